What follows belongs to an exercise in optimizing a design on an open flow for small area, a short achievable clock period and few clock cycles; a production flow would make more cautious choices. Function was checked by simulation only, so behaviour that the tests miss may differ from the original. Order is by start time. A run may have started before the one above it ended, and the first run may already hold edits. The series may have gaps, and a smaller design here may also do less where the tests do not look.

[design.v]
module hive_fpu (
    input  wire        clk,
    input  wire        rst,
    input  wire        in_valid,
    output wire        in_ready,
    input  wire [4:0]  in_op,
    input  wire [31:0] in_a,
    input  wire [31:0] in_b,
    input  wire [31:0] in_c,
    output reg         out_valid,
    output reg  [31:0] out_result
);
    localparam [31:0] CANON_NAN = 32'h7FC0_0000;
    localparam [31:0] ONE       = 32'h3F80_0000;
    localparam [4:0] OP_FADD = 5'h00, OP_FSUB = 5'h01, OP_FMUL = 5'h02,
                     OP_FMIN = 5'h05, OP_FMAX = 5'h06, OP_FABS = 5'h07,
                     OP_FNEG = 5'h08, OP_FCSGN = 5'h09, OP_FEQ = 5'h0A,
                     OP_FLT = 5'h0B, OP_FLE = 5'h0C, OP_FTOI = 5'h0D,
                     OP_ITOF = 5'h0E, OP_UTOF = 5'h0F, OP_FMA = 5'h10,
                     OP_FMS = 5'h11;
    assign in_ready = 1'b1;
    reg        v_q;
    reg [4:0]  op_q;
    reg [31:0] a_q, b_q, c_q;
    always @(posedge clk) begin
        if (rst) begin
            v_q <= 1'b0;
        end else begin
            v_q <= in_valid;
        end
        if (in_valid) begin
            op_q <= in_op;
            a_q  <= in_a;
            b_q  <= in_b;
            c_q  <= in_c;
        end
    end
    function automatic is_nan(input [31:0] x);
        is_nan = (x[30:23] == 8'hFF) && (x[22:0] != 23'd0);
    endfunction
    function automatic is_inf(input [31:0] x);
        is_inf = (x[30:23] == 8'hFF) && (x[22:0] == 23'd0);
    endfunction
    function automatic is_zero(input [31:0] x);
        is_zero = (x[30:23] == 8'h00);
    endfunction
    function automatic [31:0] flush(input [31:0] x);
        flush = is_zero(x) ? {x[31], 31'd0} : x;
    endfunction
    function automatic [31:0] order_key(input [31:0] x);
        order_key = x[31] ? ~x : (x | 32'h8000_0000);
    endfunction
    reg [31:0] fa, fb, fc;
    always @(*) begin
        fa = a_q;
        fb = b_q;
        fc = c_q;
        case (op_q)
            OP_FADD: begin fb = ONE; fc = b_q; end
            OP_FSUB: begin fb = ONE; fc = {~b_q[31], b_q[30:0]}; end
            OP_FMUL: begin fc = 32'h8000_0000; end
            OP_FMS:  begin fc = {~c_q[31], c_q[30:0]}; end
            default: ;
        endcase
    end
    wire sa = fa[31], sb = fb[31], sc = fc[31];
    wire sp = sa ^ sb;
    wire [7:0] ea = fa[30:23], eb = fb[30:23], ec = fc[30:23];
    wire za = is_zero(fa), zb = is_zero(fb), zc = is_zero(fc);
    wire ia = is_inf(fa),  ib = is_inf(fb),  ic = is_inf(fc);
    wire na = is_nan(fa),  nb = is_nan(fb),  nc = is_nan(fc);
    wire [23:0] ma = {1'b1, fa[22:0]};
    wire [23:0] mb = {1'b1, fb[22:0]};
    wire [23:0] mc = zc ? 24'd0 : {1'b1, fc[22:0]};
    wire [47:0] prod = ma * mb;
    wire signed [11:0] rs_raw = $signed({4'd0, ea}) + $signed({4'd0, eb})
                              - $signed({4'd0, ec}) - 12'sd99;
    wire        p_sticky_mode = (rs_raw < 0) && !zc;
    wire [6:0]  rs = zc ? 7'd78 :
                     (rs_raw < 0) ? 7'd0 :
                     (rs_raw > 78) ? 7'd78 : rs_raw[6:0];
    wire [79:0] c_win  = {2'b00, mc, 54'd0};
    wire [79:0] c_shift = c_win >> rs;
    wire [79:0] c_lost_mask = ~(80'hFFFF_FFFF_FFFF_FFFF_FFFF << rs);
    wire        c_sticky = |(c_win & c_lost_mask);
    wire [79:0] c_al = {c_shift[79:1], c_shift[0] | c_sticky};
    wire [79:0] p_al = p_sticky_mode ? 80'd1 : {29'd0, prod, 3'd0};
    wire signed [11:0] e_base = p_sticky_mode ? ($signed({4'd0, ec}) - 12'sd28)
                                              : ($signed({4'd0, ea}) + $signed({4'd0, eb}) - 12'sd127);
    wire        eff_sub = sp ^ sc;
    wire [80:0] sum_add = {1'b0, p_al} + {1'b0, c_al};
    wire [80:0] sum_sub = {1'b0, p_al} - {1'b0, c_al};
    wire        sub_neg = sum_sub[80];
    wire [79:0] mag = eff_sub ? (sub_neg ? (~sum_sub[79:0] + 80'd1) : sum_sub[79:0])
                              : sum_add[79:0];
    wire        r_sign = eff_sub ? (sub_neg ? sc : sp) : sp;
    reg [6:0] lead;
    integer k;
    always @(*) begin
        lead = 7'd0;
        for (k = 0; k < 80; k = k + 1)
            if (mag[k]) lead = k[6:0];
    end
    wire [79:0] norm = mag << (7'd79 - lead);
    wire [23:0] m_keep = norm[79:56];
    wire        g_bit  = norm[55];
    wire        s_bit  = |norm[54:0];
    wire        rnd_up = g_bit & (s_bit | m_keep[0]);
    wire [24:0] m_rnd  = {1'b0, m_keep} + {24'd0, rnd_up};
    wire signed [11:0] e_norm = e_base + $signed({5'd0, lead}) - 12'sd49;
    wire signed [11:0] e_rnd  = m_rnd[24] ? e_norm + 12'sd1 : e_norm;
    wire [22:0] f_rnd = m_rnd[24] ? m_rnd[23:1] : m_rnd[22:0];
    reg [31:0] fma_res;
    always @(*) begin
        if (na || nb || nc)
            fma_res = CANON_NAN;
        else if ((ia && zb) || (ib && za))
            fma_res = CANON_NAN;
        else if (ia || ib)
            fma_res = (ic && (sc != sp)) ? CANON_NAN : {sp, 8'hFF, 23'd0};
        else if (ic)
            fma_res = {sc, 8'hFF, 23'd0};
        else if (za || zb)
            fma_res = zc ? {sp & sc, 31'd0} : fc;
        else if (mag == 80'd0)
            fma_res = 32'd0;
        else if (e_rnd >= 12'sd255)
            fma_res = {r_sign, 8'hFF, 23'd0};
        else if (e_rnd <= 12'sd0)
            fma_res = {r_sign, 31'd0};
        else
            fma_res = {r_sign, e_rnd[7:0], f_rnd};
    end
    wire [31:0] a_fl = flush(a_q);
    wire [31:0] b_fl = flush(b_q);
    wire        a_nan = is_nan(a_q);
    wire        b_nan = is_nan(b_q);
    wire        a_below_b = order_key(a_fl) < order_key(b_fl);
    reg [31:0] minmax_res;
    always @(*) begin
        if (a_nan && b_nan)
            minmax_res = CANON_NAN;
        else if (a_nan)
            minmax_res = b_fl;
        else if (b_nan)
            minmax_res = a_fl;
        else if (op_q == OP_FMIN)
            minmax_res = a_below_b ? a_fl : b_fl;
        else
            minmax_res = a_below_b ? b_fl : a_fl;
    end
    wire [31:0] a_cz = is_zero(a_q) ? 32'd0 : a_q;
    wire [31:0] b_cz = is_zero(b_q) ? 32'd0 : b_q;
    wire        cmp_eq = !a_nan && !b_nan && (a_cz == b_cz);
    wire        cmp_lt = !a_nan && !b_nan && (order_key(a_cz) < order_key(b_cz));
    reg [31:0] ftoi_res;
    reg [54:0] ti_shift;
    reg [31:0] ti_mag;
    always @(*) begin
        ti_shift = {31'd0, 1'b1, a_q[22:0]} << (a_q[30:23] - 8'd127);
        ti_mag   = ti_shift[54:23];
        if (a_nan)
            ftoi_res = 32'd0;
        else if (a_q[30:23] < 8'd127)
            ftoi_res = 32'd0;
        else if (a_q[30:23] >= 8'd158)
            ftoi_res = a_q[31] ? 32'h8000_0000 : 32'h7FFF_FFFF;
        else
            ftoi_res = a_q[31] ? (~ti_mag + 32'd1) : ti_mag;
    end
    wire        if_neg = (op_q == OP_ITOF) && a_q[31];
    wire [31:0] if_mag = if_neg ? (~a_q + 32'd1) : a_q;
    reg [4:0] if_lead;
    integer j;
    always @(*) begin
        if_lead = 5'd0;
        for (j = 0; j < 32; j = j + 1)
            if (if_mag[j]) if_lead = j[4:0];
    end
    wire [31:0] if_norm  = if_mag << (5'd31 - if_lead);
    wire        if_g     = if_norm[7];
    wire        if_s     = |if_norm[6:0];
    wire        if_up    = if_g & (if_s | if_norm[8]);
    wire [24:0] if_m     = {1'b0, if_norm[31:8]} + {24'd0, if_up};
    wire [7:0]  if_e     = 8'd127 + {3'd0, if_lead} + {7'd0, if_m[24]};
    wire [22:0] if_f     = if_m[24] ? if_m[23:1] : if_m[22:0];
    wire [31:0] itof_res = (if_mag == 32'd0) ? 32'd0 : {if_neg, if_e, if_f};
    reg [31:0] result;
    always @(*) begin
        case (op_q)
            OP_FADD, OP_FSUB, OP_FMUL, OP_FMA, OP_FMS: result = fma_res;
            OP_FMIN, OP_FMAX: result = minmax_res;
            OP_FABS:  result = {1'b0, a_q[30:0]};
            OP_FNEG:  result = {~a_q[31], a_q[30:0]};
            OP_FCSGN: result = {b_q[31], a_q[30:0]};
            OP_FEQ:   result = {31'd0, cmp_eq};
            OP_FLT:   result = {31'd0, cmp_lt};
            OP_FLE:   result = {31'd0, cmp_lt | cmp_eq};
            OP_FTOI:  result = ftoi_res;
            OP_ITOF, OP_UTOF: result = itof_res;
            default:  result = 32'd0;
        endcase
    end
    always @(posedge clk) begin
        if (rst) begin
            out_valid <= 1'b0;
        end else begin
            out_valid <= v_q;
        end
        if (v_q)
            out_result <= result;
    end
endmodule
[run.sh]
#!/bin/bash
# synth_recipe.tcl (not shown) runs the flow's synth.tcl, then flattens the netlist and writes it again
# the make line also repeats each setting of config.mk as NAME=value (left out here)
make -C /OpenROAD-flow-scripts/flow DESIGN_CONFIG=/design/flow/config.mk WORK_HOME=/design/flow/orfs CLKGATE_MAP_FILE= SYNTH_SCRIPT=/design/flow/synth_recipe.tcl finish
[config.mk]
export PLATFORM = sky130hd
export DESIGN_NAME = hive_fpu
export DESIGN_NICKNAME = hive_fpu
export VERILOG_FILES = /design/flow/design.v
export SDC_FILE = /design/flow/constraint.sdc
export NUM_CORES = 4
export LEC_CHECK = 0
export ABC_CLOCK_PERIOD_IN_PS = 16000
export CAP_MARGIN = 20
export CORE_MARGIN = 2
export CORE_UTILIZATION = 40
export PLACE_DENSITY = 0.6
export SETUP_SLACK_MARGIN = 2.0
export SLEW_MARGIN = 20
[constraint.sdc]
create_clock -name core_clock -period 22.0 [get_ports {clk}]
set_input_delay 4.4000 -clock core_clock [delete_from_list [all_inputs] [get_ports {clk}]]
set_output_delay 4.4000 -clock core_clock [all_outputs]
set_load 0.01 [all_outputs]
==> results of run 1 <==
-- routing by layer --
| metal | wire length [µm] | global-route usage | vias to the layer above | part of all wire |
|---|---|---|---|---|
| li1 | - | - | 31000 | - |
| met1 | 134000 | 0.551 | 35400 | 0.39 |
| met2 | 142000 | 0.614 | 5101 | 0.41 |
| met3 | 38700 | 0.0828 | 1156 | 0.11 |
| met4 | 27200 | 0.258 | 14 | 0.080 |
| met5 | 95 | 0 | - | 0.00028 |
-- worst max-delay path by stage --
stage	from	to	slack, ns	cells after the start
after floorplan	op_q[3]	out_result[18]	2.01	93
after global placement	op_q[3]	out_result[18]	0.17	87
after detailed placement	op_q[3]	out_result[18]	0.08	87
after CTS	op_q[2]	out_result[27]	2.01	86
after global routing	op_q[2]	out_result[13]	1.70	86
final	op_q[2]	out_result[13]	2.47	84
-- cell families after synthesis --
kind of cell,Yosys count,synth area share
AND/OR/NAND/NOR,3269,0.259
AO/OA/AOI/OAI,2288,0.253
buffers and inverters,1370,0.0857
adder cells (fa/ha/maj),879,0.236
XOR/XNOR,380,0.0539
multiplexers,269,0.0477
flip-flops,135,0.0650
other,1,0.0000604
-- registers in the layout (all words and copies together) (netlist names) --
register,count
b_q,32
op_q,5
c_q,32
v_q,1
out_result,32
a_q,32
out_valid,1
-- area by class of cell --
class                   instances  share of cell area
clock inverters                13             0.00170
well taps                    2044              0.0362
flip-flops and latches        135              0.0571
repair buffers                720              0.0878
multi-input cells            7088               0.769
diodes                          4            0.000142
clock buffers                  18             0.00607
inverters                     785              0.0420
-- cell usage in the layout, fill, tap and decap left out, types with 98 or more instances in the layout --
master,Yosys,routed
a21oi_1,544,514
a31oi_1,103,98
and2_1,132,127
and3_1,257,254
buf_4,11,534
clkdlybuf4s50_1,0,135
edfxtp_1,133,133
fa_1,485,485
ha_1,393,384
inv_1,766,764
mux2i_1,193,186
nand2_1,1060,1053
nand3_1,287,284
nand4_1,108,108
nor2_1,655,637
nor3_1,238,224
o21ai_0,419,394
xnor2_1,262,250
xor2_1,116,115
-- through the flow --
stage | cell area [µm²] | setup WS, ns | hold slack (ns) | util | cells
after global placement | 67200 | 0.171 | 0.798 | 0.436 | 10600
after floorplan | 62100 | 2.01 | 0.747 | - | 8591
final | 70700 | 2.47 | 0.807 | 0.459 | 10800
after CTS | 68700 | 2.01 | 0.809 | 0.446 | 10700
after detailed placement | 67200 | 0.0829 | 0.798 | 0.436 | 10600
after global routing | 70700 | 1.70 | 0.832 | 0.459 | 10800
-- worst reg2reg max path: cells and delay by family, from the launching register on --
kind / cells / cell delay [ns]
buf+inv: 10 / 1.51
flops: 1 / 0.45
compound gates: 44 / 8.23
simple gates: 19 / 4.86
xor+xnor: 1 / 0.21
fa+ha+maj: 10 / 4.12
-- timing repair --
action / 4_1_cts / 5_1_grt
setup endpoints to repair: 31 / 31
gates cloned: 3 / 11
setup buffers: 26 / 105
resized for setup: 148 / 231
pin swaps: 27 / 89
==> impl_metrics.tcl, run 1 <==
set metrics [dict create \
    core_area_um2 154000 \
    synth.area.top_cells "fa_1, ha_1, edfxtp_1" \
    initial_core_util 0.403 \
    postRouteAntennaNets 0 \
    holdPathStages 2 \
    required_ns 22.31 \
    avgViaCountPerCell 6.72 \
    slew_violations 0 \
    die_y_um 398 \
    grt_overflow 0 \
    max_freq_mhz 51.2 \
    synth_seq_cells 135 \
    synth_edf_count 133 \
    finalWirelength_um 341000 \
    worstPathArrival_ns 19.84 \
    yosysWarnings 1 \
    cts_tree "done" \
    numCtsBuffers 17 \
    worst_pin_slew_ns 1.24 \
    startpoint_type "register" \
    cts_max_path_buffers 2 \
    globalRouteTotalUtil 0.415 \
    path_max_fanout 14 \
    chipWidth_um 398 \
    synth_cells 8591 \
    die-area_um2 158000 \
    wl_per_cell_um 31.6 \
    hold_buffers 0 \
    cp-end-kind "register" \
    cp_num_buf_inv 10 \
    skew_ns 0.0251 \
    synth_top_area_frac 0.156 \
    clk_pin_slew_ns 0.08 \
    synth_cell_types 145 \
    setup_viol 0 \
    hold_start "v_q" \
    min_to "out_valid" \
    ys_seq_area_frac 0.0650 \
    worstSetupPathType "reg -> reg" \
    yosysTopAreaCell "fa_1" \
    rsz0062_at_grt "yes" \
    gp_congestion 1.06 \
    grt_pass1_vias 68400 \
    outcome "complete, no violations" \
    cap_violations 0 \
    syn_nets 9573 \
    io_pins 138 \
    yosys-top-cells-count "nand2_1, inv_1, nor2_1" \
    cts_sinks 135 \
    postSynth.asyncResetShare 0 \
    grt_max_degree 84 \
    syn_area_per_cell_um2 7.22 \
    rows 144 \
    cts_htree_levels 4 \
    crit_family "compound AO/OA/AOI/OAI gates" \
    r2r-end "out_result[13]" \
    critPathMostFrequentCell "o21ai_1" \
    final-seq-area_um2 4030 \
    worstRegToRegCells 84 \
    dp_hpwl_um 268000 \
    slew_headroom 0.176 \
    crit_path_max_incr_delay_ns 0.65 \
    finalCriticalPeriod_ns 19.53 \
    cts_root_buf "clkbuf_16" \
    hp-class "reg -> reg" \
    grt_pass1_wl_um 487000 \
    antenna_found_initial 12 \
    drive_above_1_share 0.131 \
    multi_input_area_um2 54400 \
    finalHoldViolations 0 \
    fillers 15800 \
    drc_errors 0 \
    ys.flop_type "edfxtp_1" \
    netlist_area_um2 62100 \
    nets 9729 \
    r2r_slack_ns 2.47 \
    finalSetupTns_ns 0 \
    fin_crit_sh 0.888 \
    first_pass_iters 10 \
    synth.most_common_cell "nand2_1" \
    first_iter_violations 10700 \
    insertion_delay_ns 0.50 \
    port_buffers 136 \
    r2r-start "op_q[2]" \
    areaGrowthSynthToFinish_pct 13.9 \
    critPathSlowestCell "or4_4" \
    num_vias 72600 \
]
Testbench counts, summed over its fixed seeds: cycles 20,008.
Power of run 1 is not shown: default switching activity piles up to over one toggle a cycle in this logic, so the estimate is an artifact.
==> run 2, diff against run 1 <==
==> design.v (replaced) <==
module hive_fpu (
    input  wire        clk,
    input  wire        rst,
    input  wire        in_valid,
    output wire        in_ready,
    input  wire [4:0]  in_op,
    input  wire [31:0] in_a,
    input  wire [31:0] in_b,
    input  wire [31:0] in_c,
    output reg         out_valid,
    output reg  [31:0] out_result
);
    localparam [31:0] CANON_NAN = 32'h7FC0_0000;
    localparam [4:0] OP_FADD = 5'h00, OP_FSUB = 5'h01, OP_FMUL = 5'h02,
                     OP_FMIN = 5'h05, OP_FMAX = 5'h06, OP_FABS = 5'h07,
                     OP_FNEG = 5'h08, OP_FCSGN = 5'h09, OP_FEQ = 5'h0A,
                     OP_FLT = 5'h0B, OP_FLE = 5'h0C, OP_FTOI = 5'h0D,
                     OP_ITOF = 5'h0E, OP_UTOF = 5'h0F, OP_FMA = 5'h10,
                     OP_FMS = 5'h11;
    assign in_ready = 1'b1;
    reg [31:0] fb_in, fc_in;
    always @(*) begin
        fb_in = in_b;
        fc_in = in_c;
        case (in_op)
            OP_FADD: begin fb_in = 32'h3F80_0000; fc_in = in_b; end
            OP_FSUB: begin fb_in = 32'h3F80_0000; fc_in = {~in_b[31], in_b[30:0]}; end
            OP_FMUL: begin fc_in = 32'h8000_0000; end
            OP_FMS:  begin fc_in = {~in_c[31], in_c[30:0]}; end
            default: ;
        endcase
    end
    wire [25:0] bx = {1'b1, fb_in[22:0], 1'b0};
    reg  [11:0] bneg_in, bone_in, btwo_in;
    integer q;
    always @(*) begin
        for (q = 0; q < 12; q = q + 1) begin
            bneg_in[q] = bx[2*q+2] & ~(bx[2*q+1] & bx[2*q]);
            bone_in[q] = bx[2*q+1] ^ bx[2*q];
            btwo_in[q] = (bx[2*q+2] & ~bx[2*q+1] & ~bx[2*q]) | (~bx[2*q+2] & bx[2*q+1] & bx[2*q]);
        end
    end
    reg        v1;
    reg [4:0]  op1;
    reg [31:0] a1, b1, c1;
    reg [11:0] bneg1, bone1, btwo1;
    always @(posedge clk) begin
        if (rst) v1 <= 1'b0;
        else     v1 <= in_valid;
        op1   <= in_op;
        a1    <= in_a;
        b1    <= fb_in;
        c1    <= fc_in;
        bneg1 <= bneg_in;
        bone1 <= bone_in;
        btwo1 <= btwo_in;
    end
    wire       sa = a1[31], sb = b1[31], sc = c1[31];
    wire       sp = sa ^ sb;
    wire [7:0] ea = a1[30:23], eb = b1[30:23], ec = c1[30:23];
    wire       za = (ea == 8'd0), zb = (eb == 8'd0), zc = (ec == 8'd0);
    wire       fza = (a1[22:0] == 23'd0), fzb = (b1[22:0] == 23'd0), fzc = (c1[22:0] == 23'd0);
    wire       xa = (ea == 8'hFF), xb = (eb == 8'hFF), xc = (ec == 8'hFF);
    wire       na = xa & ~fza, nb = xb & ~fzb, nc = xc & ~fzc;
    wire       ia = xa & fza,  ib = xb & fzb,  ic = xc & fzc;
    wire [23:0] ma = {1'b1, a1[22:0]};
    wire [23:0] mb = {1'b1, b1[22:0]};
    wire [47:0] prod;
    hive_fpu_mul u_mul (.ma(ma), .bneg(bneg1), .bone(bone1), .btwo(btwo1), .prod(prod));
    wire signed [10:0] sh_raw = $signed({3'd0, ea}) + $signed({3'd0, eb})
                              - $signed({3'd0, ec}) - 11'sd100;
    wire        p_sticky = sh_raw[10] & ~zc;
    wire [6:0]  sh = sh_raw[10] ? 7'd0 : (|sh_raw[9:7]) ? 7'd127 : sh_raw[6:0];
    wire [23:0] mc = zc ? 24'd0 : {1'b1, c1[22:0]};
    wire [75:0] c_sh = {mc, 52'd0} >> sh;
    wire [6:0]  sh_lo = sh - 7'd52;
    wire        c_stk = (sh > 7'd52) & |(mc & ~(24'hFF_FFFF << sh_lo));
    wire signed [10:0] e_top = p_sticky ? $signed({3'd0, ec})
                                        : ($signed({3'd0, ea}) + $signed({3'd0, eb}) - 11'sd100);
    reg        spec;
    reg [31:0] spec_res;
    always @(*) begin
        spec = 1'b1;
        if (na || nb || nc)
            spec_res = CANON_NAN;
        else if ((ia && zb) || (ib && za))
            spec_res = CANON_NAN;
        else if (ia || ib)
            spec_res = (ic && (sc != sp)) ? CANON_NAN : {sp, 8'hFF, 23'd0};
        else if (ic)
            spec_res = {sc, 8'hFF, 23'd0};
        else if (za || zb)
            spec_res = zc ? {sp & sc, 31'd0} : c1;
        else begin
            spec = 1'b0;
            spec_res = 32'd0;
        end
    end
    function automatic [31:0] order_key(input [31:0] x);
        order_key = x[31] ? ~x : (x | 32'h8000_0000);
    endfunction
    wire [31:0] a_fl = za ? {sa, 31'd0} : a1;
    wire [31:0] b_fl = zb ? {sb, 31'd0} : b1;
    wire        a_below_b = order_key(a_fl) < order_key(b_fl);
    wire        both_zero = za & zb;
    wire        cmp_eq = !na && !nb && ((a1 == b1) || both_zero);
    wire        cmp_lt = !na && !nb && a_below_b && !both_zero;
    reg [31:0] minmax_res;
    always @(*) begin
        if (na && nb)
            minmax_res = CANON_NAN;
        else if (na)
            minmax_res = b_fl;
        else if (nb)
            minmax_res = a_fl;
        else if (op1 == OP_FMIN)
            minmax_res = a_below_b ? a_fl : b_fl;
        else
            minmax_res = a_below_b ? b_fl : a_fl;
    end
    reg [31:0] ftoi_res;
    reg [54:0] ti_shift;
    reg [31:0] ti_mag;
    always @(*) begin
        ti_shift = {31'd0, 1'b1, a1[22:0]} << (ea - 8'd127);
        ti_mag   = ti_shift[54:23];
        if (na)
            ftoi_res = 32'd0;
        else if (ea < 8'd127)
            ftoi_res = 32'd0;
        else if (ea >= 8'd158)
            ftoi_res = sa ? 32'h8000_0000 : 32'h7FFF_FFFF;
        else
            ftoi_res = sa ? (~ti_mag + 32'd1) : ti_mag;
    end
    wire        if_neg = (op1 == OP_ITOF) && a1[31];
    wire [31:0] if_mag = if_neg ? (~a1 + 32'd1) : a1;
    reg [4:0] if_lead;
    integer j;
    always @(*) begin
        if_lead = 5'd0;
        for (j = 0; j < 32; j = j + 1)
            if (if_mag[j]) if_lead = j[4:0];
    end
    wire [31:0] if_norm  = if_mag << (5'd31 - if_lead);
    wire        if_up    = if_norm[7] & ((|if_norm[6:0]) | if_norm[8]);
    wire [24:0] if_m     = {1'b0, if_norm[31:8]} + {24'd0, if_up};
    wire [7:0]  if_e     = 8'd127 + {3'd0, if_lead} + {7'd0, if_m[24]};
    wire [22:0] if_f     = if_m[24] ? if_m[23:1] : if_m[22:0];
    wire [31:0] itof_res = (if_mag == 32'd0) ? 32'd0 : {if_neg, if_e, if_f};
    reg        is_fma;
    reg [31:0] misc_res;
    always @(*) begin
        is_fma = 1'b0;
        case (op1)
            OP_FADD, OP_FSUB, OP_FMUL, OP_FMA, OP_FMS: begin is_fma = 1'b1; misc_res = spec_res; end
            OP_FMIN, OP_FMAX: misc_res = minmax_res;
            OP_FABS:  misc_res = {1'b0, a1[30:0]};
            OP_FNEG:  misc_res = {~a1[31], a1[30:0]};
            OP_FCSGN: misc_res = {b1[31], a1[30:0]};
            OP_FEQ:   misc_res = {31'd0, cmp_eq};
            OP_FLT:   misc_res = {31'd0, cmp_lt};
            OP_FLE:   misc_res = {31'd0, cmp_lt | cmp_eq};
            OP_FTOI:  misc_res = ftoi_res;
            OP_ITOF, OP_UTOF: misc_res = itof_res;
            default:  misc_res = 32'd0;
        endcase
    end
    wire        esub = sp ^ sc;
    wire [76:0] c_al = {1'b0, c_sh[75:1], c_sh[0] | c_stk} ^ {77{esub}};
    reg        v2;
    reg        misc2;
    reg [31:0] mres2;
    reg [47:0] prod2;
    reg [76:0] cal2;
    reg        psticky2, esub2, sp2, sc2;
    reg signed [10:0] etop2;
    always @(posedge clk) begin
        if (rst) v2 <= 1'b0;
        else     v2 <= v1;
        misc2    <= ~is_fma | spec;
        mres2    <= misc_res;
        prod2    <= prod;
        cal2     <= c_al;
        psticky2 <= p_sticky;
        esub2    <= esub;
        sp2      <= sp;
        sc2      <= sc;
        etop2    <= e_top;
    end
    wire [75:0] p_al = psticky2 ? 76'd1 : {26'd0, prod2, 2'd0};
    wire [76:0] s0, s1;
    hive_fpu_cadd #(.W(77)) u_add (.a({1'b0, p_al}), .b(cal2), .s0(s0), .s1(s1));
    wire        neg  = esub2 & s0[76];
    wire [75:0] mag  = esub2 ? (neg ? ~s0[75:0] : s1[75:0]) : s0[75:0];
    wire        r_sign = neg ? sc2 : sp2;
    wire [6:0] lz;
    hive_fpu_lzc u_lzc (.x(mag), .n(lz));
    wire [75:0] n6 = lz[6] ? {mag[11:0], 64'd0} : mag;
    wire [75:0] n5 = lz[5] ? {n6[43:0], 32'd0} : n6;
    wire        k5 = |n5[19:0];
    wire [39:0] n4 = lz[4] ? n5[59:20] : n5[75:36];
    wire        k4 = |n5[35:20] & ~lz[4];
    wire signed [10:0] e_n = etop2 - $signed({4'd0, lz});
    reg        v3, misc3, sign3, stk3;
    reg [31:0] mres3;
    reg [39:0] n4_3;
    reg [3:0]  lz3;
    reg signed [10:0] e3;
    always @(posedge clk) begin
        if (rst) v3 <= 1'b0;
        else     v3 <= v2;
        misc3  <= misc2;
        mres3  <= mres2;
        sign3  <= r_sign;
        n4_3   <= n4;
        lz3    <= lz[3:0];
        stk3   <= k5 | k4;
        e3     <= e_n;
    end
    wire [31:0] n3 = lz3[3] ? n4_3[31:0] : n4_3[39:8];
    wire        k3 = |n4_3[7:0] & ~lz3[3];
    wire [27:0] n2 = lz3[2] ? n3[27:0] : n3[31:4];
    wire        k2 = |n3[3:0] & ~lz3[2];
    wire [25:0] n1 = lz3[1] ? n2[25:0] : n2[27:2];
    wire        k1 = |n2[1:0] & ~lz3[1];
    wire [24:0] n0 = lz3[0] ? n1[24:0] : n1[25:1];
    wire        k0 = n1[0] & ~lz3[0];
    wire        stk = stk3 | k3 | k2 | k1 | k0;
    wire        rnd_up = n0[0] & (stk | n0[1]);
    wire [24:0] m_rnd  = {1'b0, n0[24:1]} + {24'd0, rnd_up};
    wire        carry  = m_rnd[24];
    wire        zero   = ~n0[24];
    wire signed [10:0] e_rnd = e3 + $signed({10'd0, carry});
    wire [22:0] f_rnd  = carry ? m_rnd[23:1] : m_rnd[22:0];
    reg [31:0] result;
    always @(*) begin
        if (misc3)
            result = mres3;
        else if (zero)
            result = 32'd0;
        else if (e_rnd >= 11'sd255)
            result = {sign3, 8'hFF, 23'd0};
        else if (e_rnd <= 11'sd0)
            result = {sign3, 31'd0};
        else
            result = {sign3, e_rnd[7:0], f_rnd};
    end
    always @(posedge clk) begin
        if (rst) out_valid <= 1'b0;
        else     out_valid <= v3;
        out_result <= result;
    end
endmodule
module hive_fpu_cadd #(parameter integer W = 77) (
    input  wire [W-1:0] a,
    input  wire [W-1:0] b,
    output wire [W-1:0] s0,
    output wire [W-1:0] s1
);
    localparam integer LV = 7;
    wire [W-1:0] g [0:LV];
    wire [W-1:0] p [0:LV];
    assign g[0] = a & b;
    assign p[0] = a ^ b;
    genvar l, i;
    generate
        for (l = 0; l < LV; l = l + 1) begin : lvl
            for (i = 0; i < W; i = i + 1) begin : bt
                if (i >= (1 << l)) begin : comb
                    assign g[l+1][i] = g[l][i] | (p[l][i] & g[l][i - (1 << l)]);
                    assign p[l+1][i] = p[l][i] & p[l][i - (1 << l)];
                end else begin : pass
                    assign g[l+1][i] = g[l][i];
                    assign p[l+1][i] = p[l][i];
                end
            end
        end
    endgenerate
    wire [W-1:0] c0 = {g[LV][W-2:0], 1'b0};
    wire [W-1:0] c1 = {g[LV][W-2:0] | p[LV][W-2:0], 1'b1};
    assign s0 = p[0] ^ c0;
    assign s1 = p[0] ^ c1;
endmodule
module hive_fpu_lzc (
    input  wire [75:0] x,
    output wire [6:0]  n
);
    wire [127:0] y = {x, 52'hF_FFFF_FFFF_FFFF};
    wire [63:0]  v0;
    wire [63:0]  c0;
    genvar i;
    generate
        for (i = 0; i < 64; i = i + 1) begin : l0
            assign v0[i] = y[2*i+1] | y[2*i];
            assign c0[i] = ~y[2*i+1];
        end
    endgenerate
    wire [31:0] v1; wire [63:0] c1;
    generate
        for (i = 0; i < 32; i = i + 1) begin : l1
            assign v1[i] = v0[2*i+1] | v0[2*i];
            assign c1[2*i+1:2*i] = v0[2*i+1] ? {1'b0, c0[2*i+1]} : {1'b1, c0[2*i]};
        end
    endgenerate
    wire [15:0] v2; wire [47:0] c2;
    generate
        for (i = 0; i < 16; i = i + 1) begin : l2
            assign v2[i] = v1[2*i+1] | v1[2*i];
            assign c2[3*i+2:3*i] = v1[2*i+1] ? {1'b0, c1[4*i+3:4*i+2]} : {1'b1, c1[4*i+1:4*i]};
        end
    endgenerate
    wire [7:0] v3; wire [31:0] c3;
    generate
        for (i = 0; i < 8; i = i + 1) begin : l3
            assign v3[i] = v2[2*i+1] | v2[2*i];
            assign c3[4*i+3:4*i] = v2[2*i+1] ? {1'b0, c2[6*i+5:6*i+3]} : {1'b1, c2[6*i+2:6*i]};
        end
    endgenerate
    wire [3:0] v4; wire [19:0] c4;
    generate
        for (i = 0; i < 4; i = i + 1) begin : l4
            assign v4[i] = v3[2*i+1] | v3[2*i];
            assign c4[5*i+4:5*i] = v3[2*i+1] ? {1'b0, c3[8*i+7:8*i+4]} : {1'b1, c3[8*i+3:8*i]};
        end
    endgenerate
    wire [1:0] v5; wire [11:0] c5;
    generate
        for (i = 0; i < 2; i = i + 1) begin : l5
            assign v5[i] = v4[2*i+1] | v4[2*i];
            assign c5[6*i+5:6*i] = v4[2*i+1] ? {1'b0, c4[10*i+9:10*i+5]} : {1'b1, c4[10*i+4:10*i]};
        end
    endgenerate
    assign n = v5[1] ? {1'b0, c5[11:6]} : {1'b1, c5[5:0]};
endmodule
module hive_fpu_mul (
    input  wire [23:0] ma,
    input  wire [11:0] bneg,
    input  wire [11:0] bone,
    input  wire [11:0] btwo,
    output wire [47:0] prod
);
    wire [24:0] ma1 = {1'b0, ma};
    wire [24:0] ma2 = {ma, 1'b0};
    wire [24:0] pp0 = (({25{bone[0]}} & ma1) | ({25{btwo[0]}} & ma2)) ^ {25{bneg[0]}};
    wire [24:0] pp1 = (({25{bone[1]}} & ma1) | ({25{btwo[1]}} & ma2)) ^ {25{bneg[1]}};
    wire [24:0] pp2 = (({25{bone[2]}} & ma1) | ({25{btwo[2]}} & ma2)) ^ {25{bneg[2]}};
    wire [24:0] pp3 = (({25{bone[3]}} & ma1) | ({25{btwo[3]}} & ma2)) ^ {25{bneg[3]}};
    wire [24:0] pp4 = (({25{bone[4]}} & ma1) | ({25{btwo[4]}} & ma2)) ^ {25{bneg[4]}};
    wire [24:0] pp5 = (({25{bone[5]}} & ma1) | ({25{btwo[5]}} & ma2)) ^ {25{bneg[5]}};
    wire [24:0] pp6 = (({25{bone[6]}} & ma1) | ({25{btwo[6]}} & ma2)) ^ {25{bneg[6]}};
    wire [24:0] pp7 = (({25{bone[7]}} & ma1) | ({25{btwo[7]}} & ma2)) ^ {25{bneg[7]}};
    wire [24:0] pp8 = (({25{bone[8]}} & ma1) | ({25{btwo[8]}} & ma2)) ^ {25{bneg[8]}};
    wire [24:0] pp9 = (({25{bone[9]}} & ma1) | ({25{btwo[9]}} & ma2)) ^ {25{bneg[9]}};
    wire [24:0] pp10 = (({25{bone[10]}} & ma1) | ({25{btwo[10]}} & ma2)) ^ {25{bneg[10]}};
    wire [24:0] pp11 = (({25{bone[11]}} & ma1) | ({25{btwo[11]}} & ma2)) ^ {25{bneg[11]}};
    wire t1 = pp0[16] ^ pp1[14];
    wire t2 = pp0[16] & pp1[14];
    wire t3 = pp0[17] ^ pp1[15];
    wire t4 = pp0[17] & pp1[15];
    wire t5 = pp0[18] ^ pp1[16] ^ pp2[14];
    wire t6 = (pp0[18] & pp1[16]) | (pp0[18] & pp2[14]) | (pp1[16] & pp2[14]);
    wire t7 = pp3[12] ^ pp4[10];
    wire t8 = pp3[12] & pp4[10];
    wire t9 = pp0[19] ^ pp1[17] ^ pp2[15];
    wire t10 = (pp0[19] & pp1[17]) | (pp0[19] & pp2[15]) | (pp1[17] & pp2[15]);
    wire t11 = pp3[13] ^ pp4[11];
    wire t12 = pp3[13] & pp4[11];
    wire t13 = pp0[20] ^ pp1[18] ^ pp2[16];
    wire t14 = (pp0[20] & pp1[18]) | (pp0[20] & pp2[16]) | (pp1[18] & pp2[16]);
    wire t15 = pp3[14] ^ pp4[12] ^ pp5[10];
    wire t16 = (pp3[14] & pp4[12]) | (pp3[14] & pp5[10]) | (pp4[12] & pp5[10]);
    wire t17 = pp6[8] ^ pp7[6];
    wire t18 = pp6[8] & pp7[6];
    wire t19 = pp0[21] ^ pp1[19] ^ pp2[17];
    wire t20 = (pp0[21] & pp1[19]) | (pp0[21] & pp2[17]) | (pp1[19] & pp2[17]);
    wire t21 = pp3[15] ^ pp4[13] ^ pp5[11];
    wire t22 = (pp3[15] & pp4[13]) | (pp3[15] & pp5[11]) | (pp4[13] & pp5[11]);
    wire t23 = pp6[9] ^ pp7[7];
    wire t24 = pp6[9] & pp7[7];
    wire t25 = pp0[22] ^ pp1[20] ^ pp2[18];
    wire t26 = (pp0[22] & pp1[20]) | (pp0[22] & pp2[18]) | (pp1[20] & pp2[18]);
    wire t27 = pp3[16] ^ pp4[14] ^ pp5[12];
    wire t28 = (pp3[16] & pp4[14]) | (pp3[16] & pp5[12]) | (pp4[14] & pp5[12]);
    wire t29 = pp6[10] ^ pp7[8] ^ pp8[6];
    wire t30 = (pp6[10] & pp7[8]) | (pp6[10] & pp8[6]) | (pp7[8] & pp8[6]);
    wire t31 = pp9[4] ^ pp10[2];
    wire t32 = pp9[4] & pp10[2];
    wire t33 = pp0[23] ^ pp1[21] ^ pp2[19];
    wire t34 = (pp0[23] & pp1[21]) | (pp0[23] & pp2[19]) | (pp1[21] & pp2[19]);
    wire t35 = pp3[17] ^ pp4[15] ^ pp5[13];
    wire t36 = (pp3[17] & pp4[15]) | (pp3[17] & pp5[13]) | (pp4[15] & pp5[13]);
    wire t37 = pp6[11] ^ pp7[9] ^ pp8[7];
    wire t38 = (pp6[11] & pp7[9]) | (pp6[11] & pp8[7]) | (pp7[9] & pp8[7]);
    wire t39 = pp9[5] ^ pp10[3];
    wire t40 = pp9[5] & pp10[3];
    wire t41 = pp0[24] ^ pp1[22] ^ pp2[20];
    wire t42 = (pp0[24] & pp1[22]) | (pp0[24] & pp2[20]) | (pp1[22] & pp2[20]);
    wire t43 = pp3[18] ^ pp4[16] ^ pp5[14];
    wire t44 = (pp3[18] & pp4[16]) | (pp3[18] & pp5[14]) | (pp4[16] & pp5[14]);
    wire t45 = pp6[12] ^ pp7[10] ^ pp8[8];
    wire t46 = (pp6[12] & pp7[10]) | (pp6[12] & pp8[8]) | (pp7[10] & pp8[8]);
    wire t47 = pp9[6] ^ pp10[4] ^ pp11[2];
    wire t48 = (pp9[6] & pp10[4]) | (pp9[6] & pp11[2]) | (pp10[4] & pp11[2]);
    wire t49 = bneg[0] ^ pp1[23] ^ pp2[21];
    wire t50 = (bneg[0] & pp1[23]) | (bneg[0] & pp2[21]) | (pp1[23] & pp2[21]);
    wire t51 = pp3[19] ^ pp4[17] ^ pp5[15];
    wire t52 = (pp3[19] & pp4[17]) | (pp3[19] & pp5[15]) | (pp4[17] & pp5[15]);
    wire t53 = pp6[13] ^ pp7[11] ^ pp8[9];
    wire t54 = (pp6[13] & pp7[11]) | (pp6[13] & pp8[9]) | (pp7[11] & pp8[9]);
    wire t55 = pp9[7] ^ pp10[5] ^ pp11[3];
    wire t56 = (pp9[7] & pp10[5]) | (pp9[7] & pp11[3]) | (pp10[5] & pp11[3]);
    wire t57 = bneg[0] ^ pp1[24] ^ pp2[22];
    wire t58 = (bneg[0] & pp1[24]) | (bneg[0] & pp2[22]) | (pp1[24] & pp2[22]);
    wire t59 = pp3[20] ^ pp4[18] ^ pp5[16];
    wire t60 = (pp3[20] & pp4[18]) | (pp3[20] & pp5[16]) | (pp4[18] & pp5[16]);
    wire t61 = pp6[14] ^ pp7[12] ^ pp8[10];
    wire t62 = (pp6[14] & pp7[12]) | (pp6[14] & pp8[10]) | (pp7[12] & pp8[10]);
    wire t63 = pp9[8] ^ pp10[6] ^ pp11[4];
    wire t64 = (pp9[8] & pp10[6]) | (pp9[8] & pp11[4]) | (pp10[6] & pp11[4]);
    wire t65 = ~bneg[0] ^ ~bneg[1] ^ pp2[23];
    wire t66 = (~bneg[0] & ~bneg[1]) | (~bneg[0] & pp2[23]) | (~bneg[1] & pp2[23]);
    wire t67 = pp3[21] ^ pp4[19] ^ pp5[17];
    wire t68 = (pp3[21] & pp4[19]) | (pp3[21] & pp5[17]) | (pp4[19] & pp5[17]);
    wire t69 = pp6[15] ^ pp7[13] ^ pp8[11];
    wire t70 = (pp6[15] & pp7[13]) | (pp6[15] & pp8[11]) | (pp7[13] & pp8[11]);
    wire t71 = pp9[9] ^ pp10[7] ^ pp11[5];
    wire t72 = (pp9[9] & pp10[7]) | (pp9[9] & pp11[5]) | (pp10[7] & pp11[5]);
    wire t73 = 1'b1 ^ pp2[24] ^ pp3[22];
    wire t74 = (1'b1 & pp2[24]) | (1'b1 & pp3[22]) | (pp2[24] & pp3[22]);
    wire t75 = pp4[20] ^ pp5[18] ^ pp6[16];
    wire t76 = (pp4[20] & pp5[18]) | (pp4[20] & pp6[16]) | (pp5[18] & pp6[16]);
    wire t77 = pp7[14] ^ pp8[12] ^ pp9[10];
    wire t78 = (pp7[14] & pp8[12]) | (pp7[14] & pp9[10]) | (pp8[12] & pp9[10]);
    wire t79 = pp10[8] ^ pp11[6];
    wire t80 = pp10[8] & pp11[6];
    wire t81 = ~bneg[2] ^ pp3[23] ^ pp4[21];
    wire t82 = (~bneg[2] & pp3[23]) | (~bneg[2] & pp4[21]) | (pp3[23] & pp4[21]);
    wire t83 = pp5[19] ^ pp6[17] ^ pp7[15];
    wire t84 = (pp5[19] & pp6[17]) | (pp5[19] & pp7[15]) | (pp6[17] & pp7[15]);
    wire t85 = pp8[13] ^ pp9[11] ^ pp10[9];
    wire t86 = (pp8[13] & pp9[11]) | (pp8[13] & pp10[9]) | (pp9[11] & pp10[9]);
    wire t87 = 1'b1 ^ pp3[24] ^ pp4[22];
    wire t88 = (1'b1 & pp3[24]) | (1'b1 & pp4[22]) | (pp3[24] & pp4[22]);
    wire t89 = pp5[20] ^ pp6[18] ^ pp7[16];
    wire t90 = (pp5[20] & pp6[18]) | (pp5[20] & pp7[16]) | (pp6[18] & pp7[16]);
    wire t91 = pp8[14] ^ pp9[12];
    wire t92 = pp8[14] & pp9[12];
    wire t93 = ~bneg[3] ^ pp4[23] ^ pp5[21];
    wire t94 = (~bneg[3] & pp4[23]) | (~bneg[3] & pp5[21]) | (pp4[23] & pp5[21]);
    wire t95 = pp6[19] ^ pp7[17] ^ pp8[15];
    wire t96 = (pp6[19] & pp7[17]) | (pp6[19] & pp8[15]) | (pp7[17] & pp8[15]);
    wire t97 = 1'b1 ^ pp4[24] ^ pp5[22];
    wire t98 = (1'b1 & pp4[24]) | (1'b1 & pp5[22]) | (pp4[24] & pp5[22]);
    wire t99 = pp6[20] ^ pp7[18];
    wire t100 = pp6[20] & pp7[18];
    wire t101 = ~bneg[4] ^ pp5[23] ^ pp6[21];
    wire t102 = (~bneg[4] & pp5[23]) | (~bneg[4] & pp6[21]) | (pp5[23] & pp6[21]);
    wire t103 = 1'b1 ^ pp5[24];
    wire t104 = 1'b1 & pp5[24];
    wire t105 = pp0[10] ^ pp1[8];
    wire t106 = pp0[10] & pp1[8];
    wire t107 = pp0[11] ^ pp1[9];
    wire t108 = pp0[11] & pp1[9];
    wire t109 = pp0[12] ^ pp1[10] ^ pp2[8];
    wire t110 = (pp0[12] & pp1[10]) | (pp0[12] & pp2[8]) | (pp1[10] & pp2[8]);
    wire t111 = pp3[6] ^ pp4[4];
    wire t112 = pp3[6] & pp4[4];
    wire t113 = pp0[13] ^ pp1[11] ^ pp2[9];
    wire t114 = (pp0[13] & pp1[11]) | (pp0[13] & pp2[9]) | (pp1[11] & pp2[9]);
    wire t115 = pp3[7] ^ pp4[5];
    wire t116 = pp3[7] & pp4[5];
    wire t117 = pp0[14] ^ pp1[12] ^ pp2[10];
    wire t118 = (pp0[14] & pp1[12]) | (pp0[14] & pp2[10]) | (pp1[12] & pp2[10]);
    wire t119 = pp3[8] ^ pp4[6] ^ pp5[4];
    wire t120 = (pp3[8] & pp4[6]) | (pp3[8] & pp5[4]) | (pp4[6] & pp5[4]);
    wire t121 = pp6[2] ^ pp7[0];
    wire t122 = pp6[2] & pp7[0];
    wire t123 = pp0[15] ^ pp1[13] ^ pp2[11];
    wire t124 = (pp0[15] & pp1[13]) | (pp0[15] & pp2[11]) | (pp1[13] & pp2[11]);
    wire t125 = pp3[9] ^ pp4[7] ^ pp5[5];
    wire t126 = (pp3[9] & pp4[7]) | (pp3[9] & pp5[5]) | (pp4[7] & pp5[5]);
    wire t127 = pp6[3] ^ pp7[1];
    wire t128 = pp6[3] & pp7[1];
    wire t129 = t1 ^ pp2[12] ^ pp3[10];
    wire t130 = (t1 & pp2[12]) | (t1 & pp3[10]) | (pp2[12] & pp3[10]);
    wire t131 = pp4[8] ^ pp5[6] ^ pp6[4];
    wire t132 = (pp4[8] & pp5[6]) | (pp4[8] & pp6[4]) | (pp5[6] & pp6[4]);
    wire t133 = pp7[2] ^ pp8[0] ^ bneg[8];
    wire t134 = (pp7[2] & pp8[0]) | (pp7[2] & bneg[8]) | (pp8[0] & bneg[8]);
    wire t135 = t2 ^ t3 ^ pp2[13];
    wire t136 = (t2 & t3) | (t2 & pp2[13]) | (t3 & pp2[13]);
    wire t137 = pp3[11] ^ pp4[9] ^ pp5[7];
    wire t138 = (pp3[11] & pp4[9]) | (pp3[11] & pp5[7]) | (pp4[9] & pp5[7]);
    wire t139 = pp6[5] ^ pp7[3] ^ pp8[1];
    wire t140 = (pp6[5] & pp7[3]) | (pp6[5] & pp8[1]) | (pp7[3] & pp8[1]);
    wire t141 = t4 ^ t5 ^ t7;
    wire t142 = (t4 & t5) | (t4 & t7) | (t5 & t7);
    wire t143 = pp5[8] ^ pp6[6] ^ pp7[4];
    wire t144 = (pp5[8] & pp6[6]) | (pp5[8] & pp7[4]) | (pp6[6] & pp7[4]);
    wire t145 = pp8[2] ^ pp9[0] ^ bneg[9];
    wire t146 = (pp8[2] & pp9[0]) | (pp8[2] & bneg[9]) | (pp9[0] & bneg[9]);
    wire t147 = t6 ^ t8 ^ t9;
    wire t148 = (t6 & t8) | (t6 & t9) | (t8 & t9);
    wire t149 = t11 ^ pp5[9] ^ pp6[7];
    wire t150 = (t11 & pp5[9]) | (t11 & pp6[7]) | (pp5[9] & pp6[7]);
    wire t151 = pp7[5] ^ pp8[3] ^ pp9[1];
    wire t152 = (pp7[5] & pp8[3]) | (pp7[5] & pp9[1]) | (pp8[3] & pp9[1]);
    wire t153 = t10 ^ t12 ^ t13;
    wire t154 = (t10 & t12) | (t10 & t13) | (t12 & t13);
    wire t155 = t15 ^ t17 ^ pp8[4];
    wire t156 = (t15 & t17) | (t15 & pp8[4]) | (t17 & pp8[4]);
    wire t157 = pp9[2] ^ pp10[0] ^ bneg[10];
    wire t158 = (pp9[2] & pp10[0]) | (pp9[2] & bneg[10]) | (pp10[0] & bneg[10]);
    wire t159 = t14 ^ t16 ^ t18;
    wire t160 = (t14 & t16) | (t14 & t18) | (t16 & t18);
    wire t161 = t19 ^ t21 ^ t23;
    wire t162 = (t19 & t21) | (t19 & t23) | (t21 & t23);
    wire t163 = pp8[5] ^ pp9[3] ^ pp10[1];
    wire t164 = (pp8[5] & pp9[3]) | (pp8[5] & pp10[1]) | (pp9[3] & pp10[1]);
    wire t165 = t20 ^ t22 ^ t24;
    wire t166 = (t20 & t22) | (t20 & t24) | (t22 & t24);
    wire t167 = t25 ^ t27 ^ t29;
    wire t168 = (t25 & t27) | (t25 & t29) | (t27 & t29);
    wire t169 = t31 ^ pp11[0] ^ bneg[11];
    wire t170 = (t31 & pp11[0]) | (t31 & bneg[11]) | (pp11[0] & bneg[11]);
    wire t171 = t26 ^ t28 ^ t30;
    wire t172 = (t26 & t28) | (t26 & t30) | (t28 & t30);
    wire t173 = t32 ^ t33 ^ t35;
    wire t174 = (t32 & t33) | (t32 & t35) | (t33 & t35);
    wire t175 = t37 ^ t39 ^ pp11[1];
    wire t176 = (t37 & t39) | (t37 & pp11[1]) | (t39 & pp11[1]);
    wire t177 = t34 ^ t36 ^ t38;
    wire t178 = (t34 & t36) | (t34 & t38) | (t36 & t38);
    wire t179 = t40 ^ t41 ^ t43;
    wire t180 = (t40 & t41) | (t40 & t43) | (t41 & t43);
    wire t181 = t45 ^ t47 ^ ma[0];
    wire t182 = (t45 & t47) | (t45 & ma[0]) | (t47 & ma[0]);
    wire t183 = t42 ^ t44 ^ t46;
    wire t184 = (t42 & t44) | (t42 & t46) | (t44 & t46);
    wire t185 = t48 ^ t49 ^ t51;
    wire t186 = (t48 & t49) | (t48 & t51) | (t49 & t51);
    wire t187 = t53 ^ t55 ^ ma[1];
    wire t188 = (t53 & t55) | (t53 & ma[1]) | (t55 & ma[1]);
    wire t189 = t50 ^ t52 ^ t54;
    wire t190 = (t50 & t52) | (t50 & t54) | (t52 & t54);
    wire t191 = t56 ^ t57 ^ t59;
    wire t192 = (t56 & t57) | (t56 & t59) | (t57 & t59);
    wire t193 = t61 ^ t63 ^ ma[2];
    wire t194 = (t61 & t63) | (t61 & ma[2]) | (t63 & ma[2]);
    wire t195 = t58 ^ t60 ^ t62;
    wire t196 = (t58 & t60) | (t58 & t62) | (t60 & t62);
    wire t197 = t64 ^ t65 ^ t67;
    wire t198 = (t64 & t65) | (t64 & t67) | (t65 & t67);
    wire t199 = t69 ^ t71 ^ ma[3];
    wire t200 = (t69 & t71) | (t69 & ma[3]) | (t71 & ma[3]);
    wire t201 = t66 ^ t68 ^ t70;
    wire t202 = (t66 & t68) | (t66 & t70) | (t68 & t70);
    wire t203 = t72 ^ t73 ^ t75;
    wire t204 = (t72 & t73) | (t72 & t75) | (t73 & t75);
    wire t205 = t77 ^ t79 ^ ma[4];
    wire t206 = (t77 & t79) | (t77 & ma[4]) | (t79 & ma[4]);
    wire t207 = t74 ^ t76 ^ t78;
    wire t208 = (t74 & t76) | (t74 & t78) | (t76 & t78);
    wire t209 = t80 ^ t81 ^ t83;
    wire t210 = (t80 & t81) | (t80 & t83) | (t81 & t83);
    wire t211 = t85 ^ pp11[7] ^ ma[5];
    wire t212 = (t85 & pp11[7]) | (t85 & ma[5]) | (pp11[7] & ma[5]);
    wire t213 = t82 ^ t84 ^ t86;
    wire t214 = (t82 & t84) | (t82 & t86) | (t84 & t86);
    wire t215 = t87 ^ t89 ^ t91;
    wire t216 = (t87 & t89) | (t87 & t91) | (t89 & t91);
    wire t217 = pp10[10] ^ pp11[8] ^ ma[6];
    wire t218 = (pp10[10] & pp11[8]) | (pp10[10] & ma[6]) | (pp11[8] & ma[6]);
    wire t219 = t88 ^ t90 ^ t92;
    wire t220 = (t88 & t90) | (t88 & t92) | (t90 & t92);
    wire t221 = t93 ^ t95 ^ pp9[13];
    wire t222 = (t93 & t95) | (t93 & pp9[13]) | (t95 & pp9[13]);
    wire t223 = pp10[11] ^ pp11[9] ^ ma[7];
    wire t224 = (pp10[11] & pp11[9]) | (pp10[11] & ma[7]) | (pp11[9] & ma[7]);
    wire t225 = t94 ^ t96 ^ t97;
    wire t226 = (t94 & t96) | (t94 & t97) | (t96 & t97);
    wire t227 = t99 ^ pp8[16] ^ pp9[14];
    wire t228 = (t99 & pp8[16]) | (t99 & pp9[14]) | (pp8[16] & pp9[14]);
    wire t229 = pp10[12] ^ pp11[10] ^ ma[8];
    wire t230 = (pp10[12] & pp11[10]) | (pp10[12] & ma[8]) | (pp11[10] & ma[8]);
    wire t231 = t98 ^ t100 ^ t101;
    wire t232 = (t98 & t100) | (t98 & t101) | (t100 & t101);
    wire t233 = pp7[19] ^ pp8[17] ^ pp9[15];
    wire t234 = (pp7[19] & pp8[17]) | (pp7[19] & pp9[15]) | (pp8[17] & pp9[15]);
    wire t235 = pp10[13] ^ pp11[11] ^ ma[9];
    wire t236 = (pp10[13] & pp11[11]) | (pp10[13] & ma[9]) | (pp11[11] & ma[9]);
    wire t237 = t102 ^ t103 ^ pp6[22];
    wire t238 = (t102 & t103) | (t102 & pp6[22]) | (t103 & pp6[22]);
    wire t239 = pp7[20] ^ pp8[18] ^ pp9[16];
    wire t240 = (pp7[20] & pp8[18]) | (pp7[20] & pp9[16]) | (pp8[18] & pp9[16]);
    wire t241 = pp10[14] ^ pp11[12] ^ ma[10];
    wire t242 = (pp10[14] & pp11[12]) | (pp10[14] & ma[10]) | (pp11[12] & ma[10]);
    wire t243 = t104 ^ ~bneg[5] ^ pp6[23];
    wire t244 = (t104 & ~bneg[5]) | (t104 & pp6[23]) | (~bneg[5] & pp6[23]);
    wire t245 = pp7[21] ^ pp8[19] ^ pp9[17];
    wire t246 = (pp7[21] & pp8[19]) | (pp7[21] & pp9[17]) | (pp8[19] & pp9[17]);
    wire t247 = pp10[15] ^ pp11[13] ^ ma[11];
    wire t248 = (pp10[15] & pp11[13]) | (pp10[15] & ma[11]) | (pp11[13] & ma[11]);
    wire t249 = 1'b1 ^ pp6[24] ^ pp7[22];
    wire t250 = (1'b1 & pp6[24]) | (1'b1 & pp7[22]) | (pp6[24] & pp7[22]);
    wire t251 = pp8[20] ^ pp9[18] ^ pp10[16];
    wire t252 = (pp8[20] & pp9[18]) | (pp8[20] & pp10[16]) | (pp9[18] & pp10[16]);
    wire t253 = pp11[14] ^ ma[12];
    wire t254 = pp11[14] & ma[12];
    wire t255 = ~bneg[6] ^ pp7[23] ^ pp8[21];
    wire t256 = (~bneg[6] & pp7[23]) | (~bneg[6] & pp8[21]) | (pp7[23] & pp8[21]);
    wire t257 = pp9[19] ^ pp10[17] ^ pp11[15];
    wire t258 = (pp9[19] & pp10[17]) | (pp9[19] & pp11[15]) | (pp10[17] & pp11[15]);
    wire t259 = 1'b1 ^ pp7[24] ^ pp8[22];
    wire t260 = (1'b1 & pp7[24]) | (1'b1 & pp8[22]) | (pp7[24] & pp8[22]);
    wire t261 = pp9[20] ^ pp10[18];
    wire t262 = pp9[20] & pp10[18];
    wire t263 = ~bneg[7] ^ pp8[23] ^ pp9[21];
    wire t264 = (~bneg[7] & pp8[23]) | (~bneg[7] & pp9[21]) | (pp8[23] & pp9[21]);
    wire t265 = 1'b1 ^ pp8[24];
    wire t266 = 1'b1 & pp8[24];
    wire t267 = pp0[6] ^ pp1[4];
    wire t268 = pp0[6] & pp1[4];
    wire t269 = pp0[7] ^ pp1[5];
    wire t270 = pp0[7] & pp1[5];
    wire t271 = pp0[8] ^ pp1[6] ^ pp2[4];
    wire t272 = (pp0[8] & pp1[6]) | (pp0[8] & pp2[4]) | (pp1[6] & pp2[4]);
    wire t273 = pp3[2] ^ pp4[0];
    wire t274 = pp3[2] & pp4[0];
    wire t275 = pp0[9] ^ pp1[7] ^ pp2[5];
    wire t276 = (pp0[9] & pp1[7]) | (pp0[9] & pp2[5]) | (pp1[7] & pp2[5]);
    wire t277 = pp3[3] ^ pp4[1];
    wire t278 = pp3[3] & pp4[1];
    wire t279 = t105 ^ pp2[6] ^ pp3[4];
    wire t280 = (t105 & pp2[6]) | (t105 & pp3[4]) | (pp2[6] & pp3[4]);
    wire t281 = pp4[2] ^ pp5[0] ^ bneg[5];
    wire t282 = (pp4[2] & pp5[0]) | (pp4[2] & bneg[5]) | (pp5[0] & bneg[5]);
    wire t283 = t106 ^ t107 ^ pp2[7];
    wire t284 = (t106 & t107) | (t106 & pp2[7]) | (t107 & pp2[7]);
    wire t285 = pp3[5] ^ pp4[3] ^ pp5[1];
    wire t286 = (pp3[5] & pp4[3]) | (pp3[5] & pp5[1]) | (pp4[3] & pp5[1]);
    wire t287 = t108 ^ t109 ^ t111;
    wire t288 = (t108 & t109) | (t108 & t111) | (t109 & t111);
    wire t289 = pp5[2] ^ pp6[0] ^ bneg[6];
    wire t290 = (pp5[2] & pp6[0]) | (pp5[2] & bneg[6]) | (pp6[0] & bneg[6]);
    wire t291 = t110 ^ t112 ^ t113;
    wire t292 = (t110 & t112) | (t110 & t113) | (t112 & t113);
    wire t293 = t115 ^ pp5[3] ^ pp6[1];
    wire t294 = (t115 & pp5[3]) | (t115 & pp6[1]) | (pp5[3] & pp6[1]);
    wire t295 = t114 ^ t116 ^ t117;
    wire t296 = (t114 & t116) | (t114 & t117) | (t116 & t117);
    wire t297 = t119 ^ t121 ^ bneg[7];
    wire t298 = (t119 & t121) | (t119 & bneg[7]) | (t121 & bneg[7]);
    wire t299 = t118 ^ t120 ^ t122;
    wire t300 = (t118 & t120) | (t118 & t122) | (t120 & t122);
    wire t301 = t123 ^ t125 ^ t127;
    wire t302 = (t123 & t125) | (t123 & t127) | (t125 & t127);
    wire t303 = t124 ^ t126 ^ t128;
    wire t304 = (t124 & t126) | (t124 & t128) | (t126 & t128);
    wire t305 = t129 ^ t131 ^ t133;
    wire t306 = (t129 & t131) | (t129 & t133) | (t131 & t133);
    wire t307 = t130 ^ t132 ^ t134;
    wire t308 = (t130 & t132) | (t130 & t134) | (t132 & t134);
    wire t309 = t135 ^ t137 ^ t139;
    wire t310 = (t135 & t137) | (t135 & t139) | (t137 & t139);
    wire t311 = t136 ^ t138 ^ t140;
    wire t312 = (t136 & t138) | (t136 & t140) | (t138 & t140);
    wire t313 = t141 ^ t143 ^ t145;
    wire t314 = (t141 & t143) | (t141 & t145) | (t143 & t145);
    wire t315 = t142 ^ t144 ^ t146;
    wire t316 = (t142 & t144) | (t142 & t146) | (t144 & t146);
    wire t317 = t147 ^ t149 ^ t151;
    wire t318 = (t147 & t149) | (t147 & t151) | (t149 & t151);
    wire t319 = t148 ^ t150 ^ t152;
    wire t320 = (t148 & t150) | (t148 & t152) | (t150 & t152);
    wire t321 = t153 ^ t155 ^ t157;
    wire t322 = (t153 & t155) | (t153 & t157) | (t155 & t157);
    wire t323 = t154 ^ t156 ^ t158;
    wire t324 = (t154 & t156) | (t154 & t158) | (t156 & t158);
    wire t325 = t159 ^ t161 ^ t163;
    wire t326 = (t159 & t161) | (t159 & t163) | (t161 & t163);
    wire t327 = t160 ^ t162 ^ t164;
    wire t328 = (t160 & t162) | (t160 & t164) | (t162 & t164);
    wire t329 = t165 ^ t167 ^ t169;
    wire t330 = (t165 & t167) | (t165 & t169) | (t167 & t169);
    wire t331 = t166 ^ t168 ^ t170;
    wire t332 = (t166 & t168) | (t166 & t170) | (t168 & t170);
    wire t333 = t171 ^ t173 ^ t175;
    wire t334 = (t171 & t173) | (t171 & t175) | (t173 & t175);
    wire t335 = t172 ^ t174 ^ t176;
    wire t336 = (t172 & t174) | (t172 & t176) | (t174 & t176);
    wire t337 = t177 ^ t179 ^ t181;
    wire t338 = (t177 & t179) | (t177 & t181) | (t179 & t181);
    wire t339 = t178 ^ t180 ^ t182;
    wire t340 = (t178 & t180) | (t178 & t182) | (t180 & t182);
    wire t341 = t183 ^ t185 ^ t187;
    wire t342 = (t183 & t185) | (t183 & t187) | (t185 & t187);
    wire t343 = t184 ^ t186 ^ t188;
    wire t344 = (t184 & t186) | (t184 & t188) | (t186 & t188);
    wire t345 = t189 ^ t191 ^ t193;
    wire t346 = (t189 & t191) | (t189 & t193) | (t191 & t193);
    wire t347 = t190 ^ t192 ^ t194;
    wire t348 = (t190 & t192) | (t190 & t194) | (t192 & t194);
    wire t349 = t195 ^ t197 ^ t199;
    wire t350 = (t195 & t197) | (t195 & t199) | (t197 & t199);
    wire t351 = t196 ^ t198 ^ t200;
    wire t352 = (t196 & t198) | (t196 & t200) | (t198 & t200);
    wire t353 = t201 ^ t203 ^ t205;
    wire t354 = (t201 & t203) | (t201 & t205) | (t203 & t205);
    wire t355 = t202 ^ t204 ^ t206;
    wire t356 = (t202 & t204) | (t202 & t206) | (t204 & t206);
    wire t357 = t207 ^ t209 ^ t211;
    wire t358 = (t207 & t209) | (t207 & t211) | (t209 & t211);
    wire t359 = t208 ^ t210 ^ t212;
    wire t360 = (t208 & t210) | (t208 & t212) | (t210 & t212);
    wire t361 = t213 ^ t215 ^ t217;
    wire t362 = (t213 & t215) | (t213 & t217) | (t215 & t217);
    wire t363 = t214 ^ t216 ^ t218;
    wire t364 = (t214 & t216) | (t214 & t218) | (t216 & t218);
    wire t365 = t219 ^ t221 ^ t223;
    wire t366 = (t219 & t221) | (t219 & t223) | (t221 & t223);
    wire t367 = t220 ^ t222 ^ t224;
    wire t368 = (t220 & t222) | (t220 & t224) | (t222 & t224);
    wire t369 = t225 ^ t227 ^ t229;
    wire t370 = (t225 & t227) | (t225 & t229) | (t227 & t229);
    wire t371 = t226 ^ t228 ^ t230;
    wire t372 = (t226 & t228) | (t226 & t230) | (t228 & t230);
    wire t373 = t231 ^ t233 ^ t235;
    wire t374 = (t231 & t233) | (t231 & t235) | (t233 & t235);
    wire t375 = t232 ^ t234 ^ t236;
    wire t376 = (t232 & t234) | (t232 & t236) | (t234 & t236);
    wire t377 = t237 ^ t239 ^ t241;
    wire t378 = (t237 & t239) | (t237 & t241) | (t239 & t241);
    wire t379 = t238 ^ t240 ^ t242;
    wire t380 = (t238 & t240) | (t238 & t242) | (t240 & t242);
    wire t381 = t243 ^ t245 ^ t247;
    wire t382 = (t243 & t245) | (t243 & t247) | (t245 & t247);
    wire t383 = t244 ^ t246 ^ t248;
    wire t384 = (t244 & t246) | (t244 & t248) | (t246 & t248);
    wire t385 = t249 ^ t251 ^ t253;
    wire t386 = (t249 & t251) | (t249 & t253) | (t251 & t253);
    wire t387 = t250 ^ t252 ^ t254;
    wire t388 = (t250 & t252) | (t250 & t254) | (t252 & t254);
    wire t389 = t255 ^ t257 ^ ma[13];
    wire t390 = (t255 & t257) | (t255 & ma[13]) | (t257 & ma[13]);
    wire t391 = t256 ^ t258 ^ t259;
    wire t392 = (t256 & t258) | (t256 & t259) | (t258 & t259);
    wire t393 = t261 ^ pp11[16] ^ ma[14];
    wire t394 = (t261 & pp11[16]) | (t261 & ma[14]) | (pp11[16] & ma[14]);
    wire t395 = t260 ^ t262 ^ t263;
    wire t396 = (t260 & t262) | (t260 & t263) | (t262 & t263);
    wire t397 = pp10[19] ^ pp11[17] ^ ma[15];
    wire t398 = (pp10[19] & pp11[17]) | (pp10[19] & ma[15]) | (pp11[17] & ma[15]);
    wire t399 = t264 ^ t265 ^ pp9[22];
    wire t400 = (t264 & t265) | (t264 & pp9[22]) | (t265 & pp9[22]);
    wire t401 = pp10[20] ^ pp11[18] ^ ma[16];
    wire t402 = (pp10[20] & pp11[18]) | (pp10[20] & ma[16]) | (pp11[18] & ma[16]);
    wire t403 = t266 ^ ~bneg[8] ^ pp9[23];
    wire t404 = (t266 & ~bneg[8]) | (t266 & pp9[23]) | (~bneg[8] & pp9[23]);
    wire t405 = pp10[21] ^ pp11[19] ^ ma[17];
    wire t406 = (pp10[21] & pp11[19]) | (pp10[21] & ma[17]) | (pp11[19] & ma[17]);
    wire t407 = 1'b1 ^ pp9[24] ^ pp10[22];
    wire t408 = (1'b1 & pp9[24]) | (1'b1 & pp10[22]) | (pp9[24] & pp10[22]);
    wire t409 = pp11[20] ^ ma[18];
    wire t410 = pp11[20] & ma[18];
    wire t411 = ~bneg[9] ^ pp10[23] ^ pp11[21];
    wire t412 = (~bneg[9] & pp10[23]) | (~bneg[9] & pp11[21]) | (pp10[23] & pp11[21]);
    wire t413 = 1'b1 ^ pp10[24];
    wire t414 = 1'b1 & pp10[24];
    wire t415 = pp0[4] ^ pp1[2];
    wire t416 = pp0[4] & pp1[2];
    wire t417 = pp0[5] ^ pp1[3];
    wire t418 = pp0[5] & pp1[3];
    wire t419 = t267 ^ pp2[2] ^ pp3[0];
    wire t420 = (t267 & pp2[2]) | (t267 & pp3[0]) | (pp2[2] & pp3[0]);
    wire t421 = t268 ^ t269 ^ pp2[3];
    wire t422 = (t268 & t269) | (t268 & pp2[3]) | (t269 & pp2[3]);
    wire t423 = t270 ^ t271 ^ t273;
    wire t424 = (t270 & t271) | (t270 & t273) | (t271 & t273);
    wire t425 = t272 ^ t274 ^ t275;
    wire t426 = (t272 & t274) | (t272 & t275) | (t274 & t275);
    wire t427 = t276 ^ t278 ^ t279;
    wire t428 = (t276 & t278) | (t276 & t279) | (t278 & t279);
    wire t429 = t280 ^ t282 ^ t283;
    wire t430 = (t280 & t282) | (t280 & t283) | (t282 & t283);
    wire t431 = t284 ^ t286 ^ t287;
    wire t432 = (t284 & t286) | (t284 & t287) | (t286 & t287);
    wire t433 = t288 ^ t290 ^ t291;
    wire t434 = (t288 & t290) | (t288 & t291) | (t290 & t291);
    wire t435 = t292 ^ t294 ^ t295;
    wire t436 = (t292 & t294) | (t292 & t295) | (t294 & t295);
    wire t437 = t296 ^ t298 ^ t299;
    wire t438 = (t296 & t298) | (t296 & t299) | (t298 & t299);
    wire t439 = t300 ^ t302 ^ t303;
    wire t440 = (t300 & t302) | (t300 & t303) | (t302 & t303);
    wire t441 = t304 ^ t306 ^ t307;
    wire t442 = (t304 & t306) | (t304 & t307) | (t306 & t307);
    wire t443 = t308 ^ t310 ^ t311;
    wire t444 = (t308 & t310) | (t308 & t311) | (t310 & t311);
    wire t445 = t312 ^ t314 ^ t315;
    wire t446 = (t312 & t314) | (t312 & t315) | (t314 & t315);
    wire t447 = t316 ^ t318 ^ t319;
    wire t448 = (t316 & t318) | (t316 & t319) | (t318 & t319);
    wire t449 = t320 ^ t322 ^ t323;
    wire t450 = (t320 & t322) | (t320 & t323) | (t322 & t323);
    wire t451 = t324 ^ t326 ^ t327;
    wire t452 = (t324 & t326) | (t324 & t327) | (t326 & t327);
    wire t453 = t328 ^ t330 ^ t331;
    wire t454 = (t328 & t330) | (t328 & t331) | (t330 & t331);
    wire t455 = t332 ^ t334 ^ t335;
    wire t456 = (t332 & t334) | (t332 & t335) | (t334 & t335);
    wire t457 = t336 ^ t338 ^ t339;
    wire t458 = (t336 & t338) | (t336 & t339) | (t338 & t339);
    wire t459 = t340 ^ t342 ^ t343;
    wire t460 = (t340 & t342) | (t340 & t343) | (t342 & t343);
    wire t461 = t344 ^ t346 ^ t347;
    wire t462 = (t344 & t346) | (t344 & t347) | (t346 & t347);
    wire t463 = t348 ^ t350 ^ t351;
    wire t464 = (t348 & t350) | (t348 & t351) | (t350 & t351);
    wire t465 = t352 ^ t354 ^ t355;
    wire t466 = (t352 & t354) | (t352 & t355) | (t354 & t355);
    wire t467 = t356 ^ t358 ^ t359;
    wire t468 = (t356 & t358) | (t356 & t359) | (t358 & t359);
    wire t469 = t360 ^ t362 ^ t363;
    wire t470 = (t360 & t362) | (t360 & t363) | (t362 & t363);
    wire t471 = t364 ^ t366 ^ t367;
    wire t472 = (t364 & t366) | (t364 & t367) | (t366 & t367);
    wire t473 = t368 ^ t370 ^ t371;
    wire t474 = (t368 & t370) | (t368 & t371) | (t370 & t371);
    wire t475 = t372 ^ t374 ^ t375;
    wire t476 = (t372 & t374) | (t372 & t375) | (t374 & t375);
    wire t477 = t376 ^ t378 ^ t379;
    wire t478 = (t376 & t378) | (t376 & t379) | (t378 & t379);
    wire t479 = t380 ^ t382 ^ t383;
    wire t480 = (t380 & t382) | (t380 & t383) | (t382 & t383);
    wire t481 = t384 ^ t386 ^ t387;
    wire t482 = (t384 & t386) | (t384 & t387) | (t386 & t387);
    wire t483 = t388 ^ t390 ^ t391;
    wire t484 = (t388 & t390) | (t388 & t391) | (t390 & t391);
    wire t485 = t392 ^ t394 ^ t395;
    wire t486 = (t392 & t394) | (t392 & t395) | (t394 & t395);
    wire t487 = t396 ^ t398 ^ t399;
    wire t488 = (t396 & t398) | (t396 & t399) | (t398 & t399);
    wire t489 = t400 ^ t402 ^ t403;
    wire t490 = (t400 & t402) | (t400 & t403) | (t402 & t403);
    wire t491 = t404 ^ t406 ^ t407;
    wire t492 = (t404 & t406) | (t404 & t407) | (t406 & t407);
    wire t493 = t408 ^ t410 ^ t411;
    wire t494 = (t408 & t410) | (t408 & t411) | (t410 & t411);
    wire t495 = t412 ^ t413 ^ pp11[22];
    wire t496 = (t412 & t413) | (t412 & pp11[22]) | (t413 & pp11[22]);
    wire t497 = t414 ^ ~bneg[10] ^ pp11[23];
    wire t498 = (t414 & ~bneg[10]) | (t414 & pp11[23]) | (~bneg[10] & pp11[23]);
    wire t499 = 1'b1 ^ pp11[24];
    wire t500 = 1'b1 & pp11[24];
    wire t501 = pp0[2] ^ pp1[0];
    wire t502 = pp0[2] & pp1[0];
    wire t503 = pp0[3] ^ pp1[1];
    wire t504 = pp0[3] & pp1[1];
    wire t505 = t415 ^ pp2[0] ^ bneg[2];
    wire t506 = (t415 & pp2[0]) | (t415 & bneg[2]) | (pp2[0] & bneg[2]);
    wire t507 = t416 ^ t417 ^ pp2[1];
    wire t508 = (t416 & t417) | (t416 & pp2[1]) | (t417 & pp2[1]);
    wire t509 = t418 ^ t419 ^ bneg[3];
    wire t510 = (t418 & t419) | (t418 & bneg[3]) | (t419 & bneg[3]);
    wire t511 = t420 ^ t421 ^ pp3[1];
    wire t512 = (t420 & t421) | (t420 & pp3[1]) | (t421 & pp3[1]);
    wire t513 = t422 ^ t423 ^ bneg[4];
    wire t514 = (t422 & t423) | (t422 & bneg[4]) | (t423 & bneg[4]);
    wire t515 = t424 ^ t425 ^ t277;
    wire t516 = (t424 & t425) | (t424 & t277) | (t425 & t277);
    wire t517 = t426 ^ t427 ^ t281;
    wire t518 = (t426 & t427) | (t426 & t281) | (t427 & t281);
    wire t519 = t428 ^ t429 ^ t285;
    wire t520 = (t428 & t429) | (t428 & t285) | (t429 & t285);
    wire t521 = t430 ^ t431 ^ t289;
    wire t522 = (t430 & t431) | (t430 & t289) | (t431 & t289);
    wire t523 = t432 ^ t433 ^ t293;
    wire t524 = (t432 & t433) | (t432 & t293) | (t433 & t293);
    wire t525 = t434 ^ t435 ^ t297;
    wire t526 = (t434 & t435) | (t434 & t297) | (t435 & t297);
    wire t527 = t436 ^ t437 ^ t301;
    wire t528 = (t436 & t437) | (t436 & t301) | (t437 & t301);
    wire t529 = t438 ^ t439 ^ t305;
    wire t530 = (t438 & t439) | (t438 & t305) | (t439 & t305);
    wire t531 = t440 ^ t441 ^ t309;
    wire t532 = (t440 & t441) | (t440 & t309) | (t441 & t309);
    wire t533 = t442 ^ t443 ^ t313;
    wire t534 = (t442 & t443) | (t442 & t313) | (t443 & t313);
    wire t535 = t444 ^ t445 ^ t317;
    wire t536 = (t444 & t445) | (t444 & t317) | (t445 & t317);
    wire t537 = t446 ^ t447 ^ t321;
    wire t538 = (t446 & t447) | (t446 & t321) | (t447 & t321);
    wire t539 = t448 ^ t449 ^ t325;
    wire t540 = (t448 & t449) | (t448 & t325) | (t449 & t325);
    wire t541 = t450 ^ t451 ^ t329;
    wire t542 = (t450 & t451) | (t450 & t329) | (t451 & t329);
    wire t543 = t452 ^ t453 ^ t333;
    wire t544 = (t452 & t453) | (t452 & t333) | (t453 & t333);
    wire t545 = t454 ^ t455 ^ t337;
    wire t546 = (t454 & t455) | (t454 & t337) | (t455 & t337);
    wire t547 = t456 ^ t457 ^ t341;
    wire t548 = (t456 & t457) | (t456 & t341) | (t457 & t341);
    wire t549 = t458 ^ t459 ^ t345;
    wire t550 = (t458 & t459) | (t458 & t345) | (t459 & t345);
    wire t551 = t460 ^ t461 ^ t349;
    wire t552 = (t460 & t461) | (t460 & t349) | (t461 & t349);
    wire t553 = t462 ^ t463 ^ t353;
    wire t554 = (t462 & t463) | (t462 & t353) | (t463 & t353);
    wire t555 = t464 ^ t465 ^ t357;
    wire t556 = (t464 & t465) | (t464 & t357) | (t465 & t357);
    wire t557 = t466 ^ t467 ^ t361;
    wire t558 = (t466 & t467) | (t466 & t361) | (t467 & t361);
    wire t559 = t468 ^ t469 ^ t365;
    wire t560 = (t468 & t469) | (t468 & t365) | (t469 & t365);
    wire t561 = t470 ^ t471 ^ t369;
    wire t562 = (t470 & t471) | (t470 & t369) | (t471 & t369);
    wire t563 = t472 ^ t473 ^ t373;
    wire t564 = (t472 & t473) | (t472 & t373) | (t473 & t373);
    wire t565 = t474 ^ t475 ^ t377;
    wire t566 = (t474 & t475) | (t474 & t377) | (t475 & t377);
    wire t567 = t476 ^ t477 ^ t381;
    wire t568 = (t476 & t477) | (t476 & t381) | (t477 & t381);
    wire t569 = t478 ^ t479 ^ t385;
    wire t570 = (t478 & t479) | (t478 & t385) | (t479 & t385);
    wire t571 = t480 ^ t481 ^ t389;
    wire t572 = (t480 & t481) | (t480 & t389) | (t481 & t389);
    wire t573 = t482 ^ t483 ^ t393;
    wire t574 = (t482 & t483) | (t482 & t393) | (t483 & t393);
    wire t575 = t484 ^ t485 ^ t397;
    wire t576 = (t484 & t485) | (t484 & t397) | (t485 & t397);
    wire t577 = t486 ^ t487 ^ t401;
    wire t578 = (t486 & t487) | (t486 & t401) | (t487 & t401);
    wire t579 = t488 ^ t489 ^ t405;
    wire t580 = (t488 & t489) | (t488 & t405) | (t489 & t405);
    wire t581 = t490 ^ t491 ^ t409;
    wire t582 = (t490 & t491) | (t490 & t409) | (t491 & t409);
    wire t583 = t492 ^ t493 ^ ma[19];
    wire t584 = (t492 & t493) | (t492 & ma[19]) | (t493 & ma[19]);
    wire t585 = t494 ^ t495 ^ ma[20];
    wire t586 = (t494 & t495) | (t494 & ma[20]) | (t495 & ma[20]);
    wire t587 = t496 ^ t497 ^ ma[21];
    wire t588 = (t496 & t497) | (t496 & ma[21]) | (t497 & ma[21]);
    wire t589 = t498 ^ t499 ^ ma[22];
    wire t590 = (t498 & t499) | (t498 & ma[22]) | (t499 & ma[22]);
    wire t591 = t500 ^ ~bneg[11] ^ ma[23];
    wire t592 = (t500 & ~bneg[11]) | (t500 & ma[23]) | (~bneg[11] & ma[23]);
    wire [47:0] ra = {t590, t588, t586, t584, t582, t580, t578, t576, t574, t572, t570, t568, t566, t564, t562, t560, t558, t556, t554, t552, t550, t548, t546, t544, t542, t540, t538, t536, t534, t532, t530, t528, t526, t524, t522, t520, t518, t516, t514, t512, t510, t508, t506, t504, t502, t501, pp0[1], pp0[0]};
    wire [47:0] rb = {t591, t589, t587, t585, t583, t581, t579, t577, t575, t573, t571, t569, t567, t565, t563, t561, t559, t557, t555, t553, t551, t549, t547, t545, t543, t541, t539, t537, t535, t533, t531, t529, t527, t525, t523, t521, t519, t517, t515, t513, t511, t509, t507, t505, t503, bneg[1], 1'b0, bneg[0]};
    wire [47:0] g0 = ra & rb;
    wire [47:0] p0 = ra ^ rb;
    wire [47:0] g1 = g0 | (p0 & {g0[46:0], 1'd0});
    wire [47:0] p1 = p0 & {p0[46:0], {1{1'b1}}};
    wire [47:0] g2 = g1 | (p1 & {g1[45:0], 2'd0});
    wire [47:0] p2 = p1 & {p1[45:0], {2{1'b1}}};
    wire [47:0] g3 = g2 | (p2 & {g2[43:0], 4'd0});
    wire [47:0] p3 = p2 & {p2[43:0], {4{1'b1}}};
    wire [47:0] g4 = g3 | (p3 & {g3[39:0], 8'd0});
    wire [47:0] p4 = p3 & {p3[39:0], {8{1'b1}}};
    wire [47:0] g5 = g4 | (p4 & {g4[31:0], 16'd0});
    wire [47:0] p5 = p4 & {p4[31:0], {16{1'b1}}};
    wire [47:0] g6 = g5 | (p5 & {g5[15:0], 32'd0});
    wire [47:0] p6 = p5 & {p5[15:0], {32{1'b1}}};
    assign prod = p0 ^ {g6[46:0], 1'b0};
endmodule
==> config.mk (replaced) <==
export PLATFORM = sky130hd
export DESIGN_NAME = hive_fpu
export DESIGN_NICKNAME = hive_fpu
export VERILOG_FILES = /design/flow/design.v
export SDC_FILE = /design/flow/constraint.sdc
export NUM_CORES = 4
export LEC_CHECK = 0
export ABC_CLOCK_PERIOD_IN_PS = 4500
export CAP_MARGIN = 20
export CORE_MARGIN = 2
export CORE_UTILIZATION = 55
export PLACE_DENSITY = 0.7
export SETUP_SLACK_MARGIN = 0
export SLEW_MARGIN = 60
==> impl_metrics.tcl, run 2 <==
set metrics [dict create \
    synthXorXnorAreaFrac 0.117 \
    synth_top_area_frac 0.170 \
    largest_reg_flops 77 \
    initial_core_util 0.555 \
    cts_root_buf "clkbuf_16" \
    setup_viol 0 \
    r2r-start "psticky2" \
    cts_max_path_buffers 3 \
    crit_path_max_incr_delay_ns 0.68 \
    final_util 0.603 \
    num_vias 50800 \
    synth_edf_count 0 \
    critPathMostFrequentCell "buf_4" \
    crit_path_start "psticky2" \
    grt_overflow 0 \
    antenna_cells 0 \
    drive_above_1_share 0.0896 \
    dp_slack_ns 13.30 \
    worst-path-stages 29 \
    required_ns 22.54 \
    hp-class "reg -> reg" \
    synth_cell_types 117 \
    worstPathArrival_ns 9.34 \
    port_buffers 136 \
    cts_tree "done" \
    skew_ns 0.0944 \
    critPathSlowestCell "or4b_1" \
    worstRegToRegCells 29 \
    fin_crit_sh 0.400 \
    syn_nets 7026 \
    synth_fa_ha_area_frac 0.153 \
    synth.area.top_cells "dfxtp_1, fa_1, xnor2_1" \
    slew_headroom 0.565 \
    outcome "complete, no violations" \
    avgViaCountPerCell 6.75 \
    grt_max_degree 72 \
    areaGrowthSynthToFinish_pct 8.66 \
    ys.flop_type "dfxtp_1" \
    cp-end-kind "register" \
    syn_area_per_cell_um2 7.87 \
    numCtsBuffers 47 \
    globalRouteTotalUtil 0.413 \
    path_max_fanout 50 \
    largest_register "cal2" \
    post_cts_buffers 0 \
    fillers 8309 \
    wl_per_cell_um 26.8 \
    clk_pin_slew_ns 0.06 \
    insertion_delay_ns 0.66 \
    yosysTopAreaCell "dfxtp_1" \
    slew_violations 0 \
    cts_sinks 432 \
    hold_buffers 0 \
    grt_pass1_wl_um 300000 \
    finalWirelength_um 202000 \
    first_iter_violations 6510 \
    synth-compound-area-share 0.241 \
    crit_end "e3[8]" \
    die_y_um 308 \
    r2r-end "e3[8]" \
    crit_family "compound AO/OA/AOI/OAI gates" \
    io_pins 138 \
    fin_ws_ns 13.20 \
    core_area_um2 91500 \
    grt_pass1_vias 47200 \
    final_cell_mix "nand2_1, xnor2_1, nor2_1" \
    timing.hold.ws_ns 0.327 \
    yosys-top-cells-count "nand2_1, xnor2_1, nor2_1" \
    finalSetupTns_ns 0 \
    layout_commonest_cell "nand2_1" \
    first_pass_iters 8 \
    multi_input_area_um2 39500 \
    gp_congestion 1.07 \
    synth_seq_cells 432 \
    finalHoldViolations 0 \
    worst_pin_slew_ns 0.648 \
    worstSetupPathType "reg -> reg" \
    nets 6883 \
    final-seq-area_um2 8690 \
    largestRegisters "cal2: 77 flops, prod2: 48 flops, n4_3: 40 flops" \
    cts_resized 0 \
    yosysWarnings 2 \
    die-area_um2 94800 \
    cap_violations 0 \
    r2r_slack_ns 13.20 \
    postRouteAntennaNets 0 \
    rsz0062_at_grt "no" \
    rows 111 \
    chipWidth_um 308 \
    synth_comb_area_leader "compound AO/OA/AOI/OAI gates" \
    antenna_found_initial 6 \
    cp_num_buf_inv 4 \
    cts_htree_levels 2 \
    synth.most_common_cell "nand2_1" \
    max_freq_mhz 114 \
    ys_seq_area_frac 0.170 \
    synth-simple-area-share 0.190 \
    dp_hpwl_um 152000 \
    finalCriticalPeriod_ns 8.80 \
    netlist_area_um2 50800 \
    drc_errors 0 \
    postSynth.asyncResetShare 0 \
    startpoint_type "register" \
    synthMuxAreaShare 0.0615 \
    synth_cells 6450 \
]
[run 2: cells by family after synthesis]
logic type               count (synthesis)
AND/OR/NAND/NOR                       1952
AO/OA/AOI/OAI                         1820
buffers and inverters                  826
XOR/XNOR                               677
adder cells (fa/ha/maj)                472
flip-flops                             432
multiplexers                           270
other                                    1
[run 2: worst min-delay path by stage]
stage / depth (start not counted) / slack, ns / end / start
floorplan: 0 / 0.31 / misc3 / misc2
global placement: 0 / 0.31 / misc3 / misc2
detailed placement: 0 / 0.31 / mres3[13] / mres2[13]
CTS: 0 / 0.33 / mres3[13] / mres2[13]
global route: 0 / 0.33 / mres3[31] / mres2[31]
finish: 0 / 0.33 / mres3[26] / mres2[26]
[run 2: metrics by stage]
| step | area, µm² | instances |
|---|---|---|
| 2_1_floorplan | 50800 | 6450 |
| 3_3_place_gp | 52600 | 7420 |
| 3_5_place_dp | 53300 | 7434 |
| 4_1_cts | 54900 | 7517 |
| 5_1_grt | 55200 | 7527 |
| 6_report | 55200 | 7527 |
[run 2: cell type report]
| cell class | instances | share of cell area |
|---|---|---|
| multi-input combinational | 5192 | 0.715 |
| sequential | 432 | 0.158 |
| timing repair buffer | 298 | 0.0482 |
| tap | 1186 | 0.0269 |
| clock buffer | 59 | 0.0234 |
| inverter | 336 | 0.0230 |
| clock inverter | 24 | 0.00590 |
[run 2: metal layers]
layer  share of wire  GRT usage  wire length (µm)
met2            0.43      0.614             85800
met4           0.064      0.237             13000
met5        0.000069          0                14
met3            0.11     0.0804             21600
met1            0.40      0.559             81200
Testbench counts for the RTL of run 2, summed over its fixed seeds: cycles 28,016.
Power of run 2 is left out for the same reason.
==> run 3, diff against run 2 <==
--- a/design.v
+++ b/design.v
@@ -18,26 +18,27 @@
                      OP_ITOF = 5'h0E, OP_UTOF = 5'h0F, OP_FMA = 5'h10,
                      OP_FMS = 5'h11;
     assign in_ready = 1'b1;
+    wire in_addsub = (in_op == OP_FADD) || (in_op == OP_FSUB);
     reg [31:0] fb_in, fc_in;
     always @(*) begin
-        fb_in = in_b;
-        fc_in = in_c;
+        fb_in = in_addsub ? 32'h3F80_0000 : in_b;
         case (in_op)
-            OP_FADD: begin fb_in = 32'h3F80_0000; fc_in = in_b; end
-            OP_FSUB: begin fb_in = 32'h3F80_0000; fc_in = {~in_b[31], in_b[30:0]}; end
-            OP_FMUL: begin fc_in = 32'h8000_0000; end
-            OP_FMS:  begin fc_in = {~in_c[31], in_c[30:0]}; end
-            default: ;
+            OP_FADD: fc_in = in_b;
+            OP_FSUB: fc_in = {~in_b[31], in_b[30:0]};
+            OP_FMUL: fc_in = 32'h8000_0000;
+            OP_FMS:  fc_in = {~in_c[31], in_c[30:0]};
+            default: fc_in = in_c;
         endcase
     end
-    wire [25:0] bx = {1'b1, fb_in[22:0], 1'b0};
+    wire [24:0] bx = {1'b1, in_b[22:0], 1'b0};
     reg  [11:0] bneg_in, bone_in, btwo_in;
     integer q;
     always @(*) begin
         for (q = 0; q < 12; q = q + 1) begin
-            bneg_in[q] = bx[2*q+2] & ~(bx[2*q+1] & bx[2*q]);
-            bone_in[q] = bx[2*q+1] ^ bx[2*q];
-            btwo_in[q] = (bx[2*q+2] & ~bx[2*q+1] & ~bx[2*q]) | (~bx[2*q+2] & bx[2*q+1] & bx[2*q]);
+            bneg_in[q] = in_addsub ? (q == 11) : bx[2*q+2] & ~(bx[2*q+1] & bx[2*q]);
+            bone_in[q] = ~in_addsub & (bx[2*q+1] ^ bx[2*q]);
+            btwo_in[q] = in_addsub ? (q == 11) : (bx[2*q+2] & ~bx[2*q+1] & ~bx[2*q]) |
+                                                 (~bx[2*q+2] & bx[2*q+1] & bx[2*q]);
         end
     end
     reg        v1;
@@ -63,20 +64,42 @@
     wire       xa = (ea == 8'hFF), xb = (eb == 8'hFF), xc = (ec == 8'hFF);
     wire       na = xa & ~fza, nb = xb & ~fzb, nc = xc & ~fzc;
     wire       ia = xa & fza,  ib = xb & fzb,  ic = xc & fzc;
-    wire [23:0] ma = {1'b1, a1[22:0]};
-    wire [23:0] mb = {1'b1, b1[22:0]};
-    wire [47:0] prod;
-    hive_fpu_mul u_mul (.ma(ma), .bneg(bneg1), .bone(bone1), .btwo(btwo1), .prod(prod));
+    wire is_fma  = (op1 == OP_FADD) || (op1 == OP_FSUB) || (op1 == OP_FMUL) ||
+                   (op1 == OP_FMA) || (op1 == OP_FMS);
+    wire is_itof = (op1 == OP_ITOF) || (op1 == OP_UTOF);
+    wire is_ftoi = (op1 == OP_FTOI);
+    wire [74:0] ra, rb;
+    hive_fpu_mul u_mul (.ma({~is_itof, a1[22:0] & {23{~is_itof}}}),
+                        .bneg(bneg1), .bone(bone1), .btwo(btwo1), .ra(ra), .rb(rb));
     wire signed [10:0] sh_raw = $signed({3'd0, ea}) + $signed({3'd0, eb})
                               - $signed({3'd0, ec}) - 11'sd100;
-    wire        p_sticky = sh_raw[10] & ~zc;
-    wire [6:0]  sh = sh_raw[10] ? 7'd0 : (|sh_raw[9:7]) ? 7'd127 : sh_raw[6:0];
-    wire [23:0] mc = zc ? 24'd0 : {1'b1, c1[22:0]};
-    wire [75:0] c_sh = {mc, 52'd0} >> sh;
-    wire [6:0]  sh_lo = sh - 7'd52;
-    wire        c_stk = (sh > 7'd52) & |(mc & ~(24'hFF_FFFF << sh_lo));
-    wire signed [10:0] e_top = p_sticky ? $signed({3'd0, ec})
-                                        : ($signed({3'd0, ea}) + $signed({3'd0, eb}) - 11'sd100);
+    wire        sh_neg = sh_raw[10];
+    wire        sh_big = ~sh_raw[10] & (|sh_raw[9:7]);
+    wire        if_neg = (op1 == OP_ITOF) && a1[31];
+    wire [31:0] if_mag = if_neg ? (~a1 + 32'd1) : a1;
+    wire [23:0] mc   = zc ? 24'd0 : {1'b1, c1[22:0]};
+    wire [75:0] c_win = {mc, 52'd0};
+    wire [75:0] c_shr = c_win >> sh_raw[6:0];
+    wire [75:0] c_sh  = is_itof ? {if_mag, 44'd0} :
+                        sh_neg  ? c_win : (sh_big ? 76'd0 : c_shr);
+    reg [6:0] c_tz;
+    integer t;
+    always @(*) begin
+        c_tz = 7'd75;
+        for (t = 22; t >= 0; t = t - 1)
+            if (c1[t]) c_tz = 7'd52 + t[6:0];
+        if (zc) c_tz = 7'd127;
+    end
+    wire        c_stk = ~is_itof & ~sh_neg & (sh_big ? ~zc : (sh_raw[6:0] > c_tz));
+    wire        esub = (sp ^ sc) & ~is_itof;
+    wire [76:0] c_al = {1'b0, c_sh[75:1], c_sh[0] | c_stk} ^ {77{esub}};
+    wire [76:0] pa = {ra, 2'b00};
+    wire [76:0] pb = {rb, 2'b00};
+    wire [76:0] cs_s = pa ^ pb ^ c_al;
+    wire [76:0] cs_c = {(pa[75:0] & pb[75:0]) | (pa[75:0] & c_al[75:0]) | (pb[75:0] & c_al[75:0]), 1'b0};
+    wire signed [10:0] e_top = is_itof          ? 11'sd158 :
+                               (sh_neg & ~zc)   ? $signed({3'd0, ec}) :
+                               ($signed({3'd0, ea}) + $signed({3'd0, eb}) - 11'sd100);
     reg        spec;
     reg [31:0] spec_res;
     always @(*) begin
@@ -118,42 +141,24 @@
         else
             minmax_res = a_below_b ? b_fl : a_fl;
     end
-    reg [31:0] ftoi_res;
-    reg [54:0] ti_shift;
-    reg [31:0] ti_mag;
+    wire [4:0]  ti_amt   = ea[4:0] + 5'd1;       
+    wire [54:0] ti_shift = {31'd0, 1'b1, a1[22:0]} << ti_amt;
+    reg  [31:0] ftoi_mag;
+    reg         ftoi_neg;
     always @(*) begin
-        ti_shift = {31'd0, 1'b1, a1[22:0]} << (ea - 8'd127);
-        ti_mag   = ti_shift[54:23];
-        if (na)
-            ftoi_res = 32'd0;
-        else if (ea < 8'd127)
-            ftoi_res = 32'd0;
+        ftoi_neg = 1'b0;
+        if (na || ea < 8'd127)
+            ftoi_mag = 32'd0;
         else if (ea >= 8'd158)
-            ftoi_res = sa ? 32'h8000_0000 : 32'h7FFF_FFFF;
-        else
-            ftoi_res = sa ? (~ti_mag + 32'd1) : ti_mag;
+            ftoi_mag = sa ? 32'h8000_0000 : 32'h7FFF_FFFF;
+        else begin
+            ftoi_mag = ti_shift[54:23];
+            ftoi_neg = sa;
+        end
     end
-    wire        if_neg = (op1 == OP_ITOF) && a1[31];
-    wire [31:0] if_mag = if_neg ? (~a1 + 32'd1) : a1;
-    reg [4:0] if_lead;
-    integer j;
-    always @(*) begin
-        if_lead = 5'd0;
-        for (j = 0; j < 32; j = j + 1)
-            if (if_mag[j]) if_lead = j[4:0];
-    end
-    wire [31:0] if_norm  = if_mag << (5'd31 - if_lead);
-    wire        if_up    = if_norm[7] & ((|if_norm[6:0]) | if_norm[8]);
-    wire [24:0] if_m     = {1'b0, if_norm[31:8]} + {24'd0, if_up};
-    wire [7:0]  if_e     = 8'd127 + {3'd0, if_lead} + {7'd0, if_m[24]};
-    wire [22:0] if_f     = if_m[24] ? if_m[23:1] : if_m[22:0];
-    wire [31:0] itof_res = (if_mag == 32'd0) ? 32'd0 : {if_neg, if_e, if_f};
-    reg        is_fma;
     reg [31:0] misc_res;
     always @(*) begin
-        is_fma = 1'b0;
         case (op1)
-            OP_FADD, OP_FSUB, OP_FMUL, OP_FMA, OP_FMS: begin is_fma = 1'b1; misc_res = spec_res; end
             OP_FMIN, OP_FMAX: misc_res = minmax_res;
             OP_FABS:  misc_res = {1'b0, a1[30:0]};
             OP_FNEG:  misc_res = {~a1[31], a1[30:0]};
@@ -161,62 +166,59 @@
             OP_FEQ:   misc_res = {31'd0, cmp_eq};
             OP_FLT:   misc_res = {31'd0, cmp_lt};
             OP_FLE:   misc_res = {31'd0, cmp_lt | cmp_eq};
-            OP_FTOI:  misc_res = ftoi_res;
-            OP_ITOF, OP_UTOF: misc_res = itof_res;
-            default:  misc_res = 32'd0;
+            OP_FTOI:  misc_res = ftoi_mag;
+            OP_ITOF, OP_UTOF: misc_res = 32'd0;
+            default:  misc_res = spec_res;
         endcase
     end
-    wire        esub = sp ^ sc;
-    wire [76:0] c_al = {1'b0, c_sh[75:1], c_sh[0] | c_stk} ^ {77{esub}};
-    reg        v2;
-    reg        misc2;
+    reg        v2, fp2, mneg2, esub2, sp2, sc2;
     reg [31:0] mres2;
-    reg [47:0] prod2;
-    reg [76:0] cal2;
-    reg        psticky2, esub2, sp2, sc2;
+    reg [76:0] css2, csc2;
     reg signed [10:0] etop2;
     always @(posedge clk) begin
         if (rst) v2 <= 1'b0;
         else     v2 <= v1;
-        misc2    <= ~is_fma | spec;
-        mres2    <= misc_res;
-        prod2    <= prod;
-        cal2     <= c_al;
-        psticky2 <= p_sticky;
-        esub2    <= esub;
-        sp2      <= sp;
-        sc2      <= sc;
-        etop2    <= e_top;
+        fp2   <= (is_fma & ~spec) | (is_itof & (|a1));
+        mneg2 <= is_ftoi & ftoi_neg;
+        mres2 <= misc_res;
+        css2  <= cs_s;
+        csc2  <= cs_c;
+        esub2 <= esub;
+        sp2   <= is_itof ? if_neg : sp;
+        sc2   <= sc;
+        etop2 <= e_top;
     end
-    wire [75:0] p_al = psticky2 ? 76'd1 : {26'd0, prod2, 2'd0};
     wire [76:0] s0, s1;
-    hive_fpu_cadd #(.W(77)) u_add (.a({1'b0, p_al}), .b(cal2), .s0(s0), .s1(s1));
+    hive_fpu_cadd u_add (.a(css2), .b(csc2), .s0(s0), .s1(s1));
     wire        neg  = esub2 & s0[76];
     wire [75:0] mag  = esub2 ? (neg ? ~s0[75:0] : s1[75:0]) : s0[75:0];
     wire        r_sign = neg ? sc2 : sp2;
-    wire [6:0] lz;
-    hive_fpu_lzc u_lzc (.x(mag), .n(lz));
+    wire [6:0] lz_p, lz_n;
+    hive_fpu_lzc u_lzp (.x(s0[75:0]), .n(lz_p));
+    hive_fpu_lzc u_lzn (.x(~s0[75:0]), .n(lz_n));
+    wire [6:0] lz = neg ? lz_n : lz_p;
+    wire       exact0 = neg & (&s0[75:0]);
     wire [75:0] n6 = lz[6] ? {mag[11:0], 64'd0} : mag;
     wire [75:0] n5 = lz[5] ? {n6[43:0], 32'd0} : n6;
     wire        k5 = |n5[19:0];
     wire [39:0] n4 = lz[4] ? n5[59:20] : n5[75:36];
     wire        k4 = |n5[35:20] & ~lz[4];
-    wire signed [10:0] e_n = etop2 - $signed({4'd0, lz});
-    reg        v3, misc3, sign3, stk3;
+    reg        v3, fp3, sign3, stk3, zero3;
     reg [31:0] mres3;
     reg [39:0] n4_3;
-    reg [3:0]  lz3;
-    reg signed [10:0] e3;
+    reg [6:0]  lz3;
+    reg signed [10:0] etop3;
     always @(posedge clk) begin
         if (rst) v3 <= 1'b0;
         else     v3 <= v2;
-        misc3  <= misc2;
-        mres3  <= mres2;
-        sign3  <= r_sign;
-        n4_3   <= n4;
-        lz3    <= lz[3:0];
-        stk3   <= k5 | k4;
-        e3     <= e_n;
+        fp3   <= fp2;
+        mres3 <= mneg2 ? (~mres2 + 32'd1) : mres2;
+        sign3 <= r_sign;
+        n4_3  <= n4;
+        lz3   <= lz;
+        stk3  <= k5 | k4;
+        zero3 <= exact0;
+        etop3 <= etop2;
     end
     wire [31:0] n3 = lz3[3] ? n4_3[31:0] : n4_3[39:8];
     wire        k3 = |n4_3[7:0] & ~lz3[3];
@@ -227,24 +229,29 @@
     wire [24:0] n0 = lz3[0] ? n1[24:0] : n1[25:1];
     wire        k0 = n1[0] & ~lz3[0];
     wire        stk = stk3 | k3 | k2 | k1 | k0;
+    wire signed [10:0] e_n = etop3 - $signed({4'd0, lz3});
+    wire        pow2   = ~n0[24] & ~zero3;
     wire        rnd_up = n0[0] & (stk | n0[1]);
-    wire [24:0] m_rnd  = {1'b0, n0[24:1]} + {24'd0, rnd_up};
-    wire        carry  = m_rnd[24];
-    wire        zero   = ~n0[24];
-    wire signed [10:0] e_rnd = e3 + $signed({10'd0, carry});
-    wire [22:0] f_rnd  = carry ? m_rnd[23:1] : m_rnd[22:0];
+    wire [23:0] m_inc  = n0[24:1] + 24'd1;
+    wire        all1   = &n0[24:1];
+    wire        carry  = (rnd_up & all1) | pow2;
+    wire        zero   = zero3;
+    wire [22:0] f_rnd  = rnd_up ? m_inc[22:0] : n0[23:1];
+    wire        e_ovf  = (e_n >= 11'sd255) || (carry && e_n == 11'sd254);
+    wire        e_unf  = (e_n < 11'sd0) || (!carry && e_n == 11'sd0);
+    wire [7:0]  e_rnd  = e_n[7:0] + {7'd0, carry};
     reg [31:0] result;
     always @(*) begin
-        if (misc3)
+        if (!fp3)
             result = mres3;
         else if (zero)
             result = 32'd0;
-        else if (e_rnd >= 11'sd255)
+        else if (e_ovf)
             result = {sign3, 8'hFF, 23'd0};
-        else if (e_rnd <= 11'sd0)
+        else if (e_unf)
             result = {sign3, 31'd0};
         else
-            result = {sign3, e_rnd[7:0], f_rnd};
+            result = {sign3, e_rnd, f_rnd};
     end
     always @(posedge clk) begin
         if (rst) out_valid <= 1'b0;
@@ -252,12 +259,13 @@
         out_result <= result;
     end
 endmodule
-module hive_fpu_cadd #(parameter integer W = 77) (
-    input  wire [W-1:0] a,
-    input  wire [W-1:0] b,
-    output wire [W-1:0] s0,
-    output wire [W-1:0] s1
+module hive_fpu_cadd (
+    input  wire [76:0] a,
+    input  wire [76:0] b,
+    output wire [76:0] s0,
+    output wire [76:0] s1
 );
+    localparam integer W = 77;
     localparam integer LV = 7;
     wire [W-1:0] g [0:LV];
     wire [W-1:0] p [0:LV];
@@ -338,7 +346,8 @@
     input  wire [11:0] bneg,
     input  wire [11:0] bone,
     input  wire [11:0] btwo,
-    output wire [47:0] prod
+    output wire [74:0] ra,
+    output wire [74:0] rb
 );
     wire [24:0] ma1 = {1'b0, ma};
     wire [24:0] ma2 = {ma, 1'b0};
@@ -946,21 +955,6 @@
     wire t590 = (t498 & t499) | (t498 & ma[22]) | (t499 & ma[22]);
     wire t591 = t500 ^ ~bneg[11] ^ ma[23];
     wire t592 = (t500 & ~bneg[11]) | (t500 & ma[23]) | (~bneg[11] & ma[23]);
-    wire [47:0] ra = {t590, t588, t586, t584, t582, t580, t578, t576, t574, t572, t570, t568, t566, t564, t562, t560, t558, t556, t554, t552, t550, t548, t546, t544, t542, t540, t538, t536, t534, t532, t530, t528, t526, t524, t522, t520, t518, t516, t514, t512, t510, t508, t506, t504, t502, t501, pp0[1], pp0[0]};
-    wire [47:0] rb = {t591, t589, t587, t585, t583, t581, t579, t577, t575, t573, t571, t569, t567, t565, t563, t561, t559, t557, t555, t553, t551, t549, t547, t545, t543, t541, t539, t537, t535, t533, t531, t529, t527, t525, t523, t521, t519, t517, t515, t513, t511, t509, t507, t505, t503, bneg[1], 1'b0, bneg[0]};
-    wire [47:0] g0 = ra & rb;
-    wire [47:0] p0 = ra ^ rb;
-    wire [47:0] g1 = g0 | (p0 & {g0[46:0], 1'd0});
-    wire [47:0] p1 = p0 & {p0[46:0], {1{1'b1}}};
-    wire [47:0] g2 = g1 | (p1 & {g1[45:0], 2'd0});
-    wire [47:0] p2 = p1 & {p1[45:0], {2{1'b1}}};
-    wire [47:0] g3 = g2 | (p2 & {g2[43:0], 4'd0});
-    wire [47:0] p3 = p2 & {p2[43:0], {4{1'b1}}};
-    wire [47:0] g4 = g3 | (p3 & {g3[39:0], 8'd0});
-    wire [47:0] p4 = p3 & {p3[39:0], {8{1'b1}}};
-    wire [47:0] g5 = g4 | (p4 & {g4[31:0], 16'd0});
-    wire [47:0] p5 = p4 & {p4[31:0], {16{1'b1}}};
-    wire [47:0] g6 = g5 | (p5 & {g5[15:0], 32'd0});
-    wire [47:0] p6 = p5 & {p5[15:0], {32{1'b1}}};
-    assign prod = p0 ^ {g6[46:0], 1'b0};
+    assign ra = {1'b1, 1'b1, 1'b1, 1'b1, 1'b1, 1'b1, 1'b1, 1'b1, 1'b1, 1'b1, 1'b1, 1'b1, 1'b1, 1'b1, 1'b1, 1'b1, 1'b1, 1'b1, 1'b1, 1'b1, 1'b1, 1'b1, 1'b1, 1'b1, 1'b1, 1'b1, t592, t590, t588, t586, t584, t582, t580, t578, t576, t574, t572, t570, t568, t566, t564, t562, t560, t558, t556, t554, t552, t550, t548, t546, t544, t542, t540, t538, t536, t534, t532, t530, t528, t526, t524, t522, t520, t518, t516, t514, t512, t510, t508, t506, t504, t502, t501, pp0[1], pp0[0]};
+    assign rb = {1'b0, 1'b0, 1'b0, 1'b0, 1'b0, 1'b0, 1'b0, 1'b0, 1'b0, 1'b0, 1'b0, 1'b0, 1'b0, 1'b0, 1'b0, 1'b0, 1'b0, 1'b0, 1'b0, 1'b0, 1'b0, 1'b0, 1'b0, 1'b0, 1'b0, 1'b0, 1'b1, t591, t589, t587, t585, t583, t581, t579, t577, t575, t573, t571, t569, t567, t565, t563, t561, t559, t557, t555, t553, t551, t549, t547, t545, t543, t541, t539, t537, t535, t533, t531, t529, t527, t525, t523, t521, t519, t517, t515, t513, t511, t509, t507, t505, t503, bneg[1], 1'b0, bneg[0]};
 endmodule
==> impl_metrics.tcl, run 3 <==
set metrics [dict create \
    globalRouteTotalUtil 0.487 \
    first_pass_iters 10 \
    clk_pin_slew_ns 0.06 \
    chipWidth_um 303 \
    cap_violations 0 \
    synth.most_common_cell "nand2_1" \
    layout_commonest_cell "nand2_1" \
    multi_input_area_um2 37400 \
    skew_ns 0.0608 \
    finalHoldViolations 0 \
    finalWirelength_um 227000 \
    rsz0062_at_grt "no" \
    yosysTopAreaCell "dfxtp_1" \
    ys_seq_area_frac 0.188 \
    antenna_found_initial 10 \
    cts_tree "done" \
    largest_reg_flops 77 \
    path_max_fanout 47 \
    worstSetupPathType "reg -> reg" \
    syn_area_per_cell_um2 8.10 \
    avgViaCountPerCell 6.90 \
    insertion_delay_ns 0.69 \
    ys.flop_type "dfxtp_1" \
    max_freq_mhz 162 \
    grt_overflow 0 \
    die_y_um 303 \
    postSynth.asyncResetShare 0 \
    core_area_um2 88600 \
    yosysWarnings 2 \
    startpoint_type "register" \
    largest_register "css2" \
    drc_errors 0 \
    setup_viol 0 \
    rows 109 \
    fin_crit_sh 0.281 \
    final_cell_mix "nand2_1, xnor2_1, inv_1" \
    finalSetupTns_ns 0 \
    numCtsBuffers 50 \
    gp_congestion 1.09 \
    largestRegisters "css2: 77 flops, csc2: 74 flops, n4_3: 40 flops" \
    grt_max_degree 61 \
    synth_top_area_frac 0.188 \
    dp_hpwl_um 173000 \
    port_buffers 136 \
    post_cts_buffers 0 \
    drive_above_1_share 0.105 \
    slew_headroom 0.544 \
    postRouteAntennaNets 0 \
    slew_violations 0 \
    synth_edf_count 0 \
    synth.area.top_cells "dfxtp_1, fa_1, xnor2_1" \
    synth_cells 6083 \
    syn_nets 6687 \
    initial_core_util 0.556 \
    required_ns 22.52 \
    worst_pin_slew_ns 0.684 \
    num_vias 49400 \
    first_iter_violations 7201 \
    outcome "complete, no violations" \
    netlist_area_um2 49300 \
    worstPathArrival_ns 6.70 \
    final-seq-area_um2 9310 \
    yosys-top-cells-count "nand2_1, xnor2_1, inv_1" \
    hp-class "reg -> reg" \
    cts_root_buf "clkbuf_16" \
    grt_pass1_vias 47600 \
    synth_seq_cells 463 \
    areaGrowthSynthToFinish_pct 10.1 \
    cts_sinks 463 \
    nets 6558 \
    hold_buffers 0 \
    wl_per_cell_um 31.7 \
    cts_max_path_buffers 3 \
    cts_htree_levels 2 \
    cts_resized 0 \
    finalCriticalPeriod_ns 6.18 \
    cp-end-kind "register" \
    synth_cell_types 133 \
    io_pins 138 \
    fillers 7890 \
    grt_pass1_wl_um 326000 \
    die-area_um2 92000 \
]
==> run 3: cell count changes in the layout (fill, tap and decap cells not counted), moves of 47 or more <==
| cell | before | now |
|---|---|---|
| a21oi_1 | 391 | 311 |
| fa_1 | 250 | 297 |
| inv_1 | 319 | 472 |
| mux2i_1 | 203 | 133 |
| nand3_1 | 183 | 117 |
| nor2_1 | 437 | 385 |
| nor2b_1 | 128 | 45 |
| o21ai_0 | 297 | 242 |
==> run 3: cell type report <==
class                   instances  area share
flip-flops and latches        463       0.171
inverters                     486      0.0338
clock inverters                26     0.00712
clock buffers                  65      0.0261
diodes                          2   0.0000922
multi-input cells            4667       0.688
repair buffers                286      0.0464
well taps                    1165      0.0269
==> run 3: logic make-up (layout without fill, tap and decap cells) <==
| group | Yosys count | after routing | synth area share |
|---|---|---|---|
| fa+ha+maj | 500 | 500 | 0.172 |
| compound gates | 1614 | 1614 | 0.224 |
| mux | 194 | 194 | 0.0505 |
| xor+xnor | 705 | 705 | 0.126 |
| buf+inv | 953 | 863 | 0.0768 |
| flops | 463 | 463 | 0.188 |
| simple gates | 1653 | 1653 | 0.163 |
| other cells | 1 | 3 | 0.0000761 |
==> run 3: path summary, 6_finish.rpt <==
check / startpoint / endpoint / slack, ns / depth (start not counted)
min: etop2[4] / etop3[4] / 0.32 / 0
max reg2reg: op1[4] / css2[34] / 15.82 / 15
min reg2reg: etop2[4] / etop3[4] / 0.32 / 0
max: op1[4] / css2[34] / 15.82 / 15
==> run 3: routing by layer <==
metal | global-route usage | vias up | wire length (µm)
met5 | 0.00880 | - | 184
met4 | 0.390 | 16 | 23100
met3 | 0.175 | 1131 | 30500
met2 | 0.702 | 3850 | 92200
met1 | 0.585 | 23400 | 81100
li1 | - | 21000 | -
==> run 3: worst max-delay path, stage by stage, from the launching register on <==
cell and delay (ns):
dfxtp_1 0.58, nand2b_1 0.37, or2_4 0.19, buf_6 0.20, buf_12 0.25, and2_1 0.52
buf_4 0.36, a22oi_1 0.14, xor2_1 0.20, fa_1 0.53, fa_1 0.54, fa_1 0.45
fa_1 0.43, fa_1 0.66, inv_1 0.09, fa_1 0.49
==> run 3: stage by stage <==
stage | area (µm²) | setup WS [ns] | std cells | utilization | hold slack [ns]
2_1_floorplan | 49300 | 16.19 | 6083 | - | 0.310
3_3_place_gp | 51300 | 15.54 | 7048 | 0.578 | 0.311
3_5_place_dp | 52200 | 15.73 | 7059 | 0.588 | 0.312
4_1_cts | 54000 | 15.88 | 7150 | 0.609 | 0.322
5_1_grt | 54300 | 15.56 | 7158 | 0.612 | 0.326
6_report | 54300 | 15.82 | 7160 | 0.612 | 0.324
Testbench counts for the RTL of run 3, summed over its fixed seeds: cycles 28,016.
Power of run 3 is left out for the same reason.
==> run 4, diff against run 3 <==
--- a/design.v
+++ b/design.v
@@ -19,10 +19,13 @@
                      OP_FMS = 5'h11;
     assign in_ready = 1'b1;
     wire in_addsub = (in_op == OP_FADD) || (in_op == OP_FSUB);
-    reg [31:0] fb_in, fc_in;
+    wire in_ftoi   = (in_op == OP_FTOI);
+    reg [31:0] fa_in, fb_in, fc_in;
     always @(*) begin
-        fb_in = in_addsub ? 32'h3F80_0000 : in_b;
+        fa_in = in_ftoi ? 32'h4080_0000 : in_a;
+        fb_in = in_addsub ? 32'h3F80_0000 : in_ftoi ? 32'h4080_0000 : in_b;
         case (in_op)
+            OP_FTOI: fc_in = in_a;
             OP_FADD: fc_in = in_b;
             OP_FSUB: fc_in = {~in_b[31], in_b[30:0]};
             OP_FMUL: fc_in = 32'h8000_0000;
@@ -41,7 +44,7 @@
                                                  (~bx[2*q+2] & bx[2*q+1] & bx[2*q]);
         end
     end
-    reg        v1;
+    reg        v1, itof1;
     reg [4:0]  op1;
     reg [31:0] a1, b1, c1;
     reg [11:0] bneg1, bone1, btwo1;
@@ -49,7 +52,8 @@
         if (rst) v1 <= 1'b0;
         else     v1 <= in_valid;
         op1   <= in_op;
-        a1    <= in_a;
+        itof1 <= (in_op == OP_ITOF) || (in_op == OP_UTOF);
+        a1    <= fa_in;
         b1    <= fb_in;
         c1    <= fc_in;
         bneg1 <= bneg_in;
@@ -66,22 +70,20 @@
     wire       ia = xa & fza,  ib = xb & fzb,  ic = xc & fzc;
     wire is_fma  = (op1 == OP_FADD) || (op1 == OP_FSUB) || (op1 == OP_FMUL) ||
                    (op1 == OP_FMA) || (op1 == OP_FMS);
-    wire is_itof = (op1 == OP_ITOF) || (op1 == OP_UTOF);
     wire is_ftoi = (op1 == OP_FTOI);
     wire [74:0] ra, rb;
-    hive_fpu_mul u_mul (.ma({~is_itof, a1[22:0] & {23{~is_itof}}}),
+    hive_fpu_mul u_mul (.ma({~itof1, a1[22:0] & {23{~itof1}}}),
                         .bneg(bneg1), .bone(bone1), .btwo(btwo1), .ra(ra), .rb(rb));
     wire signed [10:0] sh_raw = $signed({3'd0, ea}) + $signed({3'd0, eb})
                               - $signed({3'd0, ec}) - 11'sd100;
     wire        sh_neg = sh_raw[10];
     wire        sh_big = ~sh_raw[10] & (|sh_raw[9:7]);
-    wire        if_neg = (op1 == OP_ITOF) && a1[31];
-    wire [31:0] if_mag = if_neg ? (~a1 + 32'd1) : a1;
     wire [23:0] mc   = zc ? 24'd0 : {1'b1, c1[22:0]};
     wire [75:0] c_win = {mc, 52'd0};
     wire [75:0] c_shr = c_win >> sh_raw[6:0];
-    wire [75:0] c_sh  = is_itof ? {if_mag, 44'd0} :
-                        sh_neg  ? c_win : (sh_big ? 76'd0 : c_shr);
+    wire [75:0] c_sh  = itof1  ? {a1, 44'd0} :
+                        sh_neg ? c_win : (sh_big ? 76'd0 : c_shr);
+    wire        c_top = itof1 & (op1 == OP_ITOF) & a1[31];
     reg [6:0] c_tz;
     integer t;
     always @(*) begin
@@ -90,14 +92,14 @@
             if (c1[t]) c_tz = 7'd52 + t[6:0];
         if (zc) c_tz = 7'd127;
     end
-    wire        c_stk = ~is_itof & ~sh_neg & (sh_big ? ~zc : (sh_raw[6:0] > c_tz));
-    wire        esub = (sp ^ sc) & ~is_itof;
-    wire [76:0] c_al = {1'b0, c_sh[75:1], c_sh[0] | c_stk} ^ {77{esub}};
+    wire        c_stk = ~itof1 & ~sh_neg & (sh_big ? ~zc : (sh_raw[6:0] > c_tz));
+    wire        esub = (sp ^ sc) | itof1;
+    wire [76:0] c_al = {c_top, c_sh[75:1], c_sh[0] | c_stk} ^ {77{esub}};
     wire [76:0] pa = {ra, 2'b00};
     wire [76:0] pb = {rb, 2'b00};
     wire [76:0] cs_s = pa ^ pb ^ c_al;
     wire [76:0] cs_c = {(pa[75:0] & pb[75:0]) | (pa[75:0] & c_al[75:0]) | (pb[75:0] & c_al[75:0]), 1'b0};
-    wire signed [10:0] e_top = is_itof          ? 11'sd158 :
+    wire signed [10:0] e_top = itof1            ? 11'sd158 :
                                (sh_neg & ~zc)   ? $signed({3'd0, ec}) :
                                ($signed({3'd0, ea}) + $signed({3'd0, eb}) - 11'sd100);
     reg        spec;
@@ -141,19 +143,17 @@
         else
             minmax_res = a_below_b ? b_fl : a_fl;
     end
-    wire [4:0]  ti_amt   = ea[4:0] + 5'd1;       
-    wire [54:0] ti_shift = {31'd0, 1'b1, a1[22:0]} << ti_amt;
     reg  [31:0] ftoi_mag;
     reg         ftoi_neg;
     always @(*) begin
         ftoi_neg = 1'b0;
-        if (na || ea < 8'd127)
+        if (nc || ec < 8'd127)
             ftoi_mag = 32'd0;
-        else if (ea >= 8'd158)
-            ftoi_mag = sa ? 32'h8000_0000 : 32'h7FFF_FFFF;
+        else if (ec >= 8'd158)
+            ftoi_mag = sc ? 32'h8000_0000 : 32'h7FFF_FFFF;
         else begin
-            ftoi_mag = ti_shift[54:23];
-            ftoi_neg = sa;
+            ftoi_mag = c_sh[75:44];
+            ftoi_neg = sc;
         end
     end
     reg [31:0] misc_res;
@@ -178,14 +178,14 @@
     always @(posedge clk) begin
         if (rst) v2 <= 1'b0;
         else     v2 <= v1;
-        fp2   <= (is_fma & ~spec) | (is_itof & (|a1));
+        fp2   <= (is_fma & ~spec) | itof1;
         mneg2 <= is_ftoi & ftoi_neg;
         mres2 <= misc_res;
         css2  <= cs_s;
         csc2  <= cs_c;
         esub2 <= esub;
-        sp2   <= is_itof ? if_neg : sp;
-        sc2   <= sc;
+        sp2   <= sp | itof1;
+        sc2   <= sc & ~itof1;
         etop2 <= e_top;
     end
     wire [76:0] s0, s1;
==> impl_metrics.tcl, run 4 <==
set metrics [dict create \
    outcome "complete, no violations" \
    hp-class "reg -> reg" \
    initial_core_util 0.554 \
    final_cell_mix "nand2_1, inv_1, dfxtp_1" \
    yosysWarnings 2 \
    largest_register "css2" \
    core_area_um2 85000 \
    crit_path_start "css2[31]" \
    ys.flop_type "dfxtp_1" \
    cts_sinks 465 \
    rsz0062_at_grt "no" \
    cts_resized 0 \
    cts_max_path_buffers 3 \
    r2r-start "css2[31]" \
    io_pins 138 \
    post_cts_buffers 0 \
    cts_root_buf "clkbuf_16" \
    num_vias 46500 \
    avgViaCountPerCell 6.74 \
    rows 107 \
    areaGrowthSynthToFinish_pct 10.5 \
    ys_seq_area_frac 0.197 \
    dp_hpwl_um 162000 \
    skew_ns 0.0300 \
    yosysTopAreaCell "dfxtp_1" \
    clk_pin_slew_ns 0.06 \
    synth_top_area_frac 0.197 \
    layout_commonest_cell "nand2_1" \
    drc_errors 0 \
    r2r_slack_ns 15.72 \
    synth_seq_cells 465 \
    wl_per_cell_um 30.2 \
    die_y_um 297 \
    fin_crit_sh 0.285 \
    grt_overflow 0 \
    cap_violations 0 \
    grt_max_degree 63 \
    hold_start "etop2[9]" \
    largest_reg_flops 77 \
    max_freq_mhz 159 \
    antenna_found_initial 6 \
    synth.area.top_cells "dfxtp_1, fa_1, xnor2_1" \
    setup_viol 0 \
    finalSetupTns_ns 0 \
    syn_nets 6411 \
    grt_pass1_vias 44200 \
    synth_edf_count 0 \
    slew_headroom 0.493 \
    fillers 7803 \
    worstRegToRegCells 14 \
    required_ns 22.51 \
    finalCriticalPeriod_ns 6.28 \
    worstPathArrival_ns 6.79 \
    cp-end-kind "register" \
    chipWidth_um 297 \
    synth_cells 5812 \
    port_buffers 136 \
    nets 6313 \
    finalWirelength_um 209000 \
    globalRouteTotalUtil 0.462 \
    cts_tree "done" \
    numCtsBuffers 50 \
    slew_violations 0 \
    die-area_um2 88100 \
    netlist_area_um2 47100 \
    postSynth.asyncResetShare 0 \
    finalHoldViolations 0 \
    largestRegisters "css2: 77 flops, csc2: 74 flops, n4_3: 40 flops" \
    cts_htree_levels 2 \
    yosys-top-cells-count "nand2_1, dfxtp_1, xnor2_1" \
    first_pass_iters 10 \
    startpoint_type "register" \
    grt_pass1_wl_um 303000 \
    drive_above_1_share 0.0966 \
    postRouteAntennaNets 0 \
    syn_area_per_cell_um2 8.11 \
    synth_cell_types 117 \
    worstSetupPathType "reg -> reg" \
    first_iter_violations 6415 \
    gp_congestion 1.10 \
    min_to "etop3[9]" \
    hold_buffers 0 \
    synth.most_common_cell "nand2_1" \
    worst_pin_slew_ns 0.755 \
    insertion_delay_ns 0.65 \
    holdPathStages 0 \
    r2r-end "n4_3[38]" \
    path_max_fanout 36 \
]
run 4: worst max path at each step:
| stage | endpoint | cells after the start | slack, ns |
|---|---|---|---|
| final | n4_3[38] | 14 | 15.72 |
| after global routing | n4_3[38] | 14 | 15.50 |
| after CTS | css2[5] | 20 | 16.05 |
| after detailed placement | c1[0] | 7 | 15.55 |
| after global placement | c1[5] | 7 | 15.44 |
| after floorplan | c1[16] | 6 | 16.27 |
run 4: cells by family (layout without fill, tap and decap cells):
group | after synthesis | in the layout | synth area share
AOI/OAI and AO/OA | 1589 | 1589 | 0.226
xor gates and xnor gates | 676 | 676 | 0.126
adders and majority gates | 495 | 495 | 0.179
buffers and inverters | 892 | 834 | 0.0743
DFF | 465 | 465 | 0.197
muxes | 130 | 130 | 0.0362
other | 1 | 6 | 0.0000796
and+or+nand+nor | 1564 | 1564 | 0.162
run 4: final cells by class:
class                   count  area [µm²]  area share
flip-flops and latches    465        9350       0.180
multi-input cells        4455       35200       0.676
well taps                1144        1430      0.0275
diodes                      5        12.5    0.000240
repair buffers            274        2470      0.0474
clock inverters            29         455     0.00875
clock buffers              63        1370      0.0263
inverters                 468        1770      0.0340
run 4: layer usage:
metal	global-route usage	up-vias	part of all wire
li1	-	20100	-
met1	0.576	22200	0.37
met2	0.687	3414	0.42
met3	0.0993	807	0.11
met4	0.378	4	0.10
met5	0	-	0.00015
run 4: critical path, stage by stage (launching register included):
cell,delay [ns]
dfxtp_1,0.31
ha_1,0.59
nand4_1,0.35
or4_4,0.62
or2_1,0.30
o22a_1,0.34
nand2b_1,0.42
xor2_1,0.25
nor4_2,0.52
or4bb_1,0.58
nor2_4,0.24
o32a_4,0.38
clkinv_2,0.49
a22o_1,0.38
a221o_1,0.34
run 4: metrics by stage:
step / std cells / hold slack, ns / util / cell area [µm²] / setup slack [ns]
global route: 6898 / 0.332 / 0.612 / 52100 / 15.50
finish: 6903 / 0.327 / 0.612 / 52100 / 15.72
detailed placement: 6802 / 0.314 / 0.587 / 49900 / 15.55
floorplan: 5812 / 0.310 / - / 47100 / 16.27
CTS: 6894 / 0.328 / 0.609 / 51800 / 16.05
global placement: 6788 / 0.316 / 0.579 / 49200 / 15.44
Testbench counts for the RTL of run 4, summed over its fixed seeds: cycles 28,016.
Power of run 4 is left out for the same reason.
==> run 5, diff against run 4 <==
--- a/config.mk
+++ b/config.mk
@@ -8,7 +8,7 @@
 export ABC_CLOCK_PERIOD_IN_PS = 4500
 export CAP_MARGIN = 20
 export CORE_MARGIN = 2
-export CORE_UTILIZATION = 55
-export PLACE_DENSITY = 0.7
+export CORE_UTILIZATION = 60
+export PLACE_DENSITY = 0.75
 export SETUP_SLACK_MARGIN = 0
-export SLEW_MARGIN = 60
+export SLEW_MARGIN = 40
==> impl_metrics.tcl, run 5 <==
set metrics [dict create \
    rsz0062_at_grt "no" \
    nets 6294 \
    largestRegisters "css2: 77 flops, csc2: 74 flops, n4_3: 40 flops" \
    yosysTopAreaCell "dfxtp_1" \
    ys.flop_type "dfxtp_1" \
    drive_above_1_share 0.0734 \
    dp.cells 6683 \
    cp-end-kind "register" \
    cp_num_buf_inv 1 \
    io_pins 138 \
    crit_path_max_incr_delay_ns 0.66 \
    worstRegToRegCells 20 \
    grt_pass1_wl_um 300000 \
    slew_headroom 0.325 \
    drc_errors 0 \
    port_buffers 136 \
    path_max_fanout 18 \
    cts_resized 0 \
    holdPathStages 0 \
    finalSetupTns_ns 0 \
    crit_family "simple AND/OR/NAND/NOR gates" \
    multi_input_area_um2 34600 \
    r2r-end "css2[9]" \
    layout_commonest_cell "nand2_1" \
    required_ns 22.47 \
    synth_cells 5812 \
    fin_crit_sh 0.301 \
    max_freq_mhz 151 \
    syn_area_per_cell_um2 8.11 \
    gp_congestion 1.14 \
    initial_core_util 0.607 \
    fillers 6767 \
    hold_start "etop2[8]" \
    final-seq-area_um2 9330 \
    slew_violations 0 \
    outcome "complete, no violations" \
    synth_seq_cells 465 \
    clk_pin_slew_ns 0.06 \
    final_cell_mix "nand2_1, xnor2_1, dfxtp_1" \
    ys_seq_area_frac 0.197 \
    die_y_um 284 \
    largest_register "css2" \
    core_area_um2 77600 \
    worstSetupPathType "reg -> reg" \
    finalHoldViolations 0 \
    dp_hpwl_um 157000 \
    first_iter_violations 7390 \
    numCtsBuffers 50 \
    grt_overflow 0 \
    insertion_delay_ns 0.65 \
    areaGrowthSynthToFinish_pct 8.00 \
    avgViaCountPerCell 6.96 \
    r2r_slack_ns 15.37 \
    cts_tree "done" \
    worst_pin_slew_ns 1.01 \
    instances_no_fill 6779 \
    post_cts_buffers 0 \
    hp-class "reg -> reg" \
    synth_top_area_frac 0.197 \
    netlist_area_um2 47100 \
    finalCriticalPeriod_ns 6.63 \
    cts_root_buf "clkbuf_16" \
    grt_pass1_vias 45200 \
    yosys-top-cells-count "nand2_1, dfxtp_1, xnor2_1" \
    startpoint_type "register" \
    skew_ns 0.0359 \
    critPathSlowestCell "or4b_2" \
    postRouteAntennaNets 0 \
    synth.area.top_cells "dfxtp_1, fa_1, xnor2_1" \
    cts_htree_levels 2 \
    r2r-start "a1[24]" \
    chipWidth_um 284 \
    num_vias 47200 \
    syn_nets 6411 \
    grt_max_degree 66 \
    timing.hold.ws_ns 0.327 \
    synth_edf_count 0 \
    cts_max_path_buffers 3 \
    first_pass_iters 8 \
    die-area_um2 80800 \
    finalWirelength_um 207000 \
    min_to "etop3[8]" \
    worstPathArrival_ns 7.10 \
    yosysWarnings 2 \
    cap_violations 0 \
    wl_per_cell_um 30.5 \
    postSynth.asyncResetShare 0 \
    rows 102 \
    antenna_found_initial 10 \
    globalRouteTotalUtil 0.498 \
    crit_chain "ha_1, a21o_1, a21oi_1, o21bai_1, a21oi_1, o21bai_1, a21oi_1, xor2_1, ha_1, inv_1, ha_1, or4b_2, o21ai_0, a22oi_1, nor3_1, nand2b_1, nor2_1, a22oi_1, xnor2_1, fa_1" \
    largest_reg_flops 77 \
    synth.most_common_cell "nand2_1" \
    synth_cell_types 117 \
    setup_viol 0 \
    hold_buffers 0 \
    cts_sinks 465 \
]
run 5: cell type report:
class | count | share of cell area
Tap cell | 1040 | 0.0256
Clock buffer | 68 | 0.0281
Antenna cell | 3 | 0.000147
Multi-Input combinational cell | 4455 | 0.679
Inverter | 468 | 0.0345
Clock inverter | 25 | 0.00548
Sequential cell | 465 | 0.183
Timing Repair Buffer | 255 | 0.0442
run 5: worst max path at each step:
stage | startpoint | to | slack [ns] | cells past startpoint
6_report | a1[24] | css2[9] | 15.37 | 20
4_1_cts | a1[24] | css2[6] | 15.57 | 20
3_3_place_gp | in_op[2] | c1[0] | 15.38 | 7
3_5_place_dp | in_op[2] | c1[0] | 15.31 | 7
5_1_grt | a1[24] | css2[9] | 15.13 | 20
2_1_floorplan | in_op[2] | c1[16] | 16.27 | 6
run 5: metal layers:
layer  global-route usage  share of wire
met1                0.596           0.35
met2                0.729           0.41
met3                0.151           0.13
met4                0.424           0.11
met5                    0        0.00032
run 5: cell families after synthesis:
logic type | after synthesis | share of synthesized area
multiplexers | 130 | 0.0362
other | 1 | 0.0000796
AND/OR/NAND/NOR | 1564 | 0.162
buffers and inverters | 892 | 0.0743
AO/OA/AOI/OAI | 1589 | 0.226
flip-flops | 465 | 0.197
adder cells (fa/ha/maj) | 495 | 0.179
XOR/XNOR | 676 | 0.126
run 5: stage by stage:
stage,area [µm²],utilization,setup WS (ns)
final,50900,0.656,15.37
after global routing,50900,0.656,15.13
after CTS,50800,0.655,15.57
after floorplan,47100,-,16.27
after detailed placement,49100,0.633,15.31
after global placement,49000,0.632,15.38
Power of run 5 is left out for the same reason.
==> run 6, diff against run 5 <==
--- a/design.v
+++ b/design.v
@@ -44,7 +44,11 @@
                                                  (~bx[2*q+2] & bx[2*q+1] & bx[2*q]);
         end
     end
+    wire signed [10:0] eab_in = in_ftoi   ? 11'sd158 :
+                                in_addsub ? $signed({3'd0, in_a[30:23]}) + 11'sd27 :
+                                $signed({3'd0, in_a[30:23]}) + $signed({3'd0, in_b[30:23]}) - 11'sd100;
     reg        v1, itof1;
+    reg signed [10:0] eab1;
     reg [4:0]  op1;
     reg [31:0] a1, b1, c1;
     reg [11:0] bneg1, bone1, btwo1;
@@ -53,6 +57,7 @@
         else     v1 <= in_valid;
         op1   <= in_op;
         itof1 <= (in_op == OP_ITOF) || (in_op == OP_UTOF);
+        eab1  <= eab_in;
         a1    <= fa_in;
         b1    <= fb_in;
         c1    <= fc_in;
@@ -74,8 +79,7 @@
     wire [74:0] ra, rb;
     hive_fpu_mul u_mul (.ma({~itof1, a1[22:0] & {23{~itof1}}}),
                         .bneg(bneg1), .bone(bone1), .btwo(btwo1), .ra(ra), .rb(rb));
-    wire signed [10:0] sh_raw = $signed({3'd0, ea}) + $signed({3'd0, eb})
-                              - $signed({3'd0, ec}) - 11'sd100;
+    wire signed [10:0] sh_raw = eab1 - $signed({3'd0, ec});
     wire        sh_neg = sh_raw[10];
     wire        sh_big = ~sh_raw[10] & (|sh_raw[9:7]);
     wire [23:0] mc   = zc ? 24'd0 : {1'b1, c1[22:0]};
@@ -101,7 +105,7 @@
     wire [76:0] cs_c = {(pa[75:0] & pb[75:0]) | (pa[75:0] & c_al[75:0]) | (pb[75:0] & c_al[75:0]), 1'b0};
     wire signed [10:0] e_top = itof1            ? 11'sd158 :
                                (sh_neg & ~zc)   ? $signed({3'd0, ec}) :
-                               ($signed({3'd0, ea}) + $signed({3'd0, eb}) - 11'sd100);
+                               eab1;
     reg        spec;
     reg [31:0] spec_res;
     always @(*) begin
@@ -173,7 +177,8 @@
     end
     reg        v2, fp2, mneg2, esub2, sp2, sc2;
     reg [31:0] mres2;
-    reg [76:0] css2, csc2;
+    reg [76:0] css2;
+    reg [51:0] csc2;     
     reg signed [10:0] etop2;
     always @(posedge clk) begin
         if (rst) v2 <= 1'b0;
@@ -182,14 +187,14 @@
         mneg2 <= is_ftoi & ftoi_neg;
         mres2 <= misc_res;
         css2  <= cs_s;
-        csc2  <= cs_c;
+        csc2  <= cs_c[51:0];
         esub2 <= esub;
         sp2   <= sp | itof1;
         sc2   <= sc & ~itof1;
         etop2 <= e_top;
     end
     wire [76:0] s0, s1;
-    hive_fpu_cadd u_add (.a(css2), .b(csc2), .s0(s0), .s1(s1));
+    hive_fpu_cadd u_add (.a(css2), .b({~css2[75:51], csc2}), .s0(s0), .s1(s1));
     wire        neg  = esub2 & s0[76];
     wire [75:0] mag  = esub2 ? (neg ? ~s0[75:0] : s1[75:0]) : s0[75:0];
     wire        r_sign = neg ? sc2 : sp2;
@@ -201,11 +206,9 @@
     wire [75:0] n6 = lz[6] ? {mag[11:0], 64'd0} : mag;
     wire [75:0] n5 = lz[5] ? {n6[43:0], 32'd0} : n6;
     wire        k5 = |n5[19:0];
-    wire [39:0] n4 = lz[4] ? n5[59:20] : n5[75:36];
-    wire        k4 = |n5[35:20] & ~lz[4];
     reg        v3, fp3, sign3, stk3, zero3;
     reg [31:0] mres3;
-    reg [39:0] n4_3;
+    reg [55:0] n5_3;
     reg [6:0]  lz3;
     reg signed [10:0] etop3;
     always @(posedge clk) begin
@@ -214,21 +217,23 @@
         fp3   <= fp2;
         mres3 <= mneg2 ? (~mres2 + 32'd1) : mres2;
         sign3 <= r_sign;
-        n4_3  <= n4;
+        n5_3  <= n5[75:20];
         lz3   <= lz;
-        stk3  <= k5 | k4;
+        stk3  <= k5;
         zero3 <= exact0;
         etop3 <= etop2;
     end
-    wire [31:0] n3 = lz3[3] ? n4_3[31:0] : n4_3[39:8];
-    wire        k3 = |n4_3[7:0] & ~lz3[3];
+    wire [39:0] n4 = lz3[4] ? n5_3[39:0] : n5_3[55:16];
+    wire        k4 = |n5_3[15:0] & ~lz3[4];
+    wire [31:0] n3 = lz3[3] ? n4[31:0] : n4[39:8];
+    wire        k3 = |n4[7:0] & ~lz3[3];
     wire [27:0] n2 = lz3[2] ? n3[27:0] : n3[31:4];
     wire        k2 = |n3[3:0] & ~lz3[2];
     wire [25:0] n1 = lz3[1] ? n2[25:0] : n2[27:2];
     wire        k1 = |n2[1:0] & ~lz3[1];
     wire [24:0] n0 = lz3[0] ? n1[24:0] : n1[25:1];
     wire        k0 = n1[0] & ~lz3[0];
-    wire        stk = stk3 | k3 | k2 | k1 | k0;
+    wire        stk = stk3 | k4 | k3 | k2 | k1 | k0;
     wire signed [10:0] e_n = etop3 - $signed({4'd0, lz3});
     wire        pow2   = ~n0[24] & ~zero3;
     wire        rnd_up = n0[0] & (stk | n0[1]);
--- a/config.mk
+++ b/config.mk
@@ -8,7 +8,7 @@
 export ABC_CLOCK_PERIOD_IN_PS = 4500
 export CAP_MARGIN = 20
 export CORE_MARGIN = 2
-export CORE_UTILIZATION = 60
-export PLACE_DENSITY = 0.75
+export CORE_UTILIZATION = 55
+export PLACE_DENSITY = 0.7
 export SETUP_SLACK_MARGIN = 0
-export SLEW_MARGIN = 40
+export SLEW_MARGIN = 60
==> impl_metrics.tcl, run 6 <==
set metrics [dict create \
    post_cts_buffers 0 \
    grt_overflow 0 \
    worstSetupPathType "in -> reg" \
    cp-end-kind "register" \
    critPathSlowestCell "clkdlybuf4s50_1" \
    rows 108 \
    synth_seq_cells 466 \
    final-seq-area_um2 9370 \
    die_y_um 300 \
    port_buffers 136 \
    postSynth.asyncResetShare 0 \
    drive_above_1_share 0.0945 \
    crit_chain "clkdlybuf4s50_1, inv_1, ha_1, inv_1, ha_1, a21o_1, a21oi_1, o21bai_1, a21oi_1, o21bai_1, a21oi_1, xnor2_1, nand2_1, a21oi_1" \
    crit_path_max_incr_delay_ns 0.57 \
    wl_per_cell_um 30.1 \
    finalWirelength_um 213000 \
    cap_violations 0 \
    skew_ns 0.0299 \
    rsz0062_at_grt "no" \
    crit_end "eab1[8]" \
    largest_reg_flops 77 \
    synth.most_common_cell "nand2_1" \
    yosys-top-cells-count "nand2_1, inv_1, dfxtp_1" \
    postRouteAntennaNets 0 \
    ys_seq_area_frac 0.194 \
    yosysWarnings 2 \
    crit_family "compound AO/OA/AOI/OAI gates" \
    grt_pass1_wl_um 308000 \
    drc_errors 0 \
    core_area_um2 86800 \
    clk_pin_slew_ns 0.07 \
    syn_area_per_cell_um2 8.03 \
    final_cell_mix "nand2_1, inv_1, dfxtp_1" \
    worstPathArrival_ns 7.06 \
    num_vias 47800 \
    largestRegisters "css2: 77 flops, n5_3: 56 flops, csc2: 49 flops" \
    finalCriticalPeriod_ns 6.50 \
    slew_violations 0 \
    slew_headroom 0.567 \
    multi_input_area_um2 36200 \
    synth_cell_types 114 \
    path_max_fanout 4 \
    cts_root_buf "clkbuf_16" \
    worst-path-stages 14 \
    largest_register "css2" \
    finalHoldViolations 0 \
    max_freq_mhz 154 \
    chipWidth_um 300 \
    insertion_delay_ns 0.64 \
    netlist_area_um2 48100 \
    synth_cells 5998 \
    die-area_um2 89900 \
    ys.flop_type "dfxtp_1" \
    dp_hpwl_um 164000 \
    worst_pin_slew_ns 0.632 \
    stdcell_area_um2 53200 \
    startpoint_type "input pin" \
    nets 6479 \
    areaGrowthSynthToFinish_pct 10.5 \
    cp_num_buf_inv 3 \
    first_pass_iters 9 \
    io_pins 138 \
    hp-class "reg -> reg" \
    critPathMostFrequentCell "a21oi_1" \
    yosysTopAreaCell "dfxtp_1" \
    first_iter_violations 6700 \
    cts_sinks 466 \
    worstRegToRegCells 15 \
    cts_htree_levels 2 \
    cts_resized 0 \
    antenna_found_initial 21 \
    dp.cells 6977 \
    outcome "complete, no violations" \
    grt_max_degree 64 \
    finalSetupTns_ns 0 \
    layout_commonest_cell "nand2_1" \
    r2r-start "css2[13]" \
    initial_core_util 0.555 \
    synth_top_area_frac 0.194 \
    synth_edf_count 0 \
    avgViaCountPerCell 6.74 \
    required_ns 22.56 \
    r2r_slack_ns 16.12 \
    crit_path_start "in_a[25]" \
    timing.hold.ws_ns 0.390 \
    gp_congestion 1.09 \
    fin_crit_sh 0.295 \
    syn_nets 6596 \
    globalRouteTotalUtil 0.463 \
    hold_buffers 0 \
    cts_tree "done" \
    fillers 7791 \
    numCtsBuffers 51 \
    grt_pass1_vias 45200 \
    dpl-instance-area_um2 51100 \
    instances_no_fill 7090 \
    setup_viol 0 \
    cts_max_path_buffers 3 \
    synth.area.top_cells "dfxtp_1, fa_1, xnor2_1" \
    r2r-end "n5_3[10]" \
]
-- run 6: changes by cell type after synthesis, moves of 14 or more --
cell,change
a21oi_1,-25
o22ai_1,+33
a22oi_1,-14
o211ai_1,+16
nand2_1,+54
nand2b_1,+16
a211oi_1,-19
o221ai_1,+14
inv_1,+44
o2bb2ai_2,-20
buf_1,+20
-- run 6: cell type report --
cell class,count,share of cell area
Sequential cell,466,0.176
Inverter,510,0.0363
Timing Repair Buffer,273,0.0470
Antenna cell,12,0.000565
Clock inverter,29,0.00616
Clock buffer,66,0.0260
Multi-Input combinational cell,4579,0.681
Tap cell,1155,0.0272
-- run 6: metrics by stage --
stage / utilization / setup WS (ns)
global placement: 0.579 / 14.91
detailed placement: 0.589 / 14.84
global route: 0.613 / 15.23
floorplan: - / 15.64
finish: 0.613 / 15.50
CTS: 0.608 / 15.49
-- run 6: logic make-up after synthesis --
group	share of synthesized area
AO/OA/AOI/OAI	0.222
multiplexers	0.0393
XOR/XNOR	0.124
adder cells (fa/ha/maj)	0.175
other	0.0000779
AND/OR/NAND/NOR	0.169
buffers and inverters	0.0767
flip-flops	0.194
-- run 6: worst reg2reg max path, cell delays in order, from the launching register on --
cell	delay, ns
dfxtp_1	0.31
ha_1	0.62
nand4_2	0.27
or4_1	0.61
a2bb2oi_4	0.22
a21oi_1	0.36
o21ai_0	0.19
and3_1	0.27
nor2_1	0.46
nand4_1	0.32
nor3_1	0.54
nand4_1	0.33
o31a_2	0.37
buf_4	0.28
nand2_1	0.49
nor2_1	0.09
-- run 6: worst min-delay path by stage --
stage,to,slack [ns],from,depth (start not counted)
2_1_floorplan,etop3[0],0.31,etop2[0],0
3_3_place_gp,fp3,0.38,fp2,0
3_5_place_dp,fp3,0.37,fp2,0
4_1_cts,fp3,0.38,fp2,0
5_1_grt,fp3,0.39,fp2,0
6_report,fp3,0.39,fp2,0
-- run 6: metal layers --
layer  vias to the layer above  part of all wire  track usage
met2                      3403              0.43        0.697
met3                       886              0.11        0.104
met4                        14              0.10        0.375
li1                      20800                 -            -
met1                     22700              0.36        0.569
met5                         -           0.00040            0
Testbench counts for the RTL of run 6, summed over its fixed seeds: cycles 28,016.
Power of run 6 is left out for the same reason.
==> run 7, diff against run 6 <==
--- a/config.mk
+++ b/config.mk
@@ -11,4 +11,4 @@
 export CORE_UTILIZATION = 55
 export PLACE_DENSITY = 0.7
 export SETUP_SLACK_MARGIN = 0
-export SLEW_MARGIN = 60
+export SLEW_MARGIN = 75
==> impl_metrics.tcl, run 7 <==
set metrics [dict create \
    outcome "complete, no violations" \
    layout_commonest_cell "nand2_1" \
    postSynth.asyncResetShare 0 \
    synth_cell_types 114 \
    antenna_found_initial 21 \
    r2r-end "n5_3[44]" \
    fillers 7244 \
    hp-class "reg -> reg" \
    finalSetupTns_ns 0 \
    yosysTopAreaCell "dfxtp_1" \
    worst_pin_slew_ns 0.513 \
    yosys-top-cells-count "nand2_1, inv_1, dfxtp_1" \
    post_cts_buffers 0 \
    holdPathStages 0 \
    multi_input_area_um2 39100 \
    worstSetupPathType "in -> reg" \
    r2r-start "css2[3]" \
    hold_buffers 0 \
    fin_ws_ns 15.52 \
    grt_pass1_wl_um 314000 \
    cts_max_path_buffers 3 \
    path_max_fanout 4 \
    crit_family "adder cells" \
    die-area_um2 89900 \
    gp_congestion 1.09 \
    finalHoldViolations 0 \
    cap_violations 0 \
    syn_area_per_cell_um2 8.03 \
    numCtsBuffers 49 \
    syn_nets 6596 \
    final_cell_mix "nand2_1, inv_1, dfxtp_1" \
    rsz0062_at_grt "no" \
    dp_hpwl_um 168000 \
    yosysWarnings 2 \
    rows 108 \
    nets 6637 \
    drive_above_1_share 0.182 \
    cts_htree_levels 2 \
    synth_seq_cells 466 \
    hold_start "fp2" \
    first_iter_violations 6822 \
    insertion_delay_ns 0.63 \
    required_ns 22.51 \
    cts_root_buf "clkbuf_16" \
    first_pass_iters 10 \
    max_freq_mhz 154 \
    dp_slack_ns 14.83 \
    slew_headroom 0.658 \
    largest_reg_flops 77 \
    slew_violations 0 \
    chipWidth_um 300 \
    final-seq-area_um2 9430 \
    drc_errors 0 \
    grt_overflow 0 \
    synth_top_area_frac 0.194 \
    synth_cells 5998 \
    avgViaCountPerCell 6.78 \
    min_to "fp3" \
    wl_per_cell_um 30.1 \
    synth_edf_count 0 \
    cp_num_buf_inv 1 \
    crit_chain "clkdlybuf4s50_1, ha_1, ha_1, fa_1, a21oi_1, nor2_1, nor2_1, nor2b_1, o21ai_0, nand2b_1, a2111oi_2" \
    cp-end-kind "register" \
    num_vias 49100 \
    initial_core_util 0.555 \
    die_y_um 300 \
    cts_tree "done" \
    areaGrowthSynthToFinish_pct 19.1 \
    largest_register "css2" \
    crit_path_max_incr_delay_ns 0.50 \
    ys.flop_type "dfxtp_1" \
    io_pins 138 \
    globalRouteTotalUtil 0.471 \
    r2r_slack_ns 15.97 \
    postRouteAntennaNets 0 \
    core_area_um2 86800 \
    startpoint_type "input pin" \
    ys_seq_area_frac 0.194 \
    cts_resized 0 \
    critPathSlowestCell "clkdlybuf4s50_1" \
    skew_ns 0.0305 \
    synth.most_common_cell "nand2_1" \
    finalCriticalPeriod_ns 6.48 \
    grt_max_degree 59 \
    netlist_area_um2 48100 \
    port_buffers 136 \
    grt_pass1_vias 46700 \
    worstPathArrival_ns 6.99 \
    fin_crit_sh 0.295 \
    clk_pin_slew_ns 0.08 \
    worstRegToRegCells 22 \
    setup_viol 0 \
    cts_sinks 466 \
    finalWirelength_um 218000 \
    synth.area.top_cells "dfxtp_1, fa_1, xnor2_1" \
    largestRegisters "css2: 77 flops, n5_3: 56 flops, csc2: 49 flops" \
]
[run 7: cell counts after synthesis]
No cell type changed its count.
[run 7: layer usage]
| metal | GRT usage | vias up | share of wire |
|---|---|---|---|
| li1 | - | 21100 | - |
| met1 | 0.577 | 23400 | 0.36 |
| met3 | 0.111 | 989 | 0.11 |
| met5 | 0 | - | 0.00043 |
| met2 | 0.704 | 3564 | 0.42 |
| met4 | 0.392 | 12 | 0.10 |
[run 7: per-stage QoR]
step	cells	hold WS [ns]	instance area, µm²	utilization
finish	7244	0.392	57400	0.661
global route	7235	0.387	57300	0.661
CTS	7213	0.386	56300	0.649
detailed placement	7125	0.375	54700	0.630
global placement	6960	0.376	50200	0.579
floorplan	5998	0.310	48100	-
[run 7: layout make-up]
type | count | share of cell area
flip-flops and latches | 466 | 0.164
clock buffers | 63 | 0.0237
clock inverters | 25 | 0.00484
multi-input cells | 4579 | 0.681
repair buffers | 433 | 0.0659
diodes | 13 | 0.000567
inverters | 510 | 0.0342
well taps | 1155 | 0.0252
[run 7: worst max path at each step]
stage / start / endpoint / slack [ns] / depth (start not counted)
3_3_place_gp: in_a[25] / eab1[8] / 14.91 / 14
4_1_cts: in_a[24] / eab1[9] / 15.47 / 11
5_1_grt: in_a[25] / eab1[8] / 15.33 / 14
2_1_floorplan: in_a[24] / eab1[9] / 15.64 / 10
3_5_place_dp: in_a[24] / eab1[9] / 14.83 / 11
6_report: in_a[24] / eab1[9] / 15.52 / 11
[run 7: cell families (layout without fill, tap and decap cells)]
kind of cell / Yosys count / in the layout / share of synthesized area
other cells: 1 / 14 / 0.0000779
buf+inv: 953 / 1031 / 0.0767
mux: 143 / 143 / 0.0393
compound gates: 1602 / 1602 / 0.222
flops: 466 / 466 / 0.194
xor+xnor: 680 / 680 / 0.124
simple gates: 1659 / 1659 / 0.169
fa+ha+maj: 494 / 494 / 0.175
Power of run 7 is left out for the same reason.
==> run 8, diff against run 7 <==
--- a/design.v
+++ b/design.v
@@ -44,11 +44,7 @@
                                                  (~bx[2*q+2] & bx[2*q+1] & bx[2*q]);
         end
     end
-    wire signed [10:0] eab_in = in_ftoi   ? 11'sd158 :
-                                in_addsub ? $signed({3'd0, in_a[30:23]}) + 11'sd27 :
-                                $signed({3'd0, in_a[30:23]}) + $signed({3'd0, in_b[30:23]}) - 11'sd100;
-    reg        v1, itof1;
-    reg signed [10:0] eab1;
+    reg        v1, itof1, quick1;
     reg [4:0]  op1;
     reg [31:0] a1, b1, c1;
     reg [11:0] bneg1, bone1, btwo1;
@@ -57,7 +53,7 @@
         else     v1 <= in_valid;
         op1   <= in_op;
         itof1 <= (in_op == OP_ITOF) || (in_op == OP_UTOF);
-        eab1  <= eab_in;
+        quick1 <= (in_op >= OP_FMIN) && (in_op <= OP_FLE);
         a1    <= fa_in;
         b1    <= fb_in;
         c1    <= fc_in;
@@ -79,7 +75,8 @@
     wire [74:0] ra, rb;
     hive_fpu_mul u_mul (.ma({~itof1, a1[22:0] & {23{~itof1}}}),
                         .bneg(bneg1), .bone(bone1), .btwo(btwo1), .ra(ra), .rb(rb));
-    wire signed [10:0] sh_raw = eab1 - $signed({3'd0, ec});
+    wire signed [10:0] sh_raw = $signed({3'd0, ea}) + $signed({3'd0, eb})
+                              - $signed({3'd0, ec}) - 11'sd100;
     wire        sh_neg = sh_raw[10];
     wire        sh_big = ~sh_raw[10] & (|sh_raw[9:7]);
     wire [23:0] mc   = zc ? 24'd0 : {1'b1, c1[22:0]};
@@ -105,7 +102,7 @@
     wire [76:0] cs_c = {(pa[75:0] & pb[75:0]) | (pa[75:0] & c_al[75:0]) | (pb[75:0] & c_al[75:0]), 1'b0};
     wire signed [10:0] e_top = itof1            ? 11'sd158 :
                                (sh_neg & ~zc)   ? $signed({3'd0, ec}) :
-                               eab1;
+                               ($signed({3'd0, ea}) + $signed({3'd0, eb}) - 11'sd100);
     reg        spec;
     reg [31:0] spec_res;
     always @(*) begin
@@ -175,6 +172,8 @@
             default:  misc_res = spec_res;
         endcase
     end
+    reg        v3, fp3, sign3, stk3, zero3;
+    wire       quick = v1 & quick1 & ~v2 & ~v3;
     reg        v2, fp2, mneg2, esub2, sp2, sc2;
     reg [31:0] mres2;
     reg [76:0] css2;
@@ -182,7 +181,7 @@
     reg signed [10:0] etop2;
     always @(posedge clk) begin
         if (rst) v2 <= 1'b0;
-        else     v2 <= v1;
+        else     v2 <= v1 & ~quick;
         fp2   <= (is_fma & ~spec) | itof1;
         mneg2 <= is_ftoi & ftoi_neg;
         mres2 <= misc_res;
@@ -206,7 +205,6 @@
     wire [75:0] n6 = lz[6] ? {mag[11:0], 64'd0} : mag;
     wire [75:0] n5 = lz[5] ? {n6[43:0], 32'd0} : n6;
     wire        k5 = |n5[19:0];
-    reg        v3, fp3, sign3, stk3, zero3;
     reg [31:0] mres3;
     reg [55:0] n5_3;
     reg [6:0]  lz3;
@@ -260,8 +258,8 @@
     end
     always @(posedge clk) begin
         if (rst) out_valid <= 1'b0;
-        else     out_valid <= v3;
-        out_result <= result;
+        else     out_valid <= v3 | quick;
+        out_result <= quick ? misc_res : result;
     end
 endmodule
 module hive_fpu_cadd (
--- a/config.mk
+++ b/config.mk
@@ -11,4 +11,4 @@
 export CORE_UTILIZATION = 55
 export PLACE_DENSITY = 0.7
 export SETUP_SLACK_MARGIN = 0
-export SLEW_MARGIN = 75
+export SLEW_MARGIN = 60
==> impl_metrics.tcl, run 8 <==
set metrics [dict create \
    first_iter_violations 7385 \
    r2r_slack_ns 15.92 \
    chipWidth_um 303 \
    synth-compound-area-share 0.231 \
    synth.area.top_cells "dfxtp_1, fa_1, xnor2_1" \
    dp_hpwl_um 163000 \
    synth_comb_area_leader "compound AO/OA/AOI/OAI gates" \
    finalWirelength_um 213000 \
    initial_core_util 0.556 \
    cts_htree_levels 2 \
    worst_pin_slew_ns 0.683 \
    dpl-instance-area_um2 52000 \
    die_y_um 303 \
    gp_congestion 1.08 \
    cts_resized 0 \
    fillers 7889 \
    rsz0062_at_grt "no" \
    syn_nets 6657 \
    fin_crit_sh 0.276 \
    drive_above_1_share 0.101 \
    core_area_um2 88500 \
    r2r-end "css2[5]" \
    syn_area_per_cell_um2 8.13 \
    postRouteAntennaNets 0 \
    yosysTopAreaCell "dfxtp_1" \
    port_buffers 136 \
    largest_reg_flops 77 \
    synth_cell_types 121 \
    largestRegisters "css2: 77 flops, n5_3: 56 flops, csc2: 49 flops" \
    grt_max_degree 56 \
    crit_path_max_incr_delay_ns 0.53 \
    grt_pass1_vias 46900 \
    skew_ns 0.0322 \
    ys_seq_area_frac 0.186 \
    synth_edf_count 0 \
    antenna_found_initial 15 \
    cp_num_buf_inv 2 \
    crit_chain "ha_1, inv_1, fa_1, inv_1, a21oi_1, o21bai_1, a21oi_1, o21bai_1, xor2_1, ha_1, ha_1, nand2_1, nand2_1, a31o_2, o221a_2, o21ai_1, nand2_1, nand3_2, nor2_4, a22oi_1, xnor2_1, fa_1" \
    path_max_fanout 22 \
    drc_errors 0 \
    outcome "complete, no violations" \
    areaGrowthSynthToFinish_pct 10.1 \
    post_cts_buffers 0 \
    first_pass_iters 9 \
    synth.most_common_cell "nand2_1" \
    cts_max_path_buffers 3 \
    finalCriticalPeriod_ns 6.08 \
    numCtsBuffers 50 \
    hold_buffers 0 \
    netlist_area_um2 49200 \
    startpoint_type "register" \
    ys.flop_type "dfxtp_1" \
    synth_top_area_frac 0.186 \
    hp-class "reg -> reg" \
    synth-simple-area-share 0.171 \
    instances_no_fill 7141 \
    yosys-top-cells-count "nand2_1, xnor2_1, inv_1" \
    postSynth.asyncResetShare 0 \
    max_freq_mhz 164 \
    grt_overflow 0 \
    globalRouteTotalUtil 0.452 \
    cap_violations 0 \
    worstPathArrival_ns 6.55 \
    num_vias 49500 \
    crit_family "compound AO/OA/AOI/OAI gates" \
    cts_root_buf "clkbuf_16" \
    worst-path-stages 22 \
    wl_per_cell_um 29.8 \
    synth_fa_ha_area_frac 0.171 \
    critPathSlowestCell "fa_1" \
    setup_viol 0 \
    die-area_um2 91900 \
    synthMuxAreaShare 0.0482 \
    clk_pin_slew_ns 0.07 \
    r2r-start "b1[23]" \
    final_cell_mix "nand2_1, inv_1, xnor2_1" \
    finalHoldViolations 0 \
    cts_tree "done" \
    synth_cells 6058 \
    slew_headroom 0.543 \
    dp.cells 7032 \
    finalSetupTns_ns 0 \
    nets 6528 \
    largest_register "css2" \
    synth_seq_cells 457 \
    cp-end-kind "register" \
    crit_end "css2[5]" \
    avgViaCountPerCell 6.93 \
    synthXorXnorAreaFrac 0.118 \
    yosysWarnings 2 \
    grt_pass1_wl_um 308000 \
    worstRegToRegCells 22 \
    layout_commonest_cell "nand2_1" \
    worstSetupPathType "reg -> reg" \
    insertion_delay_ns 0.66 \
    rows 109 \
    required_ns 22.47 \
    cts_sinks 457 \
    io_pins 138 \
    slew_violations 0 \
    stdcell_area_um2 54200 \
    crit_path_start "b1[23]" \
]
-- run 8: cell count changes after synthesis, sizes merged, moves of 18 or more --
cell    change
nand2      -67
nor2       +42
xor2       -38
o21ai      -37
o22ai      -36
inv        -34
nor3       +33
a22oi      +28
o211ai     -22
nand2b     -19
xnor2      +19
o21a       +18
-- run 8: cells by family (layout without fill, tap and decap cells) --
logic type | after synthesis | count (layout)
AO/OA/AOI/OAI | 1639 | 1639
XOR/XNOR | 661 | 661
adder cells (fa/ha/maj) | 495 | 495
buffers and inverters | 939 | 852
flip-flops | 457 | 457
multiplexers | 172 | 172
other | 1 | 6
AND/OR/NAND/NOR | 1694 | 1694
-- run 8: area by class of cell --
cell class,count,area (µm²),share of cell area
antenna,5,12.5,0.000231
clock buffer,60,1370,0.0253
clock inverter,34,462,0.00852
inverter,477,1800,0.0332
multi-input combinational,4662,37400,0.689
sequential,457,9190,0.170
tap,1165,1460,0.0269
timing repair buffer,281,2560,0.0472
-- run 8: worst min-delay path by stage --
stage	from	end	slack, ns	depth (start not counted)
6_report	etop2[9]	etop3[9]	0.33	0
5_1_grt	etop2[9]	etop3[9]	0.33	0
4_1_cts	etop2[0]	etop3[0]	0.33	0
3_5_place_dp	etop2[0]	etop3[0]	0.31	0
3_3_place_gp	fp2	fp3	0.31	0
2_1_floorplan	etop2[0]	etop3[0]	0.31	0
-- run 8: per-stage QoR --
| stage | utilization | setup WS [ns] | hold slack (ns) |
|---|---|---|---|
| 2_1_floorplan | - | 16.29 | 0.310 |
| 3_3_place_gp | 0.578 | 15.56 | 0.311 |
| 3_5_place_dp | 0.587 | 15.55 | 0.312 |
| 4_1_cts | 0.608 | 15.62 | 0.327 |
| 5_1_grt | 0.612 | 15.59 | 0.330 |
| 6_report | 0.613 | 15.92 | 0.327 |
-- run 8: layer usage --
layer | part of all wire | global-route usage | up-vias
met5 | 0.00060 | 0 | -
met4 | 0.078 | 0.285 | 18
met3 | 0.12 | 0.110 | 869
met2 | 0.42 | 0.675 | 3600
met1 | 0.38 | 0.586 | 23800
li1 | - | - | 21300
Testbench counts for the RTL of run 8, summed over its fixed seeds: cycles 25,988.
Power of run 8 is left out for the same reason.
==> run 9, diff against run 8 <==
--- a/config.mk
+++ b/config.mk
@@ -11,4 +11,4 @@
 export CORE_UTILIZATION = 55
 export PLACE_DENSITY = 0.7
 export SETUP_SLACK_MARGIN = 0
-export SLEW_MARGIN = 60
+export SLEW_MARGIN = 50
==> impl_metrics.tcl, run 9 <==
set metrics [dict create \
    finalCriticalPeriod_ns 6.32 \
    cts_htree_levels 2 \
    ys.flop_type "dfxtp_1" \
    finalWirelength_um 213000 \
    yosysTopAreaCell "dfxtp_1" \
    worst_pin_slew_ns 0.841 \
    globalRouteTotalUtil 0.454 \
    fin_crit_sh 0.287 \
    worstSetupPathType "reg -> reg" \
    grt_max_degree 56 \
    worstPathArrival_ns 6.79 \
    synth_fa_ha_area_frac 0.171 \
    outcome "complete, no violations" \
    core_area_um2 88500 \
    numCtsBuffers 49 \
    hold_buffers 0 \
    cts_root_buf "clkbuf_16" \
    chipWidth_um 303 \
    startpoint_type "register" \
    drive_above_1_share 0.0825 \
    antenna_found_initial 14 \
    synth_top_area_frac 0.186 \
    synth-simple-area-share 0.171 \
    largest_reg_flops 77 \
    finalSetupTns_ns 0 \
    crit_family "compound AO/OA/AOI/OAI gates" \
    largestRegisters "css2: 77 flops, n5_3: 56 flops, csc2: 49 flops" \
    drc_errors 0 \
    wl_per_cell_um 29.9 \
    synth_edf_count 0 \
    max_freq_mhz 158 \
    synth_seq_cells 457 \
    yosysWarnings 2 \
    first_pass_iters 10 \
    required_ns 22.47 \
    initial_core_util 0.556 \
    postRouteAntennaNets 0 \
    cts_sinks 457 \
    die_y_um 303 \
    cp_num_buf_inv 2 \
    synth.area.top_cells "dfxtp_1, fa_1, xnor2_1" \
    largest_register "css2" \
    postSynth.asyncResetShare 0 \
    synth_cell_types 121 \
    crit_chain "ha_1, inv_1, fa_1, inv_1, a21oi_1, o21bai_1, a21oi_1, o21bai_1, xor2_1, ha_1, ha_1, nand2_1, nand2_1, a31o_2, o221a_2, o21ai_1, nand2_1, nand3_1, nor2_4, a22oi_1, xnor2_1, fa_1" \
    yosys-top-cells-count "nand2_1, xnor2_1, inv_1" \
    skew_ns 0.0435 \
    setup_viol 0 \
    clk_pin_slew_ns 0.06 \
    grt_overflow 0 \
    synth_cells 6058 \
    insertion_delay_ns 0.66 \
    slew_violations 0 \
    synth.most_common_cell "nand2_1" \
    cp-end-kind "register" \
    dp_hpwl_um 162000 \
    synth-compound-area-share 0.231 \
    synth_comb_area_leader "compound AO/OA/AOI/OAI gates" \
    hp-class "reg -> reg" \
    synthMuxAreaShare 0.0482 \
    cap_violations 0 \
    nets 6513 \
    cts_resized 0 \
    cts_max_path_buffers 3 \
    syn_area_per_cell_um2 8.13 \
    grt_pass1_wl_um 310000 \
    post_cts_buffers 0 \
    avgViaCountPerCell 6.97 \
    areaGrowthSynthToFinish_pct 8.55 \
    synthXorXnorAreaFrac 0.118 \
    rsz0062_at_grt "no" \
    syn_nets 6657 \
    final_cell_mix "nand2_1, xnor2_1, inv_1" \
    netlist_area_um2 49200 \
    ys_seq_area_frac 0.186 \
    num_vias 49700 \
    gp_congestion 1.08 \
    slew_headroom 0.434 \
    layout_commonest_cell "nand2_1" \
    critPathSlowestCell "a22oi_1" \
    die-area_um2 91900 \
    io_pins 138 \
    first_iter_violations 7392 \
    path_max_fanout 22 \
    cts_tree "done" \
    rows 109 \
    port_buffers 136 \
    finalHoldViolations 0 \
    grt_pass1_vias 47100 \
    crit_path_max_incr_delay_ns 0.55 \
]
run 9: cell counts after synthesis:
Identical to the previous run, type by type.
run 9: worst paths after layout:
path / start / endpoint / slack, ns / depth (start not counted)
max: b1[23] / css2[5] / 15.68 / 22
min: etop2[9] / etop3[9] / 0.33 / 0
max reg2reg: b1[23] / css2[5] / 15.68 / 22
min reg2reg: etop2[9] / etop3[9] / 0.33 / 0
run 9: metal layers:
layer	routed length, µm	global-route usage	vias up
met5	89	0.00207	-
met4	16300	0.286	12
met3	25900	0.112	906
met2	90300	0.676	3783
met1	80500	0.589	23700
li1	-	-	21200
run 9: area by class of cell:
type | count | area, µm²
timing repair buffer | 267 | 2370
clock buffer | 66 | 1370
inverter | 477 | 1790
antenna | 5 | 12.5
multi-input combinational | 4662 | 36800
sequential | 457 | 9170
clock inverter | 26 | 457
tap | 1165 | 1460
fill | 8013 | 35100
run 9: stage by stage:
stage | cells | area, µm² | hold WS [ns] | setup slack (ns) | util
after global routing | 7120 | 53400 | 0.330 | 15.36 | 0.604
after CTS | 7117 | 53300 | 0.327 | 15.64 | 0.602
after floorplan | 6058 | 49200 | 0.310 | 16.29 | -
after detailed placement | 7025 | 51500 | 0.313 | 15.56 | 0.581
final | 7125 | 53400 | 0.327 | 15.68 | 0.604
after global placement | 7023 | 51200 | 0.311 | 15.56 | 0.578
run 9: logic make-up after synthesis:
kind of cell | Yosys count
and+or+nand+nor | 1694
buffers and inverters | 939
AOI/OAI and AO/OA | 1639
DFF | 457
other | 1
muxes | 172
adders and majority gates | 495
xor gates and xnor gates | 661
Power of run 9 is left out for the same reason.
==> run 10, diff against run 9 <==
--- a/config.mk
+++ b/config.mk
@@ -8,7 +8,7 @@
 export ABC_CLOCK_PERIOD_IN_PS = 4500
 export CAP_MARGIN = 20
 export CORE_MARGIN = 2
-export CORE_UTILIZATION = 55
-export PLACE_DENSITY = 0.7
+export CORE_UTILIZATION = 48
+export PLACE_DENSITY = 0.62
 export SETUP_SLACK_MARGIN = 0
-export SLEW_MARGIN = 50
+export SLEW_MARGIN = 60
==> impl_metrics.tcl, run 10 <==
set metrics [dict create \
    finalCriticalPeriod_ns 6.01 \
    grt_pass1_wl_um 312000 \
    num_vias 48700 \
    layout_commonest_cell "nand2_1" \
    worstRegToRegCells 23 \
    synth.most_common_cell "nand2_1" \
    synth_edf_count 0 \
    first_iter_violations 6710 \
    numCtsBuffers 51 \
    port_buffers 136 \
    final_cell_mix "nand2_1, inv_1, xnor2_1" \
    worstPathArrival_ns 6.53 \
    ys_seq_area_frac 0.186 \
    synth_top_area_frac 0.186 \
    slew_violations 0 \
    yosysTopAreaCell "dfxtp_1" \
    drive_above_1_share 0.100 \
    drc_errors 0 \
    cts_resized 0 \
    worstSetupPathType "reg -> reg" \
    max_freq_mhz 166 \
    synth_seq_cells 457 \
    rows 117 \
    postRouteAntennaNets 0 \
    path_max_fanout 22 \
    antenna_found_initial 8 \
    required_ns 22.52 \
    largest_reg_flops 77 \
    grt_use_met3 0.0820 \
    cap_violations 0 \
    rsz0062_at_grt "no" \
    finalWirelength_um 216000 \
    dp_hpwl_um 165000 \
    hp-class "reg -> reg" \
    largest_register "css2" \
    multi_input_area_um2 37300 \
    synth_cell_types 121 \
    final-seq-area_um2 9180 \
    first_pass_iters 10 \
    hold_buffers 0 \
    syn_nets 6657 \
    io_pins 138 \
    holdPathStages 0 \
    cts_sinks 457 \
    die-area_um2 105000 \
    grtUsageMet2 0.602 \
    fillers 9733 \
    netlist_area_um2 49200 \
    grt-busiest-layer "met2" \
    nets 6530 \
    insertion_delay_ns 0.69 \
    wl_per_cell_um 29.4 \
    postSynth.asyncResetShare 0 \
    met1_usage 0.533 \
    setup_viol 0 \
    finalSetupTns_ns 0 \
    grt_overflow 0 \
    initial_core_util 0.484 \
    yosysWarnings 2 \
    synth.area.top_cells "dfxtp_1, fa_1, xnor2_1" \
    skew_ns 0.0755 \
    synth_cells 6058 \
    core_area_um2 102000 \
    cts_tree "done" \
    worst_pin_slew_ns 0.664 \
    final_util 0.535 \
    post_cts_buffers 0 \
    clk_pin_slew_ns 0.06 \
    cp-end-kind "register" \
    startpoint_type "register" \
    cts_root_buf "clkbuf_16" \
    chipWidth_um 324 \
    yosys-top-cells-count "nand2_1, xnor2_1, inv_1" \
    gp_congestion 1.08 \
    areaGrowthSynthToFinish_pct 10.6 \
    grt_pass1_vias 46100 \
    cts_htree_levels 2 \
    avgViaCountPerCell 6.64 \
    syn_area_per_cell_um2 8.13 \
    largestRegisters "css2: 77 flops, n5_3: 56 flops, csc2: 49 flops" \
    slew_headroom 0.556 \
    globalRouteTotalUtil 0.401 \
    die_y_um 324 \
    ys.flop_type "dfxtp_1" \
    outcome "complete, no violations" \
    cts_max_path_buffers 3 \
    grt_max_degree 72 \
    finalHoldViolations 0 \
    fin_crit_sh 0.273 \
]
-- run 10: cell counts after synthesis --
No cell type changed its count.
-- run 10: path summary, 6_finish.rpt --
path / startpoint / to / slack [ns]
hold / removal: etop2[5] / etop3[5] / 0.33
setup / recovery: b1[23] / css2[5] / 15.99
setup reg to reg: b1[23] / css2[5] / 15.99
hold reg to reg: etop2[5] / etop3[5] / 0.33
-- run 10: final cells by class --
| cell class | instances | area share |
|---|---|---|
| clock inverter | 30 | 0.00843 |
| multi-input combinational | 4662 | 0.686 |
| sequential | 457 | 0.169 |
| inverter | 477 | 0.0332 |
| tap | 1368 | 0.0314 |
| timing repair buffer | 282 | 0.0466 |
| clock buffer | 64 | 0.0258 |
| antenna | 4 | 0.000184 |
-- run 10: cells by family (layout without fill, tap and decap cells) --
logic type	count (synthesis)	in the layout	synth area share
buffers and inverters	939	853	0.0760
AND/OR/NAND/NOR	1694	1694	0.171
adder cells (fa/ha/maj)	495	495	0.171
AO/OA/AOI/OAI	1639	1639	0.231
XOR/XNOR	661	661	0.118
other	1	5	0.0000762
multiplexers	172	172	0.0482
flip-flops	457	457	0.186
-- run 10: through the flow --
stage,hold slack (ns),cells,worst slack (ns),area [µm²]
after global routing,0.333,7340,15.75,54400
after detailed placement,0.315,7235,15.69,52300
after global placement,0.314,7225,15.70,51500
after floorplan,0.310,6058,16.29,49200
after CTS,0.330,7329,15.89,54200
final,0.332,7344,15.99,54400
-- run 10: per-layer routing --
metal / routed length, µm / vias to the layer above / share of wire
li1: - / 21300 / -
met1: 85800 / 23600 / 0.40
met2: 91900 / 3152 / 0.43
met3: 22700 / 749 / 0.10
met4: 15200 / 12 / 0.071
met5: 80 / - / 0.00037
-- run 10: worst max-delay path, cell delays in order, from the launching register on --
cell,delay (ns)
dfxtp_1,0.49
ha_1,0.24
inv_1,0.06
fa_1,0.41
inv_1,0.07
a21oi_1,0.07
o21bai_1,0.21
a21oi_1,0.10
o21bai_1,0.21
xor2_1,0.37
ha_1,0.31
ha_1,0.40
nand2_1,0.08
nand2_1,0.06
a31o_2,0.11
a21o_1,0.18
a21oi_1,0.09
buf_4,0.17
nor2_1,0.34
nand3_2,0.35
nor2_4,0.54
a22oi_1,0.21
xnor2_1,0.28
fa_1,0.53
Power of run 10 is left out for the same reason.
==> run 11, diff against run 10 <==
--- a/config.mk
+++ b/config.mk
@@ -8,7 +8,7 @@
 export ABC_CLOCK_PERIOD_IN_PS = 4500
 export CAP_MARGIN = 20
 export CORE_MARGIN = 2
-export CORE_UTILIZATION = 48
-export PLACE_DENSITY = 0.62
+export CORE_UTILIZATION = 62
+export PLACE_DENSITY = 0.78
 export SETUP_SLACK_MARGIN = 0
 export SLEW_MARGIN = 60
==> impl_metrics.tcl, run 11 <==
set metrics [dict create \
    cts_sinks 457 \
    syn_area_per_cell_um2 8.13 \
    crit_path_max_incr_delay_ns 0.48 \
    cts_root_buf "clkbuf_16" \
    grt_max_degree 56 \
    hold_start "fp2" \
    finalHoldViolations 0 \
    nets 6528 \
    largestRegisters "css2: 77 flops, n5_3: 56 flops, csc2: 49 flops" \
    worstPathArrival_ns 6.54 \
    synth_edf_count 0 \
    yosysWarnings 2 \
    final_cell_mix "nand2_1, inv_1, xnor2_1" \
    post_cts_buffers 0 \
    max_freq_mhz 166 \
    synth_cell_types 121 \
    grt_overflow 0 \
    dpl-instance-area_um2 51700 \
    drive_above_1_share 0.0989 \
    stdcell_area_um2 53800 \
    fin_ws_ns 15.97 \
    gp_congestion 1.07 \
    drc_errors 0 \
    largest_reg_flops 77 \
    worst_pin_slew_ns 0.737 \
    globalRouteTotalUtil 0.496 \
    startpoint_type "register" \
    synth.area.top_cells "dfxtp_1, fa_1, xnor2_1" \
    cts_htree_levels 2 \
    die_y_um 286 \
    core_area_um2 78700 \
    postSynth.asyncResetShare 0 \
    timing.hold.ws_ns 0.323 \
    wl_per_cell_um 29.8 \
    largest_register "css2" \
    fin_crit_sh 0.274 \
    critPathSlowestCell "dfxtp_1" \
    initial_core_util 0.625 \
    finalSetupTns_ns 0 \
    rsz0062_at_grt "no" \
    synth_cells 6058 \
    clk_pin_slew_ns 0.06 \
    io_pins 138 \
    hold_buffers 0 \
    num_vias 50400 \
    skew_ns 0.0477 \
    dp_slack_ns 15.53 \
    cts_resized 0 \
    first_pass_iters 13 \
    netlist_area_um2 49200 \
    hp-class "reg -> reg" \
    areaGrowthSynthToFinish_pct 9.29 \
    finalCriticalPeriod_ns 6.03 \
    synth.most_common_cell "nand2_1" \
    synth_seq_cells 457 \
    r2r-start "b1[23]" \
    syn_nets 6657 \
    crit_family "compound AO/OA/AOI/OAI gates" \
    numCtsBuffers 48 \
    rows 103 \
    synth_top_area_frac 0.186 \
    cts_max_path_buffers 3 \
    insertion_delay_ns 0.65 \
    antenna_found_initial 8 \
    first_iter_violations 8519 \
    slew_headroom 0.506 \
    crit_path_start "b1[23]" \
    cap_violations 0 \
    chipWidth_um 286 \
    ys_seq_area_frac 0.186 \
    grt_pass1_wl_um 306000 \
    slew_violations 0 \
    cp-end-kind "register" \
    dp_hpwl_um 157000 \
    grt_pass1_vias 48000 \
    path_max_fanout 15 \
    setup_viol 0 \
    postRouteAntennaNets 0 \
    avgViaCountPerCell 7.18 \
    yosys-top-cells-count "nand2_1, xnor2_1, inv_1" \
    layout_commonest_cell "nand2_1" \
    required_ns 22.52 \
    port_buffers 136 \
    crit_chain "ha_1, inv_1, fa_1, inv_1, a21oi_1, o21bai_1, a21oi_1, o21bai_1, xor2_1, ha_1, ha_1, nand2_1, nand2_1, a31o_2, o221a_2, o21ai_1, nand2_1, nand3_2, nor2_4, buf_8, a31oi_1, xnor2_1, fa_1" \
    worstSetupPathType "reg -> reg" \
    finalWirelength_um 209000 \
    ys.flop_type "dfxtp_1" \
    cp_num_buf_inv 3 \
    die-area_um2 81700 \
    yosysTopAreaCell "dfxtp_1" \
    outcome "complete, no violations" \
    cts_tree "done" \
]
run 11: cell counts after synthesis:
Identical to the previous run, type by type.
run 11: worst paths after layout:
path         endpoint  slack (ns)  depth (start not counted)
max          css2[29]       15.97                         23
min               fp3        0.32                          0
max reg2reg  css2[29]       15.97                         23
min reg2reg       fp3        0.32                          0
run 11: layer usage:
layer	GRT usage	wire length, µm	vias to the layer above
li1	-	-	21200
met1	0.626	75000	23800
met2	0.743	88100	4201
met3	0.128	27400	1120
met4	0.347	19000	8
met5	0	45	-
run 11: logic make-up (layout without fill, tap and decap cells):
group | after synthesis | after routing | synth area share
mux | 172 | 172 | 0.0482
simple gates | 1694 | 1694 | 0.171
other cells | 1 | 4 | 0.0000762
fa+ha+maj | 495 | 495 | 0.171
compound gates | 1639 | 1639 | 0.231
buf+inv | 939 | 847 | 0.0760
xor+xnor | 661 | 661 | 0.118
flops | 457 | 457 | 0.186
run 11: area by class of cell:
class | count | area, µm²
fillers | 6400 | 24900
clock inverters | 26 | 380
clock buffers | 61 | 1310
inverters | 477 | 1800
repair buffers | 283 | 2530
multi-input cells | 4662 | 37300
flip-flops and latches | 457 | 9190
diodes | 3 | 7.51
well taps | 1050 | 1310
run 11: worst reg2reg max path: cells and delay by family, from the launching register on:
| family | cells | cell delay (ns) |
|---|---|---|
| compound gates | 8 | 1.86 |
| simple gates | 5 | 0.89 |
| xor+xnor | 2 | 0.58 |
| flops | 1 | 0.48 |
| fa+ha+maj | 5 | 1.77 |
| buf+inv | 3 | 0.31 |
run 11: per-stage QoR:
stage           util  std cells
2_1_floorplan      -       6058
3_3_place_gp   0.648       6909
3_5_place_dp   0.656       6918
4_1_cts        0.678       7005
5_1_grt        0.683       7016
6_report       0.683       7019
Power of run 11 is left out for the same reason.
==> run 12, diff against run 11 <==
--- a/design.v
+++ b/design.v
@@ -122,28 +122,18 @@
             spec_res = 32'd0;
         end
     end
-    function automatic [31:0] order_key(input [31:0] x);
-        order_key = x[31] ? ~x : (x | 32'h8000_0000);
-    endfunction
-    wire [31:0] a_fl = za ? {sa, 31'd0} : a1;
-    wire [31:0] b_fl = zb ? {sb, 31'd0} : b1;
-    wire        a_below_b = order_key(a_fl) < order_key(b_fl);
+    wire        mag_lt = a1[30:0] < b1[30:0];
+    wire        mag_eq = a1[30:0] == b1[30:0];
     wire        both_zero = za & zb;
-    wire        cmp_eq = !na && !nb && ((a1 == b1) || both_zero);
+    wire        a_below_b = both_zero  ? (sa & ~sb) :
+                            (sa != sb) ? sa :
+                            sa         ? ~mag_lt & ~mag_eq : mag_lt;
+    wire        cmp_eq = !na && !nb && ((mag_eq && sa == sb) || both_zero);
     wire        cmp_lt = !na && !nb && a_below_b && !both_zero;
-    reg [31:0] minmax_res;
-    always @(*) begin
-        if (na && nb)
-            minmax_res = CANON_NAN;
-        else if (na)
-            minmax_res = b_fl;
-        else if (nb)
-            minmax_res = a_fl;
-        else if (op1 == OP_FMIN)
-            minmax_res = a_below_b ? a_fl : b_fl;
-        else
-            minmax_res = a_below_b ? b_fl : a_fl;
-    end
+    wire        pick_a = nb | (~na & ((op1 == OP_FMIN) ? a_below_b : ~a_below_b));
+    wire [31:0] picked = pick_a ? a1 : b1;
+    wire        pick_z = pick_a ? za : zb;
+    wire [31:0] minmax_res = (na & nb) ? CANON_NAN : {picked[31], picked[30:0] & {31{~pick_z}}};
     reg  [31:0] ftoi_mag;
     reg         ftoi_neg;
     always @(*) begin
@@ -193,7 +183,13 @@
         etop2 <= e_top;
     end
     wire [76:0] s0, s1;
-    hive_fpu_cadd u_add (.a(css2), .b({~css2[75:51], csc2}), .s0(s0), .s1(s1));
+    wire [52:0] l0, l1;
+    hive_fpu_cadd u_add (.a({2'b00, css2[50:0]}), .b({1'b0, csc2}), .s0(l0), .s1(l1));
+    wire [25:0] c_hi  = ~css2[76:51];
+    wire [25:0] c_hm  = c_hi - 26'd1;
+    wire [25:0] c_hp  = c_hi + 26'd1;
+    assign s0 = {l0[52] ? c_hp : l0[51] ? c_hi : c_hm, l0[50:0]};
+    assign s1 = {l1[52] ? c_hp : l1[51] ? c_hi : c_hm, l1[50:0]};
     wire        neg  = esub2 & s0[76];
     wire [75:0] mag  = esub2 ? (neg ? ~s0[75:0] : s1[75:0]) : s0[75:0];
     wire        r_sign = neg ? sc2 : sp2;
@@ -263,13 +259,13 @@
     end
 endmodule
 module hive_fpu_cadd (
-    input  wire [76:0] a,
-    input  wire [76:0] b,
-    output wire [76:0] s0,
-    output wire [76:0] s1
+    input  wire [52:0] a,
+    input  wire [52:0] b,
+    output wire [52:0] s0,
+    output wire [52:0] s1
 );
-    localparam integer W = 77;
-    localparam integer LV = 7;
+    localparam integer W = 53;
+    localparam integer LV = 6;
     wire [W-1:0] g [0:LV];
     wire [W-1:0] p [0:LV];
     assign g[0] = a & b;
--- a/config.mk
+++ b/config.mk
@@ -8,7 +8,7 @@
 export ABC_CLOCK_PERIOD_IN_PS = 4500
 export CAP_MARGIN = 20
 export CORE_MARGIN = 2
-export CORE_UTILIZATION = 62
-export PLACE_DENSITY = 0.78
+export CORE_UTILIZATION = 48
+export PLACE_DENSITY = 0.62
 export SETUP_SLACK_MARGIN = 0
 export SLEW_MARGIN = 60
==> impl_metrics.tcl, run 12 <==
set metrics [dict create \
    netlist_area_um2 46200 \
    antenna_found_initial 7 \
    postRouteAntennaNets 0 \
    met2WireLength_um 82600 \
    ys.flop_type "dfxtp_1" \
    hold_start "etop2[5]" \
    initial_core_util 0.485 \
    finalWirelength_um 194000 \
    skew_ns 0.0591 \
    areaGrowthSynthToFinish_pct 11.0 \
    cp-end-kind "register" \
    cts_sinks 457 \
    fin_crit_sh 0.285 \
    finalCriticalPeriod_ns 6.27 \
    cap_violations 0 \
    cts_htree_levels 2 \
    largestRegisters "css2: 77 flops, n5_3: 56 flops, csc2: 49 flops" \
    nets 6073 \
    die-area_um2 98700 \
    yosysTopAreaCell "dfxtp_1" \
    slew_headroom 0.558 \
    met1Wirelength_um 79500 \
    grt_pass1_vias 42200 \
    grt_max_degree 70 \
    layout_commonest_cell "nand2_1" \
    final_cell_mix "nand2_1, inv_1, dfxtp_1" \
    grt_pass1_wl_um 283000 \
    post_cts_buffers 0 \
    worstPathArrival_ns 6.78 \
    path_max_fanout 12 \
    die_y_um 314 \
    largest_reg_flops 77 \
    gp_congestion 1.04 \
    synth_top_area_frac 0.198 \
    largest_register "css2" \
    grt_overflow 0 \
    cts_tree "done" \
    syn_area_per_cell_um2 8.23 \
    startpoint_type "register" \
    yosysWarnings 2 \
    max_freq_mhz 160 \
    num_vias 44000 \
    required_ns 22.51 \
    slew_violations 0 \
    fillers 9029 \
    drc_errors 0 \
    dp_hpwl_um 149000 \
    wl_per_cell_um 28.5 \
    worst_pin_slew_ns 0.644 \
    outcome "complete, no violations" \
    r2r-start "a1[23]" \
    synth_seq_cells 457 \
    crit_path_start "a1[23]" \
    avgViaCountPerCell 6.47 \
    rsz0062_at_grt "no" \
    synth.area.top_cells "dfxtp_1, fa_1, xnor2_1" \
    multi_input_area_um2 34500 \
    final-seq-area_um2 9180 \
    rows 113 \
    worstSetupPathType "reg -> reg" \
    core_area_um2 95200 \
    numCtsBuffers 50 \
    insertion_delay_ns 0.68 \
    chipWidth_um 314 \
    synth_edf_count 0 \
    synth_cells 5608 \
    maxUsedRoutingLayer "met5" \
    postSynth.asyncResetShare 0 \
    synth_cell_types 111 \
    cts_max_path_buffers 3 \
    setup_viol 0 \
    cts_root_buf "clkbuf_16" \
    io_pins 138 \
    cts_resized 0 \
    hold_buffers 0 \
    hp-class "reg -> reg" \
    first_pass_iters 6 \
    wl_met3_um 20100 \
    clk_pin_slew_ns 0.06 \
    synth.most_common_cell "nand2_1" \
    first_iter_violations 6050 \
    globalRouteTotalUtil 0.384 \
    drive_above_1_share 0.102 \
    ys_seq_area_frac 0.198 \
    syn_nets 6185 \
    finalSetupTns_ns 0 \
    yosys-top-cells-count "nand2_1, dfxtp_1, inv_1" \
    finalHoldViolations 0 \
    port_buffers 136 \
]
-- run 12: path summary, 6_finish.rpt --
check	cells past startpoint	end	slack, ns
max reg2reg	20	css2[32]	15.73
max	20	css2[32]	15.73
min reg2reg	0	etop3[5]	0.33
min	0	etop3[5]	0.33
-- run 12: kinds of logic after synthesis --
| family | synth area share |
|---|---|
| buf+inv | 0.0773 |
| compound gates | 0.220 |
| xor+xnor | 0.110 |
| mux | 0.0600 |
| other cells | 0.0000812 |
| fa+ha+maj | 0.176 |
| simple gates | 0.157 |
| flops | 0.198 |
-- run 12: layout make-up --
type	instances	share of cell area
multi-input combinational	4250	0.673
sequential	457	0.179
timing repair buffer	267	0.0465
inverter	470	0.0348
tap	1265	0.0309
clock buffer	67	0.0282
clock inverter	25	0.00784
antenna	1	0.0000488
-- run 12: layer usage --
metal	vias to the layer above	track usage
met4	6	0.207
met2	2654	0.572
met1	21300	0.519
li1	19500	-
met3	537	0.0818
met5	-	0
-- run 12: through the flow --
stage | worst slack, ns | std cells | cell area [µm²] | hold slack (ns) | utilization
floorplan | 16.01 | 5608 | 46200 | 0.310 | -
global placement | 15.36 | 6696 | 48300 | 0.311 | 0.508
detailed placement | 15.61 | 6706 | 49200 | 0.317 | 0.517
CTS | 15.87 | 6798 | 51000 | 0.328 | 0.536
global route | 15.41 | 6801 | 51300 | 0.333 | 0.539
finish | 15.73 | 6802 | 51300 | 0.327 | 0.539
-- run 12: worst max-delay path: stages, from the launching register on --
cell	delay, ns
dfxtp_1	0.49
ha_1	0.24
inv_1	0.06
fa_1	0.41
xnor2_1	0.34
ha_1	0.33
inv_1	0.07
ha_1	0.22
a21o_1	0.18
a21oi_1	0.26
o21ai_0	0.13
a21oi_1	0.35
xnor2_1	0.18
buf_4	0.25
clkinv_1	0.40
nor2_1	0.56
nand2_1	0.35
nor2_1	0.45
a21oi_1	0.18
xnor2_1	0.22
fa_1	0.44
Testbench counts for the RTL of run 12, summed over its fixed seeds: cycles 25,988.
Power of run 12 is not shown: the default activity estimate is doubtful for this run.
==> run 13, diff against run 12 <==
--- a/design.v
+++ b/design.v
@@ -44,7 +44,11 @@
                                                  (~bx[2*q+2] & bx[2*q+1] & bx[2*q]);
         end
     end
+    wire signed [9:0] d_in = in_addsub ? 10'sd127 - $signed({2'd0, in_b[30:23]}) :
+                             in_ftoi   ? 10'sd129 - $signed({2'd0, in_a[30:23]}) :
+                             $signed({2'd0, in_b[30:23]}) - $signed({2'd0, in_c[30:23]});
     reg        v1, itof1, quick1;
+    reg signed [9:0] d1;
     reg [4:0]  op1;
     reg [31:0] a1, b1, c1;
     reg [11:0] bneg1, bone1, btwo1;
@@ -54,6 +58,7 @@
         op1   <= in_op;
         itof1 <= (in_op == OP_ITOF) || (in_op == OP_UTOF);
         quick1 <= (in_op >= OP_FMIN) && (in_op <= OP_FLE);
+        d1     <= d_in;
         a1    <= fa_in;
         b1    <= fb_in;
         c1    <= fc_in;
@@ -75,8 +80,7 @@
     wire [74:0] ra, rb;
     hive_fpu_mul u_mul (.ma({~itof1, a1[22:0] & {23{~itof1}}}),
                         .bneg(bneg1), .bone(bone1), .btwo(btwo1), .ra(ra), .rb(rb));
-    wire signed [10:0] sh_raw = $signed({3'd0, ea}) + $signed({3'd0, eb})
-                              - $signed({3'd0, ec}) - 11'sd100;
+    wire signed [10:0] sh_raw = $signed({3'd0, ea}) + d1 - 11'sd100;
     wire        sh_neg = sh_raw[10];
     wire        sh_big = ~sh_raw[10] & (|sh_raw[9:7]);
     wire [23:0] mc   = zc ? 24'd0 : {1'b1, c1[22:0]};
@@ -122,8 +126,8 @@
             spec_res = 32'd0;
         end
     end
-    wire        mag_lt = a1[30:0] < b1[30:0];
-    wire        mag_eq = a1[30:0] == b1[30:0];
+    wire        mag_lt, mag_eq;
+    hive_fpu_cmp u_cmp (.a({1'b0, a1[30:0]}), .b({1'b0, b1[30:0]}), .lt(mag_lt), .eq(mag_eq));
     wire        both_zero = za & zb;
     wire        a_below_b = both_zero  ? (sa & ~sb) :
                             (sa != sb) ? sa :
@@ -289,6 +293,40 @@
     assign s0 = p[0] ^ c0;
     assign s1 = p[0] ^ c1;
 endmodule
+module hive_fpu_cmp (
+    input  wire [31:0] a,
+    input  wire [31:0] b,
+    output wire        lt,
+    output wire        eq
+);
+    wire [31:0] l0 = ~a & b;
+    wire [31:0] e0 = ~(a ^ b);
+    wire [15:0] l1, e1;
+    wire [7:0]  l2, e2;
+    wire [3:0]  l3, e3;
+    wire [1:0]  l4, e4;
+    genvar i;
+    generate
+        for (i = 0; i < 16; i = i + 1) begin : c1
+            assign l1[i] = l0[2*i+1] | (e0[2*i+1] & l0[2*i]);
+            assign e1[i] = e0[2*i+1] & e0[2*i];
+        end
+        for (i = 0; i < 8; i = i + 1) begin : c2
+            assign l2[i] = l1[2*i+1] | (e1[2*i+1] & l1[2*i]);
+            assign e2[i] = e1[2*i+1] & e1[2*i];
+        end
+        for (i = 0; i < 4; i = i + 1) begin : c3
+            assign l3[i] = l2[2*i+1] | (e2[2*i+1] & l2[2*i]);
+            assign e3[i] = e2[2*i+1] & e2[2*i];
+        end
+        for (i = 0; i < 2; i = i + 1) begin : c4
+            assign l4[i] = l3[2*i+1] | (e3[2*i+1] & l3[2*i]);
+            assign e4[i] = e3[2*i+1] & e3[2*i];
+        end
+    endgenerate
+    assign lt = l4[1] | (e4[1] & l4[0]);
+    assign eq = e4[1] & e4[0];
+endmodule
 module hive_fpu_lzc (
     input  wire [75:0] x,
     output wire [6:0]  n
==> impl_metrics.tcl, run 13 <==
set metrics [dict create \
    outcome "complete, no violations" \
    finalWirelength_um 191000 \
    synth_comb_area_leader "compound AO/OA/AOI/OAI gates" \
    path_max_fanout 3 \
    port_buffers 136 \
    initial_core_util 0.482 \
    largest_reg_flops 77 \
    synthMuxAreaShare 0.0422 \
    required_ns 22.51 \
    crit_path_max_incr_delay_ns 0.52 \
    chipWidth_um 315 \
    rsz0062_at_grt "no" \
    setup_viol 0 \
    clk_pin_slew_ns 0.06 \
    synthXorXnorAreaFrac 0.110 \
    cp-end-kind "register" \
    synth_seq_cells 466 \
    antenna_found_initial 9 \
    die_y_um 315 \
    numCtsBuffers 52 \
    cts_tree "done" \
    finalSetupTns_ns 0 \
    avgViaCountPerCell 6.41 \
    cts_root_buf "clkbuf_16" \
    synth_cell_types 116 \
    synth_fa_ha_area_frac 0.180 \
    postSynth.asyncResetShare 0 \
    io_pins 138 \
    cts_max_path_buffers 3 \
    yosys-top-cells-count "nand2_1, inv_1, dfxtp_1" \
    netlist_area_um2 46400 \
    synth-compound-area-share 0.220 \
    worst-path-stages 14 \
    nets 6221 \
    layout_commonest_cell "nand2_1" \
    largestRegisters "css2: 77 flops, n5_3: 56 flops, csc2: 49 flops" \
    synth-simple-area-share 0.169 \
    cp_num_buf_inv 2 \
    finalCriticalPeriod_ns 6.25 \
    synth_edf_count 0 \
    grt_pass1_vias 42100 \
    finalHoldViolations 0 \
    synth_cells 5735 \
    crit_family "adder cells" \
    worst_pin_slew_ns 0.630 \
    rows 114 \
    synth.area.top_cells "dfxtp_1, fa_1, xnor2_1" \
    grt_pass1_wl_um 279000 \
    post_cts_buffers 0 \
    largest_register "css2" \
    die-area_um2 99200 \
    cts_htree_levels 2 \
    cts_sinks 466 \
    num_vias 44500 \
    crit_chain "clkdlybuf4s50_1, inv_1, ha_1, fa_1, nor2b_1, o21ai_0, nand2b_1, and2_1, o21ai_0, nand2b_1, xnor2_1, nor2_1, a211oi_1, a21oi_1" \
    yosysWarnings 2 \
    first_pass_iters 7 \
    slew_headroom 0.576 \
    synth.most_common_cell "nand2_1" \
    yosysTopAreaCell "dfxtp_1" \
    first_iter_violations 5872 \
    slew_violations 0 \
    worstPathArrival_ns 6.75 \
    cap_violations 0 \
    postRouteAntennaNets 0 \
    insertion_delay_ns 0.66 \
    hp-class "reg -> reg" \
    areaGrowthSynthToFinish_pct 10.9 \
    hold_buffers 0 \
    synth_top_area_frac 0.201 \
    final_cell_mix "nand2_1, inv_1, dfxtp_1" \
    max_freq_mhz 160 \
    grt_max_degree 77 \
    wl_per_cell_um 27.5 \
    critPathSlowestCell "clkdlybuf4s50_1" \
    fin_crit_sh 0.284 \
    skew_ns 0.0627 \
    drive_above_1_share 0.0928 \
    syn_nets 6328 \
    startpoint_type "input pin" \
    globalRouteTotalUtil 0.375 \
    gp_congestion 1.01 \
    ys_seq_area_frac 0.201 \
    cts_resized 0 \
    worstSetupPathType "in -> reg" \
    dp_hpwl_um 146000 \
    drc_errors 0 \
    ys.flop_type "dfxtp_1" \
    grt_overflow 0 \
    core_area_um2 96300 \
    syn_area_per_cell_um2 8.10 \
    holdPathStages 0 \
    worstRegToRegCells 17 \
]
## run 13: cell count changes in the layout (fill, tap and decap cells not counted), moves of 28 or more
cell     previous run  this run
and2_1             28        64
nor2b_1            91        47
nand2_1           459       498
nand3_1            70       119
o21ai_0           239       267
mux2i_1           110        65
nor2_1            365       393
## run 13: kinds of logic after synthesis
family | count (synthesis)
compound gates | 1506
xor+xnor | 580
fa+ha+maj | 489
buf+inv | 933
flops | 466
mux | 143
other cells | 1
simple gates | 1617
## run 13: cell type report
cell class / count / area [µm²]
Fill cell: 9187 / 44800
Multi-Input combinational cell: 4336 / 34300
Sequential cell: 466 / 9370
Timing Repair Buffer: 276 / 2450
Inverter: 496 / 1880
Tap cell: 1276 / 1600
Clock buffer: 70 / 1490
Clock inverter: 24 / 397
Antenna cell: 1 / 2.50
## run 13: per-layer routing
layer / wire, µm / GRT usage
met5: 78 / 0
met4: 11600 / 0.188
met3: 20300 / 0.0841
met2: 80900 / 0.556
met1: 77800 / 0.511
## run 13: worst paths after layout
kind	startpoint	end	slack [ns]
worst min-delay path	etop2[8]	etop3[8]	0.33
worst max-delay path	in_b[23]	d1[6]	15.75
worst min register to register	etop2[8]	etop3[8]	0.33
worst max register to register	csc2[41]	n5_3[35]	15.91
## run 13: worst reg2reg max path, stage by stage, from the launching register on
cell and delay [ns]:
dfxtp_1 0.31, ha_1 0.64, nand4_1 0.23, nor2_1 0.27
nand4_1 0.34, a311o_1 0.46, o211a_1 0.16, buf_4 0.29
nor2_1 0.20, mux2_2 0.37, a2111oi_4 0.47, buf_2 0.28
nand4_2 0.16, or4_4 0.56, nor3_1 0.33, a32oi_2 0.19
buf_4 0.35, o221ai_1 0.36
## run 13: stage by stage
step	utilization	hold WS, ns	cell area, µm²	setup WS (ns)	std cells
6_report	0.535	0.326	51500	15.75	6945
3_3_place_gp	0.505	0.311	48700	15.12	6836
5_1_grt	0.535	0.330	51500	15.61	6944
2_1_floorplan	-	0.310	46400	15.87	5735
3_5_place_dp	0.513	0.312	49400	15.13	6846
4_1_cts	0.532	0.325	51200	15.79	6940
Testbench counts for the RTL of run 13, summed over its fixed seeds: cycles 25,988.
Power of run 13 is not shown: the default activity estimate is doubtful for this run.
==> run 14, diff against run 13 <==
--- a/design.v
+++ b/design.v
@@ -22,8 +22,8 @@
     wire in_ftoi   = (in_op == OP_FTOI);
     reg [31:0] fa_in, fb_in, fc_in;
     always @(*) begin
-        fa_in = in_ftoi ? 32'h4080_0000 : in_a;
-        fb_in = in_addsub ? 32'h3F80_0000 : in_ftoi ? 32'h4080_0000 : in_b;
+        fa_in = in_ftoi ? 32'h4180_0000 : in_a;
+        fb_in = in_addsub ? 32'h3F80_0000 : in_b;
         case (in_op)
             OP_FTOI: fc_in = in_a;
             OP_FADD: fc_in = in_b;
@@ -44,11 +44,10 @@
                                                  (~bx[2*q+2] & bx[2*q+1] & bx[2*q]);
         end
     end
-    wire signed [9:0] d_in = in_addsub ? 10'sd127 - $signed({2'd0, in_b[30:23]}) :
-                             in_ftoi   ? 10'sd129 - $signed({2'd0, in_a[30:23]}) :
-                             $signed({2'd0, in_b[30:23]}) - $signed({2'd0, in_c[30:23]});
+    wire signed [9:0] d_in = $signed({2'd0, in_b[30:23]}) - $signed({2'd0, in_c[30:23]});
     reg        v1, itof1, quick1;
     reg signed [9:0] d1;
+    reg        adds1;
     reg [4:0]  op1;
     reg [31:0] a1, b1, c1;
     reg [11:0] bneg1, bone1, btwo1;
@@ -59,6 +58,7 @@
         itof1 <= (in_op == OP_ITOF) || (in_op == OP_UTOF);
         quick1 <= (in_op >= OP_FMIN) && (in_op <= OP_FLE);
         d1     <= d_in;
+        adds1  <= in_addsub | in_ftoi;
         a1    <= fa_in;
         b1    <= fb_in;
         c1    <= fc_in;
@@ -80,7 +80,8 @@
     wire [74:0] ra, rb;
     hive_fpu_mul u_mul (.ma({~itof1, a1[22:0] & {23{~itof1}}}),
                         .bneg(bneg1), .bone(bone1), .btwo(btwo1), .ra(ra), .rb(rb));
-    wire signed [10:0] sh_raw = $signed({3'd0, ea}) + d1 - 11'sd100;
+    wire signed [10:0] sh_raw = adds1 ? $signed({3'd0, ea}) - $signed({3'd0, ec}) + 11'sd27
+                                      : $signed({3'd0, ea}) + d1 - 11'sd100;
     wire        sh_neg = sh_raw[10];
     wire        sh_big = ~sh_raw[10] & (|sh_raw[9:7]);
     wire [23:0] mc   = zc ? 24'd0 : {1'b1, c1[22:0]};
==> impl_metrics.tcl, run 14 <==
set metrics [dict create \
    outcome "complete, no violations" \
    post_cts_buffers 0 \
    worst_pin_slew_ns 0.650 \
    finalHoldViolations 0 \
    cts_sinks 466 \
    synth_top_area_frac 0.197 \
    hp-class "reg -> reg" \
    cts_resized 0 \
    synth_seq_cells 466 \
    cap_violations 0 \
    synth_edf_count 0 \
    grt_max_degree 87 \
    synth.most_common_cell "inv_1" \
    globalRouteTotalUtil 0.388 \
    worstSetupPathType "reg -> reg" \
    largestRegisters "css2: 77 flops, n5_3: 56 flops, csc2: 49 flops" \
    yosysWarnings 2 \
    required_ns 22.52 \
    core_area_um2 98100 \
    chipWidth_um 318 \
    syn_area_per_cell_um2 8.13 \
    synth_cells 5840 \
    slew_headroom 0.563 \
    finalCriticalPeriod_ns 6.05 \
    startpoint_type "register" \
    io_pins 138 \
    timing.hold.ws_ns 0.327 \
    insertion_delay_ns 0.67 \
    slew_violations 0 \
    largest_register "css2" \
    wl_per_cell_um 28.6 \
    initial_core_util 0.484 \
    cts_tree "done" \
    first_iter_violations 6106 \
    worstPathArrival_ns 6.57 \
    numCtsBuffers 50 \
    grt_overflow 0 \
    areaGrowthSynthToFinish_pct 11.2 \
    largest_reg_flops 77 \
    fin_ws_ns 15.95 \
    cts_max_path_buffers 3 \
    setup_viol 0 \
    antenna_found_initial 14 \
    finalWirelength_um 203000 \
    dp_hpwl_um 157000 \
    nets 6344 \
    yosysTopAreaCell "dfxtp_1" \
    syn_nets 6435 \
    finalSetupTns_ns 0 \
    postRouteAntennaNets 0 \
    fin_crit_sh 0.275 \
    netlist_area_um2 47500 \
    r2r_slack_ns 15.95 \
    die_y_um 318 \
    skew_ns 0.0702 \
    grt_pass1_wl_um 296000 \
    layout_commonest_cell "inv_1" \
    hold_buffers 0 \
    yosys-top-cells-count "inv_1, nand2_1, dfxtp_1" \
    postSynth.asyncResetShare 0 \
    drc_errors 0 \
    cts_root_buf "clkbuf_16" \
    gp_congestion 1.05 \
    cp-end-kind "register" \
    drive_above_1_share 0.0981 \
    ys_seq_area_frac 0.197 \
    port_buffers 136 \
    clk_pin_slew_ns 0.06 \
    dp_slack_ns 15.42 \
    num_vias 46300 \
    synth.area.top_cells "dfxtp_1, fa_1, xnor2_1" \
    cts_htree_levels 2 \
    final_cell_mix "inv_1, nand2_1, dfxtp_1" \
    rows 115 \
    path_max_fanout 16 \
    ys.flop_type "dfxtp_1" \
    die-area_um2 101000 \
    rsz0062_at_grt "no" \
    max_freq_mhz 165 \
    grt_pass1_vias 44100 \
    avgViaCountPerCell 6.53 \
    first_pass_iters 8 \
    synth_cell_types 105 \
]
==> run 14: per-stage QoR <==
step | util | instances | area (µm²)
after floorplan | - | 5840 | 47500
after global placement | 0.507 | 6959 | 49800
after detailed placement | 0.516 | 6977 | 50600
after CTS | 0.535 | 7069 | 52500
after global routing | 0.537 | 7077 | 52700
final | 0.538 | 7083 | 52800
==> run 14: final timing paths <==
kind,from,endpoint,cells past startpoint
worst min register to register,etop2[4],etop3[4],0
worst max-delay path,csc2[26],stk3,16
worst min-delay path,etop2[4],etop3[4],0
worst max register to register,csc2[26],stk3,16
==> run 14: area by class of cell <==
class                   instances  area [µm²]
clock buffers                  70        1490
inverters                     510        1930
repair buffers                290        2620
clock inverters                22         377
fillers                      9286       45400
multi-input cells            4431       35300
well taps                    1287        1610
flip-flops and latches        466        9370
diodes                          7        17.5
==> run 14: cells by family (layout without fill, tap and decap cells) <==
| family | after synthesis | in the layout | synth area share |
|---|---|---|---|
| muxes | 164 | 164 | 0.0474 |
| and+or+nand+nor | 1598 | 1598 | 0.164 |
| DFF | 466 | 466 | 0.197 |
| adders and majority gates | 491 | 491 | 0.177 |
| AOI/OAI and AO/OA | 1580 | 1580 | 0.227 |
| buffers and inverters | 943 | 892 | 0.0774 |
| other | 1 | 8 | 0.0000790 |
| xor gates and xnor gates | 597 | 597 | 0.111 |
==> run 14: critical path, cell delays in order (launching register included) <==
cell and delay [ns]:
dfxtp_1 0.31, ha_1 0.65, nand2_1 0.18, o21ai_0 0.45
a21oi_1 0.19, o21ai_0 0.43, o211a_1 0.40, nor2_4 0.14
buf_4 0.23, o32ai_1 0.45, xor2_1 0.23, nor4_2 0.51
nand4_1 0.31, o32ai_2 0.56, buf_4 0.35, or2_1 0.40
o21ai_0 0.12
==> run 14: routing by layer <==
layer  track usage  routed length [µm]  vias up
met5             0                  57        -
met4         0.205               12600        8
met3        0.0918               22300      650
met2         0.585               86500     3017
met1         0.516               81300    22200
li1              -                   -    20400
Testbench counts for the RTL of run 14, summed over its fixed seeds: cycles 25,988.
Power of run 14 is not shown: the default activity estimate is doubtful for this run.
==> run 15, diff against run 14 <==
--- a/design.v
+++ b/design.v
@@ -22,8 +22,8 @@
     wire in_ftoi   = (in_op == OP_FTOI);
     reg [31:0] fa_in, fb_in, fc_in;
     always @(*) begin
-        fa_in = in_ftoi ? 32'h4180_0000 : in_a;
-        fb_in = in_addsub ? 32'h3F80_0000 : in_b;
+        fa_in = in_ftoi ? 32'h4080_0000 : in_a;
+        fb_in = in_addsub ? 32'h3F80_0000 : in_ftoi ? 32'h4080_0000 : in_b;
         case (in_op)
             OP_FTOI: fc_in = in_a;
             OP_FADD: fc_in = in_b;
@@ -44,10 +44,11 @@
                                                  (~bx[2*q+2] & bx[2*q+1] & bx[2*q]);
         end
     end
-    wire signed [9:0] d_in = $signed({2'd0, in_b[30:23]}) - $signed({2'd0, in_c[30:23]});
+    wire signed [9:0] d_in = in_addsub ? 10'sd127 - $signed({2'd0, in_b[30:23]}) :
+                             in_ftoi   ? 10'sd129 - $signed({2'd0, in_a[30:23]}) :
+                             $signed({2'd0, in_b[30:23]}) - $signed({2'd0, in_c[30:23]});
     reg        v1, itof1, quick1;
     reg signed [9:0] d1;
-    reg        adds1;
     reg [4:0]  op1;
     reg [31:0] a1, b1, c1;
     reg [11:0] bneg1, bone1, btwo1;
@@ -58,7 +59,6 @@
         itof1 <= (in_op == OP_ITOF) || (in_op == OP_UTOF);
         quick1 <= (in_op >= OP_FMIN) && (in_op <= OP_FLE);
         d1     <= d_in;
-        adds1  <= in_addsub | in_ftoi;
         a1    <= fa_in;
         b1    <= fb_in;
         c1    <= fc_in;
@@ -80,8 +80,7 @@
     wire [74:0] ra, rb;
     hive_fpu_mul u_mul (.ma({~itof1, a1[22:0] & {23{~itof1}}}),
                         .bneg(bneg1), .bone(bone1), .btwo(btwo1), .ra(ra), .rb(rb));
-    wire signed [10:0] sh_raw = adds1 ? $signed({3'd0, ea}) - $signed({3'd0, ec}) + 11'sd27
-                                      : $signed({3'd0, ea}) + d1 - 11'sd100;
+    wire signed [10:0] sh_raw = $signed({3'd0, ea}) + d1 - 11'sd100;
     wire        sh_neg = sh_raw[10];
     wire        sh_big = ~sh_raw[10] & (|sh_raw[9:7]);
     wire [23:0] mc   = zc ? 24'd0 : {1'b1, c1[22:0]};
--- a/config.mk
+++ b/config.mk
@@ -6,7 +6,7 @@
 export NUM_CORES = 4
 export LEC_CHECK = 0
 export ABC_CLOCK_PERIOD_IN_PS = 4500
-export CAP_MARGIN = 20
+export CAP_MARGIN = 0
 export CORE_MARGIN = 2
 export CORE_UTILIZATION = 48
 export PLACE_DENSITY = 0.62
==> impl_metrics.tcl, run 15 <==
set metrics [dict create \
    required_ns 22.51 \
    crit_end "d1[6]" \
    r2r-start "csc2[41]" \
    r2r_slack_ns 15.91 \
    r2r-end "n5_3[35]" \
    grt_overflow 0 \
    synth_top_area_frac 0.201 \
    areaGrowthSynthToFinish_pct 10.9 \
    yosysTopAreaCell "dfxtp_1" \
    initial_core_util 0.482 \
    die_y_um 315 \
    finalWirelength_um 191000 \
    numCtsBuffers 52 \
    cp-end-kind "register" \
    hold_buffers 0 \
    num_vias 44500 \
    wl_per_cell_um 27.5 \
    worst_pin_slew_ns 0.630 \
    finalCriticalPeriod_ns 6.25 \
    nets 6221 \
    antenna_found_initial 9 \
    cts_root_buf "clkbuf_16" \
    gp_congestion 1.01 \
    chipWidth_um 315 \
    insertion_delay_ns 0.66 \
    cts_tree "done" \
    cts_htree_levels 2 \
    synth_cells 5735 \
    slew_violations 0 \
    drc_errors 0 \
    first_pass_iters 7 \
    clk_pin_slew_ns 0.06 \
    dp.cells 6846 \
    ys.flop_type "dfxtp_1" \
    crit_path_start "in_b[23]" \
    startpoint_type "input pin" \
    syn_area_per_cell_um2 8.10 \
    largestRegisters "css2: 77 flops, n5_3: 56 flops, csc2: 49 flops" \
    synth_edf_count 0 \
    port_buffers 136 \
    synth.area.top_cells "dfxtp_1, fa_1, xnor2_1" \
    cts_max_path_buffers 3 \
    postSynth.asyncResetShare 0 \
    syn_nets 6328 \
    core_area_um2 96300 \
    first_iter_violations 5872 \
    worstPathArrival_ns 6.75 \
    cts_resized 0 \
    timing.hold.ws_ns 0.326 \
    post_cts_buffers 0 \
    largest_reg_flops 77 \
    fin_crit_sh 0.284 \
    hp-class "reg -> reg" \
    rows 114 \
    skew_ns 0.0627 \
    globalRouteTotalUtil 0.375 \
    ys_seq_area_frac 0.201 \
    path_max_fanout 3 \
    setup_viol 0 \
    grt_pass1_wl_um 279000 \
    worstRegToRegCells 17 \
    slew_headroom 0.576 \
    grt_max_degree 77 \
    synth_seq_cells 466 \
    final_util 0.535 \
    max_freq_mhz 160 \
    finalSetupTns_ns 0 \
    yosysWarnings 2 \
    drive_above_1_share 0.0928 \
    rsz0062_at_grt "no" \
    io_pins 138 \
    critPathSlowestCell "clkdlybuf4s50_1" \
    netlist_area_um2 46400 \
    finalHoldViolations 0 \
    crit_chain "clkdlybuf4s50_1, inv_1, ha_1, fa_1, nor2b_1, o21ai_0, nand2b_1, and2_1, o21ai_0, nand2b_1, xnor2_1, nor2_1, a211oi_1, a21oi_1" \
    outcome "complete, no violations" \
    die-area_um2 99200 \
    final_cell_mix "nand2_1, inv_1, dfxtp_1" \
    cap_violations 0 \
    cts_sinks 466 \
    synth.most_common_cell "nand2_1" \
    avgViaCountPerCell 6.41 \
    grt_pass1_vias 42100 \
    synth_cell_types 116 \
    yosys-top-cells-count "nand2_1, inv_1, dfxtp_1" \
    largest_register "css2" \
    postRouteAntennaNets 0 \
    dp_hpwl_um 146000 \
    worstSetupPathType "in -> reg" \
    instances_no_fill 6945 \
    crit_path_max_incr_delay_ns 0.52 \
    layout_commonest_cell "nand2_1" \
]
run 15: critical path: cells and delay by family:
| kind | cells | cell delay (ns) |
|---|---|---|
| adders and majority gates | 2 | 0.62 |
| buffers and inverters | 2 | 0.60 |
| and+or+nand+nor | 5 | 0.57 |
| AOI/OAI and AO/OA | 4 | 0.44 |
| xor gates and xnor gates | 1 | 0.12 |
run 15: routing by layer:
metal | share of wire | vias to the layer above | GRT usage
li1 | - | 19900 | -
met1 | 0.41 | 21400 | 0.511
met2 | 0.42 | 2702 | 0.556
met3 | 0.11 | 578 | 0.0841
met4 | 0.061 | 12 | 0.188
met5 | 0.00041 | - | 0
run 15: per-stage QoR:
stage / setup slack [ns] / instance area (µm²)
2_1_floorplan: 15.87 / 46400
3_3_place_gp: 15.12 / 48700
3_5_place_dp: 15.13 / 49400
4_1_cts: 15.79 / 51200
5_1_grt: 15.61 / 51500
6_report: 15.75 / 51500
run 15: how the worst min path moves through the flow:
stage	start	end	depth (start not counted)	slack (ns)
final	etop2[8]	etop3[8]	0	0.33
after global placement	fp2	fp3	0	0.31
after global routing	etop2[8]	etop3[8]	0	0.33
after CTS	etop2[8]	etop3[8]	0	0.33
after detailed placement	etop2[8]	etop3[8]	0	0.31
after floorplan	etop2[0]	etop3[0]	0	0.31
run 15: logic make-up after synthesis:
group	share of synthesized area
other	0.0000808
AOI/OAI and AO/OA	0.220
adders and majority gates	0.180
buffers and inverters	0.0786
and+or+nand+nor	0.169
muxes	0.0422
DFF	0.201
xor gates and xnor gates	0.110
run 15: layout make-up:
class,instances,area [µm²]
diodes,1,2.50
clock buffers,70,1490
clock inverters,24,397
fillers,9187,44800
inverters,496,1880
multi-input cells,4336,34300
flip-flops and latches,466,9370
well taps,1276,1600
repair buffers,276,2450
Testbench counts for the RTL of run 15, summed over its fixed seeds: cycles 25,988.
Power of run 15 is not shown: the default activity estimate is doubtful for this run.
==> run 16, diff against run 15 <==
--- a/config.mk
+++ b/config.mk
@@ -6,9 +6,10 @@
 export NUM_CORES = 4
 export LEC_CHECK = 0
 export ABC_CLOCK_PERIOD_IN_PS = 4500
-export CAP_MARGIN = 0
+export CAP_MARGIN = 20
 export CORE_MARGIN = 2
 export CORE_UTILIZATION = 48
+export GPL_ROUTABILITY_DRIVEN = 0
 export PLACE_DENSITY = 0.62
 export SETUP_SLACK_MARGIN = 0
 export SLEW_MARGIN = 60
==> impl_metrics.tcl, run 16 <==
set metrics [dict create \
    max_freq_mhz 159 \
    crit_family "adder cells" \
    synth_edf_count 0 \
    netlist_area_um2 46400 \
    r2r-end "n5_3[51]" \
    required_ns 22.49 \
    port_buffers 136 \
    skew_ns 0.0170 \
    die-area_um2 99200 \
    r2r_slack_ns 15.80 \
    syn_area_per_cell_um2 8.10 \
    instances_no_fill 6931 \
    finalHoldViolations 0 \
    yosysTopAreaCell "dfxtp_1" \
    wl_per_cell_um 26.6 \
    nets 6212 \
    yosysWarnings 2 \
    critPathSlowestCell "clkdlybuf4s50_1" \
    num_vias 44800 \
    fin_ws_ns 15.72 \
    dp_hpwl_um 139000 \
    largest_reg_flops 77 \
    crit_path_start "in_b[23]" \
    hp-class "reg -> reg" \
    slew_violations 0 \
    grt_pass1_vias 42100 \
    first_pass_iters 6 \
    timing.hold.ws_ns 0.321 \
    cts_htree_levels 2 \
    grt_max_degree 67 \
    synth_cell_types 116 \
    chipWidth_um 315 \
    drc_errors 0 \
    cts_tree "done" \
    synth.most_common_cell "nand2_1" \
    largestRegisters "css2: 77 flops, n5_3: 56 flops, csc2: 49 flops" \
    post_cts_buffers 0 \
    ys.flop_type "dfxtp_1" \
    initial_core_util 0.482 \
    worstSetupPathType "in -> reg" \
    first_iter_violations 6403 \
    finalCriticalPeriod_ns 6.28 \
    min_to "fp3" \
    areaGrowthSynthToFinish_pct 10.3 \
    cts_resized 0 \
    globalRouteTotalUtil 0.362 \
    io_pins 138 \
    rows 114 \
    ys_seq_area_frac 0.201 \
    final_cell_mix "nand2_1, inv_1, dfxtp_1" \
    cp-end-kind "register" \
    fin_crit_sh 0.285 \
    dp_slack_ns 15.08 \
    yosys-top-cells-count "nand2_1, inv_1, dfxtp_1" \
    largest_register "css2" \
    core_area_um2 96300 \
    cap_violations 0 \
    crit_path_max_incr_delay_ns 0.52 \
    layout_commonest_cell "nand2_1" \
    cts_sinks 466 \
    cts_max_path_buffers 3 \
    holdPathStages 0 \
    postSynth.asyncResetShare 0 \
    numCtsBuffers 48 \
    rsz0062_at_grt "no" \
    clk_pin_slew_ns 0.06 \
    finalWirelength_um 184000 \
    hold_start "fp2" \
    synth_seq_cells 466 \
    setup_viol 0 \
    avgViaCountPerCell 6.47 \
    worstRegToRegCells 15 \
    cts_root_buf "clkbuf_16" \
    r2r-start "css2[12]" \
    synth_cells 5735 \
    finalSetupTns_ns 0 \
    hold_buffers 0 \
    insertion_delay_ns 0.63 \
    fillers 9137 \
    worstPathArrival_ns 6.77 \
    grt_pass1_wl_um 272000 \
    drive_above_1_share 0.0892 \
    grt_overflow 0 \
    synth.area.top_cells "dfxtp_1, fa_1, xnor2_1" \
    postRouteAntennaNets 0 \
    synth_top_area_frac 0.201 \
    startpoint_type "input pin" \
    crit_chain "clkdlybuf4s50_1, inv_1, ha_1, fa_1, nor2b_1, o21ai_0, nand2b_1, and2_1, o21ai_0, nand2b_1, xnor2_1, nor2_1, a211oi_1, a21oi_1" \
    antenna_found_initial 3 \
    worst_pin_slew_ns 0.668 \
    path_max_fanout 3 \
    cp_num_buf_inv 2 \
    dp.cells 6837 \
    slew_headroom 0.552 \
    syn_nets 6328 \
    die_y_um 315 \
    outcome "complete, no violations" \
]
[run 16: area by class of cell]
class,count,area [µm²],share of cell area
diodes,2,5.00,0.0000977
clock buffers,64,1360,0.0266
clock inverters,20,342,0.00667
inverters,496,1880,0.0367
multi-input cells,4336,34200,0.669
flip-flops and latches,466,9360,0.183
well taps,1276,1600,0.0312
repair buffers,271,2420,0.0472
[run 16: kinds of logic after synthesis]
kind of cell / after synthesis / share of synthesized area
and+or+nand+nor: 1617 / 0.169
adders and majority gates: 489 / 0.180
buffers and inverters: 933 / 0.0786
DFF: 466 / 0.201
muxes: 143 / 0.0422
AOI/OAI and AO/OA: 1506 / 0.220
xor gates and xnor gates: 580 / 0.110
other: 1 / 0.0000808
[run 16: per-layer routing]
metal,up-vias,part of all wire,track usage
met3,687,0.12,0.0959
li1,19800,-,-
met1,21200,0.40,0.484
met5,-,0.00014,0
met2,3073,0.42,0.532
met4,4,0.067,0.193
[run 16: metrics by stage]
stage / area, µm² / util
global placement: 48600 / 0.505
floorplan: 46400 / -
detailed placement: 49200 / 0.511
CTS: 50900 / 0.528
global route: 51200 / 0.532
finish: 51200 / 0.532
[run 16: worst max path at each step]
stage / to / cells past startpoint
final: d1[6] / 14
after global routing: d1[6] / 14
after CTS: d1[6] / 14
after detailed placement: d1[6] / 14
after global placement: d1[6] / 14
after floorplan: d1[6] / 13
Power of run 16 is not shown: the default activity estimate is doubtful for this run.
==> run 17, diff against run 16 <==
--- a/design.v
+++ b/design.v
@@ -22,8 +22,8 @@
     wire in_ftoi   = (in_op == OP_FTOI);
     reg [31:0] fa_in, fb_in, fc_in;
     always @(*) begin
-        fa_in = in_ftoi ? 32'h4080_0000 : in_a;
-        fb_in = in_addsub ? 32'h3F80_0000 : in_ftoi ? 32'h4080_0000 : in_b;
+        fa_in = in_ftoi ? 32'h4180_0000 : in_a;
+        fb_in = in_addsub ? 32'h3F80_0000 : in_b;
         case (in_op)
             OP_FTOI: fc_in = in_a;
             OP_FADD: fc_in = in_b;
@@ -44,11 +44,10 @@
                                                  (~bx[2*q+2] & bx[2*q+1] & bx[2*q]);
         end
     end
-    wire signed [9:0] d_in = in_addsub ? 10'sd127 - $signed({2'd0, in_b[30:23]}) :
-                             in_ftoi   ? 10'sd129 - $signed({2'd0, in_a[30:23]}) :
-                             $signed({2'd0, in_b[30:23]}) - $signed({2'd0, in_c[30:23]});
+    wire signed [9:0] d_in = $signed({2'd0, in_b[30:23]}) - $signed({2'd0, in_c[30:23]});
     reg        v1, itof1, quick1;
     reg signed [9:0] d1;
+    reg        adds1;
     reg [4:0]  op1;
     reg [31:0] a1, b1, c1;
     reg [11:0] bneg1, bone1, btwo1;
@@ -59,6 +58,7 @@
         itof1 <= (in_op == OP_ITOF) || (in_op == OP_UTOF);
         quick1 <= (in_op >= OP_FMIN) && (in_op <= OP_FLE);
         d1     <= d_in;
+        adds1  <= in_addsub | in_ftoi;
         a1    <= fa_in;
         b1    <= fb_in;
         c1    <= fc_in;
@@ -80,7 +80,8 @@
     wire [74:0] ra, rb;
     hive_fpu_mul u_mul (.ma({~itof1, a1[22:0] & {23{~itof1}}}),
                         .bneg(bneg1), .bone(bone1), .btwo(btwo1), .ra(ra), .rb(rb));
-    wire signed [10:0] sh_raw = $signed({3'd0, ea}) + d1 - 11'sd100;
+    wire signed [10:0] sh_raw = adds1 ? $signed({3'd0, ea}) - $signed({3'd0, ec}) + 11'sd27
+                                      : $signed({3'd0, ea}) + d1 - 11'sd100;
     wire        sh_neg = sh_raw[10];
     wire        sh_big = ~sh_raw[10] & (|sh_raw[9:7]);
     wire [23:0] mc   = zc ? 24'd0 : {1'b1, c1[22:0]};
@@ -166,7 +167,7 @@
             default:  misc_res = spec_res;
         endcase
     end
-    reg        v3, fp3, sign3, stk3, zero3;
+    reg        v3, fp3, sign3, zero3;
     wire       quick = v1 & quick1 & ~v2 & ~v3;
     reg        v2, fp2, mneg2, esub2, sp2, sc2;
     reg [31:0] mres2;
@@ -203,10 +204,8 @@
     wire [6:0] lz = neg ? lz_n : lz_p;
     wire       exact0 = neg & (&s0[75:0]);
     wire [75:0] n6 = lz[6] ? {mag[11:0], 64'd0} : mag;
-    wire [75:0] n5 = lz[5] ? {n6[43:0], 32'd0} : n6;
-    wire        k5 = |n5[19:0];
     reg [31:0] mres3;
-    reg [55:0] n5_3;
+    reg [75:0] n6_3;
     reg [6:0]  lz3;
     reg signed [10:0] etop3;
     always @(posedge clk) begin
@@ -215,14 +214,15 @@
         fp3   <= fp2;
         mres3 <= mneg2 ? (~mres2 + 32'd1) : mres2;
         sign3 <= r_sign;
-        n5_3  <= n5[75:20];
+        n6_3  <= n6;
         lz3   <= lz;
-        stk3  <= k5;
         zero3 <= exact0;
         etop3 <= etop2;
     end
-    wire [39:0] n4 = lz3[4] ? n5_3[39:0] : n5_3[55:16];
-    wire        k4 = |n5_3[15:0] & ~lz3[4];
+    wire [75:0] n5 = lz3[5] ? {n6_3[43:0], 32'd0} : n6_3;
+    wire        k5 = |n5[19:0];
+    wire [39:0] n4 = lz3[4] ? n5[59:20] : n5[75:36];
+    wire        k4 = |n5[35:20] & ~lz3[4];
     wire [31:0] n3 = lz3[3] ? n4[31:0] : n4[39:8];
     wire        k3 = |n4[7:0] & ~lz3[3];
     wire [27:0] n2 = lz3[2] ? n3[27:0] : n3[31:4];
@@ -231,7 +231,7 @@
     wire        k1 = |n2[1:0] & ~lz3[1];
     wire [24:0] n0 = lz3[0] ? n1[24:0] : n1[25:1];
     wire        k0 = n1[0] & ~lz3[0];
-    wire        stk = stk3 | k4 | k3 | k2 | k1 | k0;
+    wire        stk = k5 | k4 | k3 | k2 | k1 | k0;
     wire signed [10:0] e_n = etop3 - $signed({4'd0, lz3});
     wire        pow2   = ~n0[24] & ~zero3;
     wire        rnd_up = n0[0] & (stk | n0[1]);
--- a/config.mk
+++ b/config.mk
@@ -9,7 +9,6 @@
 export CAP_MARGIN = 20
 export CORE_MARGIN = 2
 export CORE_UTILIZATION = 48
-export GPL_ROUTABILITY_DRIVEN = 0
 export PLACE_DENSITY = 0.62
 export SETUP_SLACK_MARGIN = 0
 export SLEW_MARGIN = 60
==> impl_metrics.tcl, run 17 <==
set metrics [dict create \
    outcome "complete, no violations" \
    fin_crit_sh 0.284 \
    largest_register "css2" \
    postSynth.asyncResetShare 0 \
    nets 6250 \
    drive_above_1_share 0.0955 \
    r2r-start "css2[60]" \
    worstPathArrival_ns 6.84 \
    critPathSlowestCell "or4_4" \
    worst-path-stages 16 \
    slew_headroom 0.544 \
    r2r-end "n6_3[64]" \
    crit_family "simple AND/OR/NAND/NOR gates" \
    cts_sinks 485 \
    initial_core_util 0.483 \
    startpoint_type "register" \
    chipWidth_um 318 \
    first_iter_violations 6590 \
    clk_pin_slew_ns 0.06 \
    grt_overflow 0 \
    areaGrowthSynthToFinish_pct 11.0 \
    die-area_um2 101000 \
    finalWirelength_um 202000 \
    cp_num_buf_inv 3 \
    grt_pass1_wl_um 295000 \
    cap_violations 0 \
    yosysTopAreaCell "dfxtp_1" \
    cts_resized 0 \
    postRouteAntennaNets 0 \
    r2r_slack_ns 15.75 \
    largestRegisters "css2: 77 flops, n6_3: 76 flops, csc2: 49 flops" \
    rows 115 \
    stdcell_area_um2 52500 \
    path_max_fanout 32 \
    finalCriticalPeriod_ns 6.25 \
    yosys-top-cells-count "dfxtp_1, inv_1, nand2_1" \
    globalRouteTotalUtil 0.388 \
    setup_viol 0 \
    crit_chain "or4_4, or4_1, or3_1, or3_1, or3_1, a2111oi_0, a41oi_2, xor2_4, buf_4, buf_12, nand2_1, buf_4, or3_1, o32ai_4, a211oi_1, a31oi_1" \
    synth_seq_cells 485 \
    min_to "etop3[7]" \
    hold_buffers 0 \
    skew_ns 0.0764 \
    cts_tree "done" \
    synth_cells 5741 \
    cp-end-kind "register" \
    yosysWarnings 2 \
    required_ns 22.59 \
    cts_root_buf "clkbuf_16" \
    num_vias 46100 \
    cts_htree_levels 2 \
    drc_errors 0 \
    grt_max_degree 86 \
    dpl-instance-area_um2 50400 \
    post_cts_buffers 0 \
    ys_seq_area_frac 0.205 \
    core_area_um2 98000 \
    worst_pin_slew_ns 0.677 \
    synth.most_common_cell "dfxtp_1" \
    critPathMostFrequentCell "or3_1" \
    netlist_area_um2 47300 \
    hp-class "reg -> reg" \
    hold_start "etop2[7]" \
    finalHoldViolations 0 \
    io_pins 138 \
    synth.area.top_cells "dfxtp_1, fa_1, xnor2_1" \
    antenna_found_initial 15 \
    slew_violations 0 \
    synth_top_area_frac 0.205 \
    avgViaCountPerCell 6.59 \
    port_buffers 136 \
    grt_pass1_vias 44000 \
    insertion_delay_ns 0.67 \
    crit_path_max_incr_delay_ns 0.55 \
    syn_nets 6336 \
    finalSetupTns_ns 0 \
    fillers 9363 \
    final_cell_mix "dfxtp_1, inv_1, nand2_1" \
    rsz0062_at_grt "no" \
    dp_hpwl_um 155000 \
    numCtsBuffers 53 \
    holdPathStages 0 \
    syn_area_per_cell_um2 8.24 \
    cts_max_path_buffers 3 \
    largest_reg_flops 77 \
    first_pass_iters 8 \
    ys.flop_type "dfxtp_1" \
    gp_congestion 1.03 \
    synth_cell_types 90 \
    worstSetupPathType "reg -> reg" \
    synth_edf_count 0 \
    layout_commonest_cell "dfxtp_1" \
    max_freq_mhz 160 \
    die_y_um 318 \
    worstRegToRegCells 16 \
    wl_per_cell_um 29.0 \
]
## run 17: cells by family after synthesis
kind of cell    Yosys count  synth area share
other cells               1         0.0000793
fa+ha+maj               491             0.177
xor+xnor                595             0.110
mux                     203            0.0615
flops                   485             0.205
buf+inv                 918            0.0735
simple gates           1538             0.159
compound gates         1510             0.213
## run 17: final cells by class
class | count | area (µm²) | area share
clock inverters | 29 | 369 | 0.00703
well taps | 1287 | 1610 | 0.0307
multi-input cells | 4338 | 34900 | 0.664
repair buffers | 291 | 2590 | 0.0493
clock buffers | 69 | 1470 | 0.0279
diodes | 8 | 20.0 | 0.000381
inverters | 486 | 1840 | 0.0351
flip-flops and latches | 485 | 9740 | 0.185
## run 17: how the worst max path moves through the flow
| stage | start | to |
|---|---|---|
| 3_5_place_dp | in_c[24] | d1[7] |
| 4_1_cts | css2[60] | n6_3[64] |
| 5_1_grt | csc2[27] | n6_3[64] |
| 2_1_floorplan | in_c[24] | d1[7] |
| 6_report | css2[60] | n6_3[64] |
| 3_3_place_gp | css2[25] | n6_3[64] |
## run 17: routing by layer
metal  wire (µm)  up-vias  share of wire  track usage
met1       81300    22400           0.40        0.518
met3       21700      650           0.11       0.0838
met4       11400        4          0.056        0.186
met5          31        -        0.00015            0
met2       88000     3011           0.43        0.598
li1            -    20000              -            -
## run 17: through the flow
step	utilization	hold slack [ns]	setup slack (ns)	instances
after detailed placement	0.515	0.312	15.43	6882
final	0.536	0.322	15.75	6993
after CTS	0.534	0.326	15.69	6980
after global routing	0.536	0.330	15.48	6986
after floorplan	-	0.310	16.12	5741
after global placement	0.509	0.311	15.25	6871
Testbench counts for the RTL of run 17, summed over its fixed seeds: cycles 25,988.
Power of run 17 is not shown: the default activity estimate is doubtful for this run.
==> run 18, diff against run 17 <==
--- a/config.mk
+++ b/config.mk
@@ -8,7 +8,7 @@
 export ABC_CLOCK_PERIOD_IN_PS = 4500
 export CAP_MARGIN = 20
 export CORE_MARGIN = 2
-export CORE_UTILIZATION = 48
-export PLACE_DENSITY = 0.62
+export CORE_UTILIZATION = 55
+export PLACE_DENSITY = 0.7
 export SETUP_SLACK_MARGIN = 0
 export SLEW_MARGIN = 60
==> impl_metrics.tcl, run 18 <==
set metrics [dict create \
    outcome "complete, no violations" \
    yosys-top-cells-count "dfxtp_1, inv_1, nand2_1" \
    rows 107 \
    hp-class "reg -> reg" \
    cp_num_buf_inv 1 \
    setup_viol 0 \
    finalCriticalPeriod_ns 6.06 \
    stdcell_area_um2 52500 \
    first_pass_iters 19 \
    worstPathArrival_ns 1.66 \
    ys.flop_type "dfxtp_1" \
    dp_hpwl_um 151000 \
    nets 6243 \
    numCtsBuffers 54 \
    die_y_um 297 \
    fin_crit_sh 0.275 \
    grt_overflow 0 \
    finalSetupTns_ns 0 \
    wl_met3_um 24700 \
    grt_max_degree 86 \
    required_ns 17.60 \
    initial_core_util 0.556 \
    startpoint_type "register" \
    areaGrowthSynthToFinish_pct 11.1 \
    port_buffers 136 \
    drc_errors 0 \
    cts_resized 0 \
    synth_cell_types 90 \
    largest_register "css2" \
    cts_max_path_buffers 3 \
    largestRegisters "css2: 77 flops, n6_3: 76 flops, csc2: 49 flops" \
    worst_pin_slew_ns 0.654 \
    cap_violations 0 \
    grt_pass1_wl_um 290000 \
    final_util 0.617 \
    avgViaCountPerCell 6.74 \
    final_cell_mix "dfxtp_1, inv_1, nand2_1" \
    chipWidth_um 297 \
    cts_root_buf "clkbuf_16" \
    synth_top_area_frac 0.205 \
    num_vias 46100 \
    hold_buffers 0 \
    antenna_found_initial 19 \
    crit_chain "clkdlybuf4s50_1" \
    drive_above_1_share 0.0986 \
    synth_seq_cells 485 \
    crit_path_max_incr_delay_ns 0.57 \
    cts_htree_levels 2 \
    yosysWarnings 2 \
    yosysTopAreaCell "dfxtp_1" \
    synth_edf_count 0 \
    finalWirelength_um 197000 \
    clk_pin_slew_ns 0.07 \
    slew_violations 0 \
    synth.area.top_cells "dfxtp_1, fa_1, xnor2_1" \
    synth_cells 5741 \
    met2WireLength_um 84500 \
    met1Wirelength_um 75900 \
    final-seq-area_um2 9730 \
    gp_congestion 1.04 \
    max_freq_mhz 165 \
    postRouteAntennaNets 0 \
    skew_ns 0.0311 \
    path_max_fanout 1 \
    insertion_delay_ns 0.68 \
    core_area_um2 85100 \
    critPathSlowestCell "clkdlybuf4s50_1" \
    netlist_area_um2 47300 \
    fillers 7604 \
    finalHoldViolations 0 \
    timing.hold.ws_ns 0.327 \
    first_iter_violations 6896 \
    die-area_um2 88400 \
    rsz0062_at_grt "no" \
    syn_nets 6336 \
    largest_reg_flops 77 \
    layout_commonest_cell "dfxtp_1" \
    ys_seq_area_frac 0.205 \
    worstSetupPathType "reg -> out" \
    synth.most_common_cell "dfxtp_1" \
    crit_family "buffers and inverters" \
    cts_tree "done" \
    io_pins 138 \
    wl_per_cell_um 28.8 \
    dpl-instance-area_um2 50300 \
    cts_sinks 485 \
    globalRouteTotalUtil 0.434 \
    cp-end-kind "primary output" \
    multi_input_area_um2 35000 \
    syn_area_per_cell_um2 8.24 \
    post_cts_buffers 0 \
    slew_headroom 0.560 \
    grt_pass1_vias 44600 \
    maxUsedRoutingLayer "met5" \
    postSynth.asyncResetShare 0 \
]
==> run 18: worst paths after layout <==
kind                                    start       endpoint  slack (ns)  cells past startpoint
worst max-delay path            out_result[0]  out_result[0]       15.94                      1
worst min-delay path                 etop2[2]       etop3[2]        0.33                      0
worst max register to register       css2[26]       n6_3[67]       16.03                     15
worst min register to register       etop2[2]       etop3[2]        0.33                      0
==> run 18: layout make-up <==
type	instances	area share
multi-input combinational	4338	0.667
timing repair buffer	283	0.0478
tap	1144	0.0272
clock buffer	60	0.0267
antenna	8	0.000381
inverter	486	0.0351
clock inverter	40	0.0107
sequential	485	0.185
==> run 18: kinds of logic (layout without fill, tap and decap cells) <==
group	after synthesis	after routing	share of synthesized area
other cells	1	9	0.0000793
mux	203	203	0.0615
xor+xnor	595	595	0.110
buf+inv	918	869	0.0735
simple gates	1538	1538	0.159
fa+ha+maj	491	491	0.177
flops	485	485	0.205
compound gates	1510	1510	0.213
==> run 18: worst reg2reg max path: stages, from the launching register on <==
cell,delay (ns)
dfxtp_1,0.30
ha_1,0.60
nand4_1,0.27
nor3_2,0.45
nand2b_1,0.19
a311oi_1,0.46
o21bai_1,0.18
buf_4,0.25
and2_2,0.39
a31oi_1,0.36
xor2_1,0.22
or4_1,0.59
or4b_1,0.73
nor3_1,0.39
mux2i_2,0.24
o21ai_0,0.25
==> run 18: metrics by stage <==
step | std cells | setup slack, ns
finish | 6844 | 15.94
global route | 6837 | 15.71
CTS | 6831 | 15.93
detailed placement | 6731 | 15.43
global placement | 6720 | 15.37
floorplan | 5741 | 16.12
==> run 18: layer usage <==
| layer | GRT usage | vias up |
|---|---|---|
| li1 | - | 20100 |
| met1 | 0.568 | 22100 |
| met2 | 0.657 | 3216 |
| met3 | 0.122 | 706 |
| met4 | 0.216 | 20 |
| met5 | 0 | - |
Power of run 18 is not shown: the default activity estimate is doubtful for this run.
==> run 19, diff against run 18 <==
--- a/design.v
+++ b/design.v
@@ -169,18 +169,17 @@
     end
     reg        v3, fp3, sign3, zero3;
     wire       quick = v1 & quick1 & ~v2 & ~v3;
+    wire       use_fp = (is_fma & ~spec) | itof1;
     reg        v2, fp2, mneg2, esub2, sp2, sc2;
-    reg [31:0] mres2;
     reg [76:0] css2;
     reg [51:0] csc2;     
     reg signed [10:0] etop2;
     always @(posedge clk) begin
         if (rst) v2 <= 1'b0;
         else     v2 <= v1 & ~quick;
-        fp2   <= (is_fma & ~spec) | itof1;
+        fp2   <= use_fp;
         mneg2 <= is_ftoi & ftoi_neg;
-        mres2 <= misc_res;
-        css2  <= cs_s;
+        css2  <= use_fp ? cs_s : {45'd0, misc_res};
         csc2  <= cs_c[51:0];
         esub2 <= esub;
         sp2   <= sp | itof1;
@@ -212,7 +211,7 @@
         if (rst) v3 <= 1'b0;
         else     v3 <= v2;
         fp3   <= fp2;
-        mres3 <= mneg2 ? (~mres2 + 32'd1) : mres2;
+        mres3 <= mneg2 ? (~css2[31:0] + 32'd1) : css2[31:0];
         sign3 <= r_sign;
         n6_3  <= n6;
         lz3   <= lz;
==> impl_metrics.tcl, run 19 <==
set metrics [dict create \
    slew_headroom 0.555 \
    dp_hpwl_um 161000 \
    stdcell_area_um2 52900 \
    worstSetupPathType "reg -> reg" \
    largest_register "css2" \
    num_vias 47900 \
    cts_root_buf "clkbuf_16" \
    rsz0062_at_grt "no" \
    crit_chain "ha_1, nand4_1, nor3_2, nand2_1, o311ai_4, o21a_1, nor2_2, buf_4, a41oi_1, xor2_2, buf_4, nand2_1, or2_2, o32a_1, inv_2, a221oi_1, a21oi_1" \
    setup_viol 0 \
    nets 6392 \
    fin_crit_sh 0.287 \
    finalSetupTns_ns 0 \
    grt_overflow 0 \
    numCtsBuffers 49 \
    avgViaCountPerCell 6.84 \
    ys.flop_type "dfxtp_1" \
    dpl-instance-area_um2 50800 \
    synth_cells 5901 \
    grt_max_degree 75 \
    finalHoldViolations 0 \
    insertion_delay_ns 0.65 \
    timing.hold.ws_ns 0.328 \
    drive_above_1_share 0.0978 \
    skew_ns 0.0251 \
    hp-class "reg -> reg" \
    final_cell_mix "nand2_1, inv_1, dfxtp_1" \
    path_max_fanout 38 \
    clk_pin_slew_ns 0.06 \
    antenna_found_initial 8 \
    cts_tree "done" \
    synth_cell_types 115 \
    io_pins 138 \
    grt_pass1_vias 45500 \
    hold_buffers 0 \
    drc_errors 0 \
    die-area_um2 89500 \
    ys_seq_area_frac 0.189 \
    critPathSlowestCell "ha_1" \
    areaGrowthSynthToFinish_pct 10.3 \
    netlist_area_um2 47900 \
    finalCriticalPeriod_ns 6.31 \
    syn_area_per_cell_um2 8.12 \
    yosysWarnings 2 \
    core_area_um2 86600 \
    synth.area.top_cells "dfxtp_1, fa_1, xnor2_1" \
    cts_htree_levels 2 \
    synth_top_area_frac 0.189 \
    layout_commonest_cell "nand2_1" \
    cp-end-kind "register" \
    globalRouteTotalUtil 0.466 \
    startpoint_type "register" \
    cap_violations 0 \
    chipWidth_um 299 \
    synth_seq_cells 453 \
    cts_max_path_buffers 3 \
    wl_per_cell_um 30.6 \
    cts_resized 0 \
    postRouteAntennaNets 0 \
    finalWirelength_um 214000 \
    syn_nets 6495 \
    yosys-top-cells-count "nand2_1, dfxtp_1, inv_1" \
    rows 108 \
    grt_pass1_wl_um 309000 \
    first_pass_iters 10 \
    worst_pin_slew_ns 0.661 \
    outcome "complete, no violations" \
    yosysTopAreaCell "dfxtp_1" \
    largest_reg_flops 77 \
    postSynth.asyncResetShare 0 \
    max_freq_mhz 159 \
    final_util 0.610 \
    crit_path_max_incr_delay_ns 0.70 \
    gp_congestion 1.04 \
    first_iter_violations 7324 \
    worstPathArrival_ns 6.87 \
    synth_edf_count 0 \
    synth.most_common_cell "nand2_1" \
    post_cts_buffers 0 \
    largestRegisters "css2: 77 flops, n6_3: 76 flops, csc2: 49 flops" \
    required_ns 22.56 \
    die_y_um 299 \
    cts_sinks 453 \
    port_buffers 136 \
    initial_core_util 0.553 \
    slew_violations 0 \
]
==> run 19: cell types whose count changed in the layout (fill, tap and decap cells not counted), sizes merged, moves of 14 or more <==
cell	change
a21oi	-19
a22oi	-15
a2bb2oi	-17
a31o	-14
and2	+57
buf	+24
dfxtp	-32
inv	-30
nand2	+65
nand2b	+15
nand3	+36
nor2b	-32
o21ai	+50
o22ai	+15
==> run 19: logic make-up after synthesis <==
group                      count (synthesis)  share of synthesized area
and+or+nand+nor                         1679                      0.172
xor gates and xnor gates                 590                      0.108
buffers and inverters                    923                     0.0772
AOI/OAI and AO/OA                       1573                      0.222
muxes                                    192                     0.0568
DFF                                      453                      0.189
adders and majority gates                490                      0.175
other                                      1                  0.0000783
==> run 19: critical path, delay by kind of cell, from the launching register on <==
family	cells	cell delay (ns)
AOI/OAI and AO/OA	6	2.20
xor gates and xnor gates	1	0.17
adders and majority gates	1	0.70
buffers and inverters	3	1.05
DFF	1	0.40
and+or+nand+nor	6	1.65
==> run 19: layout make-up <==
cell class | count | area [µm²]
Clock inverter | 28 | 379
Inverter | 463 | 1750
Clock buffer | 63 | 1400
Tap cell | 1155 | 1450
Sequential cell | 453 | 9090
Timing Repair Buffer | 306 | 2730
Multi-Input combinational cell | 4525 | 36100
Antenna cell | 5 | 12.5
Fill cell | 7793 | 33700
==> run 19: metal layers <==
metal | GRT usage | wire (µm) | part of all wire | up-vias
met1 | 0.579 | 78100 | 0.36 | 22700
met3 | 0.138 | 27200 | 0.13 | 911
li1 | - | - | - | 20600
met2 | 0.684 | 88900 | 0.42 | 3561
met4 | 0.345 | 19800 | 0.093 | 8
met5 | 0.00370 | 74 | 0.00035 | -
==> run 19: final timing paths <==
| check | slack [ns] | endpoint | from | cells past startpoint |
|---|---|---|---|---|
| worst min-delay path | 0.33 | etop3[0] | etop2[0] | 0 |
| worst max-delay path | 15.69 | n6_3[64] | css2[25] | 17 |
| worst max register to register | 15.69 | n6_3[64] | css2[25] | 17 |
| worst min register to register | 0.33 | etop3[0] | etop2[0] | 0 |
==> run 19: metrics by stage <==
| step | instances | setup slack [ns] |
|---|---|---|
| 6_report | 6998 | 15.69 |
| 5_1_grt | 6993 | 15.43 |
| 4_1_cts | 6989 | 15.76 |
| 3_5_place_dp | 6898 | 15.46 |
| 3_3_place_gp | 6877 | 15.47 |
| 2_1_floorplan | 5901 | 16.12 |
Testbench counts for the RTL of run 19, summed over its fixed seeds: cycles 25,988.
Power of run 19 is not shown: the default activity estimate is doubtful for this run.
==> run 20, diff against run 19 <==
--- a/design.v
+++ b/design.v
@@ -169,17 +169,18 @@
     end
     reg        v3, fp3, sign3, zero3;
     wire       quick = v1 & quick1 & ~v2 & ~v3;
-    wire       use_fp = (is_fma & ~spec) | itof1;
     reg        v2, fp2, mneg2, esub2, sp2, sc2;
+    reg [31:0] mres2;
     reg [76:0] css2;
     reg [51:0] csc2;     
     reg signed [10:0] etop2;
     always @(posedge clk) begin
         if (rst) v2 <= 1'b0;
         else     v2 <= v1 & ~quick;
-        fp2   <= use_fp;
+        fp2   <= (is_fma & ~spec) | itof1;
         mneg2 <= is_ftoi & ftoi_neg;
-        css2  <= use_fp ? cs_s : {45'd0, misc_res};
+        mres2 <= misc_res;
+        css2  <= cs_s;
         csc2  <= cs_c[51:0];
         esub2 <= esub;
         sp2   <= sp | itof1;
@@ -211,7 +212,7 @@
         if (rst) v3 <= 1'b0;
         else     v3 <= v2;
         fp3   <= fp2;
-        mres3 <= mneg2 ? (~css2[31:0] + 32'd1) : css2[31:0];
+        mres3 <= mneg2 ? (~mres2 + 32'd1) : mres2;
         sign3 <= r_sign;
         n6_3  <= n6;
         lz3   <= lz;
--- a/config.mk
+++ b/config.mk
@@ -11,4 +11,4 @@
 export CORE_UTILIZATION = 55
 export PLACE_DENSITY = 0.7
 export SETUP_SLACK_MARGIN = 0
-export SLEW_MARGIN = 60
+export SLEW_MARGIN = 65
==> impl_metrics.tcl, run 20 <==
set metrics [dict create \
    outcome "complete, no violations" \
    synth_seq_cells 485 \
    postRouteAntennaNets 0 \
    finalCriticalPeriod_ns 6.01 \
    setup_viol 0 \
    skew_ns 0.0405 \
    post_cts_buffers 0 \
    die_y_um 297 \
    synth_cell_types 90 \
    grt_overflow 0 \
    slew_headroom 0.581 \
    synth_edf_count 0 \
    drive_above_1_share 0.109 \
    wl_per_cell_um 28.8 \
    worstSetupPathType "reg -> reg" \
    synth.area.top_cells "dfxtp_1, fa_1, xnor2_1" \
    netlist_area_um2 47300 \
    largest_reg_flops 77 \
    finalHoldViolations 0 \
    synth-compound-area-share 0.213 \
    gp_congestion 1.04 \
    synthXorXnorAreaFrac 0.110 \
    finalWirelength_um 198000 \
    fin_crit_sh 0.273 \
    insertion_delay_ns 0.67 \
    cts_root_buf "clkbuf_16" \
    ys.flop_type "dfxtp_1" \
    postSynth.asyncResetShare 0 \
    hold_buffers 0 \
    largest_register "css2" \
    fillers 7579 \
    required_ns 22.60 \
    rows 107 \
    synth.most_common_cell "dfxtp_1" \
    syn_area_per_cell_um2 8.24 \
    port_buffers 136 \
    synth_comb_area_leader "compound AO/OA/AOI/OAI gates" \
    cts_sinks 485 \
    antenna_found_initial 13 \
    grt_max_degree 86 \
    drc_errors 0 \
    worstPathArrival_ns 6.60 \
    synth_cells 5741 \
    max_freq_mhz 167 \
    crit_chain "ha_1, a21oi_1, o21ai_0, a22oi_1, clkbuf_2, a311oi_2, o21bai_1, buf_4, and2_2, a31oi_1, xor2_1, or4_1, or4b_1, nor3_2, nor4bb_1, o32a_1" \
    areaGrowthSynthToFinish_pct 12.4 \
    globalRouteTotalUtil 0.434 \
    cts_max_path_buffers 3 \
    num_vias 46600 \
    crit_path_max_incr_delay_ns 0.73 \
    numCtsBuffers 53 \
    largestRegisters "css2: 77 flops, n6_3: 76 flops, csc2: 49 flops" \
    finalSetupTns_ns 0 \
    first_iter_violations 6828 \
    yosysTopAreaCell "dfxtp_1" \
    chipWidth_um 297 \
    grt_pass1_vias 44500 \
    hp-class "reg -> reg" \
    critPathSlowestCell "or4b_1" \
    first_pass_iters 11 \
    synth-simple-area-share 0.159 \
    cp-end-kind "register" \
    rsz0062_at_grt "no" \
    yosys-top-cells-count "dfxtp_1, inv_1, nand2_1" \
    die-area_um2 88400 \
    nets 6261 \
    io_pins 138 \
    core_area_um2 85100 \
    syn_nets 6336 \
    cp_num_buf_inv 2 \
    slew_violations 0 \
    synth_top_area_frac 0.205 \
    synth_fa_ha_area_frac 0.177 \
    initial_core_util 0.556 \
    cts_tree "done" \
    startpoint_type "register" \
    grt_pass1_wl_um 290000 \
    avgViaCountPerCell 6.78 \
    cap_violations 0 \
    cts_htree_levels 2 \
    cts_resized 0 \
    crit_family "simple AND/OR/NAND/NOR gates" \
    ys_seq_area_frac 0.205 \
    worst_pin_slew_ns 0.621 \
    path_max_fanout 24 \
    dp_hpwl_um 151000 \
    final_cell_mix "inv_1, dfxtp_1, nand2_1" \
    synthMuxAreaShare 0.0615 \
    yosysWarnings 2 \
    clk_pin_slew_ns 0.06 \
]
## run 20: cell count changes in the layout (fill, tap and decap cells not counted), sizes merged, moves of 17 or more
cell	previous run	this run
and2	90	33
dfxtp	453	485
nor2b	90	122
a21oi	329	348
o21ai	322	272
nand3	128	92
a2bb2oi	5	22
inv	462	486
nand2	515	450
## run 20: layout make-up
class,count,area [µm²],share of cell area
multi-input cells,4338,35400,0.665
flip-flops and latches,485,9740,0.183
repair buffers,302,2820,0.0529
inverters,486,1850,0.0348
clock buffers,68,1500,0.0283
well taps,1144,1430,0.0269
clock inverters,31,445,0.00838
diodes,12,30.0,0.000565
## run 20: cells by family after synthesis
group / Yosys count
buf+inv: 918
compound gates: 1510
flops: 485
mux: 203
other cells: 1
simple gates: 1538
fa+ha+maj: 491
xor+xnor: 595
## run 20: worst paths after layout
check | slack (ns) | cells after the start | endpoint | startpoint
worst min register to register | 0.33 | 0 | etop3[6] | etop2[6]
worst max register to register | 15.99 | 16 | lz3[2] | css2[11]
worst min-delay path | 0.33 | 0 | etop3[6] | etop2[6]
worst max-delay path | 15.99 | 16 | lz3[2] | css2[11]
## run 20: worst reg2reg max path: cells and delay by family, from the launching register on
kind            cells  cell delay, ns
compound gates      7            1.82
flops               1            0.30
buf+inv             2            0.53
simple gates        5            2.59
fa+ha+maj           1            0.43
xor+xnor            1            0.26
## run 20: per-stage QoR
step	worst slack (ns)	hold slack [ns]	utilization	instance area (µm²)	instances
after floorplan	16.12	0.310	-	47300	5741
after global placement	15.37	0.311	0.582	49600	6720
after detailed placement	15.44	0.313	0.597	50900	6749
after CTS	15.96	0.328	0.620	52800	6848
after global routing	15.82	0.332	0.624	53100	6856
final	15.99	0.327	0.624	53200	6866
## run 20: metal layers
metal,GRT usage,share of wire
met5,0,0.00020
met4,0.216,0.061
met3,0.113,0.12
met2,0.656,0.43
met1,0.573,0.39
Testbench counts for the RTL of run 20, summed over its fixed seeds: cycles 25,988.
Power of run 20 is not shown: the default activity estimate is doubtful for this run.
==> run 21, diff against run 20 <==
--- a/config.mk
+++ b/config.mk
@@ -8,7 +8,7 @@
 export ABC_CLOCK_PERIOD_IN_PS = 4500
 export CAP_MARGIN = 20
 export CORE_MARGIN = 2
-export CORE_UTILIZATION = 55
-export PLACE_DENSITY = 0.7
+export CORE_UTILIZATION = 62
+export PLACE_DENSITY = 0.78
 export SETUP_SLACK_MARGIN = 0
-export SLEW_MARGIN = 65
+export SLEW_MARGIN = 60
==> impl_metrics.tcl, run 21 <==
set metrics [dict create \
    outcome "complete, no violations" \
    hp-class "reg -> reg" \
    synthMuxAreaShare 0.0615 \
    hold_buffers 0 \
    synth_comb_area_leader "compound AO/OA/AOI/OAI gates" \
    fin_crit_sh 0.281 \
    postRouteAntennaNets 0 \
    grt-busiest-layer "met2" \
    globalRouteTotalUtil 0.465 \
    netlist_area_um2 47300 \
    setup_viol 0 \
    gp_congestion 1.07 \
    dp_slack_ns 15.40 \
    skew_ns 0.0431 \
    grtUsageMet2 0.684 \
    cp-end-kind "register" \
    finalHoldViolations 0 \
    areaGrowthSynthToFinish_pct 10.2 \
    clk_pin_slew_ns 0.06 \
    synth_edf_count 0 \
    slew_headroom 0.549 \
    grt_pass1_wl_um 277000 \
    dp.cells 6562 \
    cap_violations 0 \
    io_pins 138 \
    postSynth.asyncResetShare 0 \
    ys_seq_area_frac 0.205 \
    cts_sinks 485 \
    numCtsBuffers 52 \
    worst_pin_slew_ns 0.669 \
    synth_seq_cells 485 \
    startpoint_type "register" \
    final_cell_mix "inv_1, dfxtp_1, nand2_1" \
    finalCriticalPeriod_ns 6.18 \
    yosysWarnings 2 \
    synth-compound-area-share 0.213 \
    instances_no_fill 6679 \
    hold_start "etop2[2]" \
    largest_reg_flops 77 \
    drc_errors 0 \
    core_area_um2 75700 \
    finalSetupTns_ns 0 \
    port_buffers 136 \
    insertion_delay_ns 0.65 \
    yosysTopAreaCell "dfxtp_1" \
    finalWirelength_um 187000 \
    synthXorXnorAreaFrac 0.110 \
    grt_max_degree 75 \
    synth_fa_ha_area_frac 0.177 \
    path_max_fanout 31 \
    yosys-top-cells-count "dfxtp_1, inv_1, nand2_1" \
    syn_area_per_cell_um2 8.24 \
    nets 6238 \
    num_vias 46700 \
    slew_violations 0 \
    synth.area.top_cells "dfxtp_1, fa_1, xnor2_1" \
    post_cts_buffers 0 \
    ys.flop_type "dfxtp_1" \
    worstSetupPathType "reg -> reg" \
    dp_hpwl_um 142000 \
    synth_cells 5741 \
    synth-simple-area-share 0.159 \
    initial_core_util 0.625 \
    grt_overflow 0 \
    synth_top_area_frac 0.205 \
    rsz0062_at_grt "no" \
    grt_use_met3 0.156 \
    dpl-instance-area_um2 49900 \
    r2r-start "css2[26]" \
    cts_htree_levels 2 \
    largestRegisters "css2: 77 flops, n6_3: 76 flops, csc2: 49 flops" \
    worstPathArrival_ns 6.75 \
    cts_resized 0 \
    cts_max_path_buffers 3 \
    chipWidth_um 280 \
    drive_above_1_share 0.0953 \
    rows 101 \
    die-area_um2 78500 \
    cts_root_buf "clkbuf_16" \
    stdcell_area_um2 52100 \
    synth.most_common_cell "dfxtp_1" \
    largest_register "css2" \
    grt_pass1_vias 44100 \
    fin_ws_ns 15.82 \
    synth_cell_types 90 \
    first_pass_iters 10 \
    die_y_um 280 \
    max_freq_mhz 162 \
    cts_tree "done" \
    antenna_found_initial 22 \
    crit_path_start "css2[26]" \
    met1_usage 0.597 \
    required_ns 22.57 \
    syn_nets 6336 \
    wl_per_cell_um 27.9 \
    first_iter_violations 6745 \
    avgViaCountPerCell 7.00 \
]
run 21: layout make-up:
cell class	count	area, µm²
repair buffers	280	2500
clock inverters	23	322
clock buffers	74	1520
flip-flops and latches	485	9740
well taps	978	1220
fillers	6212	23600
inverters	486	1840
diodes	15	37.5
multi-input cells	4338	35000
run 21: routing by layer:
metal	part of all wire	vias up
li1	-	20000
met2	0.42	3666
met5	0.00074	-
met3	0.15	931
met1	0.36	22100
met4	0.073	20
run 21: through the flow:
| stage | util | hold slack, ns |
|---|---|---|
| after floorplan | - | 0.310 |
| after global placement | 0.651 | 0.311 |
| after detailed placement | 0.660 | 0.312 |
| after CTS | 0.684 | 0.320 |
| after global routing | 0.689 | 0.334 |
| final | 0.689 | 0.325 |
run 21: worst paths after layout:
path,to,slack (ns),cells past startpoint
worst max-delay path,n6_3[64],15.82,19
worst min-delay path,etop3[2],0.33,0
worst max register to register,n6_3[64],15.82,19
worst min register to register,etop3[2],0.33,0
run 21: cell families (layout without fill, tap and decap cells):
family                   Yosys count  count (layout)
multiplexers                     203             203
AO/OA/AOI/OAI                   1510            1510
buffers and inverters            918             863
flip-flops                       485             485
other                              1              16
adder cells (fa/ha/maj)          491             491
AND/OR/NAND/NOR                 1538            1538
XOR/XNOR                         595             595
run 21: worst max-delay path: stages, from the launching register on:
cell      delay [ns]
dfxtp_1         0.30
ha_1            0.61
nand4_1         0.26
nor3_2          0.49
nand2b_1        0.24
a311oi_2        0.44
o21bai_1        0.17
buf_4           0.26
and2_2          0.39
a41oi_2         0.41
xor2_4          0.16
buf_4           0.23
buf_12          0.24
nand2_1         0.29
buf_4           0.35
or3_1           0.42
o32ai_1         0.30
buf_4           0.26
a211oi_1        0.10
a31oi_1         0.15
Power of run 21 is not shown: the default activity estimate is doubtful for this run.
==> run 22, diff against run 21 <==
--- a/config.mk
+++ b/config.mk
@@ -8,7 +8,7 @@
 export ABC_CLOCK_PERIOD_IN_PS = 4500
 export CAP_MARGIN = 20
 export CORE_MARGIN = 2
-export CORE_UTILIZATION = 62
-export PLACE_DENSITY = 0.78
+export CORE_UTILIZATION = 55
+export PLACE_DENSITY = 0.7
 export SETUP_SLACK_MARGIN = 0
-export SLEW_MARGIN = 60
+export SLEW_MARGIN = 55
==> impl_metrics.tcl, run 22 <==
set metrics [dict create \
    worstRegToRegCells 15 \
    startpoint_type "register" \
    finalWirelength_um 198000 \
    layout_commonest_cell "dfxtp_1" \
    synth_edf_count 0 \
    ys_seq_area_frac 0.205 \
    largest_reg_flops 77 \
    cts_htree_levels 2 \
    clk_pin_slew_ns 0.06 \
    postRouteAntennaNets 0 \
    finalSetupTns_ns 0 \
    largest_register "css2" \
    fillers 7622 \
    synth.most_common_cell "dfxtp_1" \
    die_y_um 297 \
    first_pass_iters 7 \
    grt_pass1_vias 44600 \
    skew_ns 0.0292 \
    port_buffers 136 \
    slew_violations 0 \
    hold_start "etop2[2]" \
    cts_resized 0 \
    hold_buffers 0 \
    required_ns 22.57 \
    synth.area.top_cells "dfxtp_1, fa_1, xnor2_1" \
    syn_area_per_cell_um2 8.24 \
    grt_max_degree 86 \
    post_cts_buffers 0 \
    max_freq_mhz 164 \
    synth_seq_cells 485 \
    final_cell_mix "dfxtp_1, inv_1, nand2_1" \
    initial_core_util 0.556 \
    setup_viol 0 \
    grt_overflow 0 \
    io_pins 138 \
    cap_violations 0 \
    holdPathStages 0 \
    r2r-end "n6_3[65]" \
    largestRegisters "css2: 77 flops, n6_3: 76 flops, csc2: 49 flops" \
    slew_headroom 0.477 \
    cts_tree "done" \
    netlist_area_um2 47300 \
    yosysWarnings 2 \
    avgViaCountPerCell 6.79 \
    finalCriticalPeriod_ns 6.11 \
    drive_above_1_share 0.0902 \
    r2r_slack_ns 15.89 \
    insertion_delay_ns 0.67 \
    ys.flop_type "dfxtp_1" \
    fin_crit_sh 0.278 \
    num_vias 46500 \
    cts_root_buf "clkbuf_16" \
    worst_pin_slew_ns 0.782 \
    synth_top_area_frac 0.205 \
    hp-class "reg -> reg" \
    wl_per_cell_um 28.9 \
    core_area_um2 85100 \
    drc_errors 0 \
    worstSetupPathType "reg -> reg" \
    synth_cells 5741 \
    yosysTopAreaCell "dfxtp_1" \
    globalRouteTotalUtil 0.434 \
    first_iter_violations 6745 \
    worstPathArrival_ns 6.68 \
    dp_hpwl_um 151000 \
    chipWidth_um 297 \
    areaGrowthSynthToFinish_pct 10.4 \
    cts_sinks 485 \
    antenna_found_initial 13 \
    die-area_um2 88400 \
    nets 6236 \
    numCtsBuffers 55 \
    grt_pass1_wl_um 291000 \
    rows 107 \
    postSynth.asyncResetShare 0 \
    outcome "complete, no violations" \
    cts_max_path_buffers 3 \
    finalHoldViolations 0 \
    synth_cell_types 90 \
    rsz0062_at_grt "no" \
    yosys-top-cells-count "dfxtp_1, inv_1, nand2_1" \
    path_max_fanout 24 \
    gp_congestion 1.04 \
    cp-end-kind "register" \
    syn_nets 6336 \
    r2r-start "csc2[26]" \
    min_to "etop3[2]" \
]
## run 22: changes by cell type in the layout (fill, tap and decap cells not counted), sizes merged
cell / previous run / this run
diode: 15 / 10
inv: 488 / 489
clkbuf: 76 / 60
clkinv: 16 / 26
clkinvlp: 1 / 5
bufinv: 4 / 11
buf: 141 / 138
clkdlybuf4s15: 1 / 0
## run 22: worst max path at each step
stage	startpoint	to	slack (ns)
4_1_cts	out_result[0]	out_result[0]	15.95
3_3_place_gp	in_op[3]	c1[13]	15.37
3_5_place_dp	in_c[24]	d1[7]	15.45
2_1_floorplan	in_c[24]	d1[7]	16.12
6_report	csc2[26]	n6_3[65]	15.89
5_1_grt	csc2[26]	n6_3[70]	15.60
## run 22: per-layer routing
layer  GRT usage  share of wire  vias up
li1            -              -    20100
met1       0.574           0.39    22400
met2       0.652           0.43     3249
met3       0.114           0.12      778
met4       0.225          0.062        4
met5           0        0.00013        -
## run 22: cell families (layout without fill, tap and decap cells)
family,count (synthesis),count (layout),synth area share
AND/OR/NAND/NOR,1538,1538,0.159
flip-flops,485,485,0.205
multiplexers,203,203,0.0615
AO/OA/AOI/OAI,1510,1510,0.213
adder cells (fa/ha/maj),491,491,0.177
XOR/XNOR,595,595,0.110
other,1,11,0.0000793
buffers and inverters,918,865,0.0735
## run 22: per-stage QoR
step / util / hold WS [ns] / std cells / setup slack (ns) / cell area [µm²]
2_1_floorplan: - / 0.310 / 5741 / 16.12 / 47300
5_1_grt: 0.613 / 0.330 / 6835 / 15.60 / 52200
3_3_place_gp: 0.582 / 0.311 / 6720 / 15.37 / 49600
4_1_cts: 0.611 / 0.326 / 6829 / 15.95 / 52100
6_report: 0.613 / 0.323 / 6842 / 15.89 / 52200
3_5_place_dp: 0.587 / 0.312 / 6725 / 15.45 / 50000
## run 22: worst max-delay path: stages, from the launching register on
cell      delay, ns
dfxtp_1        0.31
ha_1           0.59
nand4_1        0.28
nor3_2         0.47
nand2b_1       0.21
a311oi_1       0.48
o21bai_1       0.18
buf_4          0.25
and2_2         0.38
a31oi_1        0.33
xor2_1         0.26
or4_4          0.60
or4b_1         0.70
nor3_1         0.43
mux2i_2        0.25
o21ai_0        0.28
## run 22: final cells by class
cell class              instances  area [µm²]  area share
clock inverters                45         662      0.0127
multi-input cells            4338       34700       0.664
inverters                     486        1840      0.0352
flip-flops and latches        485        9720       0.186
diodes                         10        25.0    0.000479
repair buffers                275        2440      0.0467
well taps                    1144        1430      0.0274
clock buffers                  59        1410      0.0270
Power of run 22 is not shown: the default activity estimate is doubtful for this run.

==> what the ideal ports hide <==
No port has a modelled driver above. Below, the same layouts with a new extraction and two added sets of constraints.
Step 1 assumes that a clkbuf_16 drives the clock port and a buf_2 every other input.
Step 2 also shifts input and output timing later by t, the mid clock arrival at the registers, as if the neighbouring blocks saw the same clock.
Slacks: ideal ports / drivers / drivers and shift; pairs: ideal ports / drivers.
run	t (ns)	setup WS [ns]	worst setup path after step 2	latest minus earliest clock arrival (ns)	worst data-port slew with drivers (ns)
run 1	0.544	2.467 / 2.467 / 2.467	register to register	0.030 / 0.029	0.21
run 2	0.696	13.205 / 13.205 / 13.205	register to register	0.095 / 0.095	0.07
run 3	0.740	15.821 / 15.821 / 15.708	input to register	0.061 / 0.061	0.06
run 4	0.708	15.723 / 15.723 / 15.525	input to register	0.031 / 0.031	0.06
run 5	0.712	15.373 / 15.373 / 15.258	input to register	0.037 / 0.038	0.06
run 6	0.697	15.501 / 15.555 / 14.858	input to register	0.034 / 0.034	0.06
run 7	0.692	15.518 / 15.567 / 14.876	input to register	0.031 / 0.031	0.05
run 8	0.720	15.918 / 15.918 / 15.526	input to register	0.033 / 0.032	0.06
run 9	0.719	15.679 / 15.679 / 15.529	input to register	0.044 / 0.044	0.07
run 10	0.730	15.994 / 15.947 / 15.635	input to register	0.076 / 0.076	0.06
run 11	0.699	15.972 / 15.972 / 15.420	input to register	0.048 / 0.048	0.07
run 12	0.726	15.732 / 15.732 / 15.562	input to register	0.061 / 0.060	0.06
run 13	0.703	15.752 / 15.779 / 15.076	input to register	0.067 / 0.068	0.07
run 14	0.709	15.948 / 15.925 / 15.402	input to register	0.070 / 0.070	0.13
run 15	0.703	15.752 / 15.779 / 15.076	input to register	0.067 / 0.068	0.07
run 16	0.697	15.720 / 15.753 / 15.056	input to register	0.018 / 0.018	0.08
run 17	0.706	15.750 / 15.750 / 15.424	input to register	0.077 / 0.077	0.10
run 18	0.742	15.942 / 15.870 / 15.347	input to register	0.037 / 0.036	0.11
run 19	0.708	15.695 / 15.695 / 15.439	input to register	0.025 / 0.026	0.06
run 20	0.724	15.994 / 15.935 / 15.396	input to register	0.042 / 0.042	0.11
run 21	0.702	15.819 / 15.819 / 15.387	input to register	0.043 / 0.043	0.11
run 22	0.728	15.895 / 15.895 / 15.409	input to register	0.030 / 0.030	0.12
After both steps every run listed still meets setup and hold.
